Background: an optimization exercise with open tools, aiming at small area, a short achievable clock period and few clock cycles per item. Do not read the settings as production practice.
At most, simulation tests tie the RTL to the original design; equivalence was not proved.
The runs stand in the order in which they began. Some may have run side by side, so a run need not build on the results above it, and the first need not be the original design.
The series may have gaps, and a smaller design here may also do less where the tests do not look.
Only the layout flow was run in runs 2 to 4, 12 to 15 and 18; the RTL was not checked for function there.

File: flow/config.mk
export PLATFORM = sky130hd
export DESIGN_NAME = c1_ldpc_enc
export DESIGN_NICKNAME = c1_ldpc_enc
export VERILOG_FILES = /design/flow/design.v
export SDC_FILE = /design/flow/constraint.sdc
export NUM_CORES = 4
export LEC_CHECK = 0
export CAP_MARGIN = 20
export CORE_MARGIN = 2
export CORE_UTILIZATION = 40
export PLACE_DENSITY = 0.6
export SETUP_SLACK_MARGIN = 0.5
export SLEW_MARGIN = 20
File: flow/constraint.sdc
create_clock -name core_clock -period 5.5 [get_ports {clk}]
set_input_delay 1.1000 -clock core_clock [delete_from_list [all_inputs] [get_ports {clk}]]
set_output_delay 1.1000 -clock core_clock [all_outputs]
set_load 0.01 [all_outputs]
File: flow/design.v
module c1_ldpc_enc (
    input  wire        clk,
    input  wire        rst,
    input  wire        in_valid,
    output wire        in_ready,
    input  wire [31:0] in_data,
    output wire        out_valid,
    input  wire        out_ready,
    output wire [31:0] out_data,
    output wire        out_last
);
    localparam integer NIN  = 108;    
    localparam integer NOUT = 12;     
    localparam [27*7-1:0] SHIFT_0 = {
        7'd71, 7'd34, 7'd125, 7'd88, 7'd51, 7'd14, 7'd105, 7'd68, 7'd31,
        7'd122, 7'd85, 7'd48, 7'd11, 7'd102, 7'd65, 7'd28, 7'd119, 7'd82,
        7'd45, 7'd8, 7'd99, 7'd62, 7'd25, 7'd116, 7'd79, 7'd42, 7'd5
    };
    localparam [27*7-1:0] SHIFT_1 = {
        7'd31, 7'd85, 7'd11, 7'd65, 7'd119, 7'd45, 7'd99, 7'd25, 7'd79,
        7'd5, 7'd59, 7'd113, 7'd39, 7'd93, 7'd19, 7'd73, 7'd127, 7'd53,
        7'd107, 7'd33, 7'd87, 7'd13, 7'd67, 7'd121, 7'd47, 7'd101, 7'd27
    };
    localparam [27*7-1:0] SHIFT_2 = {
        7'd73, 7'd53, 7'd33, 7'd13, 7'd121, 7'd101, 7'd81, 7'd61, 7'd41,
        7'd21, 7'd1, 7'd109, 7'd89, 7'd69, 7'd49, 7'd29, 7'd9, 7'd117,
        7'd97, 7'd77, 7'd57, 7'd37, 7'd17, 7'd125, 7'd105, 7'd85, 7'd65
    };
    function [127:0] rotl(input [127:0] x, input [6:0] n);
        reg [255:0] d;
        begin
            d = {x, x} << n;
            rotl = d[255:128];
        end
    endfunction
    reg [127:0] acc0, acc1, acc2;     
    reg         emitting;
    reg [6:0]   in_cnt;               
    reg [3:0]   out_cnt;              
    wire        take = in_valid && !emitting;
    wire        give = out_ready && emitting;
    wire [4:0]   col  = in_cnt[6:2];
    wire [1:0]   q    = in_cnt[1:0];
    wire [127:0] word = {96'd0, in_data};
    wire [6:0]   amt0 = {q, 5'd0} - SHIFT_0[7*col +: 7];
    wire [6:0]   amt1 = {q, 5'd0} - SHIFT_1[7*col +: 7];
    wire [6:0]   amt2 = {q, 5'd0} - SHIFT_2[7*col +: 7];
    wire [127:0] add0 = rotl(word, amt0);
    wire [127:0] add1 = rotl(word, amt1);
    wire [127:0] add2 = rotl(word, amt2);
    wire [127:0] p0 = acc0;
    wire [127:0] p1 = acc1 ^ {p0[63:0], p0[127:64]};
    wire [127:0] p2 = acc2 ^ {p0[31:0], p0[127:32]} ^ {p1[95:0], p1[127:96]};
    wire [383:0] parity = {p2, p1, p0};
    always @(posedge clk) begin
        if (rst) begin
            acc0     <= 128'd0;
            acc1     <= 128'd0;
            acc2     <= 128'd0;
            emitting <= 1'b0;
            in_cnt   <= 7'd0;
            out_cnt  <= 4'd0;
        end else if (take) begin
            acc0 <= acc0 ^ add0;
            acc1 <= acc1 ^ add1;
            acc2 <= acc2 ^ add2;
            if (in_cnt == NIN - 1) begin
                in_cnt   <= 7'd0;
                emitting <= 1'b1;
            end else begin
                in_cnt <= in_cnt + 7'd1;
            end
        end else if (give) begin
            if (out_cnt == NOUT - 1) begin
                out_cnt  <= 4'd0;
                emitting <= 1'b0;
                acc0     <= 128'd0;
                acc1     <= 128'd0;
                acc2     <= 128'd0;
            end else begin
                out_cnt <= out_cnt + 4'd1;
            end
        end
    end
    assign in_ready  = !emitting;
    assign out_valid = emitting;
    assign out_data  = parity[32*out_cnt +: 32];
    assign out_last  = emitting && (out_cnt == NOUT - 1);
endmodule
File: flow/run.sh
#!/bin/bash
# synth_recipe.tcl (not shown) runs the flow's synth.tcl, then flattens the netlist and writes it again
# the make line also repeats each setting of config.mk as NAME=value (left out here)
make -C /OpenROAD-flow-scripts/flow DESIGN_CONFIG=/design/flow/config.mk WORK_HOME=/design/flow/orfs CLKGATE_MAP_FILE= SYNTH_SCRIPT=/design/flow/synth_recipe.tcl finish
==> results of run 1 <==
tightest hold or removal path, cell delays in order, from the launching register on:
cell,delay [ns]
dfxtp_1,0.32
o21ai_0,0.07
a21oi_1,0.06
logic make-up (layout without fill, tap and decap cells):
logic type	Yosys count	count (layout)	share of synthesized area, %
flops	396	396	25.6
simple gates	1126	1126	16.3
buf+inv	313	388	4.62
xor+xnor	580	580	16.7
fa+ha+maj	15	15	0.605
other cells	0	1	0
mux	350	350	16.9
compound gates	898	899	19.4
state kept, by name, summed over array words and instances, names as in the netlist:
name,cells
in_cnt,7
acc1,128
out_cnt,4
acc0,128
emitting,1
acc2,128
timing repair:
| item | in CTS | in global routing |
|---|---|---|
| setup buffers | 1 | 6 |
| setup endpoints to repair | 19 | 97 |
| pin swaps | 2 | 3 |
| gates resized for setup | 8 | 20 |
| hold buffers | 0 | 0 |
| cloned | 1 | 0 |
through the flow:
stage               util [%]  hold WS [ns]  cells
floorplan                  -         0.465   3678
global placement        43.3         0.481   4700
detailed placement      43.3         0.492   4700
CTS                     45.4         0.499   4788
global route            45.6         0.517   4794
finish                  45.6         0.497   4795
cells in the final DEF (no fill, tap or decap), types with 10 or more instances in the layout:
master           netlist  layout
or3_1                 84      84
nand3_1               62      62
nor2_2                 5      10
xor2_1               220     219
nor3_1                60      59
or2_2                 12      11
and3_1                27      27
inv_1                 23      23
a31o_2                11      11
a21oi_1              181     181
o211ai_1              60      60
mux4_2               132     132
o21ai_0              143     139
a21boi_0              11      10
nand2_1              289     284
clkdlybuf4s50_1        0      70
o31ai_1               14      14
xnor2_1              349     342
a221oi_1              15      15
o21a_1                14      14
and2_1                23      23
clkbuf_16              0      49
dfxtp_1              396     391
a32oi_1               12      12
ha_1                  15      13
mux2i_1              184     182
nand2b_1              15      14
a31oi_1               25      25
a22oi_1               75      75
nand4_1               10      10
o21ai_1               25      29
mux2_2                31      31
a211oi_1              37      36
buf_4                 17     197
o22ai_1              157     156
nor2_1               488     483
o221ai_1              16      15
final cells by class:
class	instances	area [sq um]
Timing Repair Buffer	275	2340
Inverter	27	101
Sequential cell	396	7940
Antenna cell	1	2.50
Clock buffer	66	1380
Multi-Input combinational cell	2970	21900
Fill cell	7731	41900
Clock inverter	20	183
Tap cell	1040	1300
path summary, 6_finish.rpt:
path / slack [ns] / endpoint / start / depth (start not counted)
worst max-delay path: 0.62 / acc1[119] / in_cnt[6] / 11
worst min register to register: 0.50 / acc2[126] / acc2[126] / 2
worst max register to register: 0.62 / acc1[119] / in_cnt[6] / 11
worst min-delay path: 0.50 / acc2[126] / acc2[126] / 2
layer usage:
metal / share of wire [%] / track usage, % / up-vias / wire length [um]
met5: 0.0084 / 0 / - / 13
met4: 8.1 / 24.5 / 2 / 12500
met3: 11 / 9.29 / 509 / 16800
met2: 42 / 56.6 / 2030 / 64800
met1: 39 / 48.8 / 15200 / 60800
li1: - / - / 13400 / -
==> summary.md, run 1 <==
| Metric | Value |
|---|---|
| Top_reg_cell synth | dfxtp_1 |
| Worst slew pin tran | 1.16 ns |
| Top cells by count, synth | 488 x nor2_1, 396 x dfxtp_1, 349 x xnor2_1 |
| Fraction of registers with async set or reset after synthesis | 0% |
| CP Data Required Time | around 6.0 ns |
| Worst Skew | between 0.03 and 0.04 ns |
| Setup_tns | 0 ns |
| Top-count cell post-synth | nor2_1 |
| Drt pass-1 iters | 8 |
| Top delay family on crit path | compound AO/OA/AOI/OAI gates |
| Average via count per standard cell | about 6.5 |
| WP buf/inv | 2 |
| CTS H-tree depth | 2 |
| Average routed wire per standard cell | roughly 32 um |
| Slowest-stage cell, CP | dfxtp_1 |
| Post-synth top area share | around a quarter |
| Largest net degree at the start of global routing | between 100 and 150 |
| Cells after synthesis | around 3.7k |
| Final Cell Area | about 0.035 sq mm |
| Fmax achieved | 205 MHz |
| Starting Density | just over 40% |
| Iter 0 DRT Violations | between 4k and 5k |
| Setup WS pre-CTS | a little over 0.3 ns |
| Max cap viols | 0 |
| Arrival @ worst endpoint | about 5.4 ns |
| Setup ws final | about 0.62 ns |
| Antenna-violating nets left | 0 |
| Final WL | ~150000 um |
| Area Overhead vs Synth | 13.3% |
| Die W | about 280 um |
| Final Max Slew Viols | 0 |
| Warnings, synthesis | 1 |
| Maximum root-to-sink buffer count | 3 |
| I/O Buffers | 70 |
| All-Layer GR Usage | approximately 38% |
| Fin nets | ~3.8k |
| RSZ-0062 raised after global routing | no |
| TritonCTS clock tree | built |
| Final HPWL DP | between 100000 and 150000 um |
| Clock Latency Late Sink | between 0.6 and 0.7 ns |
| Synthesized area per cell | about 8.4 sq um |
| CP Launch Type | register |
| Vias in the first global route | 28.6k |
| Ports | just over 70 |
| Initial antenna violation count | 1 |
| First-pass GRT wire length | 216000 um |
| Critical path, cell by cell | inv_1, a2111oi_0, a21oi_1, ha_1, a41o_1, xor2_2, nand2_2, buf_4, a211oi_1, xnor2_1, nor2_1 |
| Relative slew slack | 21.9% |
| Main area contributors after synthesis | dfxtp_1 26%, xnor2_1 9.9%, mux4_2 9.6% |
| Hold Crit Class | register to register |
| WS Path Type | register to register |
| Vias | approximately 31k |
| Ratio of cells with drive above 1 in the final layout | 15.0% |
| Syn Std Cell Area | approximately 0.031 sq mm |
| Clock-pin slew on the worst setup and hold paths | ~0.06 ns |
| CTS Sinks | 396 |
| Final Hold Fails | 0 |
| Minimum clock period | 4.88 ns |
| CP peak stage delay | 0.82 ns |
| Setup crit end kind | register |
| Netlist cell types | between 100 and 150 |
| Final global-route overflow total | 0 |
| Die area | 0.0798 sq mm |
| Routability cong. | roughly 1.1 |
| Cell taking the most area after synthesis | dfxtp_1 |
| Root Driver | clkbuf_16 |
| Syn nets | about 3.7k |
| Run status | timing/DRC/antenna clean |
| Placed Area | 0.0334 sq mm |
| Final setup fails | 0 |
| Flops & latches, synth | a little under 400 |
| # DRC | 0 |
| Sequential share of the synthesized area | between 20% and 30% |
| Die Ht | 282 um |
| Final period util | about nine tenths |
| Rows | approximately 100 |
| Post-synth EDFFs | 0 |
| Num CTS Buffers | 48 |
| Core area | about 0.077 sq mm |
| Max FO, Critical Path | 19 |
Testbench counts, summed over its fixed seeds: cycles 30,720, words 256.
Power of run 1 is not shown: the default activity estimate is doubtful for this run.
==> run 2, diff against run 1 <==
==> flow/design.v (replaced) <==
module c1_ldpc_enc (
    input  wire        clk,
    input  wire        rst,
    input  wire        in_valid,
    output wire        in_ready,
    input  wire [31:0] in_data,
    output wire        out_valid,
    input  wire        out_ready,
    output wire [31:0] out_data,
    output wire        out_last
);
    localparam integer RX0 = 123, RX1 = 86, RX2 = 12;
    localparam integer OFF0 = 108, OFF1 = 105, OFF2 = 93;
    reg [127:0] r0, r1, r2;
    reg         out_mode;         
    reg  [6:0]  wcnt;             
    reg  [1:0]  ph;               
    reg  [3:0]  v;                
    reg         rdy;
    reg  [31:0] obuf;
    reg         ov, olast;
    wire take   = in_valid && rdy;
    wire load   = out_mode && (!ov || out_ready) && (ph == v[1:0]);
    wire clr    = rst || (load && v == 4'd11);
    wire rot_x  = !rst && take && (wcnt[1:0] == 2'd3);
    wire rot_32 = !clr && !rot_x;
    wire [127:0] x  = {96'd0, take ? in_data : 32'd0};
    wire [127:0] u0 = r0 ^ x;
    wire [127:0] u1 = r1 ^ x;
    wire [127:0] u2 = r2 ^ x;
    genvar p;
    generate
        for (p = 0; p < 128; p = p + 1) begin : g_rot
            always @(posedge clk) begin
                r0[p] <= (rot_32 & u0[(p + 32) % 128]) | (rot_x & u0[(p + RX0) % 128]);
                r1[p] <= (rot_32 & u1[(p + 32) % 128]) | (rot_x & u1[(p + RX1) % 128]);
                r2[p] <= (rot_32 & u2[(p + 32) % 128]) | (rot_x & u2[(p + RX2) % 128]);
            end
        end
    endgenerate
    wire [31:0] w0, w1, w2;
    generate
        for (p = 0; p < 32; p = p + 1) begin : g_word
            assign w0[p] = r0[(OFF0 + p) % 128];
            assign w1[p] = r1[(OFF1 + p) % 128] ^ r0[(OFF0 + 64 + p) % 128];
            assign w2[p] = r2[(OFF2 + p) % 128] ^ r1[(OFF1 + 96 + p) % 128];
        end
    endgenerate
    wire [31:0] word = v[3] ? w2 : (v[2] ? w1 : w0);
    always @(posedge clk) begin
        if (rst) begin
            out_mode <= 1'b0;
            wcnt     <= 7'd0;
            ph       <= 2'd0;
            v        <= 4'd0;
            rdy      <= 1'b1;
            ov       <= 1'b0;
            olast    <= 1'b0;
        end else begin
            if (out_mode) begin
                ph <= ph + 2'd1;
                if (load) begin
                    v <= v + 4'd1;
                    if (v == 4'd11) begin
                        out_mode <= 1'b0;
                        v        <= 4'd0;
                        ph       <= 2'd0;
                        rdy      <= 1'b1;
                    end
                end
            end else if (take) begin
                if (wcnt == 7'd107) begin
                    wcnt     <= 7'd0;
                    out_mode <= 1'b1;
                    ph       <= 2'd0;
                    rdy      <= 1'b0;
                end else begin
                    wcnt <= wcnt + 7'd1;
                end
            end else if (wcnt != 7'd0) begin
                ph  <= ph + 2'd1;
                rdy <= (ph == 2'd3);
            end
            if (load) begin
                obuf  <= word;
                ov    <= 1'b1;
                olast <= (v == 4'd11);
            end else if (out_ready) begin
                ov <= 1'b0;
            end
        end
    end
    assign in_ready  = rdy;
    assign out_valid = ov;
    assign out_data  = obuf;
    assign out_last  = olast;
endmodule
==> summary.md, run 2 <==
| Metric | Value |
|---|---|
| I/O Buffers | 70 (unchanged) |
| Warnings, synthesis | 1 (unchanged) |
| Syn Std Cell Area | 0.0155 sq mm (-50%) |
| Top cells by count, synth | 401 x dfxtp_1, 204 x a22o_1, 126 x nand2_1 |
| Maximum root-to-sink buffer count | 3 (unchanged) |
| Syn nets | 1460 (-61%) |
| Max cap viols | 0 (unchanged) |
| CTS Sinks | 433 (+9.3%) |
| Clock Latency Late Sink | 0.55 ns (-0.08 ns) |
| Average routed wire per standard cell | 21.0 um (-35%) |
| Post-CTS Hold Buffers | 0 (unchanged) |
| Clock-pin slew on the worst setup and hold paths | 0.07 ns (about the same) |
| Post-synth top area share | 51.9% (+26 points) |
| Final Core Density | 46.9% (+1.3 points) |
| RSZ-0062 raised after global routing | no |
| Core area | 0.0384 sq mm (-50%) |
| Average via count per standard cell | 5.40 (-17%) |
| Rows | 72 (-29%) |
| Run status | timing/DRC/antenna clean |
| Relative slew slack | 29.2% (+7.3 points) |
| Worst slew pin tran | 1.06 ns (-0.101 ns) |
| Most frequent cells in the layout | 399 x dfxtp_1, 204 x a22o_1, 126 x nand2_1 |
| Main area contributors after synthesis | dfxtp_1 52%, a22o_1 12%, edfxtp_1 6.2% |
| Worst Skew | 0.0291 ns (-0.00110 ns) |
| Root Driver | clkbuf_16 |
| Drt pass-1 iters | 5 (-3) |
| Hold Crit Class | register to register |
| Most common cell after layout, fill and taps aside | dfxtp_1 |
| Routability cong. | 0.818 (-24%) |
| Netlist cell types | 42 (-60%) |
| Minimum clock period | 3.29 ns (-1.59 ns) |
| Final Hold Fails | 0 (unchanged) |
| Ratio of cells with drive above 1 in the final layout | 6.23% (-8.8 points) |
| CP Launch Type | primary input |
| Iter 0 DRT Violations | 878 (-79%) |
| CTS H-tree depth | 2 (unchanged) |
| Setup crit end kind | register |
| Top_reg_cell synth | dfxtp_1 |
| Final period util | 59.8% (-29 points) |
| Die area | 0.0402 sq mm (-50%) |
| Final HPWL DP | 28100 um (-77%) |
| Sequential share of the synthesized area | 58.2% (+33 points) |
| Die W | 201 um (-29%) |
| Die Ht | 201 um (-29%) |
| Fmax achieved | 304 MHz (+48%) |
| Final WL | 41800 um (-73%) |
| Largest net degree at the start of global routing | 115 (+6.5%) |
| Final setup fails | 0 (unchanged) |
| Final Max Slew Viols | 0 (unchanged) |
| CP Data Required Time | 5.99 ns (about the same) |
| # DRC | 0 (unchanged) |
| Fraction of registers with async set or reset after synthesis | 0% (unchanged) |
| Arrival @ worst endpoint | 3.77 ns (-1.59 ns) |
| All-Layer GR Usage | 20.3% (-18 points) |
| Top Registers | r0 x128, r1 x128, r2 x128 |
| Final global-route overflow total | 0 (unchanged) |
| Post_cts resized | 0 (-8) |
| Ports | 71 (unchanged) |
| Area Overhead vs Synth | 16.4% |
| First-pass GRT wire length | 63500 um (-71%) |
| Starting Density | 40.3% (about the same) |
| Max FO, Critical Path | 93 (+74) |
| Top-count cell post-synth | dfxtp_1 |
| Vias | 10.8k (-65%) |
| Cells after synthesis | 1420 (-61%) |
| Num CTS Buffers | 43 (-10%) |
| Post-synth EDFFs | 32 (+32) |
| Flops & latches, synth | 433 (+9.3%) |
| Initial antenna violation count | 0 (-1) |
| Synthesized area per cell | 10.9 sq um (+29%) |
| Cell taking the most area after synthesis | dfxtp_1 |
| WS Path Type | primary input to register |
| Fin nets | 1481 (-61%) |
| Setup_tns | 0 ns (unchanged) |
| Vias in the first global route | 10.5k (-63%) |
| Setup Fix Bufs, Post-CTS | 0 (-1) |
| TritonCTS clock tree | built |
| Antenna-violating nets left | 0 (unchanged) |
==> run 2: cell types whose count changed after synthesis, moves of 120 or more <==
cell	change
a22o_1	+197
mux2i_1	-182
nand2_1	-163
mux4_2	-132
xnor2_1	-283
nor2_1	-415
xor2_1	-120
o22ai_1	-145
==> run 2: path summary, 6_finish.rpt <==
check,start,endpoint,slack (ns),depth (start not counted)
worst min-delay path,r0[93],r0[98],0.44,2
worst min register to register,r0[93],r0[98],0.44,2
worst max-delay path,in_valid,r2[90],2.21,5
worst max register to register,v[3],r1[106],2.70,5
==> run 2: worst max-delay path, cell delays in order <==
cell and delay, ns:
clkdlybuf4s50_1 0.50, and2_2 0.65, and3b_4 0.79, buf_12 0.40
a22o_1 0.22
==> run 2: logic make-up (layout without fill, tap and decap cells) <==
group,count (synthesis),count (layout),share of synthesized area (%)
buf+inv,112,168,3.01
other cells,0,1,0
flops,433,433,58.2
xor+xnor,166,166,9.41
compound gates,469,469,22.6
mux,2,2,0.130
fa+ha+maj,4,4,0.324
simple gates,234,234,6.41
==> run 2: per-layer routing <==
layer | vias to the layer above | wire length, um | track usage, %
met2 | 247 | 18700 | 31.4
li1 | 5144 | - | -
met4 | 0 | 1140 | 6.16
met1 | 5314 | 20100 | 29.4
met5 | - | 0 | 0
met3 | 65 | 1830 | 2.79
==> run 2: layout make-up <==
cell class	count	area, sq um
repair buffers	84	893
flip-flops and latches	433	8990
well taps	518	648
clock buffers	52	1170
clock inverters	28	249
diodes	1	2.50
fillers	3641	20400
multi-input cells	875	6010
inverters	4	15.0
==> run 2: per-stage QoR <==
stage	std cells	hold slack (ns)	area [sq um]	setup slack, ns
after floorplan	1420	0.426	15500	2.18
after global placement	1914	0.438	16600	1.74
after detailed placement	1914	0.438	16600	1.68
after CTS	1994	0.439	18000	2.23
after global routing	1994	0.468	18000	2.01
final	1995	0.444	18000	2.21
Power of run 2 is not shown: the default activity estimate is doubtful for this run.
==> run 3, diff against run 2 <==
==> flow/design.v (replaced) <==
module c1_ldpc_enc (
    input  wire        clk,
    input  wire        rst,
    input  wire        in_valid,
    output wire        in_ready,
    input  wire [31:0] in_data,
    output wire        out_valid,
    input  wire        out_ready,
    output wire [31:0] out_data,
    output wire        out_last
);
    localparam integer RX0 = 123, RX1 = 86, RX2 = 12;
    localparam integer OFF0 = 103, OFF1 = 63, OFF2 = 105;
    reg        rdy;               
    reg  [6:0] wcnt;              
    reg  [1:0] ph;                
    reg [31:0] sd;                
    reg        r32, rx;           
    reg        fin;               
    wire take = in_valid && rdy && !rst;
    wire q0   = (wcnt[1:0] == 2'd0);
    reg [127:0] r0, r1, r2;
    genvar p;
    generate
        for (p = 0; p < 128; p = p + 1) begin : g_rot
            if (p < 32) begin : g_win
                always @(posedge clk) begin
                    r0[p] <= ((r32 & r0[(p + 32) % 128]) | (rx & r0[(p + RX0) % 128])) ^ sd[p];
                    r1[p] <= ((r32 & r1[(p + 32) % 128]) | (rx & r1[(p + RX1) % 128])) ^ sd[p];
                    r2[p] <= ((r32 & r2[(p + 32) % 128]) | (rx & r2[(p + RX2) % 128])) ^ sd[p];
                end
            end else begin : g_mov
                always @(posedge clk) begin
                    r0[p] <= (r32 & r0[(p + 32) % 128]) | (rx & r0[(p + RX0) % 128]);
                    r1[p] <= (r32 & r1[(p + 32) % 128]) | (rx & r1[(p + RX1) % 128]);
                    r2[p] <= (r32 & r2[(p + 32) % 128]) | (rx & r2[(p + RX2) % 128]);
                end
            end
        end
    endgenerate
    reg        omode;             
    reg  [1:0] oph;               
    reg  [3:0] v;                 
    reg [31:0] obuf;
    reg        ov, olast;
    wire [31:0] w0, w1, w2;
    generate
        for (p = 0; p < 32; p = p + 1) begin : g_word
            assign w0[p] = r0[(OFF0 + p) % 128];
            assign w1[p] = r1[(OFF1 + p) % 128] ^ r0[(OFF0 + 64 + p) % 128];
            assign w2[p] = r2[(OFF2 + p) % 128] ^ r1[(OFF1 + 96 + p) % 128];
        end
    endgenerate
    wire [31:0] word = v[3] ? w2 : (v[2] ? w1 : w0);
    wire        load = omode && (!ov || out_ready) && (oph == v[1:0]);
    wire        done = load && (v == 4'd11);
    always @(posedge clk) begin
        sd  <= take ? in_data : 32'd0;
        r32 <= !(take && q0);
        rx  <= take && q0 && (wcnt != 7'd0);
        fin <= take && (wcnt == 7'd107);
        if (rst) begin
            rdy  <= 1'b1;
            wcnt <= 7'd0;
            ph   <= 2'd0;
        end else if (take) begin
            if (wcnt == 7'd107) begin
                wcnt <= 7'd0;
                rdy  <= 1'b0;
            end else begin
                wcnt <= wcnt + 7'd1;
            end
        end else if (rdy && wcnt != 7'd0) begin
            rdy <= 1'b0;
            ph  <= 2'd1;
        end else if (ph != 2'd0) begin
            ph <= ph + 2'd1;
            if (ph == 2'd3) rdy <= 1'b1;
        end else if (done) begin
            rdy <= 1'b1;
        end
    end
    always @(posedge clk) begin
        if (rst) begin
            omode <= 1'b0;
            oph   <= 2'd0;
            v     <= 4'd0;
            ov    <= 1'b0;
            olast <= 1'b0;
        end else begin
            oph <= oph + 2'd1;
            if (fin) begin
                omode <= 1'b1;
                oph   <= 2'd0;
            end else if (done) begin
                omode <= 1'b0;
            end
            if (load) begin
                obuf  <= word;
                ov    <= 1'b1;
                olast <= (v == 4'd11);
                v     <= (v == 4'd11) ? 4'd0 : v + 4'd1;
            end else if (out_ready) begin
                ov <= 1'b0;
            end
        end
    end
    assign in_ready  = rdy;
    assign out_valid = ov;
    assign out_data  = obuf;
    assign out_last  = olast;
endmodule
==> summary.md, run 3 <==
| Metric | Value |
|---|---|
| Arrival @ worst endpoint | 2.99 ns (-0.78 ns) |
| Post-synth EDFFs | 32 (unchanged) |
| Worst Skew | 0.0235 ns (-0.00557 ns) |
| Cells after synthesis | 1343 (-5.4%) |
| Sequential share of the synthesized area | 60.4% (+2.2 points) |
| Routability cong. | 0.789 (-3.5%) |
| Vias in the first global route | 9885 (-5.5%) |
| Warnings, synthesis | 1 (unchanged) |
| Die W | 205 um (+2.1%) |
| Busiest layer in global routing | met2 |
| Met2 Track Usage GR | 29.3% (-2.1 points) |
| Hold Crit Class | register to register |
| Worst slew pin tran | 1.00 ns (-0.0603 ns) |
| FILL cells | 3581 (-1.6%) |
| All-Layer GR Usage | 18.8% (-1.5 points) |
| Setup Fix Bufs, Post-CTS | 0 (unchanged) |
| Setup_tns | 0 ns (unchanged) |
| Average via count per standard cell | 5.43 (+0.57%) |
| Vias | 10.5k (-2.8%) |
| Area of the multi-input gates | 0.00591 sq mm (-1.7%) |
| Netlist cell types | 40 (-4.8%) |
| Max FO, Critical Path | 32 (-66%) |
| Final WL | 39500 um (-5.6%) |
| Post-CTS Hold Buffers | 0 (unchanged) |
| Relative slew slack | 33.2% (+4.0 points) |
| Post_cts resized | 0 (unchanged) |
| # DRC | 0 (unchanged) |
| TritonCTS clock tree | built |
| Synthesized area per cell | 12.0 sq um (+10%) |
| Iter 0 DRT Violations | 797 (-9.2%) |
| WS Path Type | primary input to register |
| Average routed wire per standard cell | 20.5 um (-2.3%) |
| GR met1 Demand/Resource | 26.9% (-2.6 points) |
| Final global-route overflow total | 0 (unchanged) |
| Setup crit end kind | register |
| Antenna-violating nets left | 0 (unchanged) |
| Seq. cell area | 0.00974 sq mm (+8.3%) |
| Hold Slack | 0.447 ns (+0.00329 ns) |
| Minimum clock period | 2.78 ns (-0.505 ns) |
| Most frequent cells in the layout | 435 x dfxtp_1, 289 x a22o_1, 163 x xnor2_1 |
| Top_reg_cell synth | dfxtp_1 |
| Maximum root-to-sink buffer count | 3 (unchanged) |
| Core area | 0.0397 sq mm (+3.5%) |
| Flops & latches, synth | 470 (+8.5%) |
| Die area | 0.0419 sq mm (+4.2%) |
| Initial antenna violation count | 1 (+1) |
| CTS Sinks | 470 (+8.5%) |
| Syn Std Cell Area | 0.0161 sq mm (+4.3%) |
| Top Registers | r0 x128, r1 x128, r2 x128 |
| Final Hold Fails | 0 (unchanged) |
| Most common cell after layout, fill and taps aside | dfxtp_1 |
| RSZ-0062 raised after global routing | no |
| Final HPWL DP | 25900 um (-7.6%) |
| Rows | 73 (+1.4%) |
| Die Ht | 205 um (+2.1%) |
| Top cells by count, synth | 438 x dfxtp_1, 289 x a22o_1, 163 x xnor2_1 |
| CP Data Required Time | 5.70 ns (-0.29 ns) |
| Drt pass-1 iters | 5 (unchanged) |
| CTS H-tree depth | 2 (unchanged) |
| Max cap viols | 0 (unchanged) |
| Ports | 71 (unchanged) |
| Grt met3 use | 2.70% (-0.088 points) |
| Run status | timing/DRC/antenna clean |
| First-pass GRT wire length | 60100 um (-5.5%) |
| Clock Latency Late Sink | 0.60 ns (+0.05 ns) |
| Final setup fails | 0 (unchanged) |
| Ratio of cells with drive above 1 in the final layout | 6.56% (+0.33 points) |
| Top-count cell post-synth | dfxtp_1 |
| Num CTS Buffers | 49 (+14%) |
| Fin nets | 1404 (-5.2%) |
| Root Driver | clkbuf_16 |
| Main area contributors after synthesis | dfxtp_1 54%, a22o_1 16%, xnor2_1 8.9% |
| Area Overhead vs Synth | 17.0% |
| Final period util | 50.6% (-9.2 points) |
| Fmax achieved | 359 MHz (+18%) |
| CP Launch Type | primary input |
| Cell taking the most area after synthesis | dfxtp_1 |
| Largest net degree at the start of global routing | 223 (+94%) |
| I/O Buffers | 70 (unchanged) |
| Fraction of registers with async set or reset after synthesis | 0% (unchanged) |
| Final Max Slew Viols | 0 (unchanged) |
| Post-synth top area share | 54.4% (+2.5 points) |
| Clock-pin slew on the worst setup and hold paths | 0.06 ns (about the same) |
| Syn nets | 1383 (-5.3%) |
| Starting Density | 40.6% (+0.29 points) |
==> run 3: path summary, 6_finish.rpt <==
check	start	endpoint	slack, ns	cells after the start
hold / removal	r1[13]	r1[109]	0.45	1
setup / recovery	out_ready	obuf[2]	2.72	4
hold reg to reg	r1[13]	r1[109]	0.45	1
setup reg to reg	v[1]	obuf[2]	3.22	3
==> run 3: through the flow <==
stage	std cells	cell area [sq um]	setup slack, ns	utilization (%)
after global placement	1838	17100	2.12	43.1
after CTS	1927	18800	2.68	47.4
after floorplan	1343	16100	2.23	-
after detailed placement	1838	17100	2.06	43.1
final	1928	18800	2.72	47.4
after global routing	1927	18800	2.50	47.4
==> run 3: worst max-delay path, cell delays in order <==
cell and delay [ns]:
clkdlybuf4s50_1 0.44, nand2b_1 0.13, nand4_1 0.41, nor2_4 0.86
==> run 3: layer usage <==
layer / up-vias / wire, um
met5: - / 0
met4: 0 / 881
met3: 55 / 1620
met2: 196 / 18100
met1: 5195 / 18900
li1: 5022 / -
==> run 3: cell type report <==
class | count | area share, %
diodes | 1 | 0.0133
clock buffers | 74 | 7.81
clock inverters | 15 | 1.23
inverters | 8 | 0.159
multi-input cells | 758 | 31.4
flip-flops and latches | 470 | 51.7
well taps | 525 | 3.49
repair buffers | 77 | 4.26
==> run 3: cells by family after synthesis <==
kind of cell             count (synthesis)  share of synthesized area, %
flip-flops                             470                          60.4
adder cells (fa/ha/maj)                  4                         0.311
multiplexers                             1                        0.0621
AND/OR/NAND/NOR                        114                          3.68
buffers and inverters                  115                          2.98
AO/OA/AOI/OAI                          472                          23.5
XOR/XNOR                               167                          9.12
Power of run 3 is not shown: the default activity estimate is doubtful for this run.
==> run 4, diff against run 3 <==
--- a/flow/design.v
+++ b/flow/design.v
@@ -15,9 +15,9 @@
     reg  [6:0] wcnt;              
     reg  [1:0] ph;                
-    reg [31:0] sd;                
+    reg        xdone;             
+    reg        busy;              
     reg        r32, rx;           
-    reg        fin;               
-    wire take = in_valid && rdy && !rst;
-    wire q0   = (wcnt[1:0] == 2'd0);
+    wire        take = in_valid && rdy && !rst;
+    wire [31:0] x    = take ? in_data : 32'd0;
     reg [127:0] r0, r1, r2;
     genvar p;
@@ -26,7 +26,7 @@
             if (p < 32) begin : g_win
                 always @(posedge clk) begin
-                    r0[p] <= ((r32 & r0[(p + 32) % 128]) | (rx & r0[(p + RX0) % 128])) ^ sd[p];
-                    r1[p] <= ((r32 & r1[(p + 32) % 128]) | (rx & r1[(p + RX1) % 128])) ^ sd[p];
-                    r2[p] <= ((r32 & r2[(p + 32) % 128]) | (rx & r2[(p + RX2) % 128])) ^ sd[p];
+                    r0[p] <= ((r32 & r0[(p + 32) % 128]) | (rx & r0[(p + RX0) % 128])) ^ x[p];
+                    r1[p] <= ((r32 & r1[(p + 32) % 128]) | (rx & r1[(p + RX1) % 128])) ^ x[p];
+                    r2[p] <= ((r32 & r2[(p + 32) % 128]) | (rx & r2[(p + RX2) % 128])) ^ x[p];
                 end
             end else begin : g_mov
@@ -55,28 +55,59 @@
     wire        load = omode && (!ov || out_ready) && (oph == v[1:0]);
     wire        done = load && (v == 4'd11);
-    always @(posedge clk) begin
-        sd  <= take ? in_data : 32'd0;
-        r32 <= !(take && q0);
-        rx  <= take && q0 && (wcnt != 7'd0);
-        fin <= take && (wcnt == 7'd107);
-        if (rst) begin
-            rdy  <= 1'b1;
-            wcnt <= 7'd0;
-            ph   <= 2'd0;
-        end else if (take) begin
+    reg        n_rdy, n_xdone, n_busy;
+    reg  [6:0] n_wcnt;
+    reg  [1:0] n_ph;
+    always @(*) begin
+        n_rdy   = rdy;
+        n_wcnt  = wcnt;
+        n_ph    = ph;
+        n_xdone = xdone;
+        n_busy  = busy;
+        if (take) begin
+            n_xdone = 1'b0;
             if (wcnt == 7'd107) begin
-                wcnt <= 7'd0;
-                rdy  <= 1'b0;
+                n_wcnt = 7'd0;
+                n_rdy  = 1'b0;
+                n_busy = 1'b1;
             end else begin
-                wcnt <= wcnt + 7'd1;
+                n_wcnt = wcnt + 7'd1;
             end
         end else if (rdy && wcnt != 7'd0) begin
-            rdy <= 1'b0;
-            ph  <= 2'd1;
+            n_rdy = 1'b0;
+            n_ph  = 2'd1;
+            if (wcnt[1:0] == 2'd0) n_xdone = 1'b1;
         end else if (ph != 2'd0) begin
-            ph <= ph + 2'd1;
-            if (ph == 2'd3) rdy <= 1'b1;
-        end else if (done) begin
-            rdy <= 1'b1;
+            n_ph = ph + 2'd1;
+            if (ph == 2'd3) n_rdy = 1'b1;
+        end else if (busy && done) begin
+            n_busy = 1'b0;
+            n_rdy  = 1'b1;
+        end
+    end
+    always @(posedge clk) begin
+        if (rst) begin
+            rdy   <= 1'b1;
+            wcnt  <= 7'd0;
+            ph    <= 2'd0;
+            xdone <= 1'b0;
+            busy  <= 1'b0;
+            r32   <= 1'b0;
+            rx    <= 1'b0;
+        end else begin
+            rdy   <= n_rdy;
+            wcnt  <= n_wcnt;
+            ph    <= n_ph;
+            xdone <= n_xdone;
+            busy  <= n_busy;
+            if (!n_busy && n_wcnt == 7'd0) begin
+                r32 <= 1'b0;          
+                rx  <= 1'b0;
+            end else if (!n_busy && n_rdy && n_wcnt[1:0] == 2'd0 && !n_xdone) begin
+                r32 <= 1'b0;
+                rx  <= 1'b1;
+            end else begin
+                r32 <= 1'b1;
+                rx  <= 1'b0;
+            end
         end
     end
@@ -90,5 +121,5 @@
         end else begin
             oph <= oph + 2'd1;
-            if (fin) begin
+            if (take && wcnt == 7'd107) begin
                 omode <= 1'b1;
                 oph   <= 2'd0;
==> summary.md, run 4 <==
| Metric | Value |
|---|---|
| Top_reg_cell synth | dfxtp_1 |
| Vias in the first global route | 10.4k (+5.0%) |
| CTS H-tree depth | 2 (unchanged) |
| Top cells by count, synth | 407 x dfxtp_1, 288 x a22o_1, 100 x xor2_1 |
| Minimum clock period | 2.94 ns (+0.153 ns) |
| WS Path Type | primary input to register |
| All-Layer GR Usage | 19.9% (+1.1 points) |
| Die area | 0.0406 sq mm (-3.1%) |
| Critical path, cell by cell | clkdlybuf4s50_1, and3b_2, buf_4, nand2_1, xor2_1 |
| Syn nets | 1413 (+2.2%) |
| Arrival @ worst endpoint | 3.36 ns (+0.37 ns) |
| Final period util | 53.4% (+2.8 points) |
| Most frequent cells in the layout | 403 x dfxtp_1, 288 x a22o_1, 100 x xor2_1 |
| Syn Std Cell Area | 0.0156 sq mm (-3.1%) |
| Top Registers | r0 x128, r1 x128, r2 x128 |
| Fin nets | 1429 (+1.8%) |
| Synthesized area per cell | 11.4 sq um (-5.2%) |
| Average via count per standard cell | 5.43 (about the same) |
| Top-count cell post-synth | dfxtp_1 |
| Iter 0 DRT Violations | 757 (-5.0%) |
| Cell taking the most area after synthesis | dfxtp_1 |
| Worst slew pin tran | 1.02 ns (+0.0163 ns) |
| Max cap viols | 0 (unchanged) |
| # DRC | 0 (unchanged) |
| Flops & latches, synth | 439 (-6.6%) |
| I/O Buffers | 70 (unchanged) |
| Area of the multi-input gates | 0.00605 sq mm (+2.3%) |
| Final WL | 40800 um (+3.5%) |
| Num CTS Buffers | 46 (-6.1%) |
| Root Driver | clkbuf_16 |
| Final setup fails | 0 (unchanged) |
| Main area contributors after synthesis | dfxtp_1 52%, a22o_1 16%, edfxtp_1 6.2% |
| Setup Fix Bufs, Post-CTS | 0 (unchanged) |
| Fraction of registers with async set or reset after synthesis | 0% (unchanged) |
| Routability cong. | 0.783 (-0.67%) |
| Post-CTS Hold Buffers | 0 (unchanged) |
| Worst hold path startpoint | r2[25] |
| Netlist cell types | 44 (+10%) |
| Post-synth top area share | 52.2% (-2.2 points) |
| Final HPWL DP | 27600 um (+6.6%) |
| TritonCTS clock tree | built |
| Seq. cell area | 0.00912 sq mm (-6.4%) |
| Most common cell after layout, fill and taps aside | dfxtp_1 |
| Rows | 72 (-1.4%) |
| Max FO, Critical Path | 35 (+9.4%) |
| Largest net degree at the start of global routing | 174 (-22%) |
| Final Hold Fails | 0 (unchanged) |
| Hold path cells | 1 (unchanged) |
| Setup crit end kind | register |
| Fmax achieved | 340 MHz (-5.2%) |
| Slowest-stage cell, CP | clkdlybuf4s50_1 |
| CP Launch Type | primary input |
| CTS Sinks | 439 (-6.6%) |
| Post_cts resized | 0 (unchanged) |
| Setup_tns | 0 ns (unchanged) |
| Final Max Slew Viols | 0 (unchanged) |
| CP Data Required Time | 5.93 ns (+0.23 ns) |
| Die Ht | 202 um (-1.5%) |
| Starting Density | 40.5% (-0.065 points) |
| Average routed wire per standard cell | 21.0 um (+2.6%) |
| Die W | 202 um (-1.5%) |
| Vias | 10.6k (+0.95%) |
| CP peak stage delay | 0.77 ns (-0.09 ns) |
| First-pass GRT wire length | 62400 um (+4.0%) |
| Maximum root-to-sink buffer count | 3 (unchanged) |
| Clock Latency Late Sink | 0.55 ns (-0.05 ns) |
| Run status | timing/DRC/antenna clean |
| Warnings, synthesis | 1 (unchanged) |
| Post-synth EDFFs | 32 (unchanged) |
| Area Overhead vs Synth | 16.7% |
| Initial antenna violation count | 2 (+1) |
| Final global-route overflow total | 0 (unchanged) |
| Hold Crit Class | register to register |
| Core area | 0.0386 sq mm (-3.0%) |
| RSZ-0062 raised after global routing | no |
| FILL cells | 3653 (+2.0%) |
| Antenna-violating nets left | 0 (unchanged) |
| Reg2reg start | v[2] |
| Ratio of cells with drive above 1 in the final layout | 6.24% (-0.32 points) |
| Sequential share of the synthesized area | 58.3% (-2.0 points) |
| Ports | 71 (unchanged) |
| Drt pass-1 iters | 5 (unchanged) |
| Relative slew slack | 32.1% (-1.1 points) |
| Clock-pin slew on the worst setup and hold paths | 0.06 ns (about the same) |
| Critical path origin | rst |
| Worst Skew | 0.0216 ns (-0.00187 ns) |
| Cells after synthesis | 1372 (+2.2%) |
| R2r worst-path depth | 5 (+2) |
## run 4: cell count changes in the layout (fill, tap and decap cells not counted), sizes merged, moves of 32 or more
cell / change
xor2: +97
and2: -32
xnor2: -95
a211oi: -34
a21oi: +34
nor2: +42
## run 4: layout make-up
cell class                 count  area share, %
sequential                   439           50.0
multi-input combinational    814           33.2
clock buffer                  72           7.64
timing repair buffer          80           4.53
tap                          518           3.56
clock inverter                14          0.879
inverter                       7          0.144
antenna                        1         0.0137
## run 4: cell families after synthesis
family,count (synthesis),share of synthesized area [%]
buffers and inverters,119,2.96
xor gates and xnor gates,169,9.48
muxes,2,0.160
AOI/OAI and AO/OA,481,24.2
DFF,439,58.3
adders and majority gates,5,0.401
and+or+nand+nor,157,4.43
## run 4: worst max-delay path, delay by kind of cell
| family | cells | cell delay (ns) |
|---|---|---|
| xor gates and xnor gates | 1 | 0.24 |
| buffers and inverters | 2 | 1.22 |
| and+or+nand+nor | 2 | 0.77 |
## run 4: layer usage
layer | track usage (%) | vias to the layer above | wire (um)
met3 | 3.21 | 53 | 1820
met5 | 0 | - | 0
met1 | 28.3 | 5208 | 19600
met4 | 5.65 | 0 | 881
met2 | 31.3 | 221 | 18600
li1 | - | 5085 | -
## run 4: worst paths after layout
path,endpoint,slack (ns)
worst max-delay path,r2[7],2.56
worst min-delay path,r2[121],0.46
worst max register to register,obuf[9],3.23
worst min register to register,r2[121],0.46
## run 4: per-stage QoR
step / std cells / setup slack, ns / utilization, % / hold slack [ns] / area [sq um]
3_5_place_dp: 1858 / 2.01 / 43.2 / 0.451 / 16700
6_report: 1945 / 2.56 / 47.3 / 0.456 / 18200
5_1_grt: 1944 / 2.41 / 47.3 / 0.480 / 18200
3_3_place_gp: 1858 / 2.04 / 43.2 / 0.444 / 16700
4_1_cts: 1944 / 2.58 / 47.3 / 0.457 / 18200
2_1_floorplan: 1372 / 2.22 / - / 0.440 / 15600
Power of run 4 is not shown: the default activity estimate is doubtful for this run.
==> run 5, diff against run 4 <==
--- a/flow/design.v
+++ b/flow/design.v
@@ -19,5 +19,5 @@
     reg        r32, rx;           
     wire        take = in_valid && rdy && !rst;
-    wire [31:0] x    = take ? in_data : 32'd0;
+    wire [31:0] x    = (in_valid && rdy) ? in_data : 32'd0;    
     reg [127:0] r0, r1, r2;
     genvar p;
--- a/flow/config.mk
+++ b/flow/config.mk
@@ -10,4 +10,4 @@
 export CORE_UTILIZATION = 40
 export PLACE_DENSITY = 0.6
-export SETUP_SLACK_MARGIN = 0.5
+export SETUP_SLACK_MARGIN = 3.5
 export SLEW_MARGIN = 20
==> summary.md, run 5 <==
| Metric | Value |
|---|---|
| Ports | 71 (unchanged) |
| Mux cell area share after synthesis | 0.128% (-0.032 points) |
| I/O Buffers | 70 (unchanged) |
| Vias | 10.8k (+2.5%) |
| Fraction of registers with async set or reset after synthesis | 0% (unchanged) |
| Area of the multi-input gates | 0.00618 sq mm (+2.1%) |
| Largest family of logic cells by synthesized area | compound AO/OA/AOI/OAI gates |
| Sequential share of the synthesized area | 58.1% (-0.20 points) |
| Antenna-violating nets left | 0 (unchanged) |
| Num CTS Buffers | 45 (-2.2%) |
| Final period util | 41.2% (-12 points) |
| Most frequent cells in the layout | 398 x dfxtp_1, 288 x a22o_1, 98 x a22oi_1, 98 x xor2_1, 84 x nor2_1 |
| Fin nets | 1448 (+1.3%) |
| Relative slew slack | 51.6% (+19 points) |
| Minimum clock period | 2.27 ns (-0.671 ns) |
| R2R Setup Slk | 3.61 ns (+0.38 ns) |
| Area Overhead vs Synth | 16.6% (about the same) |
| Reg2reg start | wcnt[1] |
| Final Max Slew Viols | 0 (unchanged) |
| Rows | 72 (unchanged) |
| Worst slew pin tran | 0.726 ns (-0.292 ns) |
| Most common cell after layout, fill and taps aside | dfxtp_1 |
| CTS H-tree depth | 2 (unchanged) |
| Max FO, Critical Path | 1 (-97%) |
| Compound-Gate Fraction of Synth Area | 24.4% (+0.16 points) |
| Adder-Cell Fraction of Synth Area | 0.399% (-0.0014 points) |
| Worst R2R End | rx |
| Grt met3 use | 3.11% (-0.095 points) |
| Core area | 0.0386 sq mm (+0.23%) |
| Starting Density | 40.5% (+0.045 points) |
| Worst Skew | 0.0262 ns (+0.00453 ns) |
| Slowest-stage cell, CP | edfxtp_1 |
| Final setup fails | 0 (unchanged) |
| Worst hold path startpoint | r2[25] |
| Setup crit end kind | output port |
| Cell taking the most area after synthesis | dfxtp_1 |
| Hold path cells | 1 (unchanged) |
| Ratio of cells with drive above 1 in the final layout | 10.7% (+4.5 points) |
| Die Ht | 202 um (+0.17%) |
| Critical path, cell by cell | buf_2 |
| GR met1 Demand/Resource | 27.9% (-0.43 points) |
| Hold Slack | 0.451 ns (-0.00511 ns) |
| Hold Crit Class | register to register |
| Busiest layer in global routing | met2 |
| Routability cong. | 0.835 (+6.5%) |
| Final global-route overflow total | 0 (unchanged) |
| CP peak stage delay | 0.43 ns (-0.34 ns) |
| Warnings, synthesis | 1 (unchanged) |
| Final Hold Fails | 0 (unchanged) |
| Top-count cell post-synth | dfxtp_1 |
| Post-synth top area share | 52.0% (-0.18 points) |
| Die W | 202 um (+0.17%) |
| Max cap viols | 0 (unchanged) |
| CP Data Required Time | 4.40 ns (-1.53 ns) |
| Top cells by count, synth | 407 x dfxtp_1, 288 x a22o_1, 98 x a22oi_1, 98 x xor2_1, 93 x clkbuf_1 |
| Die area | 0.0408 sq mm (+0.34%) |
| Largest net degree at the start of global routing | 176 (+1.1%) |
| Cells after synthesis | 1380 (+0.58%) |
| All-Layer GR Usage | 19.8% (-0.056 points) |
| Synthesized area per cell | 11.4 sq um (-0.24%) |
| Final Core Density | 47.3% (about the same) |
| Vias in the first global route | 10.4k (+0.067%) |
| RSZ-0062 raised after global routing | yes |
| Post-CTS Hold Buffers | 0 (unchanged) |
| Clock Latency Late Sink | 0.56 ns (about the same) |
| Fmax achieved | 441 MHz (+30%) |
| Netlist cell types | 51 (+16%) |
| Simple-gate share of the synthesized area | 4.66% (+0.23 points) |
| Average routed wire per standard cell | 21.1 um (+0.62%) |
| Final HPWL DP | 26600 um (-3.8%) |
| Clock-pin slew on the worst setup and hold paths | 0.06 ns (about the same) |
| Average via count per standard cell | 5.52 (+1.7%) |
| Syn nets | 1421 (+0.57%) |
| WP buf/inv | 1 (-1) |
| Post-synthesis xor/xnor area fraction | 9.28% (-0.20 points) |
| Maximum root-to-sink buffer count | 3 (unchanged) |
| WS Path Type | register to output port |
| FILL cells | 3506 (-4.0%) |
| Final WL | 41400 um (+1.4%) |
| Top Registers | r0 x128, r1 x128, r2 x128 |
| R2r worst-path depth | 7 (+2) |
| TritonCTS clock tree | built |
| Top_reg_cell synth | dfxtp_1 |
| Post-synth EDFFs | 32 (unchanged) |
| Drt pass-1 iters | 7 (+2) |
| Root Driver | clkbuf_16 |
| Setup_tns | 0 ns (unchanged) |
| Syn Std Cell Area | 0.0157 sq mm (+0.34%) |
| Flops & latches, synth | 439 (unchanged) |
| Arrival @ worst endpoint | 1.17 ns (-2.19 ns) |
| Main area contributors after synthesis | dfxtp_1 52%, a22o_1 16%, edfxtp_1 6.1% |
| CP Launch Type | register |
| Run status | timing/DRC/antenna clean |
| Seq. cell area | 0.00913 sq mm (+0.12%) |
| Initial antenna violation count | 0 (-2) |
| N_diodes | 0 (-1) |
| CTS Sinks | 439 (unchanged) |
| Iter 0 DRT Violations | 957 (+26%) |
| First-pass GRT wire length | 62500 um (+0.14%) |
| Top delay family on crit path | flip-flops |
| # DRC | 0 (unchanged) |
| Hold Path End | r2[121] |
| Met2 Track Usage GR | 31.7% (+0.43 points) |
## run 5: cell count changes after synthesis, sizes merged, moves of 2 or more
cell / delta
buf: -6
or2: -2
clkbuf: +4
and2: +2
xor2: -2
a22oi: +2
inv: +4
nor3: -5
nor4b: +2
o22ai: +2
nand2: +2
o21a: -2
o21ai: +2
## run 5: what timing repair did
item	4_1_cts	5_1_grt
setup endpoints to repair	178	74
gates cloned	2	0
pin swaps	2	3
setup buffers	7	3
gates resized for setup	167	12
## run 5: how the worst max path moves through the flow
| stage | start | end | slack [ns] | cells past startpoint |
|---|---|---|---|---|
| final | obuf[9] | out_data[9] | 3.23 | 1 |
| after global routing | obuf[9] | out_data[9] | 3.21 | 1 |
| after CTS | obuf[9] | out_data[9] | 3.19 | 1 |
| after detailed placement | rst | obuf[25] | 2.00 | 2 |
| after global placement | rst | obuf[14] | 2.06 | 2 |
| after floorplan | out_ready | obuf[0] | 3.19 | 3 |
## run 5: routing by layer
metal / vias to the layer above / routed length, um
met2: 239 / 19100
met4: 0 / 815
met1: 5410 / 19500
met5: - / 0
met3: 46 / 1980
li1: 5135 / -
## run 5: logic make-up after synthesis
kind of cell             after synthesis
AO/OA/AOI/OAI                        488
flip-flops                           439
XOR/XNOR                             166
AND/OR/NAND/NOR                      159
buffers and inverters                121
adder cells (fa/ha/maj)                5
multiplexers                           2
## run 5: per-stage QoR
step	cells	area (sq um)	worst slack, ns
6_report	1961	18300	3.23
5_1_grt	1961	18300	3.21
4_1_cts	1958	18200	3.19
3_5_place_dp	1866	16800	2.00
3_3_place_gp	1866	16800	2.06
2_1_floorplan	1380	15700	3.19
## run 5: cell type report
| type | instances | share of cell area [%] |
|---|---|---|
| Timing Repair Buffer | 89 | 4.64 |
| Clock inverter | 12 | 0.384 |
| Tap cell | 518 | 3.55 |
| Clock buffer | 71 | 7.42 |
| Sequential cell | 439 | 50.0 |
| Multi-Input combinational cell | 821 | 33.8 |
| Inverter | 11 | 0.226 |
Testbench counts for the RTL of run 5, summed over its fixed seeds: cycles 30,728, words 256.
Power of run 5 is not shown: the default activity estimate is doubtful for this run.
==> run 6, diff against run 5 <==
--- a/flow/config.mk
+++ b/flow/config.mk
@@ -8,6 +8,7 @@
 export CAP_MARGIN = 20
 export CORE_MARGIN = 2
-export CORE_UTILIZATION = 40
-export PLACE_DENSITY = 0.6
+export CORE_UTILIZATION = 65
+export CTS_BUF_LIST = sky130_fd_sc_hd__clkbuf_4 sky130_fd_sc_hd__clkbuf_8
+export PLACE_DENSITY = 0.7
 export SETUP_SLACK_MARGIN = 3.5
 export SLEW_MARGIN = 20
==> summary.md, run 6 <==
| Metric | Value |
|---|---|
| All-Layer GR Usage | 31.8% (+12 points) |
| Syn nets | 1421 (unchanged) |
| Top cells by count, synth | 407 x dfxtp_1, 288 x a22o_1, 98 x a22oi_1, 98 x xor2_1, 93 x clkbuf_1 |
| Adder-Cell Fraction of Synth Area | 0.399% (unchanged) |
| Critical path origin | obuf[31] |
| Largest family of logic cells by synthesized area | compound AO/OA/AOI/OAI gates |
| Num CTS Buffers | 68 (+51%) |
| Warnings, synthesis | 1 (unchanged) |
| Average via count per standard cell | 6.23 (+13%) |
| Compound-Gate Fraction of Synth Area | 24.4% (unchanged) |
| Final setup fails | 0 (unchanged) |
| Maximum root-to-sink buffer count | 3 (unchanged) |
| CP Launch Type | register |
| Initial antenna violation count | 0 (unchanged) |
| Top Registers | r0 x128, r1 x128, r2 x128 |
| Relative slew slack | 48.7% (-2.9 points) |
| Most common cell after layout, fill and taps aside | dfxtp_1 |
| Final period util | 41.3% (+0.12 points) |
| Rows | 56 (-22%) |
| Ports | 71 (unchanged) |
| # DRC | 0 (unchanged) |
| Max FO, Critical Path | 1 (unchanged) |
| Largest net degree at the start of global routing | 107 (-39%) |
| Final global-route overflow total | 0 (unchanged) |
| N_diodes | 0 (unchanged) |
| WP buf/inv | 1 (unchanged) |
| Top-count cell post-synth | dfxtp_1 |
| CTS Sinks | 439 (unchanged) |
| Root Driver | clkbuf_8 |
| CP Data Required Time | 4.40 ns (about the same) |
| Die Ht | 159 um (-21%) |
| Top_reg_cell synth | dfxtp_1 |
| Fraction of registers with async set or reset after synthesis | 0% (unchanged) |
| Final Hold Fails | 0 (unchanged) |
| Seq. cell area | 0.00913 sq mm (about the same) |
| First-pass GRT wire length | 62300 um (-0.35%) |
| Minimum clock period | 2.27 ns (+0.00652 ns) |
| Area of the multi-input gates | 0.00619 sq mm (+0.18%) |
| Simple-gate share of the synthesized area | 4.66% (unchanged) |
| Top delay family on crit path | flip-flops |
| Worst Skew | 0.0150 ns (-0.0112 ns) |
| Most frequent cells in the layout | 398 x dfxtp_1, 288 x a22o_1, 98 x a22oi_1, 98 x xor2_1, 89 x clkbuf_8 |
| Slowest-stage cell, CP | edfxtp_1 |
| Arrival @ worst endpoint | 1.17 ns (about the same) |
| Post-synth EDFFs | 32 (unchanged) |
| I/O Buffers | 70 (unchanged) |
| Post-CTS Hold Buffers | 0 (unchanged) |
| Fmax achieved | 440 MHz (-0.29%) |
| Area Overhead vs Synth | 15.4% |
| Critical path, cell by cell | buf_2 |
| Run status | timing/DRC/antenna clean |
| Die area | 0.0254 sq mm (-38%) |
| Max cap viols | 0 (unchanged) |
| Setup crit end kind | output port |
| Hold Crit Class | register to register |
| CTS H-tree depth | 3 (+1) |
| Setup_tns | 0 ns (unchanged) |
| RSZ-0062 raised after global routing | yes |
| Iter 0 DRT Violations | 1293 (+35%) |
| Starting Density | 66.5% (+26 points) |
| Vias in the first global route | 10.8k (+3.7%) |
| Reg2reg start | v[2] |
| Worst slew pin tran | 0.769 ns (+0.0434 ns) |
| Final Max Slew Viols | 0 (unchanged) |
| R2R Setup Slk | 3.55 ns (-0.06 ns) |
| Syn Std Cell Area | 0.0157 sq mm (unchanged) |
| Worst hold path startpoint | r0[9] |
| Hold path cells | 1 (unchanged) |
| WS Path Type | register to output port |
| Antenna-violating nets left | 0 (unchanged) |
| Mux cell area share after synthesis | 0.128% (unchanged) |
| Flops & latches, synth | 439 (unchanged) |
| Vias | 11.3k (+3.9%) |
| Die W | 159 um (-21%) |
| Average routed wire per standard cell | 22.6 um (+6.8%) |
| Ratio of cells with drive above 1 in the final layout | 14.6% (+3.8 points) |
| Routability cong. | 0.825 (-1.1%) |
| CP peak stage delay | 0.43 ns (about the same) |
| FILL cells | 1589 (-55%) |
| Hold Path End | r0[105] |
| Post-synthesis xor/xnor area fraction | 9.28% (unchanged) |
| Worst R2R End | obuf[22] |
| Sequential share of the synthesized area | 58.1% (unchanged) |
| Core area | 0.0235 sq mm (-39%) |
| Drt pass-1 iters | 5 (-2) |
| Clock Latency Late Sink | 0.58 ns (+0.02 ns) |
| Fin nets | 1480 (+2.2%) |
| Number of stages on the worst setup path | 1 (unchanged) |
| Final WL | 40800 um (-1.6%) |
| Netlist cell types | 51 (unchanged) |
| R2r worst-path depth | 5 (-2) |
| Final HPWL DP | 26600 um (-0.21%) |
| TritonCTS clock tree | built |
| Main area contributors after synthesis | dfxtp_1 52%, a22o_1 16%, edfxtp_1 6.1% |
| Post-synth top area share | 52.0% (unchanged) |
| Synthesized area per cell | 11.4 sq um (unchanged) |
| Clock-pin slew on the worst setup and hold paths | 0.06 ns (about the same) |
| Cell taking the most area after synthesis | dfxtp_1 |
| Cells after synthesis | 1380 (unchanged) |
## run 6: cell counts after synthesis
No cell type changed its count.
## run 6: repair_timing
action                                  4_1_cts  5_1_grt
endpoints found under the setup margin      179       39
pin swaps                                     3        1
gates cloned                                  3        0
resized for setup                           166        6
setup buffers                                13        0
## run 6: logic make-up (layout without fill, tap and decap cells)
family                     count (synthesis)  count (layout)
AOI/OAI and AO/OA                        488             488
DFF                                      439             439
xor gates and xnor gates                 166             166
buffers and inverters                    121             227
and+or+nand+nor                          159             161
adders and majority gates                  5               5
muxes                                      2               2
## run 6: worst max-delay path by stage
stage / end / slack (ns)
final: out_data[31] / 3.23
after detailed placement: r1[30] / 2.07
after CTS: out_data[31] / 3.23
after global routing: out_data[31] / 3.20
after floorplan: obuf[0] / 3.19
after global placement: r2[23] / 2.13
## run 6: through the flow
step / utilization [%] / hold slack (ns) / setup slack, ns / cell area, sq um / std cells
finish: 76.8 / 0.459 / 3.23 / 18100 / 1807
global placement: 70.2 / 0.444 / 2.13 / 16500 / 1672
global route: 76.8 / 0.466 / 3.20 / 18100 / 1807
CTS: 76.7 / 0.456 / 3.23 / 18100 / 1807
detailed placement: 70.2 / 0.449 / 2.07 / 16500 / 1672
floorplan: - / 0.440 / 3.19 / 15700 / 1380
## run 6: area by class of cell
type	count	area share [%]
flip-flops and latches	439	50.5
repair buffers	97	4.91
clock inverters	11	0.374
multi-input cells	822	34.2
inverters	11	0.228
clock buffers	108	7.56
well taps	319	2.21
## run 6: routing by layer
layer / global-route usage [%] / share of wire (%)
met5: 0 / 0
met4: 11.0 / 2.7
met3: 6.59 / 8.3
met2: 48.5 / 45
met1: 45.4 / 44
Power of run 6 is not shown: the default activity estimate is doubtful for this run.
==> run 7, diff against run 6 <==
--- a/flow/config.mk
+++ b/flow/config.mk
@@ -9,5 +9,7 @@
 export CORE_MARGIN = 2
 export CORE_UTILIZATION = 65
-export CTS_BUF_LIST = sky130_fd_sc_hd__clkbuf_4 sky130_fd_sc_hd__clkbuf_8
+export CTS_BUF_LIST = sky130_fd_sc_hd__clkbuf_16
+export CTS_CLUSTER_DIAMETER = 60
+export CTS_CLUSTER_SIZE = 20
 export PLACE_DENSITY = 0.7
 export SETUP_SLACK_MARGIN = 3.5
==> summary.md, run 7 <==
| Metric | Value |
|---|---|
| Run status | timing/DRC/antenna clean |
| Most frequent cells in the layout | 398 x dfxtp_1, 288 x a22o_1, 98 x a22oi_1, 98 x xor2_1, 83 x nor2_1 |
| Warnings, synthesis | 1 (unchanged) |
| Starting Density | 66.5% (unchanged) |
| Max cap viols | 0 (unchanged) |
| Setup_tns | 0 ns (unchanged) |
| Drt pass-1 iters | 5 (unchanged) |
| # DRC | 0 (unchanged) |
| Top Registers | r0 x128, r1 x128, r2 x128 |
| Fmax achieved | 439 MHz (-0.24%) |
| RSZ-0062 raised after global routing | yes |
| Final period util | 41.4% (+0.098 points) |
| Worst slew pin tran | 0.765 ns (-0.00412 ns) |
| Top cells by count, synth | 407 x dfxtp_1, 288 x a22o_1, 98 x a22oi_1, 98 x xor2_1, 93 x clkbuf_1 |
| Post-synth top area share | 52.0% (unchanged) |
| Syn Std Cell Area | 0.0157 sq mm (unchanged) |
| Core area | 0.0235 sq mm (unchanged) |
| N_diodes | 0 (unchanged) |
| I/O Buffers | 70 (unchanged) |
| Top_reg_cell synth | dfxtp_1 |
| Die W | 159 um (unchanged) |
| Final HPWL DP | 26600 um (unchanged) |
| Iter 0 DRT Violations | 1222 (-5.5%) |
| All-Layer GR Usage | 30.5% (-1.3 points) |
| Main area contributors after synthesis | dfxtp_1 52%, a22o_1 16%, edfxtp_1 6.1% |
| Slowest-stage cell, CP | edfxtp_1 |
| Hold Path End | r0[56] |
| Maximum root-to-sink buffer count | 3 (unchanged) |
| Fraction of registers with async set or reset after synthesis | 0% (unchanged) |
| Hold Crit Class | register to register |
| Routability cong. | 0.825 (unchanged) |
| Fin nets | 1442 (-2.6%) |
| CP Launch Type | register |
| Vias | 11.0k (-2.4%) |
| Die Ht | 159 um (unchanged) |
| Top-count cell post-synth | dfxtp_1 |
| Syn nets | 1421 (unchanged) |
| Worst R2R End | r32 |
| R2R Setup Slk | 3.56 ns (about the same) |
| Worst hold path startpoint | r0[88] |
| Setup crit end kind | output port |
| CTS Sinks | 439 (unchanged) |
| Average via count per standard cell | 6.32 (+1.4%) |
| Rows | 56 (unchanged) |
| Sequential share of the synthesized area | 58.1% (unchanged) |
| First-pass GRT wire length | 60300 um (-3.3%) |
| Reg2reg start | wcnt[3] |
| Clock Latency Late Sink | 0.57 ns (about the same) |
| Netlist cell types | 51 (unchanged) |
| Synthesized area per cell | 11.4 sq um (unchanged) |
| Minimum clock period | 2.28 ns (+0.00537 ns) |
| Cells after synthesis | 1380 (unchanged) |
| Critical path, cell by cell | buf_2 |
| Root Driver | clkbuf_16 |
| Ports | 71 (unchanged) |
| Final Max Slew Viols | 0 (unchanged) |
| Final global-route overflow total | 0 (unchanged) |
| Hold path cells | 1 (unchanged) |
| Max FO, Critical Path | 1 (unchanged) |
| Final WL | 39700 um (-2.6%) |
| Initial antenna violation count | 0 (unchanged) |
| Die area | 0.0254 sq mm (unchanged) |
| CP peak stage delay | 0.44 ns (about the same) |
| WP buf/inv | 1 (unchanged) |
| Cell taking the most area after synthesis | dfxtp_1 |
| Vias in the first global route | 10.3k (-4.4%) |
| CP Data Required Time | 4.40 ns (about the same) |
| Area Overhead vs Synth | 11.9% |
| R2r worst-path depth | 5 (unchanged) |
| Antenna-violating nets left | 0 (unchanged) |
| Average routed wire per standard cell | 22.9 um (+1.3%) |
| Post-synth EDFFs | 32 (unchanged) |
| WS Path Type | register to output port |
| Ratio of cells with drive above 1 in the final layout | 9.94% (-4.6 points) |
| Clock-pin slew on the worst setup and hold paths | 0.08 ns (+0.02 ns) |
| Final setup fails | 0 (unchanged) |
| Arrival @ worst endpoint | 1.18 ns (about the same) |
| Final Hold Fails | 0 (unchanged) |
| Relative slew slack | 49.0% (+0.27 points) |
| Largest net degree at the start of global routing | 107 (unchanged) |
| Most common cell after layout, fill and taps aside | dfxtp_1 |
| Flops & latches, synth | 439 (unchanged) |
| Top delay family on crit path | flip-flops |
| CTS H-tree depth | 1 (-2) |
| TritonCTS clock tree | built |
| Num CTS Buffers | 29 (-57%) |
| Worst Skew | 0.0195 ns (+0.00451 ns) |
[run 7: kinds of logic (layout without fill, tap and decap cells)]
logic type                 Yosys count  count (layout)  synth area share (%)
AOI/OAI and AO/OA                  488             488                  24.4
DFF                                439             439                  58.1
xor gates and xnor gates           166             166                  9.28
and+or+nand+nor                    159             161                  4.66
buffers and inverters              121             158                  3.00
adders and majority gates            5               5                 0.399
muxes                                2               2                 0.128
[run 7: per-stage QoR]
step                hold slack (ns)  setup WS (ns)  util [%]  instance area [sq um]  instances
floorplan                     0.440           3.19         -                  15700       1380
global placement              0.444           2.13      70.2                  16500       1672
detailed placement            0.449           2.07      70.2                  16500       1672
CTS                           0.466           3.23      74.2                  17500       1734
global route                  0.477           3.21      74.5                  17500       1738
finish                        0.467           3.22      74.5                  17500       1738
[run 7: layout make-up]
cell class | instances | area (sq um)
flip-flops and latches | 439 | 9130
multi-input cells | 822 | 6200
fillers | 1669 | 6010
repair buffers | 98 | 880
clock buffers | 30 | 751
well taps | 319 | 399
clock inverters | 19 | 139
inverters | 11 | 41.3
[run 7: how the worst max path moves through the flow]
stage | cells after the start | end | from
finish | 1 | out_data[31] | obuf[31]
global route | 1 | out_data[31] | obuf[31]
CTS | 1 | out_data[31] | obuf[31]
detailed placement | 5 | r1[30] | in_valid
global placement | 4 | r2[23] | in_valid
floorplan | 3 | obuf[0] | out_ready
[run 7: repair_timing]
| item | in CTS | in global routing |
|---|---|---|
| setup endpoints to repair | 180 | 39 |
| setup buffers | 11 | 4 |
| hold endpoints to repair | 0 | 0 |
| hold buffers | 0 | 0 |
| gates cloned | 2 | 0 |
| pin swaps | 4 | 1 |
| resized for setup | 165 | 9 |
[run 7: layer usage]
metal	vias up	share of wire, %	wire length [um]	GRT usage (%)
li1	5106	-	-	-
met1	5416	45	18000	45.0
met2	397	44	17400	46.5
met3	63	7.7	3070	5.34
met4	0	3.0	1200	8.76
met5	-	0	0	0
Power of run 7 is not shown: the default activity estimate is doubtful for this run.
==> run 8, diff against run 7 <==
--- a/flow/config.mk
+++ b/flow/config.mk
@@ -8,9 +8,9 @@
 export CAP_MARGIN = 20
 export CORE_MARGIN = 2
-export CORE_UTILIZATION = 65
+export CORE_UTILIZATION = 75
 export CTS_BUF_LIST = sky130_fd_sc_hd__clkbuf_16
-export CTS_CLUSTER_DIAMETER = 60
-export CTS_CLUSTER_SIZE = 20
-export PLACE_DENSITY = 0.7
+export CTS_CLUSTER_DIAMETER = 80
+export CTS_CLUSTER_SIZE = 30
+export PLACE_DENSITY = 0.8
 export SETUP_SLACK_MARGIN = 3.5
 export SLEW_MARGIN = 20
==> summary.md, run 8 <==
| Metric | Value |
|---|---|
| Run status | timing/DRC/antenna clean |
| Netlist cell types | 51 (unchanged) |
| Cells after synthesis | 1380 (unchanged) |
| Hold Crit Class | register to register |
| CTS Sinks | 439 (unchanged) |
| Final HPWL DP | 25900 um (-2.5%) |
| Average via count per standard cell | 6.79 (+7.5%) |
| Top Registers | r0 x128, r1 x128, r2 x128 |
| Vias in the first global route | 10.4k (+0.63%) |
| Final WL | 40400 um (+1.7%) |
| Syn Std Cell Area | 0.0157 sq mm (unchanged) |
| Clock Latency Late Sink | 0.53 ns (-0.04 ns) |
| Post-synth EDFFs | 32 (unchanged) |
| Top cells by count, synth | 407 x dfxtp_1, 288 x a22o_1, 98 x a22oi_1, 98 x xor2_1, 93 x clkbuf_1 |
| Initial antenna violation count | 1 (+1) |
| Flops & latches, synth | 439 (unchanged) |
| Critical path, cell by cell | buf_6 |
| Arrival @ worst endpoint | 1.12 ns (-0.06 ns) |
| Slowest-stage cell, CP | edfxtp_1 |
| RSZ-0062 raised after global routing | yes |
| Syn nets | 1421 (unchanged) |
| Max FO, Critical Path | 1 (unchanged) |
| Largest net degree at the start of global routing | 136 (+27%) |
| Final period util | 40.3% (-1.1 points) |
| Fin nets | 1428 (-0.97%) |
| Max cap viols | 0 (unchanged) |
| Ratio of cells with drive above 1 in the final layout | 8.60% (-1.3 points) |
| Critical path origin | obuf[21] |
| Die area | 0.0221 sq mm (-13%) |
| Rows | 52 (-7.1%) |
| Setup crit end kind | output port |
| Post-CTS Hold Buffers | 0 (unchanged) |
| TritonCTS clock tree | built |
| Fraction of registers with async set or reset after synthesis | 0% (unchanged) |
| Most common cell after layout, fill and taps aside | dfxtp_1 |
| Top delay family on crit path | flip-flops |
| # DRC | 0 (unchanged) |
| Final Hold Fails | 0 (unchanged) |
| All-Layer GR Usage | 35.8% (+5.3 points) |
| Drt pass-1 iters | 5 (unchanged) |
| Sequential share of the synthesized area | 58.1% (unchanged) |
| Synthesized area per cell | 11.4 sq um (unchanged) |
| Core area | 0.0204 sq mm (-13%) |
| Main area contributors after synthesis | dfxtp_1 52%, a22o_1 16%, edfxtp_1 6.1% |
| WP buf/inv | 1 (unchanged) |
| CP Data Required Time | 4.40 ns (about the same) |
| Routability cong. | 0.878 (+6.3%) |
| Worst slew pin tran | 0.633 ns (-0.132 ns) |
| Clock-pin slew on the worst setup and hold paths | 0.11 ns (+0.03 ns) |
| Worst hold path startpoint | r1[119] |
| Top-count cell post-synth | dfxtp_1 |
| Minimum clock period | 2.22 ns (-0.0591 ns) |
| Cell taking the most area after synthesis | dfxtp_1 |
| Post-synth top area share | 52.0% (unchanged) |
| Top_reg_cell synth | dfxtp_1 |
| Setup ws final | 3.28 ns (+0.0591 ns) |
| Iter 0 DRT Violations | 1303 (+6.6%) |
| Fmax achieved | 451 MHz (+2.7%) |
| I/O Buffers | 70 (unchanged) |
| Area Overhead vs Synth | 9.26% |
| Final Max Slew Viols | 0 (unchanged) |
| Final global-route overflow total | 0 (unchanged) |
| Top Layer Used | met4 |
| Worst Skew | 0.0133 ns (-0.00611 ns) |
| Antenna-violating nets left | 0 (unchanged) |
| Final setup fails | 0 (unchanged) |
| Reg2reg start | wcnt[0] |
| Routed met1 length | 16400 um (-8.9%) |
| Met2 Routed Length | 18600 um (+6.4%) |
| Root Driver | clkbuf_16 |
| CTS H-tree depth | 1 (unchanged) |
| Setup WS pre-CTS | 2.13 ns (+0.0576 ns) |
| Ports | 71 (unchanged) |
| CP Launch Type | register |
| DR WL met3 | 4080 um (+33%) |
| Warnings, synthesis | 1 (unchanged) |
| First-pass GRT wire length | 60500 um (+0.41%) |
| Hold Slack | 0.472 ns (+0.00538 ns) |
| Most frequent cells in the layout | 398 x dfxtp_1, 288 x a22o_1, 98 x xor2_1 |
| Setup_tns | 0 ns (unchanged) |
| Average routed wire per standard cell | 24.3 um (+6.1%) |
| Starting Density | 76.9% (+10 points) |
| CP peak stage delay | 0.44 ns (about the same) |
| Vias | 11.3k (+3.1%) |
| Die W | 149 um (-6.7%) |
| Die Ht | 149 um (-6.7%) |
| WS Path Type | register to output port |
| Relative slew slack | 57.8% (+8.8 points) |
| Maximum root-to-sink buffer count | 3 (unchanged) |
| Num CTS Buffers | 18 (-38%) |
[run 8: cell counts after synthesis]
Identical to the previous run, type by type.
[run 8: final timing paths]
path	slack, ns	depth (start not counted)	to
worst min-delay path	0.47	1	r1[87]
worst min register to register	0.47	1	r1[87]
worst max-delay path	3.28	1	out_data[21]
worst max register to register	3.50	7	rx
[run 8: metal layers]
metal | GRT usage, % | vias up
met1 | 52.5 | 5550
met4 | 10.4 | 0
met5 | 0 | -
li1 | - | 5062
met2 | 56.3 | 615
met3 | 4.60 | 93
[run 8: cell type report]
type | count | area (sq um)
multi-input combinational | 822 | 6200
timing repair buffer | 95 | 891
inverter | 11 | 41.3
tap | 270 | 338
sequential | 439 | 9130
fill | 1168 | 3250
antenna | 1 | 2.50
clock buffer | 19 | 475
clock inverter | 9 | 42.5
[run 8: what timing repair did]
item / CTS / global route
pin swaps: 3 / 1
setup buffers: 13 / 2
setup endpoints to repair: 180 / 40
resized for setup: 162 / 16
cloned: 3 / 0
[run 8: stage by stage]
step                      utilization, %  cells  cell area, sq um
final                               84.1   1666             17100
after global placement              80.7   1619             16400
after detailed placement            80.7   1619             16400
after CTS                           83.6   1663             17000
after global routing                84.0   1665             17100
after floorplan                        -   1380             15700
[run 8: logic make-up after synthesis]
| group | after synthesis | share of synthesized area, % |
|---|---|---|
| AO/OA/AOI/OAI | 488 | 24.4 |
| multiplexers | 2 | 0.128 |
| XOR/XNOR | 166 | 9.28 |
| buffers and inverters | 121 | 3.00 |
| AND/OR/NAND/NOR | 159 | 4.66 |
| adder cells (fa/ha/maj) | 5 | 0.399 |
| flip-flops | 439 | 58.1 |
Power of run 8 is not shown: the default activity estimate is doubtful for this run.
==> run 9, diff against run 8 <==
--- a/flow/design.v
+++ b/flow/design.v
@@ -128,5 +128,4 @@
             end
             if (load) begin
-                obuf  <= word;
                 ov    <= 1'b1;
                 olast <= (v == 4'd11);
@@ -137,4 +136,8 @@
         end
     end
+    always @(posedge clk) begin
+        if (rst)       obuf <= 32'd0;
+        else if (load) obuf <= word;
+    end
     assign in_ready  = rdy;
     assign out_valid = ov;
--- a/flow/config.mk
+++ b/flow/config.mk
@@ -6,4 +6,5 @@
 export NUM_CORES = 4
 export LEC_CHECK = 0
+export ABC_AREA = 1
 export CAP_MARGIN = 20
 export CORE_MARGIN = 2
==> summary.md, run 9 <==
| Metric | Value |
|---|---|
| RSZ-0062 raised after global routing | yes |
| Clock-pin slew on the worst setup and hold paths | 0.11 ns (about the same) |
| Iter 0 DRT Violations | 2097 (+61%) |
| Run status | timing/DRC/antenna clean |
| Final setup fails | 0 (unchanged) |
| Die area | 0.0228 sq mm (+3.5%) |
| Final WL | 46800 um (+16%) |
| Largest net degree at the start of global routing | 164 (+21%) |
| CP peak stage delay | 0.41 ns (-0.03 ns) |
| Hold Slack | 0.462 ns (-0.0109 ns) |
| CP Launch Type | register |
| Routability cong. | 0.890 (+1.4%) |
| Num CTS Buffers | 18 (unchanged) |
| Average via count per standard cell | 6.36 (-6.4%) |
| Top-count cell post-synth | dfxtp_1 |
| Number of stages on the worst setup path | 1 (unchanged) |
| Flops & latches, synth | 439 (unchanged) |
| Most common cell after layout, fill and taps aside | inv_1 |
| Slowest-stage cell, CP | dfxtp_4 |
| Hold Path End | r2[61] |
| Hold Crit Class | register to register |
| Final Core Density | 84.9% (+0.87 points) |
| Initial antenna violation count | 0 (-1) |
| # DRC | 0 (unchanged) |
| Worst slew pin tran | 0.876 ns (+0.243 ns) |
| Die W | 151 um (+1.7%) |
| Post-synth EDFFs | 0 (-100%) |
| R2r worst-path depth | 12 (+5) |
| Synthesized area per cell | 8.70 sq um (-23%) |
| Final Hold Fails | 0 (unchanged) |
| Final global-route overflow total | 0 (unchanged) |
| Post-synth top area share | 54.1% (+2.1 points) |
| Max FO, Critical Path | 2 (+1) |
| Relative slew slack | 41.4% (-16 points) |
| Maximum root-to-sink buffer count | 3 (unchanged) |
| Post-CTS Hold Buffers | 0 (unchanged) |
| Die Ht | 151 um (+1.7%) |
| First-pass GRT wire length | 67400 um (+11%) |
| Average routed wire per standard cell | 21.8 um (-10%) |
| Core area | 0.0212 sq mm (+3.9%) |
| All-Layer GR Usage | 38.9% (+3.0 points) |
| Syn nets | 1906 (+34%) |
| Hold path cells | 2 (+1) |
| Fraction of registers with async set or reset after synthesis | 0% (unchanged) |
| Vias | 13.7k (+21%) |
| Reg2reg start | wcnt[0] |
| CTS Sinks | 439 (unchanged) |
| Setup ws final | 3.34 ns (+0.0568 ns) |
| Top Registers | r0 x128, r1 x128, r2 x128 |
| Clock Latency Late Sink | 0.53 ns (about the same) |
| Netlist cell types | 28 (-45%) |
| CP Data Required Time | 4.40 ns (about the same) |
| Setup_tns | 0 ns (unchanged) |
| Starting Density | 76.7% (-0.19 points) |
| Fmax achieved | 462 MHz (+2.6%) |
| Cell taking the most area after synthesis | dfxtp_1 |
| Rows | 53 (+1.9%) |
| Main area contributors after synthesis | dfxtp_1 54%, o22ai_1 15%, inv_1 10% |
| WP buf/inv | 1 (unchanged) |
| Warnings, synthesis | 1 (unchanged) |
| I/O Buffers | 70 (unchanged) |
| Critical path, cell by cell | buf_6 |
| Antenna-violating nets left | 0 (unchanged) |
| Arrival @ worst endpoint | 1.06 ns (-0.06 ns) |
| Worst Skew | 0.0117 ns (-0.00160 ns) |
| Final period util | 39.3% (-1.0 points) |
| Cells after synthesis | 1865 (+35%) |
| WS Path Type | register to output port |
| Drt pass-1 iters | 6 (+1) |
| Minimum clock period | 2.16 ns (-0.0568 ns) |
| Max cap viols | 0 (unchanged) |
| CTS H-tree depth | 1 (unchanged) |
| Final Max Slew Viols | 0 (unchanged) |
| TritonCTS clock tree | built |
| Worst hold path startpoint | r2[73] |
| R2R Setup Slk | 3.52 ns (+0.02 ns) |
| Ports | 71 (unchanged) |
| Setup WS pre-CTS | 1.84 ns (-0.289 ns) |
| Worst R2R End | r32 |
| Top cells by count, synth | 439 x dfxtp_1, 437 x inv_1, 384 x o22ai_1 |
| Area Overhead vs Synth | 10.7% |
| Ratio of cells with drive above 1 in the final layout | 8.27% (-0.33 points) |
| Top_reg_cell synth | dfxtp_1 |
| Syn Std Cell Area | 0.0162 sq mm (+3.6%) |
| Top delay family on crit path | flip-flops |
| Setup crit end kind | output port |
| Vias in the first global route | 12.1k (+17%) |
| Most frequent cells in the layout | 436 x inv_1, 403 x dfxtp_1, 384 x o22ai_1 |
| N_diodes | 0 (-1) |
| Final HPWL DP | 28600 um (+11%) |
| Root Driver | clkbuf_16 |
| Sequential share of the synthesized area | 54.1% (-4.0 points) |
| Fin nets | 1914 (+34%) |
[run 9: changes by cell type in the layout (fill, tap and decap cells not counted), moves of 68 or more]
cell,delta
xnor2_1,-68
a22o_1,-288
inv_1,+419
o22ai_1,+382
a22oi_1,-97
o21ai_0,+91
[run 9: kinds of logic after synthesis]
group,count (synthesis),share of synthesized area [%]
xor+xnor,130,7.01
buf+inv,557,13.1
compound gates,594,21.5
flops,439,54.1
simple gates,140,3.77
fa+ha+maj,5,0.385
[run 9: final cells by class]
class                   count  area (sq um)
repair buffers             93          1050
clock buffers              19           475
clock inverters             2          38.8
well taps                 275           344
repair inverters            2          15.0
multi-input cells         874          5440
inverters                 445          1720
flip-flops and latches    439          8880
fillers                  1282          3190
[run 9: stage by stage]
step,std cells,area (sq um)
3_5_place_dp,2104,16900
3_3_place_gp,2104,16900
2_1_floorplan,1865,16200
4_1_cts,2145,17900
6_report,2149,18000
5_1_grt,2149,18000
[run 9: worst max-delay path by stage]
stage                     slack (ns)       from            to
after floorplan                 3.47  out_ready          v[3]
after global placement          1.92        rst           r32
after detailed placement        1.84        rst            rx
after CTS                       3.36    obuf[7]   out_data[7]
after global routing            3.33   obuf[25]  out_data[25]
final                           3.34    obuf[7]   out_data[7]
[run 9: layer usage]
layer,track usage [%],routed length (um),vias up,share of wire [%]
li1,-,-,6189,-
met1,55.4,18500,6431,39
met2,58.6,20500,854,44
met3,6.30,5310,190,11
met4,17.4,2580,0,5.5
met5,0,0,-,0
[run 9: repair_timing]
action	4_1_cts	5_1_grt
gates resized for setup	275	17
setup buffers	12	2
gates cloned	8	2
pin swaps	14	3
endpoints found under the setup margin	256	104
Testbench counts for the RTL of run 9, summed over its fixed seeds: cycles 30,728, words 256.
Power of run 9 is not shown: the default activity estimate is doubtful for this run.
==> run 10, diff against run 9 <==
--- a/flow/config.mk
+++ b/flow/config.mk
@@ -6,5 +6,4 @@
 export NUM_CORES = 4
 export LEC_CHECK = 0
-export ABC_AREA = 1
 export CAP_MARGIN = 20
 export CORE_MARGIN = 2
==> summary.md, run 10 <==
| Metric | Value |
|---|---|
| Max FO, Critical Path | 2 (unchanged) |
| R2r worst-path depth | 5 (-7) |
| Average routed wire per standard cell | 25.7 um (+18%) |
| Final Max Slew Viols | 0 (unchanged) |
| TritonCTS clock tree | built |
| Die area | 0.0220 sq mm (-3.7%) |
| Setup_tns | 0 ns (unchanged) |
| Flops & latches, synth | 439 (unchanged) |
| Fmax achieved | 467 MHz (+0.92%) |
| CP Launch Type | register |
| R2R Setup Slk | 3.42 ns (-0.10 ns) |
| Worst R2R End | rx |
| Most frequent cells in the layout | 400 x dfxtp_1, 288 x a22o_1, 106 x nand2_1 |
| Fin nets | 1482 (-23%) |
| Fraction of registers with async set or reset after synthesis | 0% (unchanged) |
| Number of stages on the worst setup path | 1 (unchanged) |
| Top_reg_cell synth | dfxtp_1 |
| Final HPWL DP | 28100 um (-1.8%) |
| Post-synth top area share | 56.3% (+2.1 points) |
| Core area | 0.0204 sq mm (-3.7%) |
| Most common cell after layout, fill and taps aside | dfxtp_1 |
| RSZ-0062 raised after global routing | yes |
| Cell taking the most area after synthesis | dfxtp_1 |
| Num CTS Buffers | 18 (unchanged) |
| Area Overhead vs Synth | 10.7% (about the same) |
| Clock Latency Late Sink | 0.53 ns (about the same) |
| First-pass GRT wire length | 63700 um (-5.4%) |
| Worst Skew | 0.0204 ns (+0.00864 ns) |
| Critical Path Sink | out_data[20] |
| FILL cells | 1149 (-10%) |
| Critical path, cell by cell | buf_6 |
| Drt pass-1 iters | 6 (unchanged) |
| Worst slew pin tran | 0.762 ns (-0.114 ns) |
| WP buf/inv | 1 (unchanged) |
| Maximum root-to-sink buffer count | 3 (unchanged) |
| Cells after synthesis | 1437 (-23%) |
| Post-synth EDFFs | 0 (unchanged) |
| Starting Density | 76.7% (about the same) |
| CTS Sinks | 439 (unchanged) |
| Top cells by count, synth | 439 x dfxtp_1, 288 x a22o_1, 108 x nand2_1 |
| Warnings, synthesis | 1 (unchanged) |
| Synthesized area per cell | 10.9 sq um (+25%) |
| Top Registers | r0 x128, r1 x128, r2 x128 |
| Minimum clock period | 2.14 ns (-0.0197 ns) |
| WS Path Type | register to output port |
| Relative slew slack | 49.2% (+7.8 points) |
| Average via count per standard cell | 6.93 (+9.0%) |
| Final period util | 39.0% (-0.36 points) |
| Final setup fails | 0 (unchanged) |
| Top-count cell post-synth | dfxtp_1 |
| Setup crit end kind | output port |
| Routability cong. | 0.879 (-1.3%) |
| Final Cell Area | 0.0173 sq mm (-3.7%) |
| Syn nets | 1478 (-22%) |
| CP peak stage delay | 0.39 ns (-0.02 ns) |
| Vias in the first global route | 10.8k (-11%) |
| Max cap viols | 0 (unchanged) |
| Placed Area | 0.0164 sq mm (-3.2%) |
| Die W | 148 um (-1.9%) |
| Hold Crit Class | register to register |
| Root Driver | clkbuf_16 |
| Antenna-violating nets left | 0 (unchanged) |
| Main area contributors after synthesis | dfxtp_1 56%, a22o_1 16%, xor2_1 5.6% |
| # DRC | 0 (unchanged) |
| Critical path origin | obuf[20] |
| Worst hold path startpoint | obuf[22] |
| Reg2reg start | wcnt[6] |
| Ratio of cells with drive above 1 in the final layout | 10.3% (+2.0 points) |
| N_diodes | 0 (unchanged) |
| Top delay family on crit path | flip-flops |
| Die Ht | 148 um (-1.9%) |
| Sequential share of the synthesized area | 56.3% (+2.1 points) |
| I/O Buffers | 70 (unchanged) |
| Iter 0 DRT Violations | 1702 (-19%) |
| Final Hold Fails | 0 (unchanged) |
| Slowest-stage cell, CP | dfxtp_4 |
| Vias | 11.9k (-13%) |
| Clock-pin slew on the worst setup and hold paths | 0.11 ns (about the same) |
| Final global-route overflow total | 0 (unchanged) |
| Ports | 71 (unchanged) |
| Netlist cell types | 43 (+54%) |
| Initial antenna violation count | 0 (unchanged) |
| All-Layer GR Usage | 37.6% (-1.2 points) |
| Hold Slack | 0.468 ns (+0.00626 ns) |
| CP Data Required Time | 4.40 ns (about the same) |
| Final WL | 43900 um (-6.2%) |
| Run status | timing/DRC/antenna clean |
| Rows | 52 (-1.9%) |
| CTS H-tree depth | 1 (unchanged) |
| Arrival @ worst endpoint | 1.04 ns (-0.02 ns) |
| Largest net degree at the start of global routing | 179 (+9.1%) |
| Syn Std Cell Area | 0.0156 sq mm (-3.8%) |
-- run 10: repair_timing --
item                                    CTS  global route
pin swaps                                 3             3
gates cloned                              2             2
setup buffers                             9            11
resized for setup                       247             8
hold buffers                              0             0
endpoints found under the setup margin  182           121
-- run 10: stage by stage --
stage / instances / worst slack (ns) / utilization, %
final: 1712 / 3.36 / 84.9
after global routing: 1712 / 3.35 / 84.9
after CTS: 1699 / 3.36 / 84.0
after detailed placement: 1667 / 1.91 / 80.3
after global placement: 1667 / 2.00 / 80.3
after floorplan: 1437 / 3.27 / -
-- run 10: how the worst min path moves through the flow --
stage | to | slack [ns] | depth (start not counted)
finish | obuf[22] | 0.47 | 2
global route | r2[60] | 0.49 | 1
CTS | obuf[27] | 0.46 | 2
detailed placement | obuf[27] | 0.45 | 2
global placement | obuf[24] | 0.44 | 2
floorplan | r0[39] | 0.44 | 1
-- run 10: cell families (layout without fill, tap and decap cells) --
| family | Yosys count | count (layout) | share of synthesized area [%] |
|---|---|---|---|
| simple gates | 191 | 193 | 5.21 |
| flops | 439 | 439 | 56.3 |
| fa+ha+maj | 5 | 5 | 0.400 |
| buf+inv | 126 | 129 | 3.08 |
| compound gates | 505 | 505 | 25.5 |
| xor+xnor | 170 | 170 | 9.53 |
| mux | 1 | 1 | 0.0641 |
-- run 10: metal layers --
metal	share of wire, %	track usage, %	wire, um
met1	39	53.2	17200
met2	46	59.0	20200
met3	10	6.29	4510
met4	4.7	13.6	2070
met5	0	0	0
-- run 10: layout make-up --
type,instances,area (sq um),share of cell area [%]
Multi-Input combinational cell,874,6430,37.2
Clock buffer,19,475,2.75
Clock inverter,2,20.0,0.116
Inverter,6,22.5,0.130
Sequential cell,439,8870,51.3
Timing Repair Buffer,102,1130,6.55
Tap cell,270,338,1.95
Power of run 10 is not shown: the default activity estimate is doubtful for this run.
==> run 11, diff against run 10 <==
--- a/flow/config.mk
+++ b/flow/config.mk
@@ -13,4 +13,4 @@
 export CTS_CLUSTER_SIZE = 30
 export PLACE_DENSITY = 0.8
-export SETUP_SLACK_MARGIN = 3.5
+export SETUP_SLACK_MARGIN = 3.2
 export SLEW_MARGIN = 20
==> summary.md, run 11 <==
| Metric | Value |
|---|---|
| Die Ht | 148 um (unchanged) |
| Clock-pin slew on the worst setup and hold paths | 0.11 ns (about the same) |
| First-pass GRT wire length | 61700 um (-3.1%) |
| Largest family of logic cells by synthesized area | compound AO/OA/AOI/OAI gates |
| Worst slew pin tran | 0.868 ns (+0.107 ns) |
| Max FO, Critical Path | 2 (unchanged) |
| Average routed wire per standard cell | 24.3 um (-5.3%) |
| Vias | 11.5k (-3.0%) |
| Average via count per standard cell | 6.78 (-2.2%) |
| Most frequent cells in the layout | 424 x dfxtp_1, 288 x a22o_1, 108 x nand2_1 |
| Syn nets | 1478 (unchanged) |
| Flops & latches, synth | 439 (unchanged) |
| CP Data Required Time | 4.40 ns (about the same) |
| Setup_tns | 0 ns (unchanged) |
| Rows | 52 (unchanged) |
| Antenna-violating nets left | 0 (unchanged) |
| TritonCTS clock tree | built |
| FILL cells | 1231 (+7.1%) |
| Post-CTS Hold Buffers | 0 (unchanged) |
| Simple-gate share of the synthesized area | 5.21% (unchanged) |
| N_diodes | 0 (unchanged) |
| Sequential share of the synthesized area | 56.3% (unchanged) |
| CP peak stage delay | 0.40 ns (about the same) |
| Core area | 0.0204 sq mm (unchanged) |
| Iter 0 DRT Violations | 1348 (-21%) |
| Post-synthesis xor/xnor area fraction | 9.53% (unchanged) |
| Mux cell area share after synthesis | 0.0641% (unchanged) |
| Dpl cells | 1667 (unchanged) |
| WP buf/inv | 1 (unchanged) |
| Hold Crit Class | register to register |
| Maximum root-to-sink buffer count | 3 (unchanged) |
| Setup WS pre-CTS | 1.78 ns (-0.127 ns) |
| Minimum clock period | 2.29 ns (+0.149 ns) |
| I/O Buffers | 70 (unchanged) |
| Drt pass-1 iters | 6 (unchanged) |
| Final Hold Fails | 0 (unchanged) |
| Top-count cell post-synth | dfxtp_1 |
| Setup ws final | 3.21 ns (-0.149 ns) |
| Arrival @ worst endpoint | 1.19 ns (+0.15 ns) |
| Area Overhead vs Synth | 8.52% |
| Run status | timing/DRC/antenna clean |
| Initial antenna violation count | 0 (unchanged) |
| Slowest-stage cell, CP | dfxtp_2 |
| Warnings, synthesis | 1 (unchanged) |
| Post-synth top area share | 56.3% (unchanged) |
| Final global-route overflow total | 0 (unchanged) |
| CTS H-tree depth | 1 (unchanged) |
| Post-synth EDFFs | 0 (unchanged) |
| Synthesized area per cell | 10.9 sq um (unchanged) |
| Syn Std Cell Area | 0.0156 sq mm (unchanged) |
| Ratio of cells with drive above 1 in the final layout | 4.77% (-5.5 points) |
| # DRC | 0 (unchanged) |
| Clock Latency Late Sink | 0.54 ns (about the same) |
| Final Max Slew Viols | 0 (unchanged) |
| Final HPWL DP | 27800 um (-1.3%) |
| Worst Skew | 0.0198 ns (-0.000611 ns) |
| Final setup fails | 0 (unchanged) |
| Fin nets | 1467 (-1.0%) |
| Cells after synthesis | 1437 (unchanged) |
| Top cells by count, synth | 439 x dfxtp_1, 288 x a22o_1, 108 x nand2_1 |
| Die W | 148 um (unchanged) |
| Setup crit end kind | output port |
| All-Layer GR Usage | 36.5% (-1.1 points) |
| Top_reg_cell synth | dfxtp_1 |
| Final WL | 41200 um (-6.2%) |
| Fraction of registers with async set or reset after synthesis | 0% (unchanged) |
| Main area contributors after synthesis | dfxtp_1 56%, a22o_1 16%, xor2_1 5.6% |
| Relative slew slack | 42.1% (-7.1 points) |
| Top Registers | r0 x128, r1 x128, r2 x128 |
| Max cap viols | 0 (unchanged) |
| Starting Density | 76.7% (unchanged) |
| Adder-Cell Fraction of Synth Area | 0.400% (unchanged) |
| Most common cell after layout, fill and taps aside | dfxtp_1 |
| CP Launch Type | register |
| Compound-Gate Fraction of Synth Area | 25.5% (unchanged) |
| Top delay family on crit path | flip-flops |
| Largest net degree at the start of global routing | 210 (+17%) |
| Netlist cell types | 43 (unchanged) |
| Routability cong. | 0.926 (+5.4%) |
| Ports | 71 (unchanged) |
| WS Path Type | register to output port |
| Root Driver | clkbuf_16 |
| Cell taking the most area after synthesis | dfxtp_1 |
| Non-filler instance count after layout | 1697 (-0.88%) |
| Num CTS Buffers | 18 (unchanged) |
| Die area | 0.0220 sq mm (unchanged) |
| Critical path, cell by cell | clkdlybuf4s15_2 |
| RSZ-0062 raised after global routing | yes |
| CTS Sinks | 439 (unchanged) |
| Final period util | 41.7% (+2.7 points) |
| Fmax achieved | 436 MHz (-6.5%) |
| Vias in the first global route | 10.4k (-3.2%) |
==> run 11: cell counts after synthesis <==
No cell type changed its count.
==> run 11: final timing paths <==
kind / depth (start not counted) / slack (ns) / start / end
worst max-delay path: 1 / 3.21 / obuf[23] / out_data[23]
worst min-delay path: 2 / 0.46 / obuf[4] / obuf[4]
worst max register to register: 3 / 3.28 / r32 / r0[3]
worst min register to register: 2 / 0.46 / obuf[4] / obuf[4]
==> run 11: kinds of logic after synthesis <==
kind of cell	after synthesis
xor gates and xnor gates	170
adders and majority gates	5
DFF	439
and+or+nand+nor	191
buffers and inverters	126
muxes	1
AOI/OAI and AO/OA	505
==> run 11: routing by layer <==
metal / global-route usage, % / up-vias / share of wire [%]
li1: - / 5198 / -
met2: 57.2 / 573 / 46
met3: 4.29 / 84 / 8.8
met5: 0 / - / 0
met1: 53.1 / 5652 / 41
met4: 12.6 / 0 / 3.9
==> run 11: final cells by class <==
cell class | instances | area (sq um) | area share (%)
Inverter | 6 | 22.5 | 0.133
Clock inverter | 2 | 15.0 | 0.0886
Multi-Input combinational cell | 873 | 6370 | 37.6
Clock buffer | 19 | 475 | 2.80
Timing Repair Buffer | 88 | 905 | 5.34
Sequential cell | 439 | 8820 | 52.1
Tap cell | 270 | 338 | 1.99
==> run 11: worst min-delay path: stages, from the launching register on <==
cell     delay, ns
dfxtp_1       0.32
nand2_1       0.05
a21oi_1       0.05
==> run 11: per-stage QoR <==
| step | hold WS [ns] | area, sq um | util, % |
|---|---|---|---|
| 2_1_floorplan | 0.440 | 15600 | - |
| 3_3_place_gp | 0.438 | 16300 | 80.1 |
| 3_5_place_dp | 0.447 | 16300 | 80.1 |
| 4_1_cts | 0.457 | 16900 | 83.0 |
| 5_1_grt | 0.481 | 17000 | 83.2 |
| 6_report | 0.458 | 17000 | 83.2 |
==> run 11: timing repair <==
item / 4_1_cts / 5_1_grt
pin swaps: 3 / 0
setup buffers: 6 / 1
resized for setup: 70 / 18
cloned: 1 / 1
endpoints found under the setup margin: 174 / 17
hold endpoints to repair: 0 / 0
Power of run 11 is not shown: the default activity estimate is doubtful for this run.
==> run 12, diff against run 11 <==
--- a/flow/design.v
+++ b/flow/design.v
@@ -52,5 +52,4 @@
         end
     endgenerate
-    wire [31:0] word = v[3] ? w2 : (v[2] ? w1 : w0);
     wire        load = omode && (!ov || out_ready) && (oph == v[1:0]);
     wire        done = load && (v == 4'd11);
@@ -136,8 +135,10 @@
         end
     end
-    always @(posedge clk) begin
-        if (rst)       obuf <= 32'd0;
-        else if (load) obuf <= word;
-    end
+    wire s0 = !rst && load && !v[3] && !v[2];
+    wire s1 = !rst && load && v[2];
+    wire s2 = !rst && load && v[3];
+    wire sh = !rst && !load;
+    always @(posedge clk)
+        obuf <= ({32{s0}} & w0) | ({32{s1}} & w1) | ({32{s2}} & w2) | ({32{sh}} & obuf);
     assign in_ready  = rdy;
     assign out_valid = ov;
--- a/flow/config.mk
+++ b/flow/config.mk
@@ -13,4 +13,4 @@
 export CTS_CLUSTER_SIZE = 30
 export PLACE_DENSITY = 0.8
-export SETUP_SLACK_MARGIN = 3.2
+export SETUP_SLACK_MARGIN = 3.8
 export SLEW_MARGIN = 20
==> summary.md, run 12 <==
| Metric | Value |
|---|---|
| Drt pass-1 iters | 10 (+4) |
| CTS H-tree depth | 1 (unchanged) |
| Post-synth EDFFs | 0 (unchanged) |
| Final period util | 40.7% (-0.96 points) |
| Final WL | 50600 um (+23%) |
| TritonCTS clock tree | built |
| Clock Latency Late Sink | 0.55 ns (about the same) |
| Run status | timing/DRC/antenna clean |
| Die area | 0.0216 sq mm (-1.6%) |
| Syn Std Cell Area | 0.0154 sq mm (-1.7%) |
| N_diodes | 0 (unchanged) |
| Num CTS Buffers | 18 (unchanged) |
| FILL cells | 795 (-35%) |
| All-Layer GR Usage | 41.3% (+4.8 points) |
| Routability cong. | 0.868 (-6.3%) |
| Setup_tns | 0 ns (unchanged) |
| I/O Buffers | 70 (unchanged) |
| Iter 0 DRT Violations | 2132 (+58%) |
| Final Max Slew Viols | 0 (unchanged) |
| Area of the multi-input gates | 0.00651 sq mm (+2.2%) |
| Setup ws final | 3.26 ns (+0.0531 ns) |
| Syn nets | 1378 (-6.8%) |
| Netlist cell types | 50 (+16%) |
| RSZ-0062 raised after global routing | yes |
| Max cap viols | 0 (unchanged) |
| Final Hold Fails | 0 (unchanged) |
| Ratio of cells with drive above 1 in the final layout | 16.8% (+12 points) |
| Clock-pin slew on the worst setup and hold paths | 0.11 ns (about the same) |
| Ports | 71 (unchanged) |
| Cell taking the most area after synthesis | dfxtp_1 |
| Average routed wire per standard cell | 30.5 um (+26%) |
| Die W | 147 um (-0.82%) |
| Initial antenna violation count | 0 (unchanged) |
| Antenna-violating nets left | 0 (unchanged) |
| Max FO, Critical Path | 8 (+6) |
| WS Path Type | register to register |
| Final global-route overflow total | 0 (unchanged) |
| Setup WS pre-CTS | 2.01 ns (+0.224 ns) |
| Area Overhead vs Synth | 17.5% |
| CTS Sinks | 439 (unchanged) |
| Slowest-stage cell, CP | dfxtp_1 |
| Minimum clock period | 2.24 ns (-0.0531 ns) |
| First-pass GRT wire length | 67900 um (+10%) |
| Final HPWL DP | 26000 um (-6.3%) |
| Main area contributors after synthesis | dfxtp_1 57%, a22o_1 16%, xor2_1 9.2% |
| Final setup fails | 0 (unchanged) |
| Post-synth top area share | 57.2% (+0.96 points) |
| Worst slew pin tran | 0.727 ns (-0.141 ns) |
| Most common cell after layout, fill and taps aside | dfxtp_1 |
| Top delay family on crit path | buffers and inverters |
| CP peak stage delay | 0.39 ns (about the same) |
| # DRC | 0 (unchanged) |
| Arrival @ worst endpoint | 2.70 ns (+1.51 ns) |
| Fmax achieved | 447 MHz (+2.4%) |
| Die Ht | 147 um (-0.82%) |
| Post-CTS Hold Buffers | 0 (unchanged) |
| Top cells by count, synth | 439 x dfxtp_1, 288 x a22o_1, 162 x xor2_1 |
| Fin nets | 1431 (-2.5%) |
| Synthesized area per cell | 11.5 sq um (+5.7%) |
| Cells after synthesis | 1337 (-7.0%) |
| Largest net degree at the start of global routing | 218 (+3.8%) |
| CP Data Required Time | 5.96 ns (+1.56 ns) |
| Vias in the first global route | 11.1k (+6.6%) |
| Relative slew slack | 51.5% (+9.4 points) |
| Setup crit end kind | register |
| Core area | 0.0202 sq mm (-0.96%) |
| Average via count per standard cell | 7.40 (+9.2%) |
| Top-count cell post-synth | dfxtp_1 |
| Rows | 52 (unchanged) |
| Top_reg_cell synth | dfxtp_1 |
| Vias | 12.3k (+6.9%) |
| Top Registers | r0 x128, r1 x128, r2 x128 |
| Flops & latches, synth | 439 (unchanged) |
| Maximum root-to-sink buffer count | 3 (unchanged) |
| Sequential share of the synthesized area | 57.2% (+0.96 points) |
| Most frequent cells in the layout | 400 x dfxtp_1, 288 x a22o_1, 162 x xor2_1 |
| Root Driver | clkbuf_16 |
| Hold Crit Class | register to register |
| Starting Density | 76.2% (-0.55 points) |
| CP Launch Type | register |
| Warnings, synthesis | 1 (unchanged) |
| Fraction of registers with async set or reset after synthesis | 0% (unchanged) |
| WP buf/inv | 6 (+5) |
| Seq. cell area | 0.00887 sq mm (+0.57%) |
| Critical path, cell by cell | xnor2_1, nand4_4, buf_12, buf_8, buf_6, nor3b_4, buf_6, buf_12, buf_16, a222oi_1, nand2_1 |
| Worst Skew | 0.0310 ns (+0.0112 ns) |
run 12: cell count changes after synthesis, moves of 7 or more:
cell	change
o211ai_1	-32
xnor2_1	-62
clkbuf_1	-18
a21oi_1	-66
xor2_1	+62
a222oi_1	+32
nand4_1	-7
nor2_1	-28
run 12: cell families (layout without fill, tap and decap cells):
group,count (synthesis),after routing,synth area share [%]
mux,2,2,0.130
flops,439,439,57.2
simple gates,158,161,4.85
buf+inv,120,171,3.23
compound gates,442,442,24.4
fa+ha+maj,5,5,0.407
xor+xnor,171,171,9.80
run 12: layer usage:
metal	share of wire [%]	wire length (um)	vias to the layer above	GRT usage, %
met5	0	0	-	0
met4	7.7	3900	0	21.8
met3	11	5700	293	7.08
met2	45	23000	1029	65.8
met1	36	18000	5935	54.5
li1	-	-	5039	-
run 12: worst paths after layout:
check	from	end	slack, ns	depth (start not counted)
worst max register to register	oph[0]	obuf[21]	3.26	11
worst min-delay path	r0[107]	obuf[4]	0.47	2
worst min register to register	r0[107]	obuf[4]	0.47	2
worst max-delay path	oph[0]	obuf[21]	3.26	11
run 12: final cells by class:
type | instances | area share [%]
repair buffers | 139 | 9.93
well taps | 270 | 1.87
inverters | 11 | 0.229
clock inverters | 2 | 0.111
clock buffers | 19 | 2.63
flip-flops and latches | 439 | 49.2
multi-input cells | 781 | 36.1
run 12: repair_timing:
action                                  in CTS  in global routing
endpoints found under the setup margin     186                171
setup buffers                               37                 14
gates resized for setup                    295                 24
endpoints found under the hold margin        0                  0
cloned                                       9                  3
pin swaps                                   34                 37
run 12: worst min-delay path: cells and delay by family (launching register included):
family           cells  cell delay [ns]
AND/OR/NAND/NOR      2             0.10
flip-flops           1             0.34
run 12: stage by stage:
stage          hold WS, ns  instance area (sq um)  utilization (%)  instances
2_1_floorplan        0.431                  15800                -       1337
3_3_place_gp         0.444                  16400             81.3       1577
3_5_place_dp         0.450                  16400             81.3       1577
4_1_cts              0.467                  17800             88.2       1644
5_1_grt              0.487                  18100             89.5       1661
6_report             0.466                  18100             89.5       1661
Power of run 12 is not shown: the default activity estimate is doubtful for this run.
==> run 13, diff against run 12 <==
--- a/flow/config.mk
+++ b/flow/config.mk
@@ -13,4 +13,4 @@
 export CTS_CLUSTER_SIZE = 30
 export PLACE_DENSITY = 0.8
-export SETUP_SLACK_MARGIN = 3.8
+export SETUP_SLACK_MARGIN = 4.2
 export SLEW_MARGIN = 20
==> summary.md, run 13 <==
| Metric | Value |
|---|---|
| Starting Density | 76.2% (unchanged) |
| Die W | 147 um (unchanged) |
| Last stage reached | global routing |
| Post-CTS Hold Buffers | 0 (unchanged) |
| Syn nets | 1378 (unchanged) |
| I/O Buffers | 70 (unchanged) |
| Fraction of registers with async set or reset after synthesis | 0% (unchanged) |
| Synthesized area per cell | 11.5 sq um (unchanged) |
| Top-count cell post-synth | dfxtp_1 |
| CTS Sinks | 439 (unchanged) |
| Post-synth top area share | 57.2% (unchanged) |
| Largest net degree at the start of global routing | 85 |
| Worst endpoint type | output port |
| All-Layer GR Usage | between 90% and 100% |
| Main area contributors after synthesis | dfxtp_1 57%, a22o_1 16%, xor2_1 9.2% |
| Die Ht | 147 um (unchanged) |
| Num CTS Buffers | 18 (unchanged) |
| Worst Endpoint after GRT Repair | out_data[20] |
| Syn Std Cell Area | 0.0154 sq mm (unchanged) |
| Run status | aborted with a tool error |
| Root Driver | clkbuf_16 |
| Cells after synthesis | 1337 (unchanged) |
| CTS H-tree depth | 1 (unchanged) |
| Maximum root-to-sink buffer count | 3 (unchanged) |
| Routability cong. | 0.894 (+3.0%) |
| Rows | 52 (unchanged) |
| Post-synth EDFFs | 0 (unchanged) |
| Final global-route overflow total | around 500 |
| Cell taking the most area after synthesis | dfxtp_1 |
| Final HPWL DP | 27000 um (+3.8%) |
| Warnings, synthesis | 1 (unchanged) |
| Initial antenna violation count | 9 |
| Netlist cell types | 50 (unchanged) |
| Top cells by count, synth | 439 x dfxtp_1, 288 x a22o_1, 162 x xor2_1 |
| Top_reg_cell synth | dfxtp_1 |
| Sequential share of the synthesized area | 57.2% (unchanged) |
| Err | [ERROR GRT-0232] Routing congestion too high. Check the congestion heatmap in the GUI. |
| Setup WS pre-CTS | 2.14 ns (+0.130 ns) |
| Ports | 71 (unchanged) |
| Flops & latches, synth | 439 (unchanged) |
-- run 13: cell counts after synthesis --
Identical to the previous run, type by type.
-- run 13: worst max-delay path by stage --
stage / start / cells past startpoint / slack (ns) / end
detailed placement: in_valid / 5 / 2.14 / rx
CTS: obuf[4] / 1 / 3.35 / out_data[4]
global placement: in_valid / 6 / 2.18 / rx
floorplan: rst / 6 / 3.07 / rx
-- run 13: cells by family after synthesis --
logic type      after synthesis  synth area share (%)
buf+inv                     120                  3.23
flops                       439                  57.2
xor+xnor                    171                  9.80
mux                           2                 0.130
simple gates                158                  4.85
compound gates              442                  24.4
fa+ha+maj                     5                 0.407
-- run 13: layer usage --
| metal | track usage (%) | GRT overflow |
|---|---|---|
| met3 | 78.6 | 25 |
| met1 | 90.3 | 2 |
| met5 | 40.7 | 1 |
| met4 | 95.8 | 197 |
| met2 | 104 | 278 |
-- run 13: timing repair --
item                       CTS
setup buffers               60
gates resized for setup    393
gates cloned                17
pin swaps                  123
setup endpoints to repair  460
-- run 13: per-stage QoR --
| step | hold WS, ns | std cells | instance area (sq um) |
|---|---|---|---|
| 2_1_floorplan | 0.424 | 1337 | 15800 |
| 3_3_place_gp | 0.443 | 1579 | 16500 |
| 3_5_place_dp | 0.449 | 1579 | 16500 |
| 4_1_cts | 0.465 | 1676 | 18800 |
==> run 14, diff against run 13 <==
--- a/flow/config.mk
+++ b/flow/config.mk
@@ -13,4 +13,4 @@
 export CTS_CLUSTER_SIZE = 30
 export PLACE_DENSITY = 0.8
-export SETUP_SLACK_MARGIN = 4.2
+export SETUP_SLACK_MARGIN = 3.5
 export SLEW_MARGIN = 20
==> summary.md, run 14 <==
| Metric | Value |
|---|---|
| Run status | timing/DRC/antenna clean |
| CTS Sinks | 439 (unchanged) |
| Starting Density | 76.2% (unchanged) |
| Largest net degree at the start of global routing | 180 |
| Ratio of cells with drive above 1 in the final layout | between 10% and 20% |
| Hold Path End | obuf[16] |
| Clock Latency Late Sink | 0.55 ns |
| Synthesized area per cell | 11.5 sq um (unchanged) |
| Fmax achieved | 465 MHz |
| Minimum clock period | 2.15 ns |
| Final period util | ~39% |
| Netlist cell types | 50 (unchanged) |
| Setup WS pre-CTS | 2.13 ns (-0.00925 ns) |
| Average routed wire per standard cell | between 20 and 30 um |
| N_diodes | 0 |
| Root Driver | clkbuf_16 |
| RSZ-0062 raised after global routing | yes |
| WS Path Type | register to output port |
| Max cap viols | 0 |
| Initial antenna violation count | 0 |
| Maximum root-to-sink buffer count | 3 (unchanged) |
| Fin nets | ~1.4k |
| Hold path cells | 2 |
| Die W | 147 um (unchanged) |
| Clock-pin slew on the worst setup and hold paths | between 0.1 and 0.15 ns |
| Routability cong. | 0.868 (-3.0%) |
| Critical path, cell by cell | buf_6 |
| WP buf/inv | 1 |
| Worst Skew | roughly 0.022 ns |
| Flops & latches, synth | 439 (unchanged) |
| Fraction of registers with async set or reset after synthesis | 0% (unchanged) |
| Slowest-stage cell, CP | dfxtp_4 |
| Top delay family on crit path | flip-flops |
| CP Data Required Time | approximately 4.4 ns |
| Most frequent cells in the layout | 402 x dfxtp_1, 288 x a22o_1, 162 x xor2_1 |
| CP peak stage delay | approximately 0.38 ns |
| Vias in the first global route | 10.6k |
| Cells after synthesis | 1337 (unchanged) |
| # DRC | 0 |
| Seq. cell area | about 0.0089 sq mm |
| Warnings, synthesis | 1 (unchanged) |
| All-Layer GR Usage | 38.7% |
| Main area contributors after synthesis | dfxtp_1 57%, a22o_1 16%, xor2_1 9.2% |
| CTS H-tree depth | 1 (unchanged) |
| Drt pass-1 iters | 8 |
| Cell taking the most area after synthesis | dfxtp_1 |
| Setup ws final | 3.35 ns |
| Rows | 52 (unchanged) |
| TritonCTS clock tree | built |
| Final Hold Fails | 0 |
| R2R Setup Slk | 3.54 ns |
| Post-synth top area share | 57.2% (unchanged) |
| R2r worst-path depth | 6 |
| Area Overhead vs Synth | 12.2% |
| Setup crit end kind | output port |
| Hold Crit Class | register to register |
| Vias | 11.4k |
| I/O Buffers | 70 (unchanged) |
| First-pass GRT wire length | around 64000 um |
| Final HPWL DP | 27500 um (+1.7%) |
| Worst R2R End | rx |
| Iter 0 DRT Violations | about 1.6k |
| Final Max Slew Viols | 0 |
| Max FO, Critical Path | 2 |
| Reg2reg start | wcnt[0] |
| Top_reg_cell synth | dfxtp_1 |
| Post-synth EDFFs | 0 (unchanged) |
| Final global-route overflow total | 0 |
| Relative slew slack | between 40% and 50% |
| Num CTS Buffers | 18 (unchanged) |
| FILL cells | just over 1k |
| CP Launch Type | register |
| Syn Std Cell Area | 0.0154 sq mm (unchanged) |
| Final setup fails | 0 |
| Final Cell Area | approximately 0.017 sq mm |
| Setup_tns | 0 ns |
| Core area | 0.0202 sq mm |
| Die Ht | 147 um (unchanged) |
| Sequential share of the synthesized area | 57.2% (unchanged) |
| Top Registers | r0 x128, r1 x128, r2 x128 |
| Top cells by count, synth | 439 x dfxtp_1, 288 x a22o_1, 162 x xor2_1 |
| Arrival @ worst endpoint | 1.05 ns |
| Most common cell after layout, fill and taps aside | dfxtp_1 |
| Worst hold path startpoint | r0[119] |
| Final WL | 43500 um |
| Worst slew pin tran | just under 0.8 ns |
| Antenna-violating nets left | 0 |
| Die area | around 0.022 sq mm |
| Ports | 71 (unchanged) |
| Top-count cell post-synth | dfxtp_1 |
| Area of the multi-input gates | between 0.006 and 0.007 sq mm |
| Average via count per standard cell | between 6 and 7 |
| Placed Area | 0.0161 sq mm (-2.1%) |
| Syn nets | 1378 (unchanged) |
==> run 14: cell type report <==
cell class              instances  area share [%]
clock inverters                 1          0.0944
inverters                      11           0.240
flip-flops and latches        439            51.5
clock buffers                  19            2.76
repair buffers                112            7.35
well taps                     270            1.96
multi-input cells             782            36.1
==> run 14: cells by family after synthesis <==
kind of cell / after synthesis / share of synthesized area (%)
AOI/OAI and AO/OA: 442 / 24.4
DFF: 439 / 57.2
adders and majority gates: 5 / 0.407
and+or+nand+nor: 158 / 4.85
xor gates and xnor gates: 171 / 9.80
buffers and inverters: 120 / 3.23
muxes: 2 / 0.130
==> run 14: worst register-to-register path, stage by stage (launching register included) <==
cell	delay, ns
dfxtp_1	0.42
ha_1	0.24
and3_1	0.31
nand3_1	0.23
a211oi_1	0.31
o22a_1	0.22
and3b_1	0.16
==> run 14: metal layers <==
layer / global-route usage, % / up-vias / routed length (um)
li1: - / 4988 / -
met1: 53.5 / 5637 / 17400
met2: 60.4 / 652 / 19800
met3: 5.50 / 147 / 3900
met4: 18.6 / 0 / 2450
met5: 0 / - / 0
==> run 14: worst max path at each step <==
stage / startpoint / endpoint / slack (ns) / depth (start not counted)
3_5_place_dp: out_ready / obuf[17] / 2.13 / 7
2_1_floorplan: rst / rx / 3.06 / 6
6_report: obuf[10] / out_data[10] / 3.35 / 1
5_1_grt: obuf[31] / out_data[31] / 3.34 / 1
3_3_place_gp: out_ready / obuf[29] / 2.20 / 7
4_1_cts: obuf[31] / out_data[31] / 3.35 / 1
==> run 14: metrics by stage <==
stage                     std cells  util, %  hold slack, ns
after floorplan                1337        -           0.431
after global placement         1579     79.9           0.443
after detailed placement       1579     79.9           0.449
after CTS                      1627     85.0           0.470
after global routing           1634     85.4           0.493
final                          1634     85.4           0.476
==> run 14: what timing repair did <==
item | 4_1_cts | 5_1_grt
gates resized for setup | 275 | 14
gates cloned | 9 | 0
endpoints found under the setup margin | 180 | 68
setup buffers | 19 | 7
pin swaps | 21 | 10
hold buffers | 0 | 0
Power of run 14 is not shown: the default activity estimate is doubtful for this run.
==> run 15, diff against run 14 <==
--- a/flow/config.mk
+++ b/flow/config.mk
@@ -8,9 +8,9 @@
 export CAP_MARGIN = 20
 export CORE_MARGIN = 2
-export CORE_UTILIZATION = 75
+export CORE_UTILIZATION = 85
 export CTS_BUF_LIST = sky130_fd_sc_hd__clkbuf_16
 export CTS_CLUSTER_DIAMETER = 80
-export CTS_CLUSTER_SIZE = 30
-export PLACE_DENSITY = 0.8
+export CTS_CLUSTER_SIZE = 25
+export PLACE_DENSITY = 0.9
 export SETUP_SLACK_MARGIN = 3.5
 export SLEW_MARGIN = 20
==> summary.md, run 15 <==
| Metric | Value |
|---|---|
| Err | [ERROR GRT-0232] Routing congestion too high. Check the congestion heatmap in the GUI. |
| Final global-route overflow total | approximately 700 |
| Worst endpoint type | output port |
| Top-count cell post-synth | dfxtp_1 |
| Flops & latches, synth | 439 (unchanged) |
| Sequential share of the synthesized area | 57.2% (unchanged) |
| Post-synth EDFFs | 0 (unchanged) |
| Syn nets | 1378 (unchanged) |
| Post-synth top area share | 57.2% (unchanged) |
| Starting Density | 86.1% (+9.9 points) |
| Root Driver | clkbuf_16 |
| I/O Buffers | 70 (unchanged) |
| Warnings, synthesis | 1 (unchanged) |
| Rows | 49 (-5.8%) |
| Largest net degree at the start of global routing | around 140 |
| Die W | 138 um (-5.9%) |
| CTS H-tree depth | 1 (unchanged) |
| Final HPWL DP | 29100 um (+5.9%) |
| Worst Endpoint after GRT Repair | out_data[18] |
| Synthesized area per cell | 11.5 sq um (unchanged) |
| Dpl cells | 1538 (-2.6%) |
| Num CTS Buffers | 21 (+3) |
| Run status | aborted with a tool error |
| Top_reg_cell synth | dfxtp_1 |
| Top cells by count, synth | 439 x dfxtp_1, 288 x a22o_1, 162 x xor2_1 |
| Ports | 71 (unchanged) |
| Fraction of registers with async set or reset after synthesis | 0% (unchanged) |
| Cells after synthesis | 1337 (unchanged) |
| All-Layer GR Usage | between 90% and 100% |
| Cell taking the most area after synthesis | dfxtp_1 |
| Routability cong. | 0.899 (+3.6%) |
| Maximum root-to-sink buffer count | 3 (unchanged) |
| Syn Std Cell Area | 0.0154 sq mm (unchanged) |
| Netlist cell types | 50 (unchanged) |
| CTS Sinks | 439 (unchanged) |
| Main area contributors after synthesis | dfxtp_1 57%, a22o_1 16%, xor2_1 9.2% |
| Post-CTS Hold Buffers | 0 (unchanged) |
| Die Ht | 138 um (-5.9%) |
| Last stage reached | global routing |
==> run 15: cell counts after synthesis <==
No cell type changed its count.
==> run 15: logic make-up after synthesis <==
| family | share of synthesized area (%) |
|---|---|
| flops | 57.2 |
| compound gates | 24.4 |
| xor+xnor | 9.80 |
| fa+ha+maj | 0.407 |
| buf+inv | 3.23 |
| simple gates | 4.85 |
| mux | 0.130 |
==> run 15: how the worst min path moves through the flow <==
stage / startpoint / to / slack, ns / cells after the start
detailed placement: r0[29] / r0[125] / 0.45 / 1
floorplan: r0[5] / obuf[30] / 0.43 / 2
global placement: r1[22] / r1[118] / 0.44 / 1
CTS: r0[12] / r0[108] / 0.47 / 1
==> run 15: timing repair <==
action                     in CTS
gates cloned                    6
setup buffers                  30
setup endpoints to repair     182
hold endpoints to repair        0
pin swaps                      11
gates resized for setup       274
==> run 15: stage by stage <==
step / util [%] / worst slack [ns] / area (sq um)
global placement: 90.1 / 2.33 / 16100
CTS: 96.3 / 3.36 / 17200
detailed placement: 90.1 / 2.18 / 16100
floorplan: - / 3.06 / 15400
==> run 15: metal layers <==
metal	GRT overflow	global-route usage [%]
met1	3	89.4
met2	460	108
met3	5	71.1
met4	241	101
met5	1	22.3
==> run 16, diff against run 15 <==
--- a/flow/design.v
+++ b/flow/design.v
@@ -39,6 +39,4 @@
         end
     endgenerate
-    reg        omode;             
-    reg  [1:0] oph;               
     reg  [3:0] v;                 
     reg [31:0] obuf;
@@ -52,5 +50,5 @@
         end
     endgenerate
-    wire        load = omode && (!ov || out_ready) && (oph == v[1:0]);
+    wire        load = busy && (!ov || out_ready) && (ph == v[1:0]);
     wire        done = load && (v == 4'd11);
     reg        n_rdy, n_xdone, n_busy;
@@ -72,4 +70,11 @@
                 n_wcnt = wcnt + 7'd1;
             end
+        end else if (busy) begin
+            n_ph = ph + 2'd1;
+            if (done) begin
+                n_busy = 1'b0;
+                n_rdy  = 1'b1;
+                n_ph   = 2'd0;
+            end
         end else if (rdy && wcnt != 7'd0) begin
             n_rdy = 1'b0;
@@ -79,7 +84,4 @@
             n_ph = ph + 2'd1;
             if (ph == 2'd3) n_rdy = 1'b1;
-        end else if (busy && done) begin
-            n_busy = 1'b0;
-            n_rdy  = 1'b1;
         end
     end
@@ -113,17 +115,8 @@
     always @(posedge clk) begin
         if (rst) begin
-            omode <= 1'b0;
-            oph   <= 2'd0;
             v     <= 4'd0;
             ov    <= 1'b0;
             olast <= 1'b0;
         end else begin
-            oph <= oph + 2'd1;
-            if (take && wcnt == 7'd107) begin
-                omode <= 1'b1;
-                oph   <= 2'd0;
-            end else if (done) begin
-                omode <= 1'b0;
-            end
             if (load) begin
                 ov    <= 1'b1;
--- a/flow/config.mk
+++ b/flow/config.mk
@@ -8,9 +8,9 @@
 export CAP_MARGIN = 20
 export CORE_MARGIN = 2
-export CORE_UTILIZATION = 85
+export CORE_UTILIZATION = 75
 export CTS_BUF_LIST = sky130_fd_sc_hd__clkbuf_16
 export CTS_CLUSTER_DIAMETER = 80
-export CTS_CLUSTER_SIZE = 25
-export PLACE_DENSITY = 0.9
+export CTS_CLUSTER_SIZE = 30
+export PLACE_DENSITY = 0.8
 export SETUP_SLACK_MARGIN = 3.5
 export SLEW_MARGIN = 20
==> summary.md, run 16 <==
| Metric | Value |
|---|---|
| Run status | timing/DRC/antenna clean |
| Final Hold Fails | 0 |
| Final period util | 38.9% |
| Cell taking the most area after synthesis | dfxtp_1 |
| Worst slew pin tran | ~0.56 ns |
| Drt pass-1 iters | 10 |
| Clock Latency Late Sink | around 0.53 ns |
| Top delay family on crit path | flip-flops |
| Slowest-stage cell, CP | dfxtp_4 |
| Clock-pin slew on the worst setup and hold paths | between 0.1 and 0.15 ns |
| CTS H-tree depth | 1 (unchanged) |
| Final WL | about 42000 um |
| Fmax achieved | 467 MHz |
| Most frequent cells in the layout | 399 x dfxtp_1, 288 x a22o_1, 126 x xor2_1 |
| Starting Density | 75.8% (-10 points) |
| Max cap viols | 0 |
| Die W | 146 um (+5.7%) |
| Most common cell after layout, fill and taps aside | dfxtp_1 |
| Worst Skew | about 0.017 ns |
| RSZ-0062 raised after global routing | yes |
| Netlist cell types | 48 (-4.0%) |
| Setup_tns | 0 ns |
| N_diodes | 0 |
| Syn nets | 1348 (-2.2%) |
| Post-synth EDFFs | 0 (unchanged) |
| CP Launch Type | register |
| Post-CTS Hold Buffers | 0 (unchanged) |
| Die area | approximately 0.021 sq mm |
| Top Registers | r0 x128, r1 x128, r2 x128 |
| # DRC | 0 |
| Num CTS Buffers | 18 (-14%) |
| Fin nets | roughly 1.4k |
| WP buf/inv | 1 |
| Antenna-violating nets left | 0 |
| Maximum root-to-sink buffer count | 3 (unchanged) |
| Core area | approximately 0.020 sq mm |
| Root Driver | clkbuf_16 |
| Arrival @ worst endpoint | ~1.0 ns |
| Critical path, cell by cell | buf_6 |
| Die Ht | 146 um (+5.7%) |
| CP Data Required Time | between 4 and 5 ns |
| Max FO, Critical Path | 2 |
| Hold path cells | 1 |
| Hold Crit Class | register to register |
| Relative slew slack | 62.8% |
| Top_reg_cell synth | dfxtp_1 |
| Final global-route overflow total | 0 |
| TritonCTS clock tree | built |
| Sequential share of the synthesized area | 57.4% (+0.21 points) |
| Final Max Slew Viols | 0 |
| R2r worst-path depth | 8 |
| Average via count per standard cell | between 6 and 7 |
| Area Overhead vs Synth | 13.0% |
| Flops & latches, synth | 436 (-0.68%) |
| Number of stages on the worst setup path | 1 |
| WS Path Type | register to output port |
| CTS Sinks | 436 (-0.68%) |
| Vias in the first global route | 10.5k |
| Final setup fails | 0 |
| Iter 0 DRT Violations | approximately 1.6k |
| Ports | 71 (unchanged) |
| Initial antenna violation count | 0 |
| Rows | 52 (+6.1%) |
| FILL cells | around 1.1k |
| Cells after synthesis | 1307 (-2.2%) |
| Synthesized area per cell | 11.6 sq um (+1.2%) |
| Routability cong. | 0.839 (-6.7%) |
| Ratio of cells with drive above 1 in the final layout | 14.0% |
| All-Layer GR Usage | between 30% and 40% |
| Post-synth top area share | 57.4% (+0.21 points) |
| Setup crit end kind | output port |
| CP peak stage delay | approximately 0.4 ns |
| I/O Buffers | 70 (unchanged) |
| Average routed wire per standard cell | roughly 26 um |
| Fraction of registers with async set or reset after synthesis | 0% (unchanged) |
| Syn Std Cell Area | 0.0152 sq mm (-1.0%) |
| Warnings, synthesis | 1 (unchanged) |
| Top-count cell post-synth | dfxtp_1 |
| Top cells by count, synth | 436 x dfxtp_1, 288 x a22o_1, 126 x xor2_1 |
| Minimum clock period | about 2.1 ns |
| Largest net degree at the start of global routing | 130 |
| Final HPWL DP | 25400 um (-13%) |
| Main area contributors after synthesis | dfxtp_1 57%, a22o_1 17%, xor2_1 7.3% |
| First-pass GRT wire length | roughly 62000 um |
| Vias | roughly 11k |
==> run 16: changes by cell type after synthesis, sizes merged, moves of 4 or more <==
cell	change
nand2	-55
inv	-6
o221ai	+4
o21ai	+31
xnor2	+31
a22oi	+6
nand4	+4
a222oi	-4
xor2	-36
buf	+4
==> run 16: cell type report <==
| class | count | area [sq um] | share of cell area (%) |
|---|---|---|---|
| Clock buffer | 19 | 475 | 2.77 |
| Clock inverter | 2 | 20.0 | 0.117 |
| Inverter | 5 | 18.8 | 0.109 |
| Multi-Input combinational cell | 759 | 6180 | 36.0 |
| Sequential cell | 436 | 8810 | 51.3 |
| Tap cell | 270 | 338 | 1.97 |
| Timing Repair Buffer | 118 | 1330 | 7.74 |
==> run 16: cell families (layout without fill, tap and decap cells) <==
kind of cell | after synthesis | after routing | share of synthesized area, %
muxes | 3 | 3 | 0.198
adders and majority gates | 5 | 5 | 0.412
AOI/OAI and AO/OA | 479 | 479 | 25.8
buffers and inverters | 116 | 144 | 3.11
DFF | 436 | 436 | 57.4
xor gates and xnor gates | 166 | 166 | 9.61
and+or+nand+nor | 102 | 106 | 3.41
==> run 16: worst paths after layout <==
kind / to / start / slack (ns)
worst max-delay path: out_data[28] / obuf[28] / 3.36
worst min register to register: r0[60] / r0[92] / 0.47
worst max register to register: obuf[25] / ph[1] / 3.57
worst min-delay path: r0[60] / r0[92] / 0.47
==> run 16: per-layer routing <==
layer	vias up	routed length, um	global-route usage (%)
li1	4953	-	-
met2	616	19400	60.0
met4	0	1430	10.7
met3	104	4000	4.00
met1	5540	16800	53.7
met5	-	0	0
==> run 16: repair_timing <==
| action | 4_1_cts | 5_1_grt |
|---|---|---|
| endpoints found under the setup margin | 176 | 118 |
| endpoints found under the hold margin | 0 | 0 |
| resized for setup | 252 | 34 |
| gates cloned | 6 | 0 |
| pin swaps | 5 | 2 |
| setup buffers | 25 | 12 |
==> run 16: metrics by stage <==
stage	cells	setup WS, ns	util [%]	cell area, sq um	hold WS [ns]
6_report	1609	3.36	85.7	17200	0.473
5_1_grt	1609	3.35	85.7	17200	0.482
4_1_cts	1597	3.37	84.5	16900	0.473
3_5_place_dp	1545	2.07	79.6	16000	0.450
3_3_place_gp	1545	2.15	79.6	15900	0.443
2_1_floorplan	1307	3.20	-	15200	0.440
Testbench counts for the RTL of run 16, summed over its fixed seeds: cycles 30,728, words 256.
Power of run 16 is not shown: the default activity estimate is doubtful for this run.
==> run 17, diff against run 16 <==
--- a/flow/config.mk
+++ b/flow/config.mk
@@ -13,4 +13,4 @@
 export CTS_CLUSTER_SIZE = 30
 export PLACE_DENSITY = 0.8
-export SETUP_SLACK_MARGIN = 3.5
+export SETUP_SLACK_MARGIN = 3.6
 export SLEW_MARGIN = 20
==> summary.md, run 17 <==
| Metric | Value |
|---|---|
| Run status | timing/DRC/antenna clean |
| Clock Latency Late Sink | 0.56 ns (+0.03 ns) |
| Netlist cell types | 48 (unchanged) |
| Average via count per standard cell | 7.24 (+3.9%) |
| Worst R2R End | rx |
| Top_reg_cell synth | dfxtp_1 |
| Slowest-stage cell, CP | dfxtp_4 |
| Maximum root-to-sink buffer count | 3 (unchanged) |
| Rows | 52 (unchanged) |
| CP Launch Type | register |
| WS Path Type | register to output port |
| Critical path, cell by cell | buf_6 |
| CP peak stage delay | 0.41 ns (+0.02 ns) |
| Post-CTS Hold Buffers | 0 (unchanged) |
| Top cells by count, synth | 436 x dfxtp_1, 288 x a22o_1, 126 x xor2_1 |
| Hold path cells | 1 (unchanged) |
| Final global-route overflow total | 0 (unchanged) |
| Top delay family on crit path | flip-flops |
| Post-synth EDFFs | 0 (unchanged) |
| Worst slew pin tran | 0.597 ns (+0.0392 ns) |
| CTS Sinks | 436 (unchanged) |
| TritonCTS clock tree | built |
| Reg2reg start | ph[1] |
| Worst hold path startpoint | r0[73] |
| Initial antenna violation count | 0 (unchanged) |
| Hold Slack | 0.469 ns (-0.00377 ns) |
| I/O Buffers | 70 (unchanged) |
| CTS H-tree depth | 1 (unchanged) |
| Most frequent cells in the layout | 394 x dfxtp_1, 288 x a22o_1, 126 x xor2_1 |
| Starting Density | 75.8% (unchanged) |
| Setup ws final | 3.34 ns (-0.0147 ns) |
| RSZ-0062 raised after global routing | yes |
| R2r worst-path depth | 6 (-2) |
| Cell taking the most area after synthesis | dfxtp_1 |
| Final Max Slew Viols | 0 (unchanged) |
| Cells after synthesis | 1307 (unchanged) |
| Most common cell after layout, fill and taps aside | dfxtp_1 |
| Fin nets | 1397 (+1.3%) |
| Antenna-violating nets left | 0 (unchanged) |
| Final period util | 39.2% (+0.27 points) |
| Max FO, Critical Path | 2 (unchanged) |
| Arrival @ worst endpoint | 1.06 ns (+0.02 ns) |
| Largest net degree at the start of global routing | 132 (+1.5%) |
| Average routed wire per standard cell | 28.5 um (+10%) |
| Drt pass-1 iters | 8 (-2) |
| CP Data Required Time | 4.40 ns (about the same) |
| Max cap viols | 0 (unchanged) |
| Clock-pin slew on the worst setup and hold paths | 0.12 ns (about the same) |
| Root Driver | clkbuf_16 |
| Fraction of registers with async set or reset after synthesis | 0% (unchanged) |
| Syn Std Cell Area | 0.0152 sq mm (unchanged) |
| Die Ht | 146 um (unchanged) |
| R2R Setup Slk | 3.41 ns (-0.16 ns) |
| Area Overhead vs Synth | 15.3% |
| Worst Skew | 0.0348 ns (+0.0176 ns) |
| All-Layer GR Usage | 38.4% (+1.3 points) |
| Hold Path End | r0[78] |
| Synthesized area per cell | 11.6 sq um (unchanged) |
| Core area | 0.0200 sq mm (unchanged) |
| Fmax achieved | 464 MHz (-0.68%) |
| # DRC | 0 (unchanged) |
| N_diodes | 0 (unchanged) |
| Post-synth top area share | 57.4% (unchanged) |
| Relative slew slack | 60.0% (-2.8 points) |
| Final WL | 46400 um (+11%) |
| Dpl cells | 1549 (+0.26%) |
| Setup_tns | 0 ns (unchanged) |
| Iter 0 DRT Violations | 1747 (+7.7%) |
| Num CTS Buffers | 18 (unchanged) |
| Main area contributors after synthesis | dfxtp_1 57%, a22o_1 17%, xor2_1 7.3% |
| Setup WS pre-CTS | 2.16 ns (+0.0899 ns) |
| Final HPWL DP | 26700 um (+5.2%) |
| Syn nets | 1348 (unchanged) |
| Final Hold Fails | 0 (unchanged) |
| Setup crit end kind | output port |
| WP buf/inv | 1 (unchanged) |
| Ratio of cells with drive above 1 in the final layout | 16.1% (+2.1 points) |
| Die area | 0.0214 sq mm (unchanged) |
| Die W | 146 um (unchanged) |
| Vias in the first global route | 10.7k (+1.6%) |
| First-pass GRT wire length | 63600 um (+2.7%) |
| Vias | 11.8k (+5.0%) |
| Minimum clock period | 2.16 ns (+0.0147 ns) |
| Sequential share of the synthesized area | 57.4% (unchanged) |
| Non-filler instance count after layout | 1627 (+1.1%) |
| Warnings, synthesis | 1 (unchanged) |
| Final setup fails | 0 (unchanged) |
| Routability cong. | 0.902 (+7.6%) |
| Ports | 71 (unchanged) |
| Hold Crit Class | register to register |
| Flops & latches, synth | 436 (unchanged) |
| Top-count cell post-synth | dfxtp_1 |
| Top Registers | r0 x128, r1 x128, r2 x128 |
-- run 17: cell counts after synthesis --
No cell type changed its count.
-- run 17: per-stage QoR --
| step | cell area [sq um] | utilization (%) |
|---|---|---|
| finish | 17500 | 87.4 |
| global route | 17500 | 87.4 |
| CTS | 17200 | 85.9 |
| detailed placement | 16000 | 79.8 |
| global placement | 16000 | 79.8 |
| floorplan | 15300 | - |
-- run 17: worst max path at each step --
stage	start	end	slack (ns)	cells past startpoint
floorplan	out_ready	obuf[24]	3.20	8
global placement	out_ready	obuf[1]	2.13	7
detailed placement	in_valid	r0[15]	2.16	5
CTS	obuf[17]	out_data[17]	3.36	1
global route	obuf[24]	out_data[24]	3.34	1
finish	obuf[24]	out_data[24]	3.34	1
-- run 17: layout make-up --
class                   count  area [sq um]
fillers                   930          2520
multi-input cells         756          6230
clock buffers              19           475
inverters                   5          18.8
repair buffers            139          1630
flip-flops and latches    436          8810
clock inverters             2          18.8
well taps                 270           338
-- run 17: cell families after synthesis --
group                    after synthesis  share of synthesized area [%]
adder cells (fa/ha/maj)                5                          0.412
flip-flops                           436                           57.4
multiplexers                           3                          0.198
AND/OR/NAND/NOR                      102                           3.41
AO/OA/AOI/OAI                        479                           25.8
XOR/XNOR                             166                           9.61
buffers and inverters                116                           3.11
-- run 17: repair_timing --
item	in CTS	in global routing
setup endpoints to repair	180	107
hold endpoints to repair	0	0
cloned	8	3
setup buffers	33	13
gates resized for setup	283	36
pin swaps	14	13
-- run 17: layer usage --
layer	up-vias	GRT usage (%)	wire length [um]
li1	4980	-	-
met1	5736	54.0	17600
met2	842	59.2	20500
met3	219	7.22	5340
met4	0	15.6	2890
met5	-	0	0
Power of run 17 is not shown: the default activity estimate is doubtful for this run.
==> run 18, diff against run 17 <==
--- a/flow/design.v
+++ b/flow/design.v
@@ -45,10 +45,17 @@
     generate
         for (p = 0; p < 32; p = p + 1) begin : g_word
-            assign w0[p] = r0[(OFF0 + p) % 128];
-            assign w1[p] = r1[(OFF1 + p) % 128] ^ r0[(OFF0 + 64 + p) % 128];
-            assign w2[p] = r2[(OFF2 + p) % 128] ^ r1[(OFF1 + 96 + p) % 128];
+            if ((OFF0 + p) % 128 < 32) begin : g_x
+                assign w0[p] = r0[(OFF0 + 32 + p) % 128] ^ x[(OFF0 + p) % 128];
+            end else begin : g_nx
+                assign w0[p] = r0[(OFF0 + 32 + p) % 128];
+            end
+            assign w1[p] = r1[(OFF1 + 32 + p) % 128] ^ r0[(OFF0 + 96 + p) % 128];
+            assign w2[p] = r2[(OFF2 + 32 + p) % 128] ^ r1[(OFF1 + 128 + p) % 128];
         end
     endgenerate
-    wire        load = busy && (!ov || out_ready) && (ph == v[1:0]);
+    wire        ldok = !ov || out_ready;
+    wire        ld_b = busy && ldok && (ph == v[1:0] - 2'd1);
+    wire        ld_0 = !busy && rdy && (wcnt == 7'd107) && ldok;
+    wire        load = ld_b || (ld_0 && take);
     wire        done = load && (v == 4'd11);
     reg        n_rdy, n_xdone, n_busy;
@@ -128,8 +135,8 @@
         end
     end
-    wire s0 = !rst && load && !v[3] && !v[2];
-    wire s1 = !rst && load && v[2];
-    wire s2 = !rst && load && v[3];
-    wire sh = !rst && !load;
+    wire s0 = !rst && (ld_0 || (ld_b && !v[3] && !v[2]));
+    wire s1 = !rst && ld_b && v[2];
+    wire s2 = !rst && ld_b && v[3];
+    wire sh = !rst && !ld_0 && !ld_b;
     always @(posedge clk)
         obuf <= ({32{s0}} & w0) | ({32{s1}} & w1) | ({32{s2}} & w2) | ({32{sh}} & obuf);
--- a/flow/config.mk
+++ b/flow/config.mk
@@ -13,4 +13,4 @@
 export CTS_CLUSTER_SIZE = 30
 export PLACE_DENSITY = 0.8
-export SETUP_SLACK_MARGIN = 3.6
+export SETUP_SLACK_MARGIN = 3.5
 export SLEW_MARGIN = 20
==> summary.md, run 18 <==
| Metric | Value |
|---|---|
| CTS H-tree depth | 1 (unchanged) |
| Num CTS Buffers | 18 (unchanged) |
| Run status | timing/DRC/antenna clean |
| Slowest-stage cell, CP | a222oi_1 |
| Fin nets | 1431 (+2.4%) |
| Warnings, synthesis | 1 (unchanged) |
| Worst slew pin tran | 0.752 ns (+0.155 ns) |
| Average via count per standard cell | 7.16 (-1.1%) |
| Final HPWL DP | 26600 um (-0.45%) |
| CP Launch Type | primary input |
| R2r worst-path depth | 10 (+4) |
| Cells after synthesis | 1349 (+3.2%) |
| Top Registers | r0 x128, r1 x128, r2 x128 |
| First-pass GRT wire length | 64300 um (+1.2%) |
| Compound-Gate Fraction of Synth Area | 25.2% (-0.66 points) |
| Most Frequent Cell on Critical Path | buf_6 |
| Max cap viols | 0 (unchanged) |
| Post-synth top area share | 56.6% (-0.80 points) |
| Fraction of registers with async set or reset after synthesis | 0% (unchanged) |
| Syn Std Cell Area | 0.0154 sq mm (+1.4%) |
| Netlist cell types | 46 (-4.2%) |
| Drt pass-1 iters | 7 (-1) |
| Hold Crit Class | register to register |
| Final period util | 40.2% (+0.97 points) |
| Largest net degree at the start of global routing | 184 (+39%) |
| CP Data Required Time | 5.92 ns (+1.52 ns) |
| TritonCTS clock tree | built |
| Ports | 71 (unchanged) |
| Core area | 0.0202 sq mm (+0.97%) |
| Worst R2R End | obuf[7] |
| I/O Buffers | 70 (unchanged) |
| Post-synthesis xor/xnor area fraction | 9.77% (+0.16 points) |
| Post-synth EDFFs | 0 (unchanged) |
| Final Max Slew Viols | 0 (unchanged) |
| Top delay family on crit path | simple AND/OR/NAND/NOR gates |
| Clock Latency Late Sink | 0.54 ns (-0.02 ns) |
| # DRC | 0 (unchanged) |
| Die Ht | 147 um (+0.69%) |
| N_diodes | 0 (unchanged) |
| CTS Sinks | 436 (unchanged) |
| Most common cell after layout, fill and taps aside | dfxtp_1 |
| Vias in the first global route | 10.7k (+0.17%) |
| Most frequent cells in the layout | 395 x dfxtp_1, 294 x a22o_1, 162 x xor2_1 |
| Rows | 52 (unchanged) |
| Syn nets | 1390 (+3.1%) |
| Setup crit end kind | register |
| Critical path, cell by cell | buf_6, nand2b_4, and4_4, buf_6, a21oi_4, nor2_4, buf_12, buf_16, a222oi_1, nand2_1 |
| RSZ-0062 raised after global routing | yes |
| Worst hold path startpoint | r1[45] |
| Vias | 11.9k (+0.95%) |
| Max FO, Critical Path | 8 (+6) |
| Clock-pin slew on the worst setup and hold paths | 0.11 ns (about the same) |
| Final setup fails | 0 (unchanged) |
| Die W | 147 um (+0.69%) |
| WS Path Type | primary input to register |
| Antenna-violating nets left | 0 (unchanged) |
| Top_reg_cell synth | dfxtp_1 |
| Final Hold Fails | 0 (unchanged) |
| Hold path cells | 1 (unchanged) |
| R2R Setup Slk | 3.34 ns (-0.07 ns) |
| Starting Density | 76.2% (+0.33 points) |
| Number of stages on the worst setup path | 10 (+9) |
| Mux cell area share after synthesis | 0% (-0.20 points) |
| WP buf/inv | 4 (+3) |
| Worst Skew | 0.0174 ns (-0.0174 ns) |
| Flops & latches, synth | 436 (unchanged) |
| Die area | 0.0217 sq mm (+1.4%) |
| Average routed wire per standard cell | 27.3 um (-4.3%) |
| Top-count cell post-synth | dfxtp_1 |
| Root Driver | clkbuf_16 |
| Final global-route overflow total | 0 (unchanged) |
| Area Overhead vs Synth | 14.1% |
| Sequential share of the synthesized area | 56.6% (-0.80 points) |
| CP peak stage delay | 0.31 ns (-0.10 ns) |
| Fmax achieved | 453 MHz (-2.4%) |
| Main area contributors after synthesis | dfxtp_1 57%, a22o_1 17%, xor2_1 9.3% |
| Synthesized area per cell | 11.4 sq um (-1.7%) |
| Iter 0 DRT Violations | 1758 (+0.63%) |
| Relative slew slack | 49.8% (-10 points) |
| Final WL | 45300 um (-2.3%) |
| Largest family of logic cells by synthesized area | compound AO/OA/AOI/OAI gates |
| Cell taking the most area after synthesis | dfxtp_1 |
| Reg2reg start | v[1] |
| Post-CTS Hold Buffers | 0 (unchanged) |
| Arrival @ worst endpoint | 2.63 ns (+1.57 ns) |
| Setup_tns | 0 ns (unchanged) |
| Maximum root-to-sink buffer count | 3 (unchanged) |
| Routability cong. | 0.873 (-3.2%) |
| Ratio of cells with drive above 1 in the final layout | 13.0% (-3.1 points) |
| FILL cells | 987 (+6.1%) |
| Top cells by count, synth | 436 x dfxtp_1, 294 x a22o_1, 163 x xor2_1 |
| Adder-Cell Fraction of Synth Area | 0.406% (-0.0057 points) |
| All-Layer GR Usage | 38.6% (+0.16 points) |
| Hold Path End | r1[87] |
| Minimum clock period | 2.21 ns (+0.0534 ns) |
| Initial antenna violation count | 0 (unchanged) |
| Simple-gate share of the synthesized area | 4.73% (+1.3 points) |
## run 18: changes by cell type after synthesis, sizes merged, moves of 4 or more
cell,previous run,this run
a21oi,9,20
a221o,0,6
a22o,288,294
a22oi,102,97
buf,25,31
clkbuf,86,80
nand2,47,98
nor2,19,12
o21ai,35,6
o221ai,4,0
xnor2,40,9
xor2,126,163
## run 18: per-stage QoR
stage	hold WS [ns]	instances	setup WS, ns	instance area, sq um	utilization (%)
CTS	0.475	1645	3.35	17400	85.8
finish	0.479	1661	3.29	17600	86.9
floorplan	0.440	1349	3.14	15400	-
global route	0.496	1661	3.23	17600	86.9
detailed placement	0.452	1591	1.87	16200	79.9
global placement	0.445	1591	1.96	16200	79.9
## run 18: kinds of logic (layout without fill, tap and decap cells)
family                     count (synthesis)  in the layout
DFF                                      436            436
and+or+nand+nor                          154            155
adders and majority gates                  5              5
buffers and inverters                    118            159
AOI/OAI and AO/OA                        464            464
xor gates and xnor gates                 172            172
## run 18: final cells by class
type	count	area (sq um)	share of cell area, %
Timing Repair Buffer	131	1630	9.25
Multi-Input combinational cell	796	6280	35.7
Clock inverter	2	17.5	0.0996
Tap cell	270	338	1.92
Clock buffer	19	475	2.70
Inverter	7	26.3	0.149
Sequential cell	436	8820	50.1
## run 18: per-layer routing
layer	up-vias	GRT usage (%)	wire length [um]
li1	5093	-	-
met1	5811	55.7	18000
met2	829	59.1	20300
met3	156	6.46	4960
met4	0	14.1	2100
met5	-	0	0
## run 18: worst reg2reg max path, cell delays in order, from the launching register on
cell	delay (ns)
dfxtp_2	0.37
ha_4	0.26
xor2_2	0.15
and4_4	0.19
buf_6	0.13
a21oi_4	0.15
nor2_4	0.09
buf_12	0.15
buf_16	0.15
a222oi_1	0.31
nand2_1	0.09
## run 18: timing repair
action / 4_1_cts / 5_1_grt
gates resized for setup: 277 / 10
setup buffers: 25 / 12
gates cloned: 8 / 4
setup endpoints to repair: 182 / 86
pin swaps: 45 / 16
## run 18: how the worst max path moves through the flow
stage | from | to
floorplan | rst | rx
global placement | in_valid | obuf[25]
detailed placement | in_valid | obuf[25]
CTS | obuf[25] | out_data[25]
global route | rst | r32
finish | out_ready | obuf[7]
Power of run 18 is not shown: the default activity estimate is doubtful for this run.

-- what the ideal ports hide --
The results above use ideal ports. As a check the final layouts listed here were re-extracted and re-timed, cells and wires unchanged. Step 1 (the two cells are an assumption about what drives the block):
set clk [get_ports {clk}]
set_driving_cell -lib_cell sky130_fd_sc_hd__clkbuf_16 $clk
set_driving_cell -lib_cell sky130_fd_sc_hd__buf_2 [delete_from_list [all_inputs] $clk]
Step 2 moves the port delays by t, midway between the first and last clock arrival at a register: inputs arrive t later, outputs are due t later. That takes back most of the time a late clock gives input paths. a / b / c = ideal ports / drivers / drivers and shift; a / b = the first two.
| run | t (ns) | slack for setup (ns) | worst hold slack (ns) | clock arrival spread, ns | pins driven straight from the clock port |
|---|---|---|---|---|---|
| run 1 | 0.684 | 0.619 / 0.619 / 0.503 | 0.497 / 0.497 / 0.497 | 0.039 / 0.039 | 1 |
| run 2 | 0.589 | 2.210 / 2.237 / 1.648 | 0.444 / 0.444 / 0.444 | 0.029 / 0.029 | 1 |
| run 3 | 0.637 | 2.716 / 2.668 / 2.097 | 0.447 / 0.447 / 0.447 | 0.026 / 0.025 | 1 |
| run 4 | 0.596 | 2.562 / 2.592 / 1.996 | 0.456 / 0.456 / 0.456 | 0.022 / 0.022 | 1 |
| run 5 | 0.597 | 3.234 / 3.180 / 3.043 | 0.451 / 0.451 / 0.451 | 0.029 / 0.029 | 1 |
| run 6 | 0.621 | 3.227 / 3.179 / 2.975 | 0.459 / 0.459 / 0.459 | 0.017 / 0.017 | 1 |
| run 7 | 0.609 | 3.222 / 3.172 / 3.015 | 0.467 / 0.467 / 0.467 | 0.022 / 0.023 | 1 |
| run 8 | 0.575 | 3.281 / 3.232 / 2.942 | 0.472 / 0.472 / 0.472 | 0.014 / 0.014 | 1 |
| run 9 | 0.579 | 3.338 / 3.287 / 2.889 | 0.462 / 0.462 / 0.462 | 0.014 / 0.014 | 1 |
| run 10 | 0.573 | 3.357 / 3.308 / 2.735 | 0.468 / 0.468 / 0.468 | 0.021 / 0.022 | 1 |
| run 11 | 0.578 | 3.208 / 3.158 / 2.668 | 0.458 / 0.458 / 0.458 | 0.019 / 0.020 | 1 |
| run 12 | 0.580 | 3.261 / 3.261 / 2.703 | 0.466 / 0.466 / 0.466 | 0.032 / 0.032 | 1 |
| run 14 | 0.585 | 3.349 / 3.299 / 2.901 | 0.476 / 0.476 / 0.476 | 0.023 / 0.023 | 1 |
| run 16 | 0.573 | 3.358 / 3.310 / 2.913 | 0.473 / 0.473 / 0.473 | 0.018 / 0.017 | 1 |
| run 17 | 0.587 | 3.344 / 3.296 / 2.784 | 0.469 / 0.469 / 0.469 | 0.035 / 0.035 | 1 |
| run 18 | 0.573 | 3.290 / 3.279 / 2.733 | 0.479 / 0.479 / 0.479 | 0.023 / 0.022 | 1 |
After both steps setup and hold are still met in every run listed. The setup slack of run 10, which loses most, moves by -0.049 ns with the drivers and by -0.622 ns with both steps.
